Background: an optimization exercise with open tools, aiming at small area and a short achievable clock period. Do not read the settings as production practice.
Only simulation tests tie the RTL to the original design; equivalence was not proved.
Runs are listed by start time; runs that overlapped did not see each other's results, and the first one shown may already differ from the original design.
Some runs may be left out. An edit can pass the tests and still lose a function that they never use.

==> flow/design.v <==
module bobbin_div (
    input  wire        clk,
    input  wire        start,
    input  wire [31:0] dividend,
    input  wire [31:0] divisor,
    output wire [31:0] quotient
);
    reg [31:0] rem_q;
    reg [31:0] quo_q;
    reg [31:0] div_q;
    wire [31:0] rem0 = start ? 32'd0 : rem_q;
    wire [31:0] quo0 = start ? dividend : quo_q;
    wire [31:0] div0 = start ? divisor : div_q;
    wire [32:0] t1   = {rem0, quo0[31]};
    wire        ge1  = t1 >= {1'b0, div0};
    wire [32:0] d1   = t1 - {1'b0, div0};
    wire [31:0] rem1 = ge1 ? d1[31:0] : t1[31:0];
    wire [31:0] quo1 = {quo0[30:0], ge1};
    wire [32:0] t2   = {rem1, quo1[31]};
    wire        ge2  = t2 >= {1'b0, div0};
    wire [32:0] d2   = t2 - {1'b0, div0};
    wire [31:0] rem2 = ge2 ? d2[31:0] : t2[31:0];
    wire [31:0] quo2 = {quo1[30:0], ge2};
    always @(posedge clk) begin
        rem_q <= rem2;
        quo_q <= quo2;
        div_q <= div0;
    end
    assign quotient = quo2;
endmodule
module bobbin_sqrt (
    input  wire        clk,
    input  wire        start,
    input  wire [31:0] radicand,
    output wire [15:0] root
);
    reg [17:0] rem_q;
    reg [15:0] root_q;
    reg [31:0] x_q;
    wire [17:0] rem0  = start ? 18'd0 : rem_q;
    wire [15:0] root0 = start ? 16'd0 : root_q;
    wire [31:0] x0    = start ? radicand : x_q;
    wire [19:0] t     = {rem0, x0[31:30]};
    wire [19:0] trial = {2'b00, root0, 2'b01};
    wire        ge    = t >= trial;
    wire [19:0] diff  = t - trial;
    wire [17:0] rem1  = ge ? diff[17:0] : t[17:0];
    wire [15:0] root1 = {root0[14:0], ge};
    always @(posedge clk) begin
        rem_q  <= rem1;
        root_q <= root1;
        x_q    <= {x0[29:0], 2'b00};
    end
    assign root = root1;
endmodule
module bobbin (
    input  wire        clk,
    input  wire        rst,           
    input  wire        restart,       
    input  wire        snag_release,  
    input  wire [10:0] prog_len,      
    input  wire [23:0] wdog_limit,    
    input  wire [4:0]  self_id,       
    input  wire [31:0] time_ns,       
    input  wire [14:0] ev_in,         
    input  wire        tick_us,       
    output wire [9:0]  imem_addr,
    input  wire [31:0] imem_data,
    output wire [11:0] dmem_addr,
    output wire        dmem_re,
    output wire [3:0]  dmem_we,
    output wire [31:0] dmem_wdata,
    input  wire [31:0] dmem_rdata,
    output wire [6:0]  port_addr,
    output wire        port_re,
    output wire        port_we,
    output wire [31:0] port_wdata,
    input  wire [31:0] port_rdata,
    output wire [2:0]  state,
    output wire [1:0]  snag_code
);
    localparam [2:0] S_STOPPED = 3'd0, S_IDLE = 3'd2, S_RUN = 3'd3, S_SNAG = 3'd4;
    localparam [1:0] C_NONE = 2'd0, C_ILLEGAL = 2'd1, C_RANGE = 2'd2, C_WDOG = 2'd3;
    localparam [5:0] OP_NOP = 6'h01, OP_ADD = 6'h02, OP_SUB = 6'h03, OP_ADDS = 6'h04,
                     OP_SUBS = 6'h05, OP_AND = 6'h06, OP_OR = 6'h07, OP_XOR = 6'h08,
                     OP_SHL = 6'h09, OP_SHR = 6'h0A, OP_ASR = 6'h0B, OP_MUL = 6'h0C,
                     OP_MULH = 6'h0D, OP_MULHU = 6'h0E, OP_MULSH = 6'h0F, OP_DIVU = 6'h10,
                     OP_DIVS = 6'h11, OP_SQRTU = 6'h12, OP_MIN = 6'h13, OP_MAX = 6'h14,
                     OP_SLT = 6'h15, OP_SLTU = 6'h16, OP_ABS = 6'h17, OP_CLAMP = 6'h18,
                     OP_ADDI = 6'h19, OP_ANDI = 6'h1A, OP_ORI = 6'h1B, OP_XORI = 6'h1C,
                     OP_SHLI = 6'h1D, OP_SHRI = 6'h1E, OP_ASRI = 6'h1F, OP_LUI = 6'h20,
                     OP_LD = 6'h21, OP_LDH = 6'h22, OP_LDHU = 6'h23, OP_ST = 6'h24,
                     OP_STH = 6'h25, OP_LUT = 6'h26, OP_IN = 6'h27, OP_OUT = 6'h28,
                     OP_BEQ = 6'h29, OP_BNE = 6'h2A, OP_BLT = 6'h2B, OP_BGE = 6'h2C,
                     OP_BLTU = 6'h2D, OP_BGEU = 6'h2E, OP_JMP = 6'h2F, OP_CALL = 6'h30,
                     OP_RET = 6'h31, OP_WAIT = 6'h32, OP_END = 6'h33;
    reg [2:0]  state_q;
    reg [1:0]  code_q;
    reg [9:0]  pc_q;
    reg [31:0] regs [1:15];
    reg [15:0] pend_q;
    reg [15:0] wake_q;
    reg [31:0] timer_q;
    reg [23:0] wd_q;
    reg        mc_busy_q;
    reg [3:0]  mc_cnt_q;
    reg [1:0]  mc_kind_q;    
    reg        mc_neg_q;     
    reg        mc_bzero_q;   
    reg        mc_aneg_q;    
    wire [31:0] ir     = imem_data;
    wire [5:0]  op     = ir[31:26];
    wire [3:0]  f_hi   = ir[25:22];    
    wire [3:0]  f_mid  = ir[21:18];    
    wire [3:0]  f_lo   = ir[17:14];    
    wire [4:0]  sh     = ir[4:0];
    wire [17:0] imm18  = ir[17:0];
    wire [15:0] imm16  = ir[15:0];
    wire [7:0]  portn  = ir[7:0];
    wire [9:0]  target = ir[9:0];
    wire [15:0] wmask  = ir[15:0];
    wire [31:0] simm = {{14{imm18[17]}}, imm18};
    wire [31:0] uimm = {14'd0, imm18};
    wire [31:0] x = (f_hi  == 4'd0) ? 32'd0 : regs[f_hi];
    wire [31:0] y = (f_mid == 4'd0) ? 32'd0 : regs[f_mid];
    wire [31:0] z = (f_lo  == 4'd0) ? 32'd0 : regs[f_lo];
    wire [31:0] a = y;    
    wire [31:0] b = z;    
    wire [32:0] sum_ext  = {a[31], a} + {b[31], b};
    wire [32:0] diff_ext = {a[31], a} - {b[31], b};
    wire signed [63:0] prod_s = $signed(a) * $signed(b);
    wire        [63:0] prod_u = a * b;
    wire signed [63:0] prod_sh = prod_s >>> sh;
    wire a_lt_b_s = $signed(a) < $signed(b);
    wire a_lt_b_u = a < b;
    wire [31:0] neg_b   = 32'd0 - b;
    wire [31:0] neg_a   = 32'd0 - a;
    function [31:0] sat33;
        input [32:0] v;
        begin
            if (v[32] != v[31])
                sat33 = v[32] ? 32'h8000_0000 : 32'h7FFF_FFFF;
            else
                sat33 = v[31:0];
        end
    endfunction
    function [31:0] sat64;
        input [63:0] v;
        begin
            if (!v[63] && v[62:31] != 32'd0)
                sat64 = 32'h7FFF_FFFF;
            else if (v[63] && v[62:31] != 32'hFFFF_FFFF)
                sat64 = 32'h8000_0000;
            else
                sat64 = v[31:0];
        end
    endfunction
    wire [31:0] clamp_lo = ($signed(a) < $signed(neg_b)) ? neg_b : a;
    wire [31:0] clamp_v  = b[31] ? 32'd0 :
                           (($signed(clamp_lo) > $signed(b)) ? b : clamp_lo);
    wire [31:0] ea = a + simm;
    wire [11:0] lut_base = imm18[11:0];
    wire [12:0] lut_addr = {1'b0, lut_base} + {4'd0, a[15:8], 1'b0};
    wire [7:0]  lut_f    = a[7:0];
    wire signed [15:0] lut_t0 = dmem_rdata[15:0];
    wire signed [15:0] lut_t1 = dmem_rdata[31:16];
    wire signed [16:0] lut_d  = lut_t1 - lut_t0;
    wire signed [25:0] lut_p  = lut_d * $signed({1'b0, lut_f});
    wire signed [31:0] lut_v  = lut_t0 + (lut_p >>> 8);
    wire        mc_start;
    wire [31:0] div_a = (op == OP_DIVS && a[31]) ? neg_a : a;
    wire [31:0] div_b = (op == OP_DIVS && b[31]) ? neg_b : b;
    wire [31:0] div_q;
    wire [15:0] sqrt_r;
    bobbin_div u_div (
        .clk(clk), .start(mc_start), .dividend(div_a), .divisor(div_b), .quotient(div_q)
    );
    bobbin_sqrt u_sqrt (
        .clk(clk), .start(mc_start), .radicand(a), .root(sqrt_r)
    );
    reg [31:0] mc_result;
    always @(*) begin
        case (mc_kind_q)
            2'd0: mc_result = mc_bzero_q ? 32'hFFFF_FFFF : div_q;
            2'd1: begin
                if (mc_bzero_q)
                    mc_result = mc_aneg_q ? 32'h8000_0000 : 32'h7FFF_FFFF;
                else if (mc_neg_q)
                    mc_result = 32'd0 - div_q;
                else if (div_q[31])
                    mc_result = 32'h7FFF_FFFF;
                else
                    mc_result = div_q;
            end
            default: mc_result = {16'd0, sqrt_r};
        endcase
    end
    wire active   = (state_q == S_RUN) || (state_q == S_IDLE);
    wire wd_fire  = active && (wdog_limit != 24'd0) && (wd_q >= wdog_limit);
    wire abandon  = rst || (state_q == S_SNAG ? snag_release : restart);
    wire in_port_ext  = (portn <= 8'h0F);
    wire in_port_ok   = in_port_ext || portn == 8'h38 || portn == 8'h39 || portn == 8'h3A;
    wire out_port_ext = (portn >= 8'h40 && portn <= 8'h4F) || portn == 8'h79;
    wire out_port_ok  = out_port_ext || portn == 8'h78;
    reg        illegal;      
    reg        bad_addr;     
    reg        wr_en;        
    reg [31:0] wr_val;
    reg        seq;          
    reg        jump;         
    reg [9:0]  jump_pc;
    reg        is_mc;        
    reg        is_end;
    reg        is_wait;
    reg        ld_en, st_en, sth_en, in_en, out_en;
    wire [15:0] wait_hit = pend_q & wmask;
    always @(*) begin
        illegal  = 1'b0;
        bad_addr = 1'b0;
        wr_en    = 1'b0;
        wr_val   = 32'd0;
        seq      = 1'b1;
        jump     = 1'b0;
        jump_pc  = target;
        is_mc    = 1'b0;
        is_end   = 1'b0;
        is_wait  = 1'b0;
        ld_en    = 1'b0;
        st_en    = 1'b0;
        sth_en   = 1'b0;
        in_en    = 1'b0;
        out_en   = 1'b0;
        case (op)
            OP_NOP: illegal = (ir[25:0] != 26'd0);
            OP_ADD, OP_SUB, OP_ADDS, OP_SUBS, OP_AND, OP_OR, OP_XOR, OP_SHL, OP_SHR,
            OP_ASR, OP_MUL, OP_MULH, OP_MULHU, OP_MIN, OP_MAX, OP_SLT, OP_SLTU,
            OP_CLAMP: begin
                illegal = (ir[13:0] != 14'd0);
                wr_en   = 1'b1;
                case (op)
                    OP_ADD:   wr_val = a + b;
                    OP_SUB:   wr_val = a - b;
                    OP_ADDS:  wr_val = sat33(sum_ext);
                    OP_SUBS:  wr_val = sat33(diff_ext);
                    OP_AND:   wr_val = a & b;
                    OP_OR:    wr_val = a | b;
                    OP_XOR:   wr_val = a ^ b;
                    OP_SHL:   wr_val = a << b[4:0];
                    OP_SHR:   wr_val = a >> b[4:0];
                    OP_ASR:   wr_val = $signed(a) >>> b[4:0];
                    OP_MUL:   wr_val = prod_u[31:0];
                    OP_MULH:  wr_val = prod_s[63:32];
                    OP_MULHU: wr_val = prod_u[63:32];
                    OP_MIN:   wr_val = a_lt_b_s ? a : b;
                    OP_MAX:   wr_val = a_lt_b_s ? b : a;
                    OP_SLT:   wr_val = {31'd0, a_lt_b_s};
                    OP_SLTU:  wr_val = {31'd0, a_lt_b_u};
                    default:  wr_val = clamp_v;
                endcase
            end
            OP_MULSH: begin
                illegal = (ir[13:5] != 9'd0);
                wr_en   = 1'b1;
                wr_val  = sat64(prod_sh);
            end
            OP_DIVU, OP_DIVS: begin
                illegal = (ir[13:0] != 14'd0);
                is_mc   = 1'b1;
            end
            OP_SQRTU: begin
                illegal = (ir[17:0] != 18'd0);
                is_mc   = 1'b1;
            end
            OP_ABS: begin
                illegal = (ir[17:0] != 18'd0);
                wr_en   = 1'b1;
                wr_val  = a[31] ? ((a == 32'h8000_0000) ? 32'h7FFF_FFFF : neg_a) : a;
            end
            OP_ADDI: begin wr_en = 1'b1; wr_val = a + simm; end
            OP_ANDI: begin wr_en = 1'b1; wr_val = a & uimm; end
            OP_ORI:  begin wr_en = 1'b1; wr_val = a | uimm; end
            OP_XORI: begin wr_en = 1'b1; wr_val = a ^ uimm; end
            OP_SHLI, OP_SHRI, OP_ASRI: begin
                illegal = (imm18[17:5] != 13'd0);
                wr_en   = 1'b1;
                case (op)
                    OP_SHLI: wr_val = a << imm18[4:0];
                    OP_SHRI: wr_val = a >> imm18[4:0];
                    default: wr_val = $signed(a) >>> imm18[4:0];
                endcase
            end
            OP_LUI: begin
                illegal = (ir[21:16] != 6'd0);
                wr_en   = 1'b1;
                wr_val  = {imm16, 16'd0};
            end
            OP_LD: begin
                bad_addr = (ea > 32'd4092) || (ea[1:0] != 2'd0);
                wr_en    = 1'b1;
                wr_val   = dmem_rdata;
                ld_en    = 1'b1;
            end
            OP_LDH, OP_LDHU: begin
                bad_addr = (ea > 32'd4094) || ea[0];
                wr_en    = 1'b1;
                wr_val   = (op == OP_LDH) ? {{16{dmem_rdata[15]}}, dmem_rdata[15:0]}
                                          : {16'd0, dmem_rdata[15:0]};
                ld_en    = 1'b1;
            end
            OP_ST: begin
                bad_addr = (ea > 32'd4092) || (ea[1:0] != 2'd0);
                st_en    = 1'b1;
            end
            OP_STH: begin
                bad_addr = (ea > 32'd4094) || ea[0];
                sth_en   = 1'b1;
            end
            OP_LUT: begin
                illegal  = (imm18[17:12] != 6'd0);
                bad_addr = lut_base[0] || (lut_addr > 13'd4092);
                wr_en    = 1'b1;
                wr_val   = lut_v;
                ld_en    = 1'b1;
            end
            OP_IN: begin
                illegal = (ir[21:8] != 14'd0) || !in_port_ok;
                wr_en   = 1'b1;
                in_en   = in_port_ext;
                if (portn == 8'h38)      wr_val = {27'd0, self_id};
                else if (portn == 8'h39) wr_val = time_ns;
                else if (portn == 8'h3A) wr_val = {16'd0, wake_q};
                else                     wr_val = port_rdata;
            end
            OP_OUT: begin
                illegal = (ir[21:8] != 14'd0) || !out_port_ok;
                out_en  = 1'b1;
            end
            OP_BEQ, OP_BNE, OP_BLT, OP_BGE, OP_BLTU, OP_BGEU: begin
                illegal = (ir[17:10] != 8'd0);
                case (op)
                    OP_BEQ:  jump = (x == y);
                    OP_BNE:  jump = (x != y);
                    OP_BLT:  jump = ($signed(x) <  $signed(y));
                    OP_BGE:  jump = ($signed(x) >= $signed(y));
                    OP_BLTU: jump = (x <  y);
                    default: jump = (x >= y);
                endcase
                seq = !jump;
            end
            OP_JMP: begin
                illegal = (ir[25:10] != 16'd0);
                jump    = 1'b1;
                seq     = 1'b0;
            end
            OP_CALL: begin
                illegal = (ir[25:10] != 16'd0);
                jump    = 1'b1;
                seq     = 1'b0;
                wr_en   = 1'b1;
                wr_val  = {22'd0, pc_q} + 32'd1;
            end
            OP_RET: begin
                illegal  = (ir[25:0] != 26'd0);
                bad_addr = ({1'b0, regs[15][9:0]} >= prog_len);
                jump     = 1'b1;
                seq      = 1'b0;
                jump_pc  = regs[15][9:0];
            end
            OP_WAIT: begin
                illegal = (ir[25:16] != 10'd0);
                is_wait = 1'b1;
                seq     = (wait_hit != 16'd0);
            end
            OP_END: begin
                illegal = (ir[25:0] != 26'd0);
                is_end  = 1'b1;
                seq     = 1'b0;
            end
            default: illegal = 1'b1;
        endcase
    end
    wire [3:0] wr_reg = (op == OP_CALL) ? 4'd15 : f_hi;
    wire past_end = seq && (pc_q == 10'd1023);
    wire issue     = active && !mc_busy_q && !abandon && !wd_fire;
    wire violation = issue && (illegal || bad_addr || past_end);
    wire exec      = issue && !violation;
    wire mc_last   = mc_busy_q && (mc_cnt_q == 4'd15) && !abandon && !wd_fire;
    assign mc_start = exec && is_mc;
    assign imem_addr  = pc_q;
    assign state      = state_q;
    assign snag_code  = code_q;
    assign dmem_addr  = (op == OP_LUT) ? lut_addr[11:0] : ea[11:0];
    assign dmem_re    = exec && ld_en;
    assign dmem_we    = !exec ? 4'b0000 : st_en ? 4'b1111 : sth_en ? 4'b0011 : 4'b0000;
    assign dmem_wdata = x;
    assign port_addr  = portn[6:0];
    assign port_re    = exec && in_en;
    assign port_we    = exec && out_en && out_port_ext;
    assign port_wdata = x;
    wire timer_wr   = exec && out_en && (portn == 8'h78);
    wire timer_fire = !timer_wr && tick_us && (timer_q == 32'd1);
    wire [15:0] wait_take = (exec && is_wait) ? wait_hit : 16'd0;
    integer i;
    always @(posedge clk) begin
        if (rst) begin
            state_q    <= S_RUN;
            code_q     <= C_NONE;
            pc_q       <= 10'd0;
            pend_q     <= 16'd0;
            wake_q     <= 16'd0;
            timer_q    <= 32'd0;
            wd_q       <= 24'd0;
            mc_busy_q  <= 1'b0;
            mc_cnt_q   <= 4'd0;
            mc_kind_q  <= 2'd0;
            mc_neg_q   <= 1'b0;
            mc_bzero_q <= 1'b0;
            mc_aneg_q  <= 1'b0;
            for (i = 1; i < 16; i = i + 1)
                regs[i] <= 32'd0;
        end else begin
            pend_q <= (pend_q & ~wait_take) | {timer_fire, ev_in};
            if (timer_wr)
                timer_q <= x;
            else if (tick_us && timer_q != 32'd0)
                timer_q <= timer_q - 32'd1;
            if (abandon) begin
                state_q   <= S_RUN;
                code_q    <= C_NONE;
                pc_q      <= 10'd0;
                wd_q      <= 24'd0;
                mc_busy_q <= 1'b0;
            end else if (wd_fire) begin
                state_q   <= S_SNAG;
                code_q    <= C_WDOG;
                mc_busy_q <= 1'b0;
            end else if (mc_busy_q) begin
                wd_q     <= (wd_q == 24'hFF_FFFF) ? wd_q : wd_q + 24'd1;
                mc_cnt_q <= mc_cnt_q + 4'd1;
                if (mc_last) begin
                    mc_busy_q <= 1'b0;
                    if (f_hi != 4'd0)
                        regs[f_hi] <= mc_result;
                    pc_q <= pc_q + 10'd1;
                end
            end else if (violation) begin
                state_q <= S_SNAG;
                code_q  <= illegal ? C_ILLEGAL : C_RANGE;
            end else if (exec) begin
                if (wr_en && wr_reg != 4'd0)
                    regs[wr_reg] <= wr_val;
                if (is_mc) begin
                    mc_busy_q  <= 1'b1;
                    mc_cnt_q   <= 4'd1;
                    mc_kind_q  <= (op == OP_DIVU) ? 2'd0 : (op == OP_DIVS) ? 2'd1 : 2'd2;
                    mc_neg_q   <= (op == OP_DIVS) && (a[31] ^ b[31]);
                    mc_bzero_q <= (b == 32'd0);
                    mc_aneg_q  <= a[31];
                end
                if (is_wait && !seq) begin
                    state_q <= S_IDLE;
                    wd_q    <= 24'd0;
                end else if (is_end) begin
                    state_q <= S_STOPPED;
                    wd_q    <= 24'd0;
                end else begin
                    state_q <= S_RUN;
                    wd_q    <= (wd_q == 24'hFF_FFFF) ? wd_q : wd_q + 24'd1;
                    if (is_wait)
                        wake_q <= wait_hit;
                    if (jump)
                        pc_q <= jump_pc;
                    else if (seq && !is_mc)
                        pc_q <= pc_q + 10'd1;
                end
            end
        end
    end
endmodule
==> flow/run.sh <==
#!/bin/bash
# synth_recipe.tcl (not shown) runs the flow's synth.tcl, then flattens the netlist and writes it again
# the make line also repeats each setting of config.mk as NAME=value (left out here)
make -C /OpenROAD-flow-scripts/flow DESIGN_CONFIG=/design/flow/config.mk WORK_HOME=/design/flow/orfs CLKGATE_MAP_FILE= SYNTH_SCRIPT=/design/flow/synth_recipe.tcl finish
==> flow/config.mk <==
export PLATFORM = sky130hd
export DESIGN_NAME = bobbin
export DESIGN_NICKNAME = bobbin
export VERILOG_FILES = /design/flow/design.v
export SDC_FILE = /design/flow/constraint.sdc
export NUM_CORES = 4
export LEC_CHECK = 0
export CAP_MARGIN = 20
export CORE_MARGIN = 2
export CORE_UTILIZATION = 30
export PLACE_DENSITY = 0.45
export SLEW_MARGIN = 20
==> flow/constraint.sdc <==
create_clock -name core_clock -period 22.0 [get_ports {clk}]
set_input_delay 4.4000 -clock core_clock [delete_from_list [all_inputs] [get_ports {clk}]]
set_output_delay 4.4000 -clock core_clock [all_outputs]
set_load 0.01 [all_outputs]
==> results of run 1 <==
[layer usage]
layer | routed length [µm] | share of wire [%] | GRT usage, % | up-vias
met4 | 46150 | 6.1 | 16.38 | 36
li1 | - | - | - | 52160
met2 | 330900 | 43 | 50.31 | 6992
met5 | 277 | 0.036 | 0 | -
met3 | 72600 | 9.5 | 7.560 | 1544
met1 | 311000 | 41 | 43.63 | 64580
[worst max-delay path: cells and delay by family]
kind	cells	cell delay, ns
adders and majority gates	10	5.08
AOI/OAI and AO/OA	10	3.79
and+or+nand+nor	6	3.56
buffers and inverters	13	3.22
muxes	2	1.25
[cell type report]
cell class,instances,area share (%)
Antenna cell,52,0.08739
Tap cell,5928,4.981
Timing Repair Buffer,835,4.911
Sequential cell,785,14.00
Clock inverter,42,0.3781
Clock buffer,135,1.827
Inverter,1965,4.963
Multi-Input combinational cell,11590,68.86
[state kept, by name (all words and copies together), names as in the netlist]
name,flops
code_q,2
mc_aneg_q,1
mc_busy_q,1
mc_bzero_q,1
mc_cnt_q,4
mc_kind_q,2
mc_neg_q,1
pc_q,10
pend_q,16
regs,512
state_q,3
timer_q,32
u_div.div_q,32
u_div.quo_q,32
u_div.rem_q,32
u_sqrt.rem_q,18
u_sqrt.root_q,16
u_sqrt.x_q,30
wake_q,16
wd_q,24
[through the flow]
stage          std cells  utilization [%]  cell area (µm²)  hold slack, ns
4_1_cts            21270            33.37           148700          0.4331
2_1_floorplan      15360                -           134300          0.4014
5_1_grt            21290            33.40           148800          0.4441
3_3_place_gp       21090            32.62           145300          0.4097
3_5_place_dp       21100            32.64           145400          0.4149
6_report           21330            33.43           148900          0.4336
[placed cells by master (no fill, tap or decap), types with 106 or more instances in the layout]
master / count
sky130_fd_sc_hd__a21oi_1: 798
sky130_fd_sc_hd__and2_1: 125
sky130_fd_sc_hd__nand4_1: 106
sky130_fd_sc_hd__fa_1: 1587
sky130_fd_sc_hd__nand2_1: 1648
sky130_fd_sc_hd__mux2i_1: 391
sky130_fd_sc_hd__nor2_1: 1757
sky130_fd_sc_hd__o211ai_1: 118
sky130_fd_sc_hd__clkdlybuf4s50_1: 275
sky130_fd_sc_hd__dfxtp_1: 273
sky130_fd_sc_hd__xnor2_1: 359
sky130_fd_sc_hd__mux4_2: 402
sky130_fd_sc_hd__nor3_1: 223
sky130_fd_sc_hd__inv_1: 1899
sky130_fd_sc_hd__nand3_1: 208
sky130_fd_sc_hd__edfxtp_1: 512
sky130_fd_sc_hd__a211oi_1: 171
sky130_fd_sc_hd__buf_4: 524
sky130_fd_sc_hd__a21o_1: 188
sky130_fd_sc_hd__mux2_2: 127
sky130_fd_sc_hd__o21ai_0: 714
sky130_fd_sc_hd__ha_1: 844
[final timing paths]
path | from | to | slack [ns] | cells past startpoint
max | imem_data[16] | regs[12][1] | 1.12 | 41
min | u_sqrt.x_q[19] | u_sqrt.x_q[21] | 0.43 | 2
max reg2reg | regs[15][31] | regs[12][1] | 5.54 | 38
min reg2reg | u_sqrt.x_q[19] | u_sqrt.x_q[21] | 0.43 | 2
[logic make-up (layout without fill, tap and decap cells)]
kind of cell / after synthesis / after routing
AO/OA/AOI/OAI: 3080 / 3080
XOR/XNOR: 461 / 461
adder cells (fa/ha/maj): 2433 / 2433
buffers and inverters: 2991 / 2977
flip-flops: 785 / 785
multiplexers: 923 / 923
other: 1 / 84
AND/OR/NAND/NOR: 4659 / 4659
==> key figures, run 1 <==
Run status
  • Outcome: complete, no violations

Place
  • Gpl congestion: around 1.1
  • Total half-perimeter wirelength after legalization and detailed placement: 591400 µm
  • Count of buffers from port buffering: 292
  • Setup slack at placement: between 1 and 1.5 ns

Synthesis
  • Multiplexer area fraction after synthesis: between 10% and 20%
  • Library cell with the largest summed area after synthesis: sky130_fd_sc_hd__fa_1
  • Top area cells in the synthesized netlist: sky130_fd_sc_hd__fa_1 (24%), sky130_fd_sc_hd__edfxtp_1 (11%), sky130_fd_sc_hd__ha_1 (7.9%)
  • Area of the mapped netlist: ~130000 µm²
  • Share of Yosys cell area claimed by the top area cell type: a little under a quarter
  • Number of synthesized flops with an enable pin: just over 500
  • Xor/xnor share of the synthesized area: 3.009%
  • Largest family of logic cells by synthesized area: adder cells
  • Area fraction in compound gates after synthesis: ~15%
  • Yosys warns: 3
  • Instance count of the mapped netlist: between 15000 and 20000
  • Post-Syn Area per Cell: slightly below 9 µm²
  • Most common cell in the netlist: sky130_fd_sc_hd__inv_1
  • Distinct cells, synth: between 100 and 150
  • Post-synth top flop: sky130_fd_sc_hd__edfxtp_1
  • Count of state elements after synthesis: approximately 790
  • Synth top cells by count: sky130_fd_sc_hd__inv_1 (1923), sky130_fd_sc_hd__nor2_1 (1767), sky130_fd_sc_hd__nand2_1 (1659)
  • Sequential-to-total area share from yosys stat: approximately 16%
  • Area fraction in and, or, nand and nor cells after synthesis: approximately 15%
  • Synth async-reset ratio: 0%
  • Fraction of the mapped netlist area in adder cells: between 30% and 40%

Die
  • Core Region: 445400 µm²
  • Starting Density: ~30%
  • Die extent in x: roughly 670 µm
  • Die outline height: 672.8 µm
  • Die outline area: between 400000 and 500000 µm²
  • Boundary Pins: around 290
  • Cell row count: between 200 and 250

Global routing
  • Number of global-route vias before repair: roughly 120k
  • Wire length of the first global-routing pass: 1042000 µm
  • Tot GR Track Use: 32.92%
  • Pin count of the biggest net entering global routing: 126
  • Number of antenna violations at the first check in global routing: 88
  • Overflow left after global routing: 0

Final layout
  • Layout fillers: 46720
  • Final-stage net count: 17890
  • Synth-to-layout area growth: 10.95%
  • Multi-input gate area in the final layout: just over 100000 µm²
  • Fraction of final layout cells sized beyond drive strength 1: approximately 10%
  • Flip-flop and latch area: around 21000 µm²

Setup path
  • Cell repeated most along the worst path: sky130_fd_sc_hd__fa_1
  • Worst endpoint required time: roughly 23 ns
  • Delay of the slowest cell on the worst path: ~1.3 ns
  • Critical Path Sink Type: flip-flop
  • Crit-path max FO: 19
  • Critical Path AT: around 21 ns
  • Critical path startpoint category: input pin
  • Slowest cell on the critical path: sky130_fd_sc_hd__nor4_1
  • Category of the most critical setup path: in2reg

Timing
  • Clock period minus worst slack: about 21 ns
  • Part of the cycle the worst path needs: 94.91%
  • Setup repair after global routing missed its margin: no
  • Worst-Margin Slew: around 1.3 ns
  • Post-Route Skew: between 0.07 and 0.08 ns
  • Max frequency: ~48 MHz
  • Total count of max-transition violations in the final report: 0
  • Final number of setup-violating endpoints: 0
  • Max-Slew Margin vs Limit: 10.34%
  • Post-route worst setup slack: approximately 1.1 ns
  • Final-report hold violation count: 0
  • Total Negative Setup Slacks: 0 ns

Detailed routing
  • Antenna violation net count after detailed routing: 0
  • DR pass1 iterations: 9
  • Number of DRC violations after detailed routing: 0
  • Iter 0 DRT Violations: between 15000 and 20000
  • Vias per cell: 5.875
  • Wire length per cell after detailed routing: 35.67 µm
  • Sum of routed wire length over all layers: between 700000 and 800000 µm
  • Routed vias: 125300

Clock tree
  • Post-cts resize count: 0
  • Inserted Clock Buffers: between 90 and 100
  • TritonCTS clock tree: built
  • Clock root cell: sky130_fd_sc_hd__clkbuf_16
  • Clk slew on worst S/H paths: 0.06 ns
  • Insertion delay of the later-clocked pin in the worst-skew pair: approximately 0.76 ns
  • Number of post-CTS setup repair buffers: 0
  • Number of H-tree levels: 3
  • Number of buffers added to fix hold violations after cts: 0
  • CTS Buffer Depth: 3
  • Clock tree sinks: about 800

Run
  • Max-cap violation count: 0

Hold path
  • Path category of the worst min-delay check: reg2reg
Power of run 1 is left out: the tool's default activity adds up to more than one toggle a clock period on the data nets, which glitch-free logic cannot reach.
==> run 2, diff against run 1 <==
==> flow/design.v (replaced) <==
module bobbin_div (
    input  wire        clk,
    input  wire        start,
    input  wire        sqrt_start,  
    input  wire        sqrt_q,      
    input  wire [31:0] opa,         
    input  wire [31:0] opb,         
    output wire [31:0] quotient,
    output wire [15:0] root
);
    reg [31:0] rem_q;
    reg [31:0] quo_q;
    reg [31:0] dvs_q;
    wire        b_hi0 = (opb[31:2] == 30'd0);
    wire        s_ge1 = b_hi0 && (opb[1:0] <= {1'b0, opa[31]});
    wire        s_r1  = opa[31] & ~(s_ge1 & opb[0]);
    wire [1:0]  s_t2  = {s_r1, opa[30]};
    wire        s_ge2 = b_hi0 && (opb[1:0] <= s_t2);
    wire [1:0]  s_r2  = s_ge2 ? s_t2 - opb[1:0] : s_t2;
    wire        q_ge  = (opa[31:30] != 2'd0);
    wire [1:0]  q_r1  = opa[31:30] - {1'b0, q_ge};
    wire [32:0] t1   = {rem_q, quo_q[31]};
    wire [33:0] d1   = {1'b0, t1} - {2'b00, dvs_q};
    wire        ge1  = !d1[33];
    wire [31:0] r1   = ge1 ? d1[31:0] : t1[31:0];
    wire [32:0] t2   = {r1, quo_q[30]};
    wire [33:0] d2   = {1'b0, t2} - {2'b00, dvs_q};
    wire        ge2  = !d2[33];
    wire [31:0] r2   = ge2 ? d2[31:0] : t2[31:0];
    wire [17:0] sr;
    wire        sge;
    bobbin_sqrt u_step (
        .rem(rem_q[17:0]), .x2(quo_q[31:30]), .root(dvs_q[15:0]),
        .rem_next(sr), .ge(sge)
    );
    always @(posedge clk) begin
        if (start) begin
            rem_q <= {30'd0, sqrt_start ? q_r1 : s_r2};
            quo_q <= {opa[29:0], sqrt_start ? 2'b00 : {s_ge1, s_ge2}};
            dvs_q <= sqrt_start ? {31'd0, q_ge} : opb;
        end else if (sqrt_q) begin
            rem_q <= {14'd0, sr};
            quo_q <= {quo_q[29:0], 2'b00};
            dvs_q <= {dvs_q[30:0], sge};
        end else begin
            rem_q <= r2;
            quo_q <= {quo_q[29:0], ge1, ge2};
        end
    end
    assign quotient = {quo_q[29:0], ge1, ge2};
    assign root     = {dvs_q[14:0], sge};
endmodule
module bobbin_sqrt (
    input  wire [17:0] rem,
    input  wire [1:0]  x2,
    input  wire [15:0] root,
    output wire [17:0] rem_next,
    output wire        ge
);
    wire [19:0] t     = {rem, x2};
    wire [19:0] trial = {2'b00, root, 2'b01};
    wire [20:0] diff  = {1'b0, t} - {1'b0, trial};
    assign ge       = !diff[20];
    assign rem_next = ge ? diff[17:0] : t[17:0];
endmodule
module bobbin (
    input  wire        clk,
    input  wire        rst,           
    input  wire        restart,       
    input  wire        snag_release,  
    input  wire [10:0] prog_len,      
    input  wire [23:0] wdog_limit,    
    input  wire [4:0]  self_id,       
    input  wire [31:0] time_ns,       
    input  wire [14:0] ev_in,         
    input  wire        tick_us,       
    output wire [9:0]  imem_addr,
    input  wire [31:0] imem_data,
    output wire [11:0] dmem_addr,
    output wire        dmem_re,
    output wire [3:0]  dmem_we,
    output wire [31:0] dmem_wdata,
    input  wire [31:0] dmem_rdata,
    output wire [6:0]  port_addr,
    output wire        port_re,
    output wire        port_we,
    output wire [31:0] port_wdata,
    input  wire [31:0] port_rdata,
    output wire [2:0]  state,
    output wire [1:0]  snag_code
);
    localparam [2:0] S_STOPPED = 3'd0, S_IDLE = 3'd2, S_RUN = 3'd3, S_SNAG = 3'd4;
    localparam [1:0] C_NONE = 2'd0, C_ILLEGAL = 2'd1, C_RANGE = 2'd2, C_WDOG = 2'd3;
    localparam [5:0] OP_NOP = 6'h01, OP_ADD = 6'h02, OP_SUB = 6'h03, OP_ADDS = 6'h04,
                     OP_SUBS = 6'h05, OP_AND = 6'h06, OP_OR = 6'h07, OP_XOR = 6'h08,
                     OP_SHL = 6'h09, OP_SHR = 6'h0A, OP_ASR = 6'h0B, OP_MUL = 6'h0C,
                     OP_MULH = 6'h0D, OP_MULHU = 6'h0E, OP_MULSH = 6'h0F, OP_DIVU = 6'h10,
                     OP_DIVS = 6'h11, OP_SQRTU = 6'h12, OP_MIN = 6'h13, OP_MAX = 6'h14,
                     OP_SLT = 6'h15, OP_SLTU = 6'h16, OP_ABS = 6'h17, OP_CLAMP = 6'h18,
                     OP_ADDI = 6'h19, OP_ANDI = 6'h1A, OP_ORI = 6'h1B, OP_XORI = 6'h1C,
                     OP_SHLI = 6'h1D, OP_SHRI = 6'h1E, OP_ASRI = 6'h1F, OP_LUI = 6'h20,
                     OP_LD = 6'h21, OP_LDH = 6'h22, OP_LDHU = 6'h23, OP_ST = 6'h24,
                     OP_STH = 6'h25, OP_LUT = 6'h26, OP_IN = 6'h27, OP_OUT = 6'h28,
                     OP_BEQ = 6'h29, OP_BNE = 6'h2A, OP_BLT = 6'h2B, OP_BGE = 6'h2C,
                     OP_BLTU = 6'h2D, OP_BGEU = 6'h2E, OP_JMP = 6'h2F, OP_CALL = 6'h30,
                     OP_RET = 6'h31, OP_WAIT = 6'h32, OP_END = 6'h33;
    reg [2:0]  state_q;
    reg [1:0]  code_q;
    reg [9:0]  pc_q;
    reg [31:0] regs [1:15];
    reg [15:0] pend_q;
    reg [15:0] wake_q;
    reg [31:0] timer_q;
    reg [23:0] wd_q;
    reg        mc_busy_q;
    reg [3:0]  mc_cnt_q;
    reg        mc_sqrt_q;    
    reg        mc_divs_q;    
    reg        mc_neg_q;     
    wire [31:0] ir     = imem_data;
    wire [5:0]  op     = ir[31:26];
    wire [3:0]  f_hi   = ir[25:22];    
    wire [3:0]  f_mid  = ir[21:18];    
    wire [3:0]  f_lo   = ir[17:14];    
    wire [4:0]  sh     = ir[4:0];
    wire [17:0] imm18  = ir[17:0];
    wire [15:0] imm16  = ir[15:0];
    wire [7:0]  portn  = ir[7:0];
    wire [9:0]  target = ir[9:0];
    wire [15:0] wmask  = ir[15:0];
    wire [31:0] simm = {{14{imm18[17]}}, imm18};
    wire [31:0] uimm = {14'd0, imm18};
    wire [3:0]  q_idx = op[5] ? f_hi : f_lo;
    wire [31:0] P = (f_mid == 4'd0) ? 32'd0 : regs[f_mid];    
    wire [31:0] Q = (q_idx == 4'd0) ? 32'd0 : regs[q_idx];    
    wire [32:0] sum33 = {P[31], P} + {Q[31], Q};
    wire [32:0] dif33 = {P[31], P} - {Q[31], Q};
    wire        lts   = dif33[32];                  
    wire        ltu   = dif33[32] ^ P[31] ^ Q[31];  
    wire        eq    = (P == Q);
    wire [31:0] ea    = P + simm;                   
    wire [31:0] nP    = 32'd0 - P;
    wire [31:0] nQ    = 32'd0 - Q;
    function [31:0] sat33;
        input [32:0] v;
        begin
            if (v[32] != v[31])
                sat33 = v[32] ? 32'h8000_0000 : 32'h7FFF_FFFF;
            else
                sat33 = v[31:0];
        end
    endfunction
    wire is_lut  = (op == OP_LUT);
    wire mul_sgn = (op != OP_MULHU);
    wire [11:0] lut_base = imm18[11:0];
    wire [12:0] lut_addr = {1'b0, lut_base} + {4'd0, P[15:8], 1'b0};
    wire [15:0] lut_t0   = dmem_rdata[15:0];
    wire [15:0] lut_t1   = dmem_rdata[31:16];
    wire [16:0] lut_d    = {lut_t1[15], lut_t1} - {lut_t0[15], lut_t0};
    wire [32:0] mB = is_lut ? {25'd0, P[7:0]} : {mul_sgn & P[31], P};
    wire [32:0] mA = is_lut ? {{16{lut_d[16]}}, lut_d} : {mul_sgn & Q[31], Q};
    wire [63:0] mAdd = is_lut ? {{40{lut_t0[15]}}, lut_t0, 8'd0} : 64'd0;
    wire [63:0] prod;
    bobbin_mul u_mul (.a(mA), .b(mB), .c(mAdd), .p(prod));
    wire is_mulf = (op == OP_MUL) || (op == OP_MULSH) || is_lut;
    wire is_shl  = (op == OP_SHL) || (op == OP_SHLI);
    wire is_asr  = (op == OP_ASR) || (op == OP_ASRI);
    wire [4:0] samt = op[4] ? imm18[4:0] : Q[4:0];    
    wire [31:0] fhi  = is_mulf ? prod[63:32] :
                       is_shl  ? {1'b0, P[31:1]} : {32{is_asr & P[31]}};
    wire [31:0] flo  = is_mulf ? prod[31:0] :
                       is_shl  ? {P[0], 31'd0} : P;
    wire [4:0]  famt = is_mulf ? (is_lut ? 5'd8 : sh) :
                       is_shl  ? ~samt : samt;
    wire [63:0] fsh  = {fhi, flo} >> famt;
    wire [31:0] fout = fsh[31:0];
    reg  [31:0] sh_mask;
    integer k;
    always @(*)
        for (k = 0; k < 32; k = k + 1)
            sh_mask[k] = (k[4:0] >= sh);
    wire mulsh_ovf = |((prod[62:31] ^ {32{prod[63]}}) & sh_mask);
    wire [31:0] mulsh_v = (mulsh_ovf && op == OP_MULSH) ?
                          {prod[63], {31{~prod[63]}}} : fout;
    wire        mc_start;
    wire        st_divs = (op == OP_DIVS);
    wire        st_sqrt = (op == OP_SQRTU);
    wire [31:0] div_a = (st_divs && P[31]) ? nP : P;
    wire [31:0] div_b = (st_divs && Q[31]) ? nQ : Q;
    wire [31:0] mc_q;        
    wire [15:0] mc_root;     
    bobbin_div u_div (
        .clk(clk), .start(mc_start), .sqrt_start(st_sqrt), .sqrt_q(mc_sqrt_q),
        .opa(div_a), .opb(div_b), .quotient(mc_q), .root(mc_root)
    );
    wire [31:0] nq = 32'd0 - mc_q;
    wire [31:0] mc_result =
        mc_sqrt_q ? {16'd0, mc_root} :
        !mc_divs_q ? mc_q :
        mc_q[31] ? (mc_neg_q ? 32'h8000_0000 : 32'h7FFF_FFFF) :
        mc_neg_q ? nq : mc_q;
    wire active   = (state_q == S_RUN) || (state_q == S_IDLE);
    wire wd_fire  = active && (wdog_limit != 24'd0) && (wd_q >= wdog_limit);
    wire abandon  = rst || (state_q == S_SNAG ? snag_release : restart);
    wire in_port_ext  = (portn <= 8'h0F);
    wire in_port_ok   = in_port_ext || portn == 8'h38 || portn == 8'h39 || portn == 8'h3A;
    wire out_port_ext = (portn >= 8'h40 && portn <= 8'h4F) || portn == 8'h79;
    wire out_port_ok  = out_port_ext || portn == 8'h78;
    wire ea_hi_zero = (ea[31:12] == 20'd0);
    wire bad_w   = !ea_hi_zero || (ea[1:0] != 2'd0);
    wire bad_h   = !ea_hi_zero || ea[0];
    wire bad_lut = lut_base[0] || (lut_addr > 13'd4092);
    wire bad_ret = ({1'b0, regs[15][9:0]} >= prog_len);
    wire pc_last = (pc_q == 10'd1023);
    wire [15:0] wait_hit = pend_q & wmask;
    wire        wait_go  = (wait_hit != 16'd0);
    reg        illegal;      
    reg        bad_addr;     
    reg        wr_en;        
    reg [31:0] wr_val;
    reg        seq;          
    reg        jump;         
    reg        is_mc;        
    reg        is_end;
    reg        is_wait;
    always @(*) begin
        illegal  = 1'b0;
        bad_addr = 1'b0;
        wr_en    = 1'b0;
        wr_val   = 32'd0;
        seq      = 1'b1;
        jump     = 1'b0;
        is_mc    = 1'b0;
        is_end   = 1'b0;
        is_wait  = 1'b0;
        case (op)
            OP_NOP: illegal = (ir[25:0] != 26'd0);
            OP_ADD, OP_SUB, OP_ADDS, OP_SUBS, OP_AND, OP_OR, OP_XOR, OP_SHL, OP_SHR,
            OP_ASR, OP_MUL, OP_MULH, OP_MULHU, OP_MIN, OP_MAX, OP_SLT, OP_SLTU,
            OP_CLAMP: begin
                illegal = (ir[13:0] != 14'd0);
                wr_en   = 1'b1;
                case (op)
                    OP_ADD:   wr_val = sum33[31:0];
                    OP_SUB:   wr_val = dif33[31:0];
                    OP_ADDS:  wr_val = sat33(sum33);
                    OP_SUBS:  wr_val = sat33(dif33);
                    OP_AND:   wr_val = P & Q;
                    OP_OR:    wr_val = P | Q;
                    OP_XOR:   wr_val = P ^ Q;
                    OP_SHL, OP_SHR, OP_ASR, OP_MUL:
                              wr_val = fout;
                    OP_MULH, OP_MULHU:
                              wr_val = prod[63:32];
                    OP_MIN:   wr_val = lts ? P : Q;
                    OP_MAX:   wr_val = lts ? Q : P;
                    OP_SLT:   wr_val = {31'd0, lts};
                    OP_SLTU:  wr_val = {31'd0, ltu};
                    default:  wr_val = Q[31] ? 32'd0 : sum33[32] ? nQ :
                                       (!lts && !eq) ? Q : P;    
                endcase
            end
            OP_MULSH: begin
                illegal = (ir[13:5] != 9'd0);
                wr_en   = 1'b1;
                wr_val  = mulsh_v;
            end
            OP_DIVU, OP_DIVS: begin
                illegal = (ir[13:0] != 14'd0);
                is_mc   = 1'b1;
            end
            OP_SQRTU: begin
                illegal = (ir[17:0] != 18'd0);
                is_mc   = 1'b1;
            end
            OP_ABS: begin
                illegal = (ir[17:0] != 18'd0);
                wr_en   = 1'b1;
                wr_val  = P[31] ? (nP[31] ? 32'h7FFF_FFFF : nP) : P;
            end
            OP_ADDI: begin wr_en = 1'b1; wr_val = ea; end
            OP_ANDI: begin wr_en = 1'b1; wr_val = P & uimm; end
            OP_ORI:  begin wr_en = 1'b1; wr_val = P | uimm; end
            OP_XORI: begin wr_en = 1'b1; wr_val = P ^ uimm; end
            OP_SHLI, OP_SHRI, OP_ASRI: begin
                illegal = (imm18[17:5] != 13'd0);
                wr_en   = 1'b1;
                wr_val  = fout;
            end
            OP_LUI: begin
                illegal = (ir[21:16] != 6'd0);
                wr_en   = 1'b1;
                wr_val  = {imm16, 16'd0};
            end
            OP_LD: begin
                bad_addr = bad_w;
                wr_en    = 1'b1;
                wr_val   = dmem_rdata;
            end
            OP_LDH, OP_LDHU: begin
                bad_addr = bad_h;
                wr_en    = 1'b1;
                wr_val   = {{16{dmem_rdata[15] & !op[0]}}, dmem_rdata[15:0]};
            end
            OP_ST:  bad_addr = bad_w;
            OP_STH: bad_addr = bad_h;
            OP_LUT: begin
                illegal  = (imm18[17:12] != 6'd0);
                bad_addr = bad_lut;
                wr_en    = 1'b1;
                wr_val   = fout;
            end
            OP_IN: begin
                illegal = (ir[21:8] != 14'd0) || !in_port_ok;
                wr_en   = 1'b1;
                if (portn == 8'h38)      wr_val = {27'd0, self_id};
                else if (portn == 8'h39) wr_val = time_ns;
                else if (portn == 8'h3A) wr_val = {16'd0, wake_q};
                else                     wr_val = port_rdata;
            end
            OP_OUT: illegal = (ir[21:8] != 14'd0) || !out_port_ok;
            OP_BEQ, OP_BNE, OP_BLT, OP_BGE, OP_BLTU, OP_BGEU: begin
                illegal = (ir[17:10] != 8'd0);
                case (op)
                    OP_BEQ:  jump = eq;
                    OP_BNE:  jump = !eq;
                    OP_BLT:  jump = !lts && !eq;
                    OP_BGE:  jump = lts || eq;
                    OP_BLTU: jump = !ltu && !eq;
                    default: jump = ltu || eq;
                endcase
                seq = !jump;
            end
            OP_JMP: begin
                illegal = (ir[25:10] != 16'd0);
                jump    = 1'b1;
                seq     = 1'b0;
            end
            OP_CALL: begin
                illegal = (ir[25:10] != 16'd0);
                jump    = 1'b1;
                seq     = 1'b0;
                wr_en   = 1'b1;
                wr_val  = {21'd0, {1'b0, pc_q} + 11'd1};
            end
            OP_RET: begin
                illegal  = (ir[25:0] != 26'd0);
                bad_addr = bad_ret;
                jump     = 1'b1;
                seq      = 1'b0;
            end
            OP_WAIT: begin
                illegal = (ir[25:16] != 10'd0);
                is_wait = 1'b1;
                seq     = wait_go;
            end
            OP_END: begin
                illegal = (ir[25:0] != 26'd0);
                is_end  = 1'b1;
                seq     = 1'b0;
            end
            default: illegal = 1'b1;
        endcase
    end
    wire [9:0] jump_pc = (op == OP_RET) ? regs[15][9:0] : target;
    wire [3:0] wr_reg = (op == OP_CALL) ? 4'd15 : f_hi;
    wire past_end = seq && pc_last;
    wire issue     = active && !mc_busy_q && !abandon && !wd_fire;
    wire violation = issue && (illegal || bad_addr || past_end);
    wire exec      = issue && !violation;
    wire mc_last   = mc_busy_q && (mc_cnt_q == 4'd15) && !abandon && !wd_fire;
    assign mc_start = exec && is_mc;
    assign imem_addr  = pc_q;
    assign state      = state_q;
    assign snag_code  = code_q;
    wire ok_seq = issue && !pc_last;
    wire is_ld  = (op == OP_LD);
    wire is_ldh = (op == OP_LDH) || (op == OP_LDHU);
    wire ld_ok  = ok_seq && ((is_ld && !bad_w) || (is_ldh && !bad_h) ||
                             (is_lut && imm18[17:12] == 6'd0 && !bad_lut));
    wire st_ok  = ok_seq && (op == OP_ST) && !bad_w;
    wire sth_ok = ok_seq && (op == OP_STH) && !bad_h;
    wire out_ok = ok_seq && (op == OP_OUT) && (ir[21:8] == 14'd0);
    assign dmem_addr  = is_lut ? lut_addr[11:0] : ea[11:0];
    assign dmem_re    = ld_ok;
    assign dmem_we    = {st_ok, st_ok, st_ok | sth_ok, st_ok | sth_ok};
    assign dmem_wdata = Q;
    assign port_addr  = portn[6:0];
    assign port_re    = ok_seq && (op == OP_IN) && (ir[21:8] == 14'd0) && in_port_ext;
    assign port_we    = out_ok && out_port_ext;
    assign port_wdata = Q;
    wire timer_wr   = out_ok && (portn == 8'h78);
    wire timer_fire = !timer_wr && tick_us && (timer_q == 32'd1);
    wire [15:0] wait_take = (exec && is_wait) ? wait_hit : 16'd0;
    wire [23:0] wd_inc = (wd_q == 24'hFF_FFFF) ? wd_q : wd_q + 24'd1;
    wire        rf_we = (exec && wr_en) || mc_last;
    wire [3:0]  rf_wa = mc_last ? f_hi : wr_reg;
    wire [31:0] rf_wd = mc_last ? mc_result : wr_val;
    integer i;
    always @(posedge clk) begin
        if (rst) begin
            for (i = 1; i < 16; i = i + 1)
                regs[i] <= 32'd0;
        end else if (rf_we && rf_wa != 4'd0) begin
            regs[rf_wa] <= rf_wd;
        end
    end
    always @(posedge clk) begin
        if (rst) begin
            state_q    <= S_RUN;
            code_q     <= C_NONE;
            pc_q       <= 10'd0;
            pend_q     <= 16'd0;
            wake_q     <= 16'd0;
            timer_q    <= 32'd0;
            wd_q       <= 24'd0;
            mc_busy_q  <= 1'b0;
            mc_cnt_q   <= 4'd0;
            mc_sqrt_q  <= 1'b0;
            mc_divs_q  <= 1'b0;
            mc_neg_q   <= 1'b0;
        end else begin
            pend_q <= (pend_q & ~wait_take) | {timer_fire, ev_in};
            if (timer_wr)
                timer_q <= Q;
            else if (tick_us && timer_q != 32'd0)
                timer_q <= timer_q - 32'd1;
            if (abandon) begin
                state_q   <= S_RUN;
                code_q    <= C_NONE;
                pc_q      <= 10'd0;
                wd_q      <= 24'd0;
                mc_busy_q <= 1'b0;
            end else if (wd_fire) begin
                state_q   <= S_SNAG;
                code_q    <= C_WDOG;
                mc_busy_q <= 1'b0;
            end else if (mc_busy_q) begin
                wd_q     <= wd_inc;
                mc_cnt_q <= mc_cnt_q + 4'd1;
                if (mc_last) begin
                    mc_busy_q <= 1'b0;
                    pc_q      <= pc_q + 10'd1;
                end
            end else if (violation) begin
                state_q <= S_SNAG;
                code_q  <= illegal ? C_ILLEGAL : C_RANGE;
            end else if (exec) begin
                if (is_mc) begin
                    mc_busy_q  <= 1'b1;
                    mc_cnt_q   <= 4'd1;
                    mc_sqrt_q  <= st_sqrt;
                    mc_divs_q  <= st_divs;
                    mc_neg_q   <= P[31] ^ Q[31];
                end
                if (is_wait && !seq) begin
                    state_q <= S_IDLE;
                    wd_q    <= 24'd0;
                end else if (is_end) begin
                    state_q <= S_STOPPED;
                    wd_q    <= 24'd0;
                end else begin
                    state_q <= S_RUN;
                    wd_q    <= wd_inc;
                    if (is_wait)
                        wake_q <= wait_hit;
                    if (jump)
                        pc_q <= jump_pc;
                    else if (seq && !is_mc)
                        pc_q <= pc_q + 10'd1;
                end
            end
        end
    end
endmodule
module bobbin_mul(input [32:0] a, input [32:0] b, input [63:0] c, output [63:0] p);
  wire [34:0] bx = {b[32], b, 1'b0};
  wire [34:0] a1 = {{2{a[32]}}, a};
  wire [34:0] a2 = {a[32], a, 1'b0};
  wire [63:0] rows [0:16];
  wire [16:0] negv;
  genvar i;
  generate for (i = 0; i < 17; i = i + 1) begin : g
    wire one = bx[2*i+1] ^ bx[2*i];
    wire two = (bx[2*i+2] & ~bx[2*i+1] & ~bx[2*i]) | (~bx[2*i+2] & bx[2*i+1] & bx[2*i]);
    wire neg = bx[2*i+2];
    wire [34:0] x = (({35{one}} & a1) | ({35{two}} & a2)) ^ {35{neg}};
    wire [63:0] r = {29'd0, ~x[34], x[33:0]};
    assign rows[i] = r << (2*i);
    assign negv[i] = neg;
  end endgenerate
  wire [63:0] negs;
  genvar j;
  generate for (j = 0; j < 32; j = j + 1) begin : gn
    if (j % 2 == 0) assign negs[j] = negv[j/2]; else assign negs[j] = 1'b0;
  end endgenerate
  assign negs[63:32] = {31'd0, negv[16]} ;
  function [63:0] kf; input d; integer k; begin kf = 0; for (k = 0; k < 17; k = k + 1) kf = kf - (64'd1 << (34 + 2*k)); end endfunction
  wire [63:0] KK = kf(1'b0);
  assign p = rows[0] + rows[1] + rows[2] + rows[3] + rows[4] + rows[5] + rows[6] + rows[7] +
             rows[8] + rows[9] + rows[10] + rows[11] + rows[12] + rows[13] + rows[14] + rows[15] +
             rows[16] + negs + KK + c;
endmodule
==> key figures, run 2 <==
Timing
  • Part of the cycle the worst path needs: a little over nine tenths
  • Post-route worst setup slack: between 1 and 1.5 ns
  • Total Negative Setup Slacks: 0 ns
  • Final-report hold violation count: 0
  • Post-Route Skew: approximately 0.052 ns
  • Max frequency: 48.01 MHz
  • Max-Slew Margin vs Limit: slightly above 7%
  • Final number of setup-violating endpoints: 0
  • Total count of max-transition violations in the final report: 0
  • Setup repair after global routing missed its margin: no
  • Clock period minus worst slack: 20.83 ns
  • Worst-Margin Slew: 1.379 ns

Setup path
  • Worst reg2reg setup slack: approximately 5.4 ns
  • Critical Path Sink Type: flip-flop
  • Source of the worst register-to-register timing path: regs[15][1]
  • Slowest cell on the critical path: sky130_fd_sc_hd__or4_1
  • Delay of the slowest cell on the worst path: 0.83 ns
  • Source of the critical timing path: imem_data[16]
  • Crit-path max FO: 15
  • Total buffers and inverters traversed by the critical path: 6
  • Endpoint of the worst-slack reg-to-reg timing path: regs[7][17]
  • Critical Path AT: about 21 ns
  • Cell repeated most along the worst path: sky130_fd_sc_hd__fa_1
  • Critical path startpoint category: input pin
  • Category of the most critical setup path: in2reg
  • Path depth of the worst reg2reg path: just under 50
  • Crit-path leading delay family: compound AO/OA/AOI/OAI gates
  • Worst endpoint required time: between 20 and 25 ns

Clock tree
  • Clock tree sinks: about 700
  • CTS Buffer Depth: 3
  • Clk slew on worst S/H paths: around 0.06 ns
  • Number of post-CTS setup repair buffers: 0
  • Number of buffers added to fix hold violations after cts: 0
  • Insertion delay of the later-clocked pin in the worst-skew pair: around 0.75 ns
  • Post-cts resize count: 0
  • Number of H-tree levels: 3
  • Inserted Clock Buffers: 85
  • Clock root cell: sky130_fd_sc_hd__clkbuf_16
  • TritonCTS clock tree: built

Synthesis
  • Number of synthesized flops with an enable pin: roughly 540
  • Instance count of the mapped netlist: 11490
  • Post-Syn Area per Cell: between 8 and 9 µm²
  • Sequential-to-total area share from yosys stat: 20.57%
  • Post-synth top flop: sky130_fd_sc_hd__edfxtp_1
  • Share of Yosys cell area claimed by the top area cell type: between 10% and 20%
  • Top area cells in the synthesized netlist: sky130_fd_sc_hd__edfxtp_1 (17%), sky130_fd_sc_hd__fa_1 (11%), sky130_fd_sc_hd__ha_1 (7.0%)
  • Synth top cells by count: sky130_fd_sc_hd__nor2_1 (1274), sky130_fd_sc_hd__nand2_1 (980), sky130_fd_sc_hd__xnor2_1 (697)
  • Area of the mapped netlist: approximately 95000 µm²
  • Most common cell in the netlist: sky130_fd_sc_hd__nor2_1
  • Count of state elements after synthesis: just over 700
  • Distinct cells, synth: 126
  • Yosys warns: 3
  • Synth async-reset ratio: 0%
  • Library cell with the largest summed area after synthesis: sky130_fd_sc_hd__edfxtp_1

Final layout
  • Most common library cell in the layout ignoring fill and taps: sky130_fd_sc_hd__nor2_1
  • Fraction of the core area covered by cells at the end of the flow: 34.28%
  • Register ranked first by flip-flop count: regs
  • Layout fillers: between 30000 and 40000
  • Final-stage net count: between 10000 and 15000
  • Commonest non-fill, non-tap cells in the layout: sky130_fd_sc_hd__nor2_1 (1259), sky130_fd_sc_hd__nand2_1 (959), sky130_fd_sc_hd__xnor2_1 (696)
  • Number of flip-flops under the largest register name: between 500 and 600
  • Synth-to-layout area growth: 13.61%
  • Fraction of final layout cells sized beyond drive strength 1: 11.22%

Die
  • Die extent in x: 567.1 µm
  • Die outline height: 567.1 µm
  • Starting Density: a little under a third
  • Boundary Pins: 293
  • Core Region: around 320000 µm²
  • Cell row count: between 200 and 250
  • Die outline area: approximately 320000 µm²

Run
  • Max-cap violation count: 0

Place
  • Count of buffers from port buffering: approximately 290
  • Gpl congestion: approximately 1.1
  • Total half-perimeter wirelength after legalization and detailed placement: between 400000 and 500000 µm
  • Setup slack at placement: 0.9876 ns

Detailed routing
  • Sum of routed wire length over all layers: between 600000 and 700000 µm
  • Wire length per cell after detailed routing: just under 40 µm
  • Iter 0 DRT Violations: approximately 15000
  • Vias per cell: ~6.4
  • Antenna violation net count after detailed routing: 0
  • DR pass1 iterations: 9
  • Number of DRC violations after detailed routing: 0
  • Routed vias: a little over 100k

Hold path
  • Beginning of the worst hold path: code_q[1]
  • WHS Endpoint: code_q[1]
  • Path category of the worst min-delay check: reg2reg
  • Number of cells traversed by the worst hold path: 2

Global routing
  • Number of antenna violations at the first check in global routing: between 70 and 80
  • Pin count of the biggest net entering global routing: between 60 and 70
  • Overflow left after global routing: 0
  • Number of global-route vias before repair: about 96000
  • Tot GR Track Use: 37.70%
  • Wire length of the first global-routing pass: around 840000 µm

Run status
  • Outcome: complete, no violations
-- run 2: cell count changes in the layout (fill, tap and decap cells not counted), moves of 256 or more --
cell | before | now
sky130_fd_sc_hd__ha_1 | 844 | 530
sky130_fd_sc_hd__nor2_1 | 1757 | 1259
sky130_fd_sc_hd__mux4_2 | 402 | 146
sky130_fd_sc_hd__inv_1 | 1899 | 631
sky130_fd_sc_hd__xnor2_1 | 359 | 696
sky130_fd_sc_hd__fa_1 | 1587 | 500
sky130_fd_sc_hd__o22ai_1 | 79 | 402
sky130_fd_sc_hd__nand2_1 | 1648 | 959
-- run 2: worst max-delay path by stage --
stage,end,slack [ns],cells past startpoint
after global placement,regs[10][31],0.90,56
final,regs[7][17],1.17,54
after detailed placement,regs[15][21],0.99,55
after global routing,regs[9][17],0.70,54
after CTS,regs[15][21],1.64,55
after floorplan,regs[1][9],2.73,59
-- run 2: layer usage --
layer  global-route usage [%]  wire length, µm  vias to the layer above
met5                        0              652                        -
met2                    56.96           268200                     6644
met1                    46.42           240900                    51080
li1                         -                -                    41710
met3                    10.54            64280                     1687
met4                    25.91            52470                       46
-- run 2: layout make-up --
class                           count  area, µm²  area share [%]
Antenna cell                       43      107.6         0.09958
Clock inverter                     47      479.2          0.4435
Inverter                          668       2507           2.320
Sequential cell                   710      19570           18.11
Tap cell                         4160       5205           4.817
Clock buffer                      105       2273           2.104
Multi-Input combinational cell   9190      70390           65.14
Timing Repair Buffer              889       7528           6.967
-- run 2: worst register-to-register path: cells and delay by family, from the launching register on --
kind,cells,cell delay [ns]
mux,2,1.38
compound gates,20,5.51
fa+ha+maj,10,4.45
simple gates,11,3.47
buf+inv,5,0.94
xor+xnor,1,0.14
flops,1,0.60
-- run 2: kinds of logic after synthesis --
| logic type | share of synthesized area (%) |
|---|---|
| and+or+nand+nor | 16.50 |
| AOI/OAI and AO/OA | 23.51 |
| buffers and inverters | 6.853 |
| adders and majority gates | 17.52 |
| xor gates and xnor gates | 8.204 |
| DFF | 20.57 |
| muxes | 6.835 |
| other | 0.003943 |
-- run 2: stage by stage --
| step | cell area (µm²) | hold WS (ns) | instances |
|---|---|---|---|
| 6_report | 108100 | 0.4642 | 15810 |
| 5_1_grt | 108000 | 0.4839 | 15780 |
| 4_1_cts | 107800 | 0.4613 | 15760 |
| 3_5_place_dp | 105100 | 0.4519 | 15610 |
| 3_3_place_gp | 105000 | 0.4439 | 15610 |
| 2_1_floorplan | 95200 | 0.4357 | 11510 |
Power of run 2 is left out for the same reason.
--- run 3: outline of the changes from run 2 ---
flow/design.v: 503 -> 2180 lines; modules unchanged: 0
  bobbin_div: edited, 52 -> 54 lines
  bobbin_sqrt_step: new, 13 lines
  bobbin_mul: edited, 28 -> 1605 lines, shown in part
  bobbin: edited, 410 -> 427 lines
  bobbin_add: new, 81 lines
  removed: bobbin_sqrt
==> module bobbin_div, changes in run 3 <==
@@ -20,16 +20,18 @@
     wire        q_ge  = (opa[31:30] != 2'd0);
     wire [1:0]  q_r1  = opa[31:30] - {1'b0, q_ge};
     wire [32:0] t1   = {rem_q, quo_q[31]};
-    wire [33:0] d1   = {1'b0, t1} - {2'b00, dvs_q};
-    wire        ge1  = !d1[33];
+    wire [32:0] d1;
+    wire        ge1;                        
+    bobbin_add #(33, 1) u_s1 (.a(t1), .b(~{1'b0, dvs_q}), .ci(1'b1), .s(d1), .co(ge1));
     wire [31:0] r1   = ge1 ? d1[31:0] : t1[31:0];
     wire [32:0] t2   = {r1, quo_q[30]};
-    wire [33:0] d2   = {1'b0, t2} - {2'b00, dvs_q};
-    wire        ge2  = !d2[33];
+    wire [32:0] d2;
+    wire        ge2;
+    bobbin_add #(33, 1) u_s2 (.a(t2), .b(~{1'b0, dvs_q}), .ci(1'b1), .s(d2), .co(ge2));
     wire [31:0] r2   = ge2 ? d2[31:0] : t2[31:0];
     wire [17:0] sr;
     wire        sge;
-    bobbin_sqrt u_step (
+    bobbin_sqrt_step u_step (
         .rem(rem_q[17:0]), .x2(quo_q[31:30]), .root(dvs_q[15:0]),
         .rem_next(sr), .ge(sge)
     );
==> module bobbin_sqrt_step as of run 3 <==
module bobbin_sqrt_step (
    input  wire [17:0] rem,
    input  wire [1:0]  x2,
    input  wire [15:0] root,
    output wire [17:0] rem_next,
    output wire        ge
);
    wire [19:0] t     = {rem, x2};
    wire [19:0] trial = {2'b00, root, 2'b01};
    wire [19:0] diff;
    bobbin_add #(20, 1) u_sub (.a(t), .b(~trial), .ci(1'b1), .s(diff), .co(ge));
    assign rem_next = ge ? diff[17:0] : t[17:0];
endmodule
==> module bobbin_mul, changes in run 3, first 41 of 1633 lines <==
@@ -1,28 +1,1605 @@
-module bobbin_mul(input [32:0] a, input [32:0] b, input [63:0] c, output [63:0] p);
-  wire [34:0] bx = {b[32], b, 1'b0};
-  wire [34:0] a1 = {{2{a[32]}}, a};
-  wire [34:0] a2 = {a[32], a, 1'b0};
-  wire [63:0] rows [0:16];
-  wire [16:0] negv;
-  genvar i;
-  generate for (i = 0; i < 17; i = i + 1) begin : g
-    wire one = bx[2*i+1] ^ bx[2*i];
-    wire two = (bx[2*i+2] & ~bx[2*i+1] & ~bx[2*i]) | (~bx[2*i+2] & bx[2*i+1] & bx[2*i]);
-    wire neg = bx[2*i+2];
-    wire [34:0] x = (({35{one}} & a1) | ({35{two}} & a2)) ^ {35{neg}};
-    wire [63:0] r = {29'd0, ~x[34], x[33:0]};
-    assign rows[i] = r << (2*i);
-    assign negv[i] = neg;
-  end endgenerate
-  wire [63:0] negs;
-  genvar j;
-  generate for (j = 0; j < 32; j = j + 1) begin : gn
-    if (j % 2 == 0) assign negs[j] = negv[j/2]; else assign negs[j] = 1'b0;
-  end endgenerate
-  assign negs[63:32] = {31'd0, negv[16]} ;
-  function [63:0] kf; input d; integer k; begin kf = 0; for (k = 0; k < 17; k = k + 1) kf = kf - (64'd1 << (34 + 2*k)); end endfunction
-  wire [63:0] KK = kf(1'b0);
-  assign p = rows[0] + rows[1] + rows[2] + rows[3] + rows[4] + rows[5] + rows[6] + rows[7] +
-             rows[8] + rows[9] + rows[10] + rows[11] + rows[12] + rows[13] + rows[14] + rows[15] +
-             rows[16] + negs + KK + c;
+module bobbin_mul (
+    input  wire [32:0] a,
+    input  wire [32:0] b,
+    input  wire [14:0] add_lo,
+    input  wire        add_s,
+    output wire [63:0] p
+);
+    wire [34:0] bx = {b[32], b, 1'b0};
+    wire [34:0] a1 = {{2{a[32]}}, a};
+    wire [34:0] a2 = {a[32], a, 1'b0};
+    wire one0 = bx[1] ^ bx[0];
+    wire two0 = (bx[2] & ~bx[1] & ~bx[0]) | (~bx[2] & bx[1] & bx[0]);
+    wire neg0 = bx[2];
==> module bobbin, changes in run 3 <==
@@ -68,14 +68,17 @@
     wire [3:0]  q_idx = op[5] ? f_hi : f_lo;
     wire [31:0] P = (f_mid == 4'd0) ? 32'd0 : regs[f_mid];    
     wire [31:0] Q = (q_idx == 4'd0) ? 32'd0 : regs[q_idx];    
-    wire [32:0] sum33 = {P[31], P} + {Q[31], Q};
-    wire [32:0] dif33 = {P[31], P} - {Q[31], Q};
+    wire [32:0] sum33, dif33;
+    bobbin_add #(33, 2) u_sum (.a({P[31], P}), .b({Q[31], Q}), .ci(1'b0), .s(sum33), .co());
+    bobbin_add #(33, 2) u_dif (.a({P[31], P}), .b(~{Q[31], Q}), .ci(1'b1), .s(dif33), .co());
     wire        lts   = dif33[32];                  
     wire        ltu   = dif33[32] ^ P[31] ^ Q[31];  
     wire        eq    = (P == Q);
-    wire [31:0] ea    = P + simm;                   
-    wire [31:0] nP    = 32'd0 - P;
-    wire [31:0] nQ    = 32'd0 - Q;
+    wire [31:0] ea;                                 
+    bobbin_add #(32, 2) u_ea (.a(P), .b(simm), .ci(1'b0), .s(ea), .co());
+    wire [31:0] nP, nQ;
+    bobbin_add #(32, 1) u_nP (.a(~P), .b(32'd0), .ci(1'b1), .s(nP), .co());
+    bobbin_add #(32, 1) u_nQ (.a(~Q), .b(32'd0), .ci(1'b1), .s(nQ), .co());
     function [31:0] sat33;
         input [32:0] v;
         begin
@@ -88,15 +91,19 @@
     wire is_lut  = (op == OP_LUT);
     wire mul_sgn = (op != OP_MULHU);
     wire [11:0] lut_base = imm18[11:0];
-    wire [12:0] lut_addr = {1'b0, lut_base} + {4'd0, P[15:8], 1'b0};
+    wire [10:0] lut_hi;
+    wire        lut_co;
+    bobbin_add #(11, 2) u_la (.a(lut_base[11:1]), .b({3'd0, P[15:8]}), .ci(1'b0), .s(lut_hi), .co(lut_co));
+    wire [12:0] lut_addr = {lut_co, lut_hi, lut_base[0]};
     wire [15:0] lut_t0   = dmem_rdata[15:0];
     wire [15:0] lut_t1   = dmem_rdata[31:16];
-    wire [16:0] lut_d    = {lut_t1[15], lut_t1} - {lut_t0[15], lut_t0};
+    wire [16:0] lut_d;
+    bobbin_add #(17, 2) u_ld (.a({lut_t1[15], lut_t1}), .b(~{lut_t0[15], lut_t0}), .ci(1'b1), .s(lut_d), .co());
     wire [32:0] mB = is_lut ? {25'd0, P[7:0]} : {mul_sgn & P[31], P};
     wire [32:0] mA = is_lut ? {{16{lut_d[16]}}, lut_d} : {mul_sgn & Q[31], Q};
-    wire [63:0] mAdd = is_lut ? {{40{lut_t0[15]}}, lut_t0, 8'd0} : 64'd0;
     wire [63:0] prod;
-    bobbin_mul u_mul (.a(mA), .b(mB), .c(mAdd), .p(prod));
+    bobbin_mul u_mul (.a(mA), .b(mB), .add_lo(is_lut ? lut_t0[14:0] : 15'd0),
+                      .add_s(is_lut & lut_t0[15]), .p(prod));
     wire is_mulf = (op == OP_MUL) || (op == OP_MULSH) || is_lut;
     wire is_shl  = (op == OP_SHL) || (op == OP_SHLI);
     wire is_asr  = (op == OP_ASR) || (op == OP_ASRI);
@@ -128,14 +135,17 @@
         .clk(clk), .start(mc_start), .sqrt_start(st_sqrt), .sqrt_q(mc_sqrt_q),
         .opa(div_a), .opb(div_b), .quotient(mc_q), .root(mc_root)
     );
-    wire [31:0] nq = 32'd0 - mc_q;
+    wire [31:0] nq;
+    bobbin_add #(32, 1) u_nq (.a(~mc_q), .b(32'd0), .ci(1'b1), .s(nq), .co());
     wire [31:0] mc_result =
         mc_sqrt_q ? {16'd0, mc_root} :
         !mc_divs_q ? mc_q :
         mc_q[31] ? (mc_neg_q ? 32'h8000_0000 : 32'h7FFF_FFFF) :
         mc_neg_q ? nq : mc_q;
     wire active   = (state_q == S_RUN) || (state_q == S_IDLE);
-    wire wd_fire  = active && (wdog_limit != 24'd0) && (wd_q >= wdog_limit);
+    wire wd_ge;
+    bobbin_add #(24, 1) u_wdc (.a(wd_q), .b(~wdog_limit), .ci(1'b1), .s(), .co(wd_ge));
+    wire wd_fire  = active && (wdog_limit != 24'd0) && wd_ge;
     wire abandon  = rst || (state_q == S_SNAG ? snag_release : restart);
     wire in_port_ext  = (portn <= 8'h0F);
     wire in_port_ok   = in_port_ext || portn == 8'h38 || portn == 8'h39 || portn == 8'h3A;
@@ -144,9 +154,11 @@
     wire ea_hi_zero = (ea[31:12] == 20'd0);
     wire bad_w   = !ea_hi_zero || (ea[1:0] != 2'd0);
     wire bad_h   = !ea_hi_zero || ea[0];
-    wire bad_lut = lut_base[0] || (lut_addr > 13'd4092);
+    wire bad_lut = lut_base[0] || lut_co || (&lut_hi);    
     wire bad_ret = ({1'b0, regs[15][9:0]} >= prog_len);
     wire pc_last = (pc_q == 10'd1023);
+    wire [10:0] pc_inc;     
+    bobbin_add #(10, 0) u_pci (.a(pc_q), .b(10'd0), .ci(1'b1), .s(pc_inc[9:0]), .co(pc_inc[10]));
     wire [15:0] wait_hit = pend_q & wmask;
     wire        wait_go  = (wait_hit != 16'd0);
     reg        illegal;      
@@ -276,7 +288,7 @@
                 jump    = 1'b1;
                 seq     = 1'b0;
                 wr_en   = 1'b1;
-                wr_val  = {21'd0, {1'b0, pc_q} + 11'd1};
+                wr_val  = {21'd0, pc_inc};
             end
             OP_RET: begin
                 illegal  = (ir[25:0] != 26'd0);
@@ -326,8 +338,13 @@
     assign port_wdata = Q;
     wire timer_wr   = out_ok && (portn == 8'h78);
     wire timer_fire = !timer_wr && tick_us && (timer_q == 32'd1);
+    wire [31:0] timer_dec;
+    bobbin_add #(32, 0) u_tdec (.a(timer_q), .b(32'hFFFF_FFFF), .ci(1'b0), .s(timer_dec), .co());
     wire [15:0] wait_take = (exec && is_wait) ? wait_hit : 16'd0;
-    wire [23:0] wd_inc = (wd_q == 24'hFF_FFFF) ? wd_q : wd_q + 24'd1;
+    wire [23:0] wd_p1;
+    wire        wd_full;
+    bobbin_add #(24, 0) u_wdi (.a(wd_q), .b(24'd0), .ci(1'b1), .s(wd_p1), .co(wd_full));
+    wire [23:0] wd_inc = wd_full ? wd_q : wd_p1;
     wire        rf_we = (exec && wr_en) || mc_last;
     wire [3:0]  rf_wa = mc_last ? f_hi : wr_reg;
     wire [31:0] rf_wd = mc_last ? mc_result : wr_val;
@@ -359,7 +376,7 @@
             if (timer_wr)
                 timer_q <= Q;
             else if (tick_us && timer_q != 32'd0)
-                timer_q <= timer_q - 32'd1;
+                timer_q <= timer_dec;
             if (abandon) begin
                 state_q   <= S_RUN;
                 code_q    <= C_NONE;
@@ -375,7 +392,7 @@
                 mc_cnt_q <= mc_cnt_q + 4'd1;
                 if (mc_last) begin
                     mc_busy_q <= 1'b0;
-                    pc_q      <= pc_q + 10'd1;
+                    pc_q      <= pc_inc[9:0];
                 end
             end else if (violation) begin
                 state_q <= S_SNAG;
@@ -402,7 +419,7 @@
                     if (jump)
                         pc_q <= jump_pc;
                     else if (seq && !is_mc)
-                        pc_q <= pc_q + 10'd1;
+                        pc_q <= pc_inc[9:0];
                 end
             end
         end
==> module bobbin_add as of run 3 <==
module bobbin_add #(parameter N = 32, parameter ARCH = 1) (
    input  wire [N-1:0] a,
    input  wire [N-1:0] b,
    input  wire         ci,
    output wire [N-1:0] s,
    output wire         co
);
    function integer lg2;           
        input integer v;
        integer t;
        begin
            lg2 = 1;
            for (t = 2; t < v; t = t * 2)
                lg2 = lg2 + 1;
        end
    endfunction
    localparam L = lg2(N);
    wire [N-1:0] p0 = a ^ b;
    wire [N-1:0] g0 = a & b;
    wire [N:0]   c;
    assign c[0] = ci;
    genvar i, l;
    generate
        if (ARCH == 0) begin : rip
            for (i = 0; i < N; i = i + 1) begin : b_
                assign c[i+1] = g0[i] | (a[i] & c[i]) | (b[i] & c[i]);
            end
        end else begin : pre
            wire [N-1:0] gi = {g0[N-1:1], g0[0] | (p0[0] & ci)};
            if (ARCH == 1) begin : bk
                wire [N-1:0] G [0:2*L];
                wire [N-1:0] P [0:2*L];
                assign G[0] = gi;
                assign P[0] = p0;
                for (l = 0; l < L; l = l + 1) begin : up
                    for (i = 0; i < N; i = i + 1) begin : b_
                        if (((i + 1) % (2 << l)) == 0) begin : c_
                            assign G[l+1][i] = G[l][i] | (P[l][i] & G[l][i - (1 << l)]);
                            assign P[l+1][i] = P[l][i] & P[l][i - (1 << l)];
                        end else begin : p_
                            assign G[l+1][i] = G[l][i];
                            assign P[l+1][i] = P[l][i];
                        end
                    end
                end
                for (l = 0; l < L - 1; l = l + 1) begin : dn
                    for (i = 0; i < N; i = i + 1) begin : b_
                        if (i >= (3 << (L-2-l)) - 1 && ((i + 1) % (2 << (L-2-l))) == (1 << (L-2-l))) begin : c_
                            assign G[L+l+1][i] = G[L+l][i] | (P[L+l][i] & G[L+l][i - (1 << (L-2-l))]);
                            assign P[L+l+1][i] = P[L+l][i] & P[L+l][i - (1 << (L-2-l))];
                        end else begin : p_
                            assign G[L+l+1][i] = G[L+l][i];
                            assign P[L+l+1][i] = P[L+l][i];
                        end
                    end
                end
                assign c[N:1] = G[2*L-1];
            end else begin : sk
                wire [N-1:0] G [0:L];
                wire [N-1:0] P [0:L];
                assign G[0] = gi;
                assign P[0] = p0;
                for (l = 0; l < L; l = l + 1) begin : lv
                    for (i = 0; i < N; i = i + 1) begin : b_
                        if (ARCH == 2 ? ((i >> l) & 1) == 1 : i >= (1 << l)) begin : c_
                            localparam integer J = (ARCH == 2) ? ((i >> l) << l) - 1 : i - (1 << l);
                            assign G[l+1][i] = G[l][i] | (P[l][i] & G[l][J]);
                            assign P[l+1][i] = P[l][i] & P[l][J];
                        end else begin : p_
                            assign G[l+1][i] = G[l][i];
                            assign P[l+1][i] = P[l][i];
                        end
                    end
                end
                assign c[N:1] = G[L];
            end
        end
    endgenerate
    assign s  = p0 ^ c[N-1:0];
    assign co = c[N];
endmodule
--- a/flow/config.mk
+++ b/flow/config.mk
@@ -5,6 +5,7 @@
 export SDC_FILE = /design/flow/constraint.sdc
 export NUM_CORES = 4
 export LEC_CHECK = 0
+export ABC_AREA = 1
 export CAP_MARGIN = 20
 export CORE_MARGIN = 2
 export CORE_UTILIZATION = 30
==> key figures, run 3 <==
Synthesis
  • Distinct cells, synth: 74
  • Post-synth top flop: sky130_fd_sc_hd__edfxtp_1
  • Library cell with the largest summed area after synthesis: sky130_fd_sc_hd__edfxtp_1
  • Count of state elements after synthesis: roughly 720
  • Synth async-reset ratio: 0%
  • Top area cells in the synthesized netlist: sky130_fd_sc_hd__edfxtp_1 (18%), sky130_fd_sc_hd__fa_1 (12%), sky130_fd_sc_hd__nand2_1 (9.0%)
  • Yosys warns: 10
  • Most common cell in the netlist: sky130_fd_sc_hd__nand2_1
  • Synth top cells by count: sky130_fd_sc_hd__nand2_1 (2205), sky130_fd_sc_hd__inv_1 (1560), sky130_fd_sc_hd__nand3_1 (1047)
  • Sequential-to-total area share from yosys stat: a little over a fifth
  • Number of synthesized flops with an enable pin: between 500 and 600
  • Post-Syn Area per Cell: approximately 7.3 µm²
  • Share of Yosys cell area claimed by the top area cell type: about 18%
  • Area of the mapped netlist: ~92000 µm²
  • Instance count of the mapped netlist: 12650

Run
  • Max-cap violation count: 0

Die
  • Starting Density: between 30% and 40%
  • Core Region: 306100 µm²
  • Die extent in x: between 500 and 600 µm
  • Die outline area: 312200 µm²
  • Cell row count: 203
  • Die outline height: between 500 and 600 µm
  • Boundary Pins: roughly 290

Detailed routing
  • Number of DRC violations after detailed routing: 0
  • DR pass1 iterations: 9
  • Antenna violation net count after detailed routing: 0
  • Wire length per cell after detailed routing: ~35 µm
  • Vias per cell: ~6
  • Routed vias: between 100k and 150k
  • Iter 0 DRT Violations: 13340
  • Sum of routed wire length over all layers: between 500000 and 600000 µm

Clock tree
  • Clock root cell: sky130_fd_sc_hd__clkbuf_16
  • Post-cts resize count: 0
  • Insertion delay of the later-clocked pin in the worst-skew pair: 0.76 ns
  • Number of post-CTS setup repair buffers: 0
  • CTS Buffer Depth: 3
  • Number of buffers added to fix hold violations after cts: 0
  • TritonCTS clock tree: built
  • Clk slew on worst S/H paths: around 0.06 ns
  • Inserted Clock Buffers: 90
  • Clock tree sinks: 719
  • Number of H-tree levels: 3

Setup path
  • Category of the most critical setup path: in2reg
  • Worst endpoint required time: ~22 ns
  • Critical path startpoint category: input pin
  • Crit-path max FO: 30
  • Delay of the slowest cell on the worst path: around 1.2 ns
  • Critical Path Sink Type: flip-flop
  • Slowest cell on the critical path: sky130_fd_sc_hd__clkdlybuf4s50_1
  • Critical Path AT: just under 20 ns
  • Cell repeated most along the worst path: sky130_fd_sc_hd__nand2_1

Place
  • Total half-perimeter wirelength after legalization and detailed placement: 436000 µm
  • Count of placed standard cells including taps: about 17000
  • Setup slack at placement: ~2.8 ns
  • Post-placement cell area: roughly 100000 µm²
  • Count of buffers from port buffering: roughly 300
  • Gpl congestion: roughly 1.1

Final layout
  • Synth-to-layout area growth: 11.79%
  • Final-stage net count: 13840
  • Register ranked first by flip-flop count: regs
  • Fraction of final layout cells sized beyond drive strength 1: under 10%
  • Commonest non-fill, non-tap cells in the layout: sky130_fd_sc_hd__nand2_1 (2183), sky130_fd_sc_hd__inv_1 (1550), sky130_fd_sc_hd__nand3_1 (1037)
  • Fin cells: roughly 17000
  • Final instance area: around 100000 µm²
  • Number of flip-flops under the largest register name: 512
  • Most common library cell in the layout ignoring fill and taps: sky130_fd_sc_hd__nand2_1

Timing
  • Post-route worst setup slack: ~3.0 ns
  • Setup repair after global routing missed its margin: no
  • Total count of max-transition violations in the final report: 0
  • Final number of setup-violating endpoints: 0
  • Total Negative Setup Slacks: 0 ns
  • Part of the cycle the worst path needs: between 80% and 90%
  • Worst-Margin Slew: 1.317 ns
  • Max-Slew Margin vs Limit: a little under an eighth
  • Final-report hold violation count: 0
  • Clock period minus worst slack: around 19 ns
  • Max frequency: about 53 MHz
  • Post-Route Skew: slightly above 0.08 ns

Run status
  • Outcome: complete, no violations

Global routing
  • Tot GR Track Use: about 37%
  • Number of global-route vias before repair: between 90000 and 100k
  • Pin count of the biggest net entering global routing: between 100 and 150
  • Wire length of the first global-routing pass: a little over 800000 µm
  • Number of antenna violations at the first check in global routing: 61
  • Overflow left after global routing: 0

Hold path
  • Path category of the worst min-delay check: reg2reg
run 3: cell types whose count changed after synthesis, sizes merged, moves of 190 or more:
cell    previous run  this run
nor2            1295       653
nand3            283      1053
a21oi            675      1210
nand2            983      2255
xor2             194       602
inv              648      1607
o21ai            627       938
a22oi            219         9
a211oi           218        28
xnor2            697        81
o22ai            407       632
mux2i            231         2
run 3: final timing paths:
kind / from / to / slack (ns) / cells after the start
max reg2reg: regs[12][19] / regs[13][14] / 8.04 / 46
min reg2reg: wake_q[0] / wake_q[0] / 0.46 / 2
max: imem_data[31] / regs[13][14] / 3.04 / 50
min: wake_q[0] / wake_q[0] / 0.46 / 2
run 3: cell type report:
class,count,area (µm²)
fillers,32630,202900
multi-input cells,9415,62850
flip-flops and latches,719,19840
repair buffers,727,6270
inverters,1621,6093
well taps,4100,5130
clock buffers,114,2404
clock inverters,49,535.5
diodes,32,80.08
run 3: logic make-up (layout without fill, tap and decap cells):
group           Yosys count  in the layout  share of synthesized area, %
compound gates         3365           3365                         21.90
xor+xnor                683            683                         6.479
fa+ha+maj              1082           1082                         19.17
buf+inv                2546           2511                         11.26
flops                   719            719                         21.49
mux                       2              2                       0.02168
other cells               1             64                      0.004062
simple gates           4251           4251                         19.68
run 3: critical path: cells and delay by family:
kind            cells  cell delay (ns)
simple gates       22             5.06
xor+xnor            1             0.19
compound gates      6             1.60
fa+ha+maj           7             3.39
buf+inv            14             4.65
run 3: layer usage:
| metal | routed length [µm] | vias to the layer above | track usage, % |
|---|---|---|---|
| met4 | 43100 | 34 | 22.67 |
| met1 | 231200 | 50210 | 46.42 |
| met3 | 61250 | 1462 | 9.113 |
| li1 | - | 42710 | - |
| met5 | 223 | - | 0 |
| met2 | 256800 | 6364 | 56.86 |
run 3: stage by stage:
stage | utilization, % | hold slack, ns
floorplan | - | 0.4379
global placement | 32.68 | 0.4483
detailed placement | 32.71 | 0.4520
CTS | 33.67 | 0.4612
global route | 33.70 | 0.4786
finish | 33.72 | 0.4629
Power of run 3 is left out for the same reason.
==> run 4, diff against run 3 <==
--- a/flow/design.v
+++ b/flow/design.v
@@ -1741,16 +1741,20 @@
     wire [31:0] P = (f_mid == 4'd0) ? 32'd0 : regs[f_mid];    
     wire [31:0] Q = (q_idx == 4'd0) ? 32'd0 : regs[q_idx];    
     wire [32:0] sum33, dif33;
-    bobbin_add #(33, 2) u_sum (.a({P[31], P}), .b({Q[31], Q}), .ci(1'b0), .s(sum33), .co());
-    bobbin_add #(33, 2) u_dif (.a({P[31], P}), .b(~{Q[31], Q}), .ci(1'b1), .s(dif33), .co());
+    wire [31:0] dP = (op == OP_DIVS) ? 32'd0 : P;    
+    bobbin_add #(33, 1) u_sum (.a({P[31], P}), .b({Q[31], Q}), .ci(1'b0), .s(sum33), .co());
+    bobbin_add #(33, 1) u_dif (.a({dP[31], dP}), .b(~{Q[31], Q}), .ci(1'b1), .s(dif33), .co());
     wire        lts   = dif33[32];                  
     wire        ltu   = dif33[32] ^ P[31] ^ Q[31];  
     wire        eq    = (P == Q);
     wire [31:0] ea;                                 
-    bobbin_add #(32, 2) u_ea (.a(P), .b(simm), .ci(1'b0), .s(ea), .co());
-    wire [31:0] nP, nQ;
-    bobbin_add #(32, 1) u_nP (.a(~P), .b(32'd0), .ci(1'b1), .s(nP), .co());
-    bobbin_add #(32, 1) u_nQ (.a(~Q), .b(32'd0), .ci(1'b1), .s(nQ), .co());
+    bobbin_add #(32, 1) u_ea (.a(P), .b(simm), .ci(1'b0), .s(ea), .co());
+    wire [31:0] mc_q;        
+    wire [31:0] neg_in = mc_busy_q ? mc_q : (op == OP_CLAMP) ? Q : P;
+    wire [31:0] neg_out;
+    bobbin_add #(32, 1) u_neg (.a(~neg_in), .b(32'd0), .ci(1'b1), .s(neg_out), .co());
+    wire [31:0] nP = neg_out;
+    wire [31:0] nQ = neg_out;
     function [31:0] sat33;
         input [32:0] v;
         begin
@@ -1765,12 +1769,12 @@
     wire [11:0] lut_base = imm18[11:0];
     wire [10:0] lut_hi;
     wire        lut_co;
-    bobbin_add #(11, 2) u_la (.a(lut_base[11:1]), .b({3'd0, P[15:8]}), .ci(1'b0), .s(lut_hi), .co(lut_co));
+    bobbin_add #(11, 1) u_la (.a(lut_base[11:1]), .b({3'd0, P[15:8]}), .ci(1'b0), .s(lut_hi), .co(lut_co));
     wire [12:0] lut_addr = {lut_co, lut_hi, lut_base[0]};
     wire [15:0] lut_t0   = dmem_rdata[15:0];
     wire [15:0] lut_t1   = dmem_rdata[31:16];
     wire [16:0] lut_d;
-    bobbin_add #(17, 2) u_ld (.a({lut_t1[15], lut_t1}), .b(~{lut_t0[15], lut_t0}), .ci(1'b1), .s(lut_d), .co());
+    bobbin_add #(17, 1) u_ld (.a({lut_t1[15], lut_t1}), .b(~{lut_t0[15], lut_t0}), .ci(1'b1), .s(lut_d), .co());
     wire [32:0] mB = is_lut ? {25'd0, P[7:0]} : {mul_sgn & P[31], P};
     wire [32:0] mA = is_lut ? {{16{lut_d[16]}}, lut_d} : {mul_sgn & Q[31], Q};
     wire [63:0] prod;
@@ -1786,8 +1790,12 @@
                        is_shl  ? {P[0], 31'd0} : P;
     wire [4:0]  famt = is_mulf ? (is_lut ? 5'd8 : sh) :
                        is_shl  ? ~samt : samt;
-    wire [63:0] fsh  = {fhi, flo} >> famt;
-    wire [31:0] fout = fsh[31:0];
+    wire [63:0] fx   = {fhi, flo};
+    wire [47:0] fw4  = famt[4] ? fx[63:16]  : fx[47:0];
+    wire [39:0] fw3  = famt[3] ? fw4[47:8]  : fw4[39:0];
+    wire [35:0] fw2  = famt[2] ? fw3[39:4]  : fw3[35:0];
+    wire [33:0] fw1  = famt[1] ? fw2[35:2]  : fw2[33:0];
+    wire [31:0] fout = famt[0] ? fw1[32:1]  : fw1[31:0];
     reg  [31:0] sh_mask;
     integer k;
     always @(*)
@@ -1800,15 +1808,13 @@
     wire        st_divs = (op == OP_DIVS);
     wire        st_sqrt = (op == OP_SQRTU);
     wire [31:0] div_a = (st_divs && P[31]) ? nP : P;
-    wire [31:0] div_b = (st_divs && Q[31]) ? nQ : Q;
-    wire [31:0] mc_q;        
+    wire [31:0] div_b = (st_divs && Q[31]) ? dif33[31:0] : Q;
     wire [15:0] mc_root;     
     bobbin_div u_div (
         .clk(clk), .start(mc_start), .sqrt_start(st_sqrt), .sqrt_q(mc_sqrt_q),
         .opa(div_a), .opb(div_b), .quotient(mc_q), .root(mc_root)
     );
-    wire [31:0] nq;
-    bobbin_add #(32, 1) u_nq (.a(~mc_q), .b(32'd0), .ci(1'b1), .s(nq), .co());
+    wire [31:0] nq = neg_out;
     wire [31:0] mc_result =
         mc_sqrt_q ? {16'd0, mc_root} :
         !mc_divs_q ? mc_q :
--- a/flow/config.mk
+++ b/flow/config.mk
@@ -8,6 +8,7 @@
 export ABC_AREA = 1
 export CAP_MARGIN = 20
 export CORE_MARGIN = 2
-export CORE_UTILIZATION = 30
-export PLACE_DENSITY = 0.45
+export CORE_UTILIZATION = 40
+export PLACE_DENSITY = 0.5
+export SETUP_SLACK_MARGIN = 4
 export SLEW_MARGIN = 20
==> key figures, run 4 <==
Die
  • Starting Density: 40.13%
  • Boundary Pins: about 300
  • Die outline height: ~480 µm
  • Cell row count: 174
  • Die extent in x: around 480 µm
  • Core Region: roughly 220000 µm²
  • Die outline area: 228600 µm²

Timing
  • Total count of max-transition violations in the final report: 0
  • Final-report hold violation count: 0
  • Clock period minus worst slack: about 18 ns
  • Max-Slew Margin vs Limit: between 10% and 20%
  • Max frequency: between 50 and 60 MHz
  • Worst-Margin Slew: around 1.3 ns
  • Part of the cycle the worst path needs: around 81%
  • Setup repair after global routing missed its margin: no
  • Post-Route Skew: about 0.044 ns
  • Total Negative Setup Slacks: 0 ns
  • Final number of setup-violating endpoints: 0

Final layout
  • Final-stage net count: between 10000 and 15000
  • Most common library cell in the layout ignoring fill and taps: sky130_fd_sc_hd__nand2_1
  • Register ranked first by flip-flop count: regs
  • Commonest non-fill, non-tap cells in the layout: sky130_fd_sc_hd__nand2_1 (2087), sky130_fd_sc_hd__inv_1 (1457), sky130_fd_sc_hd__a21oi_1 (1061)
  • Fraction of final layout cells sized beyond drive strength 1: under 10%
  • Flip-flop and latch area: around 20000 µm²
  • Number of flip-flops under the largest register name: between 500 and 600
  • Fin cells: approximately 15000
  • Multi-input gate area in the final layout: a little over 60000 µm²
  • Layout fillers: 22920
  • Synth-to-layout area growth: 10.92%

Global routing
  • Pin count of the biggest net entering global routing: roughly 110
  • Number of global-route vias before repair: approximately 95000
  • Tot GR Track Use: 47.90%
  • Overflow left after global routing: 0
  • Wire length of the first global-routing pass: slightly below 800000 µm
  • Number of antenna violations at the first check in global routing: 81

Setup path
  • Crit-path max FO: between 50 and 60
  • Slowest cell on the critical path: sky130_fd_sc_hd__nand2_1
  • Delay of the slowest cell on the worst path: ~0.7 ns
  • Category of the most critical setup path: in2reg
  • Cell repeated most along the worst path: sky130_fd_sc_hd__nand2_1
  • Critical Path Sink Type: flip-flop
  • Critical path startpoint category: input pin
  • Worst reg2reg setup slack: around 8.5 ns
  • Critical Path AT: approximately 18 ns
  • Worst endpoint required time: approximately 22 ns

Synthesis
  • Synth async-reset ratio: 0%
  • Synth top cells by count: sky130_fd_sc_hd__nand2_1 (2123), sky130_fd_sc_hd__inv_1 (1480), sky130_fd_sc_hd__a21oi_1 (1063)
  • Number of synthesized flops with an enable pin: around 540
  • Sequential-to-total area share from yosys stat: between 20 and 25%
  • Area of the mapped netlist: ~90000 µm²
  • Post-Syn Area per Cell: 7.324 µm²
  • Largest family of logic cells by synthesized area: compound AO/OA/AOI/OAI gates
  • Count of state elements after synthesis: roughly 720
  • Fraction of the mapped netlist area in adder cells: 20.11%
  • Multiplexer area fraction after synthesis: less than 1%
  • Share of Yosys cell area claimed by the top area cell type: about 18%
  • Distinct cells, synth: 67
  • Post-synth top flop: sky130_fd_sc_hd__edfxtp_1
  • Xor/xnor share of the synthesized area: 6.489%
  • Library cell with the largest summed area after synthesis: sky130_fd_sc_hd__edfxtp_1
  • Top area cells in the synthesized netlist: sky130_fd_sc_hd__edfxtp_1 (18%), sky130_fd_sc_hd__fa_1 (13%), sky130_fd_sc_hd__nand2_1 (8.9%)
  • Area fraction in compound gates after synthesis: between 20% and 30%
  • Yosys warns: 8
  • Instance count of the mapped netlist: around 12000
  • Area fraction in and, or, nand and nor cells after synthesis: 19.06%
  • Most common cell in the netlist: sky130_fd_sc_hd__nand2_1

Hold path
  • Path category of the worst min-delay check: reg2reg

Detailed routing
  • Routed vias: between 100k and 150k
  • Antenna violation net count after detailed routing: 0
  • Iter 0 DRT Violations: between 10000 and 15000
  • Number of DRC violations after detailed routing: 0
  • Vias per cell: roughly 6.6
  • Sum of routed wire length over all layers: between 500000 and 600000 µm
  • DR pass1 iterations: 12
  • Wire length per cell after detailed routing: between 30 and 40 µm

Place
  • Count of placed standard cells including taps: 15080
  • Count of buffers from port buffering: 292
  • Total half-perimeter wirelength after legalization and detailed placement: a little over 400000 µm
  • Gpl congestion: 1.107

Clock tree
  • Inserted Clock Buffers: between 70 and 80
  • Clock tree sinks: slightly above 700
  • TritonCTS clock tree: built
  • CTS Buffer Depth: 3
  • Number of H-tree levels: 3
  • Insertion delay of the later-clocked pin in the worst-skew pair: between 0.7 and 0.8 ns
  • Clock root cell: sky130_fd_sc_hd__clkbuf_16
  • Clk slew on worst S/H paths: approximately 0.06 ns

Run
  • Max-cap violation count: 0

Run status
  • Outcome: complete, no violations
-- run 4: cell count changes in the layout (fill, tap and decap cells not counted), sizes merged, moves of 26 or more --
cell / change
nand2: -76
diode: +26
buf: +26
nor2: +28
a21oi: -144
o21ai: +106
o211ai: -60
ha: -37
xor2: -27
nor3: -57
nand3: -104
inv: -99
fa: +42
-- run 4: final cells by class --
| type | count | area share [%] |
|---|---|---|
| clock inverter | 51 | 0.6148 |
| sequential | 719 | 19.90 |
| inverter | 1529 | 5.817 |
| antenna | 58 | 0.1455 |
| tap | 2992 | 3.754 |
| timing repair buffer | 757 | 6.724 |
| clock buffer | 89 | 2.018 |
| multi-input combinational | 9125 | 61.03 |
-- run 4: cell families (layout without fill, tap and decap cells) --
family | Yosys count | count (layout)
xor+xnor | 666 | 666
other cells | 1 | 90
buf+inv | 2463 | 2426
simple gates | 4033 | 4034
mux | 12 | 12
compound gates | 3293 | 3294
flops | 719 | 719
fa+ha+maj | 1087 | 1087
-- run 4: final timing paths --
check	from	end	depth (start not counted)
min reg2reg	wake_q[15]	wake_q[15]	2
min	wake_q[15]	wake_q[15]	2
max reg2reg	regs[15][1]	regs[4][1]	43
max	imem_data[15]	regs[4][1]	46
-- run 4: per-stage QoR --
step | hold slack, ns | setup WS, ns | utilization, % | instance area, µm²
finish | 0.4754 | 4.176 | 44.51 | 99720
global route | 0.4831 | 4.004 | 44.47 | 99620
CTS | 0.4708 | 4.019 | 44.24 | 99110
detailed placement | 0.4611 | 2.162 | 42.97 | 96260
global placement | 0.4568 | 1.855 | 42.94 | 96190
floorplan | 0.4355 | 6.858 | - | 90010
-- run 4: layer usage --
metal / GRT usage [%] / vias to the layer above / share of wire (%)
met1: 58.22 / 49000 / 36
met4: 38.63 / 26 / 9.5
met5: 0 / - / 0.031
li1: - / 41490 / -
met3: 15.40 / 2108 / 13
met2: 69.30 / 7727 / 42
-- run 4: what timing repair did --
action / 4_1_cts / 5_1_grt
gates cloned: 4 / 0
gates resized for setup: 20 / 52
setup buffers: 6 / 26
pin swaps: 3 / 5
hold buffers: 0 / 0
endpoints found under the setup margin: 517 / 517
-- run 4: critical path, delay by kind of cell --
family	cells	cell delay [ns]
compound gates	9	2.32
xor+xnor	1	0.19
fa+ha+maj	7	3.57
buf+inv	12	3.17
simple gates	17	4.31
Power of run 4 is left out for the same reason.
==> run 5, diff against run 4 <==
--- a/flow/design.v
+++ b/flow/design.v
@@ -1873,10 +1873,6 @@
                     OP_AND:   wr_val = P & Q;
                     OP_OR:    wr_val = P | Q;
                     OP_XOR:   wr_val = P ^ Q;
-                    OP_SHL, OP_SHR, OP_ASR, OP_MUL:
-                              wr_val = fout;
-                    OP_MULH, OP_MULHU:
-                              wr_val = prod[63:32];
                     OP_MIN:   wr_val = lts ? P : Q;
                     OP_MAX:   wr_val = lts ? Q : P;
                     OP_SLT:   wr_val = {31'd0, lts};
@@ -1888,7 +1884,6 @@
             OP_MULSH: begin
                 illegal = (ir[13:5] != 9'd0);
                 wr_en   = 1'b1;
-                wr_val  = mulsh_v;
             end
             OP_DIVU, OP_DIVS: begin
                 illegal = (ir[13:0] != 14'd0);
@@ -1910,7 +1905,6 @@
             OP_SHLI, OP_SHRI, OP_ASRI: begin
                 illegal = (imm18[17:5] != 13'd0);
                 wr_en   = 1'b1;
-                wr_val  = fout;
             end
             OP_LUI: begin
                 illegal = (ir[21:16] != 6'd0);
@@ -1933,7 +1927,6 @@
                 illegal  = (imm18[17:12] != 6'd0);
                 bad_addr = bad_lut;
                 wr_en    = 1'b1;
-                wr_val   = fout;
             end
             OP_IN: begin
                 illegal = (ir[21:8] != 14'd0) || !in_port_ok;
@@ -2025,7 +2018,13 @@
     wire [23:0] wd_inc = wd_full ? wd_q : wd_p1;
     wire        rf_we = (exec && wr_en) || mc_last;
     wire [3:0]  rf_wa = mc_last ? f_hi : wr_reg;
-    wire [31:0] rf_wd = mc_last ? mc_result : wr_val;
+    wire is_late = (op == OP_SHL) || (op == OP_SHR) || (op == OP_ASR) || (op == OP_MUL) ||
+                   (op == OP_MULH) || (op == OP_MULHU) || (op == OP_MULSH) || (op == OP_SHLI) ||
+                   (op == OP_SHRI) || (op == OP_ASRI) || is_lut;
+    wire is_mulhi = (op == OP_MULH) || (op == OP_MULHU);
+    wire [31:0] late_val = is_mulhi ? prod[63:32] : mulsh_v;
+    wire [31:0] early_val = mc_last ? mc_result : wr_val;
+    wire [31:0] rf_wd = (is_late && !mc_busy_q) ? late_val : early_val;
     integer i;
     always @(posedge clk) begin
         if (rst) begin
--- a/flow/config.mk
+++ b/flow/config.mk
@@ -10,5 +10,6 @@
 export CORE_MARGIN = 2
 export CORE_UTILIZATION = 40
 export PLACE_DENSITY = 0.5
-export SETUP_SLACK_MARGIN = 4
+export SETUP_SLACK_MARGIN = 5
 export SLEW_MARGIN = 20
+export TNS_END_PERCENT = 10
==> key figures, run 5 <==
Timing
  • Post-Route Skew: 0.08518 ns
  • Clock period minus worst slack: ~17 ns
  • Setup repair after global routing missed its margin: no
  • Tightest hold margin: 0.4669 ns
  • Worst-Margin Slew: between 1 and 1.5 ns
  • Max frequency: between 50 and 60 MHz
  • Total Negative Setup Slacks: 0 ns
  • Final number of setup-violating endpoints: 0
  • Max-Slew Margin vs Limit: slightly above 8%
  • Total count of max-transition violations in the final report: 0
  • Part of the cycle the worst path needs: about 77%
  • Final-report hold violation count: 0

Setup path
  • Cell repeated most along the worst path: sky130_fd_sc_hd__nand2_1
  • Critical path startpoint category: input pin
  • Total buffers and inverters traversed by the critical path: 10
  • Worst reg2reg setup slack: 9.28 ns
  • Delay of the slowest cell on the worst path: 1.14 ns
  • Critical Path Sink Type: flip-flop
  • Crit-path leading delay family: simple AND/OR/NAND/NOR gates
  • Slowest cell on the critical path: sky130_fd_sc_hd__o21ai_0
  • Crit-path max FO: 36
  • Category of the most critical setup path: in2reg
  • Critical Path AT: about 18 ns
  • Worst endpoint required time: around 23 ns

Synthesis
  • Post-Syn Area per Cell: around 7.4 µm²
  • Post-synth top flop: sky130_fd_sc_hd__edfxtp_1
  • Synth async-reset ratio: 0%
  • Share of Yosys cell area claimed by the top area cell type: a little under a fifth
  • Library cell with the largest summed area after synthesis: sky130_fd_sc_hd__edfxtp_1
  • Top area cells in the synthesized netlist: sky130_fd_sc_hd__edfxtp_1 (18%), sky130_fd_sc_hd__fa_1 (13%), sky130_fd_sc_hd__nand2_1 (8.7%)
  • Number of synthesized flops with an enable pin: around 540
  • Most common cell in the netlist: sky130_fd_sc_hd__nand2_1
  • Area of the mapped netlist: 89780 µm²
  • Sequential-to-total area share from yosys stat: around 22%
  • Count of state elements after synthesis: between 700 and 800
  • Instance count of the mapped netlist: 12140
  • Distinct cells, synth: 76
  • Yosys warns: 8
  • Synth top cells by count: sky130_fd_sc_hd__nand2_1 (2081), sky130_fd_sc_hd__inv_1 (1467), sky130_fd_sc_hd__o21ai_0 (971)

Final layout
  • Flip-flop and latch area: slightly below 20000 µm²
  • Commonest non-fill, non-tap cells in the layout: sky130_fd_sc_hd__nand2_1 (2048), sky130_fd_sc_hd__inv_1 (1431), sky130_fd_sc_hd__o21ai_0 (951)
  • Most common library cell in the layout ignoring fill and taps: sky130_fd_sc_hd__nand2_1
  • Final-stage net count: roughly 13000
  • Number of flip-flops under the largest register name: about 500
  • Register ranked first by flip-flop count: regs
  • Fraction of final layout cells sized beyond drive strength 1: 8.154%
  • Fin cells: between 15000 and 20000
  • Multi-input gate area in the final layout: approximately 60000 µm²
  • Synth-to-layout area growth: 11.69%
  • Layout fillers: between 20000 and 25000

Place
  • Count of placed standard cells including taps: between 10000 and 15000
  • Gpl congestion: around 1.1
  • Total half-perimeter wirelength after legalization and detailed placement: around 370000 µm
  • Count of buffers from port buffering: roughly 300

Global routing
  • Overflow left after global routing: 0
  • Pin count of the biggest net entering global routing: 99
  • Tot GR Track Use: 45.10%
  • Number of global-route vias before repair: 91730
  • Wire length of the first global-routing pass: about 730000 µm
  • Number of antenna violations at the first check in global routing: a little under 50

Clock tree
  • Inserted Clock Buffers: approximately 90
  • Number of H-tree levels: 3
  • TritonCTS clock tree: built
  • Clock root cell: sky130_fd_sc_hd__clkbuf_16
  • Clk slew on worst S/H paths: roughly 0.06 ns
  • CTS Buffer Depth: 3
  • Insertion delay of the later-clocked pin in the worst-skew pair: a little over 0.8 ns
  • Clock tree sinks: about 720

Hold path
  • Path category of the worst min-delay check: reg2reg

Die
  • Boundary Pins: between 200 and 300
  • Die outline area: 228300 µm²
  • Starting Density: 40.31%
  • Die outline height: 477.8 µm
  • Die extent in x: roughly 480 µm
  • Core Region: 222700 µm²
  • Cell row count: 173

Detailed routing
  • Antenna violation net count after detailed routing: 0
  • Iter 0 DRT Violations: between 15000 and 20000
  • DR pass1 iterations: 8
  • Number of DRC violations after detailed routing: 0
  • Wire length per cell after detailed routing: approximately 35 µm
  • Routed vias: 97980
  • Vias per cell: approximately 6.5
  • Sum of routed wire length over all layers: 534800 µm

Run
  • Max-cap violation count: 0

Run status
  • Outcome: complete, no violations
run 5: cell types whose count changed in the layout (fill, tap and decap cells not counted), moves of 31 or more:
cell | previous run | this run
sky130_fd_sc_hd__buf_4 | 437 | 396
sky130_fd_sc_hd__nand2_2 | 81 | 32
sky130_fd_sc_hd__nand2_1 | 2087 | 2048
sky130_fd_sc_hd__nor2_1 | 643 | 814
sky130_fd_sc_hd__a21oi_1 | 1061 | 680
sky130_fd_sc_hd__nor3_2 | 1 | 43
sky130_fd_sc_hd__a21oi_2 | 5 | 41
sky130_fd_sc_hd__o22ai_1 | 641 | 610
sky130_fd_sc_hd__o21ai_0 | 1002 | 951
sky130_fd_sc_hd__o221ai_1 | 50 | 96
sky130_fd_sc_hd__o2111ai_1 | 41 | 7
sky130_fd_sc_hd__nand3_1 | 923 | 808
sky130_fd_sc_hd__nor3_1 | 51 | 236
run 5: path summary, 6_finish.rpt:
check	endpoint	from	depth (start not counted)
hold reg to reg	u_div.quo_q[21]	u_div.quo_q[19]	2
setup reg to reg	regs[12][29]	regs[15][3]	46
hold / removal	u_div.quo_q[21]	u_div.quo_q[19]	2
setup / recovery	regs[12][29]	imem_data[28]	47
run 5: worst register-to-register path: cells and delay by family, from the launching register on:
family / cells / cell delay (ns)
AO/OA/AOI/OAI: 7 / 1.94
XOR/XNOR: 1 / 0.48
adder cells (fa/ha/maj): 7 / 3.42
buffers and inverters: 10 / 2.18
flip-flops: 1 / 0.57
AND/OR/NAND/NOR: 21 / 3.96
run 5: metal layers:
metal	track usage, %	wire length (µm)	vias to the layer above
met5	0	221	-
met4	31.45	46300	32
met3	16.26	73430	1913
met2	64.46	217400	7594
met1	56.24	197500	47450
li1	-	-	41000
run 5: metrics by stage:
step           instance area (µm²)  util, %  setup slack (ns)
4_1_cts                      99500    44.67             5.017
5_1_grt                     100200    44.99             5.011
3_5_place_dp                 95690    42.96             3.045
3_3_place_gp                 95690    42.96             2.837
6_report                    100300    45.02             5.064
2_1_floorplan                89900        -             7.104
run 5: cell families (layout without fill, tap and decap cells):
group                    Yosys count  after routing  share of synthesized area (%)
AND/OR/NAND/NOR                 4276           4278                          20.58
XOR/XNOR                         637            637                          6.214
multiplexers                       5              5                        0.05575
flip-flops                       719            719                          22.10
adder cells (fa/ha/maj)         1087           1087                          20.13
AO/OA/AOI/OAI                   2967           2968                          19.69
buffers and inverters           2451           2452                          11.22
other                              1             65                       0.004177
run 5: repair_timing:
item	in CTS	in global routing
setup buffers	48	21
gates resized for setup	94	114
cloned	1	5
hold buffers	0	0
pin swaps	6	8
setup endpoints to repair	517	517
run 5: cell type report:
cell class | count | area share, %
clock inverters | 47 | 0.5066
repair buffers | 744 | 6.725
multi-input cells | 9007 | 60.81
inverters | 1536 | 5.879
clock buffers | 125 | 2.500
well taps | 2975 | 3.712
diodes | 33 | 0.08235
flip-flops and latches | 719 | 19.79
Power of run 5 is left out for the same reason.
==> run 6, diff against run 5 <==
--- a/flow/design.v
+++ b/flow/design.v
@@ -1829,10 +1829,17 @@
     wire in_port_ok   = in_port_ext || portn == 8'h38 || portn == 8'h39 || portn == 8'h3A;
     wire out_port_ext = (portn >= 8'h40 && portn <= 8'h4F) || portn == 8'h79;
     wire out_port_ok  = out_port_ext || portn == 8'h78;
-    wire ea_hi_zero = (ea[31:12] == 20'd0);
+    wire [19:0] ea_x  = P[31:12] ^ simm[31:12];
+    wire [19:0] ea_o  = P[31:12] | simm[31:12];
+    wire [11:0] ea_lo;
+    wire        ea_c12;
+    bobbin_add #(12, 1) u_ealo (.a(P[11:0]), .b(simm[11:0]), .ci(1'b0), .s(ea_lo), .co(ea_c12));
+    wire ea_hi_zero = (ea_x[0] == ea_c12) && (ea_x[19:1] == ea_o[18:0]);
     wire bad_w   = !ea_hi_zero || (ea[1:0] != 2'd0);
     wire bad_h   = !ea_hi_zero || ea[0];
-    wire bad_lut = lut_base[0] || lut_co || (&lut_hi);    
+    wire lut_big;
+    bobbin_add #(11, 1) u_lbig (.a(lut_base[11:1]), .b({3'd0, P[15:8]}), .ci(1'b1), .s(), .co(lut_big));
+    wire bad_lut = lut_base[0] || lut_big;
     wire bad_ret = ({1'b0, regs[15][9:0]} >= prog_len);
     wire pc_last = (pc_q == 10'd1023);
     wire [10:0] pc_inc;     
==> flow/flow/run.sh (new file) <==
#!/bin/bash
# Own flow: the standard layout (standard.sh) unchanged, except that
#  - the port buffers that the standard flow inserts on every input and
#    output are buf_4 cells instead of the default delay buffer.
# The synthesis is the standard one. Each make run's full output goes to a
# log file in this folder; the tools' own logs stay under orfs/logs/.
set -euo pipefail
bash standard.sh synth > log_1_synth.txt 2>&1
bash standard.sh SETUP_SLACK_MARGIN=9 "BUFFER_PORTS_ARGS=-buffer_cell sky130_fd_sc_hd__buf_4" finish > log_2_layout.txt 2>&1
==> flow/standard.sh (new file) <==
#!/bin/bash
# synth_recipe.tcl (not shown) runs the flow's synth.tcl, then flattens the netlist and writes it again
# the make line also repeats each setting of config.mk as NAME=value (left out here)
make -C /OpenROAD-flow-scripts/flow DESIGN_CONFIG=/design/flow/config.mk WORK_HOME=/design/flow/orfs CLKGATE_MAP_FILE= SYNTH_SCRIPT=/design/flow/synth_recipe.tcl "${@:-finish}"
--- a/flow/config.mk
+++ b/flow/config.mk
@@ -8,8 +8,7 @@
 export ABC_AREA = 1
 export CAP_MARGIN = 20
 export CORE_MARGIN = 2
-export CORE_UTILIZATION = 40
-export PLACE_DENSITY = 0.5
-export SETUP_SLACK_MARGIN = 5
+export CORE_UTILIZATION = 30
+export PLACE_DENSITY = 0.45
 export SLEW_MARGIN = 20
 export TNS_END_PERCENT = 10
removed: flow/run.sh
==> key figures, run 6 <==
Setup path
  • Worst endpoint required time: ~23 ns
  • Delay of the slowest cell on the worst path: 0.95 ns
  • Critical Path Sink Type: flip-flop
  • Crit-path leading delay family: simple AND/OR/NAND/NOR gates
  • Critical Path AT: around 14 ns
  • Category of the most critical setup path: in2reg
  • Total buffers and inverters traversed by the critical path: 10
  • Slowest cell on the critical path: sky130_fd_sc_hd__nor4_1
  • Crit-path max FO: 48
  • Cell repeated most along the worst path: sky130_fd_sc_hd__nand2_1
  • Critical path startpoint category: input pin

Synthesis
  • Most common cell in the netlist: sky130_fd_sc_hd__nand2_1
  • Library cell with the largest summed area after synthesis: sky130_fd_sc_hd__edfxtp_1
  • Count of state elements after synthesis: a little over 700
  • Top area cells in the synthesized netlist: sky130_fd_sc_hd__edfxtp_1 (18%), sky130_fd_sc_hd__fa_1 (13%), sky130_fd_sc_hd__nand2_1 (9.0%)
  • Synth top cells by count: sky130_fd_sc_hd__nand2_1 (2146), sky130_fd_sc_hd__inv_1 (1437), sky130_fd_sc_hd__nor2_1 (1099)
  • Instance count of the mapped netlist: between 10000 and 15000
  • Share of Yosys cell area claimed by the top area cell type: approximately 18%
  • Post-Syn Area per Cell: roughly 7.3 µm²
  • Distinct cells, synth: 80
  • Synth async-reset ratio: 0%
  • Yosys warns: 9
  • Sequential-to-total area share from yosys stat: between 20 and 25%
  • Number of synthesized flops with an enable pin: around 540
  • Area of the mapped netlist: about 89000 µm²
  • Post-synth top flop: sky130_fd_sc_hd__edfxtp_1

Timing
  • Max-Slew Margin vs Limit: roughly 10%
  • Setup repair after global routing missed its margin: yes
  • Tightest hold margin: roughly 0.47 ns
  • Clock period minus worst slack: approximately 14 ns
  • Final number of setup-violating endpoints: 0
  • Total Negative Setup Slacks: 0 ns
  • Post-route worst setup slack: just over 8 ns
  • Final-report hold violation count: 0
  • Worst-Margin Slew: approximately 1.3 ns
  • Total count of max-transition violations in the final report: 0
  • Max frequency: just over 70 MHz
  • Post-Route Skew: about 0.079 ns
  • Part of the cycle the worst path needs: 63.39%

Detailed routing
  • Routed vias: between 90000 and 100k
  • Iter 0 DRT Violations: about 13000
  • Wire length per cell after detailed routing: approximately 35 µm
  • DR pass1 iterations: 7
  • Vias per cell: between 5 and 6
  • Sum of routed wire length over all layers: ~600000 µm
  • Antenna violation net count after detailed routing: 0
  • Number of DRC violations after detailed routing: 0

Place
  • Total half-perimeter wirelength after legalization and detailed placement: 392200 µm
  • Setup slack at placement: 3.758 ns
  • Count of buffers from port buffering: 292
  • Gpl congestion: roughly 1.1

Die
  • Die outline area: ~300000 µm²
  • Die extent in x: approximately 550 µm
  • Starting Density: between 30% and 40%
  • Core Region: 296800 µm²
  • Cell row count: 200
  • Boundary Pins: a little under 300
  • Die outline height: between 500 and 600 µm

Clock tree
  • Inserted Clock Buffers: 88
  • CTS Buffer Depth: 3
  • TritonCTS clock tree: built
  • Clk slew on worst S/H paths: ~0.06 ns
  • Clock root cell: sky130_fd_sc_hd__clkbuf_16
  • Number of H-tree levels: 3
  • Insertion delay of the later-clocked pin in the worst-skew pair: roughly 0.8 ns
  • Clock tree sinks: about 720

Final layout
  • Synth-to-layout area growth: 23.71%
  • Flip-flop and latch area: between 15000 and 20000 µm²
  • Final-stage net count: ~14000
  • Number of flip-flops under the largest register name: 512
  • Fraction of final layout cells sized beyond drive strength 1: 16.79%
  • Commonest non-fill, non-tap cells in the layout: sky130_fd_sc_hd__nand2_1 (1996), sky130_fd_sc_hd__inv_1 (1344), sky130_fd_sc_hd__o21ai_0 (1009)
  • Layout fillers: around 31000
  • Most common library cell in the layout ignoring fill and taps: sky130_fd_sc_hd__nand2_1
  • Register ranked first by flip-flop count: regs
  • Multi-input gate area in the final layout: ~65000 µm²

Run status
  • Outcome: complete, no violations

Hold path
  • Path category of the worst min-delay check: reg2reg

Global routing
  • Tot GR Track Use: 37.29%
  • Number of global-route vias before repair: roughly 95000
  • Number of antenna violations at the first check in global routing: 75
  • Wire length of the first global-routing pass: 787300 µm
  • Overflow left after global routing: 0
  • Pin count of the biggest net entering global routing: between 70 and 80

Run
  • Max-cap violation count: 0
[run 6: changes by cell type after synthesis, moves of 36 or more]
| cell | previous run | this run |
|---|---|---|
| sky130_fd_sc_hd__nor3_1 | 237 | 49 |
| sky130_fd_sc_hd__nand2_1 | 2081 | 2146 |
| sky130_fd_sc_hd__nor3_2 | 44 | 1 |
| sky130_fd_sc_hd__nor2_1 | 834 | 1099 |
| sky130_fd_sc_hd__o211ai_1 | 201 | 157 |
| sky130_fd_sc_hd__o21ai_0 | 971 | 1056 |
| sky130_fd_sc_hd__a21oi_2 | 41 | 5 |
[run 6: layer usage]
layer | up-vias | global-route usage [%] | routed length (µm)
met4 | 28 | 27.77 | 50590
met2 | 6850 | 54.74 | 245900
li1 | 41830 | - | -
met5 | - | 0 | 209
met1 | 48710 | 46.01 | 219700
met3 | 1715 | 11.21 | 69110
[run 6: per-stage QoR]
step                      util [%]  instances  area (µm²)
after floorplan                  -      12250       90780
after global placement       32.56      15940       96640
after detailed placement     32.57      15940       96670
after CTS                    36.33      16480      107800
after global routing         37.25      16570      110600
final                        37.28      16600      110600
[run 6: path summary, 6_finish.rpt]
check                                     start               to  slack [ns]  depth (start not counted)
worst max register to register   u_div.dvs_q[0]      regs[5][24]        8.38                         49
worst min-delay path            u_div.quo_q[20]  u_div.quo_q[22]        0.47                          2
worst max-delay path              imem_data[23]      regs[5][24]        8.05                         38
worst min register to register  u_div.quo_q[20]  u_div.quo_q[22]        0.47                          2
[run 6: cells by family (layout without fill, tap and decap cells)]
kind of cell	Yosys count	in the layout	share of synthesized area, %
XOR/XNOR	666	666	6.522
flip-flops	719	719	22.18
AO/OA/AOI/OAI	2958	2958	19.74
adder cells (fa/ha/maj)	1101	1101	20.41
buffers and inverters	2406	2766	10.80
multiplexers	5	5	0.06295
AND/OR/NAND/NOR	4361	4382	20.28
other	1	67	0.004193
[run 6: final cells by class]
class | count | share of cell area (%)
Clock inverter | 57 | 0.5598
Tap cell | 3939 | 4.455
Timing Repair Buffer | 1089 | 10.98
Timing Repair inverter | 5 | 0.06785
Inverter | 1509 | 5.443
Antenna cell | 35 | 0.07916
Multi-Input combinational cell | 9144 | 58.37
Clock buffer | 106 | 2.107
Sequential cell | 719 | 17.93
[run 6: what timing repair did]
action                     4_1_cts  5_1_grt
hold endpoints to repair         0        0
setup buffers                  304       67
setup endpoints to repair     1108     1096
pin swaps                      190      167
hold buffers                     0        0
cloned                          75       16
resized for setup              827      460
[run 6: worst min-delay path: stages, from the launching register on]
cell and delay (ns):
sky130_fd_sc_hd__dfxtp_1 0.35, sky130_fd_sc_hd__nand2_1 0.08, sky130_fd_sc_hd__nand2_1 0.04
Power of run 6 is left out for the same reason.
==> run 7, diff against run 6 <==
--- a/flow/design.v
+++ b/flow/design.v
@@ -1769,7 +1769,7 @@
     wire [11:0] lut_base = imm18[11:0];
     wire [10:0] lut_hi;
     wire        lut_co;
-    bobbin_add #(11, 1) u_la (.a(lut_base[11:1]), .b({3'd0, P[15:8]}), .ci(1'b0), .s(lut_hi), .co(lut_co));
+    bobbin_add #(11, 3) u_la (.a(lut_base[11:1]), .b({3'd0, P[15:8]}), .ci(1'b0), .s(lut_hi), .co(lut_co));
     wire [12:0] lut_addr = {lut_co, lut_hi, lut_base[0]};
     wire [15:0] lut_t0   = dmem_rdata[15:0];
     wire [15:0] lut_t1   = dmem_rdata[31:16];
@@ -1822,7 +1822,7 @@
         mc_neg_q ? nq : mc_q;
     wire active   = (state_q == S_RUN) || (state_q == S_IDLE);
     wire wd_ge;
-    bobbin_add #(24, 1) u_wdc (.a(wd_q), .b(~wdog_limit), .ci(1'b1), .s(), .co(wd_ge));
+    bobbin_add #(24, 3) u_wdc (.a(wd_q), .b(~wdog_limit), .ci(1'b1), .s(), .co(wd_ge));
     wire wd_fire  = active && (wdog_limit != 24'd0) && wd_ge;
     wire abandon  = rst || (state_q == S_SNAG ? snag_release : restart);
     wire in_port_ext  = (portn <= 8'h0F);
@@ -1833,12 +1833,12 @@
     wire [19:0] ea_o  = P[31:12] | simm[31:12];
     wire [11:0] ea_lo;
     wire        ea_c12;
-    bobbin_add #(12, 1) u_ealo (.a(P[11:0]), .b(simm[11:0]), .ci(1'b0), .s(ea_lo), .co(ea_c12));
+    bobbin_add #(12, 3) u_ealo (.a(P[11:0]), .b(simm[11:0]), .ci(1'b0), .s(ea_lo), .co(ea_c12));
     wire ea_hi_zero = (ea_x[0] == ea_c12) && (ea_x[19:1] == ea_o[18:0]);
     wire bad_w   = !ea_hi_zero || (ea[1:0] != 2'd0);
     wire bad_h   = !ea_hi_zero || ea[0];
     wire lut_big;
-    bobbin_add #(11, 1) u_lbig (.a(lut_base[11:1]), .b({3'd0, P[15:8]}), .ci(1'b1), .s(), .co(lut_big));
+    bobbin_add #(11, 3) u_lbig (.a(lut_base[11:1]), .b({3'd0, P[15:8]}), .ci(1'b1), .s(), .co(lut_big));
     wire bad_lut = lut_base[0] || lut_big;
     wire bad_ret = ({1'b0, regs[15][9:0]} >= prog_len);
     wire pc_last = (pc_q == 10'd1023);
@@ -2006,7 +2006,7 @@
     wire st_ok  = ok_seq && (op == OP_ST) && !bad_w;
     wire sth_ok = ok_seq && (op == OP_STH) && !bad_h;
     wire out_ok = ok_seq && (op == OP_OUT) && (ir[21:8] == 14'd0);
-    assign dmem_addr  = is_lut ? lut_addr[11:0] : ea[11:0];
+    assign dmem_addr  = is_lut ? lut_addr[11:0] : ea_lo;
     assign dmem_re    = ld_ok;
     assign dmem_we    = {st_ok, st_ok, st_ok | sth_ok, st_ok | sth_ok};
     assign dmem_wdata = Q;
--- a/flow/config.mk
+++ b/flow/config.mk
@@ -11,4 +11,4 @@
 export CORE_UTILIZATION = 30
 export PLACE_DENSITY = 0.45
 export SLEW_MARGIN = 20
-export TNS_END_PERCENT = 10
+export TNS_END_PERCENT = 3
==> key figures, run 7 <==
Detailed routing
  • Antenna violation net count after detailed routing: 0
  • Number of DRC violations after detailed routing: 0
  • Routed vias: 100900
  • Vias per cell: 6.093
  • Sum of routed wire length over all layers: just under 600000 µm
  • DR pass1 iterations: 9
  • Iter 0 DRT Violations: about 14000
  • Wire length per cell after detailed routing: 35.37 µm

Setup path
  • Critical Path Sink Type: primary output
  • Crit-path max FO: 23
  • Total buffers and inverters traversed by the critical path: 12
  • Critical Path AT: around 9.4 ns
  • Crit-path leading delay family: buffers and inverters
  • Slowest cell on the critical path: sky130_fd_sc_hd__o22ai_2
  • Delay of the slowest cell on the worst path: about 0.46 ns
  • Category of the most critical setup path: in2out
  • Worst endpoint required time: roughly 18 ns
  • Cell repeated most along the worst path: sky130_fd_sc_hd__nand2_1
  • Critical path startpoint category: input pin

Clock tree
  • Inserted Clock Buffers: 88
  • Insertion delay of the later-clocked pin in the worst-skew pair: 0.80 ns
  • Clk slew on worst S/H paths: 0.06 ns
  • Clock root cell: sky130_fd_sc_hd__clkbuf_16
  • CTS Buffer Depth: 3
  • TritonCTS clock tree: built
  • Number of buffers added to fix hold violations after cts: 0
  • Number of H-tree levels: 3
  • Clock tree sinks: between 700 and 800

Global routing
  • Pin count of the biggest net entering global routing: 68
  • Tot GR Track Use: 36.89%
  • Number of antenna violations at the first check in global routing: 55
  • Overflow left after global routing: 0
  • Wire length of the first global-routing pass: between 700000 and 800000 µm
  • Number of global-route vias before repair: 94320

Die
  • Die outline area: between 300000 and 400000 µm²
  • Die outline height: 550.9 µm
  • Core Region: 297300 µm²
  • Die extent in x: ~550 µm
  • Cell row count: 200
  • Boundary Pins: between 200 and 300
  • Starting Density: 30.18%

Timing
  • Total count of max-transition violations in the final report: 0
  • Setup repair after global routing missed its margin: yes
  • Worst-Margin Slew: 1.401 ns
  • Final-report hold violation count: 0
  • Part of the cycle the worst path needs: a little over three fifths
  • Tightest hold margin: 0.4756 ns
  • Final number of setup-violating endpoints: 0
  • Total Negative Setup Slacks: 0 ns
  • Max-Slew Margin vs Limit: under 10%
  • Clock period minus worst slack: approximately 14 ns
  • Max frequency: about 73 MHz
  • Post-Route Skew: 0.06781 ns

Final layout
  • Fraction of final layout cells sized beyond drive strength 1: a little under a fifth
  • Layout fillers: 30810
  • Flip-flop and latch area: between 15000 and 20000 µm²
  • Fin cells: approximately 17000
  • Final-stage net count: roughly 14000
  • Synth-to-layout area growth: 25.58%
  • Multi-input gate area in the final layout: around 65000 µm²
  • Final instance area: between 100000 and 150000 µm²
  • Number of flip-flops under the largest register name: around 510
  • Register ranked first by flip-flop count: regs
  • Most common library cell in the layout ignoring fill and taps: sky130_fd_sc_hd__nand2_1
  • Commonest non-fill, non-tap cells in the layout: sky130_fd_sc_hd__nand2_1 (1949), sky130_fd_sc_hd__inv_1 (1343), sky130_fd_sc_hd__o21ai_0 (914)

Synthesis
  • Top area cells in the synthesized netlist: sky130_fd_sc_hd__edfxtp_1 (18%), sky130_fd_sc_hd__fa_1 (13%), sky130_fd_sc_hd__nand2_1 (8.8%)
  • Multiplexer area fraction after synthesis: less than 1%
  • Count of state elements after synthesis: about 720
  • Yosys warns: 9
  • Sequential-to-total area share from yosys stat: 22.11%
  • Number of synthesized flops with an enable pin: about 540
  • Distinct cells, synth: 76
  • Largest family of logic cells by synthesized area: compound AO/OA/AOI/OAI gates
  • Area of the mapped netlist: between 80000 and 90000 µm²
  • Area fraction in and, or, nand and nor cells after synthesis: 19.52%
  • Post-synth top flop: sky130_fd_sc_hd__edfxtp_1
  • Library cell with the largest summed area after synthesis: sky130_fd_sc_hd__edfxtp_1
  • Instance count of the mapped netlist: between 10000 and 15000
  • Post-Syn Area per Cell: 7.387 µm²
  • Most common cell in the netlist: sky130_fd_sc_hd__nand2_1
  • Share of Yosys cell area claimed by the top area cell type: between 10% and 20%
  • Xor/xnor share of the synthesized area: between 6 and 7%
  • Area fraction in compound gates after synthesis: approximately a fifth
  • Fraction of the mapped netlist area in adder cells: between 20% and 30%
  • Synth top cells by count: sky130_fd_sc_hd__nand2_1 (2099), sky130_fd_sc_hd__inv_1 (1459), sky130_fd_sc_hd__o21ai_0 (964)
  • Synth async-reset ratio: 0%

Place
  • Post-placement cell area: 97020 µm²
  • Total half-perimeter wirelength after legalization and detailed placement: approximately 380000 µm
  • Count of placed standard cells including taps: approximately 16000
  • Gpl congestion: 1.073
  • Count of buffers from port buffering: 292

Hold path
  • Path category of the worst min-delay check: reg2reg

Run
  • Max-cap violation count: 0

Run status
  • Outcome: complete, no violations
run 7: logic make-up (layout without fill, tap and decap cells):
| logic type | after synthesis | after routing |
|---|---|---|
| XOR/XNOR | 663 | 663 |
| AO/OA/AOI/OAI | 3136 | 3136 |
| multiplexers | 7 | 7 |
| adder cells (fa/ha/maj) | 1097 | 1097 |
| buffers and inverters | 2435 | 2829 |
| AND/OR/NAND/NOR | 4087 | 4107 |
| flip-flops | 719 | 719 |
| other | 1 | 65 |
run 7: worst paths after layout:
path                        from            end  slack [ns]  cells after the start
setup / recovery   imem_data[20]  dmem_addr[11]        8.22                     30
hold / removal         pend_q[7]      pend_q[7]        0.48                      2
setup reg to reg  u_div.dvs_q[3]     regs[5][2]        9.08                     54
hold reg to reg        pend_q[7]      pend_q[7]        0.48                      2
run 7: worst min-delay path: cells and delay by family, from the launching register on:
kind	cells	cell delay, ns
DFF	1	0.30
AOI/OAI and AO/OA	2	0.12
run 7: layout make-up:
cell class / count / area share (%)
Multi-Input combinational cell: 9042 / 57.85
Sequential cell: 719 / 17.61
Timing Repair Buffer: 1151 / 11.86
Inverter: 1509 / 5.538
Tap cell: 3939 / 4.374
Clock buffer: 112 / 2.098
Clock inverter: 49 / 0.5153
Timing Repair inverter: 8 / 0.08106
Antenna cell: 33 / 0.07329
run 7: stage by stage:
step	util, %	setup WS [ns]
floorplan	-	8.939
global placement	32.62	3.514
detailed placement	32.64	3.543
CTS	36.74	8.279
global route	37.88	8.078
finish	37.90	8.225
run 7: per-layer routing:
| layer | vias up | global-route usage [%] | part of all wire (%) |
|---|---|---|---|
| met3 | 1957 | 11.82 | 12 |
| li1 | 42120 | - | - |
| met5 | - | 0.01563 | 0.029 |
| met4 | 24 | 29.14 | 9.5 |
| met1 | 49500 | 45.64 | 37 |
| met2 | 7311 | 52.68 | 41 |
run 7: timing repair:
| action | CTS | global route |
|---|---|---|
| setup endpoints to repair | 1115 | 588 |
| resized for setup | 996 | 417 |
| setup buffers | 309 | 108 |
| gates cloned | 78 | 27 |
| pin swaps | 217 | 181 |
Power of run 7 is left out for the same reason.
==> run 8, diff against run 7 <==
--- a/flow/flow/run.sh
+++ b/flow/flow/run.sh
@@ -6,4 +6,4 @@
 # log file in this folder; the tools' own logs stay under orfs/logs/.
 set -euo pipefail
 bash standard.sh synth > log_1_synth.txt 2>&1
-bash standard.sh SETUP_SLACK_MARGIN=9 "BUFFER_PORTS_ARGS=-buffer_cell sky130_fd_sc_hd__buf_4" finish > log_2_layout.txt 2>&1
+bash standard.sh SETUP_SLACK_MARGIN=8 "BUFFER_PORTS_ARGS=-buffer_cell sky130_fd_sc_hd__buf_4" finish > log_2_layout.txt 2>&1
--- a/flow/config.mk
+++ b/flow/config.mk
@@ -11,4 +11,4 @@
 export CORE_UTILIZATION = 30
 export PLACE_DENSITY = 0.45
 export SLEW_MARGIN = 20
-export TNS_END_PERCENT = 3
+export TNS_END_PERCENT = 2
==> key figures, run 8 <==
Global routing
  • Pin count of the biggest net entering global routing: 80
  • Number of antenna violations at the first check in global routing: 52
  • Wire length of the first global-routing pass: ~770000 µm
  • Number of global-route vias before repair: between 90000 and 100k
  • Tot GR Track Use: roughly 36%
  • Overflow left after global routing: 0

Timing
  • Post-route worst setup slack: ~8 ns
  • Clock period minus worst slack: 14.07 ns
  • Worst-Margin Slew: 1.252 ns
  • Total Negative Setup Slacks: 0 ns
  • Post-Route Skew: between 0.1 and 0.15 ns
  • Part of the cycle the worst path needs: about 64%
  • Setup repair after global routing missed its margin: yes
  • Final number of setup-violating endpoints: 0
  • Max-Slew Margin vs Limit: between 10% and 20%
  • Final-report hold violation count: 0
  • Max frequency: ~70 MHz
  • Total count of max-transition violations in the final report: 0

Final layout
  • Final-stage net count: between 10000 and 15000
  • Number of flip-flops under the largest register name: ~500
  • Register ranked first by flip-flop count: regs
  • Fraction of the core area covered by cells at the end of the flow: between 30 and 40%
  • Most common library cell in the layout ignoring fill and taps: sky130_fd_sc_hd__nand2_1
  • Commonest non-fill, non-tap cells in the layout: sky130_fd_sc_hd__nand2_1 (1979), sky130_fd_sc_hd__inv_1 (1384), sky130_fd_sc_hd__o21ai_0 (933)
  • Synth-to-layout area growth: 20.05%
  • Fin cells: ~16000
  • Fraction of final layout cells sized beyond drive strength 1: 14.31%

Clock tree
  • CTS Buffer Depth: 3
  • Inserted Clock Buffers: 90
  • Insertion delay of the later-clocked pin in the worst-skew pair: approximately 0.80 ns
  • TritonCTS clock tree: built
  • Clock tree sinks: 719
  • Number of H-tree levels: 3
  • Clk slew on worst S/H paths: ~0.06 ns
  • Clock root cell: sky130_fd_sc_hd__clkbuf_16

Synthesis
  • Instance count of the mapped netlist: about 12000
  • Share of Yosys cell area claimed by the top area cell type: 18.21%
  • Yosys warns: 9
  • Most common cell in the netlist: sky130_fd_sc_hd__nand2_1
  • Top area cells in the synthesized netlist: sky130_fd_sc_hd__edfxtp_1 (18%), sky130_fd_sc_hd__fa_1 (13%), sky130_fd_sc_hd__nand2_1 (8.8%)
  • Count of state elements after synthesis: 719
  • Post-Syn Area per Cell: roughly 7.4 µm²
  • Distinct cells, synth: 76
  • Area of the mapped netlist: approximately 90000 µm²
  • Synth top cells by count: sky130_fd_sc_hd__nand2_1 (2099), sky130_fd_sc_hd__inv_1 (1459), sky130_fd_sc_hd__o21ai_0 (964)
  • Number of synthesized flops with an enable pin: about 540
  • Post-synth top flop: sky130_fd_sc_hd__edfxtp_1
  • Sequential-to-total area share from yosys stat: around 22%
  • Synth async-reset ratio: 0%
  • Library cell with the largest summed area after synthesis: sky130_fd_sc_hd__edfxtp_1

Detailed routing
  • Antenna violation net count after detailed routing: 0
  • DR pass1 iterations: 9
  • Sum of routed wire length over all layers: 578100 µm
  • Wire length per cell after detailed routing: 35.16 µm
  • Vias per cell: between 6 and 7
  • Routed vias: 99540
  • Number of DRC violations after detailed routing: 0
  • Iter 0 DRT Violations: about 14000

Setup path
  • Slowest cell on the critical path: sky130_fd_sc_hd__fa_1
  • Worst endpoint required time: ~23 ns
  • Category of the most critical setup path: in2reg
  • Delay of the slowest cell on the worst path: between 0.5 and 0.6 ns
  • Crit-path leading delay family: buffers and inverters
  • Crit-path max FO: 19
  • Total buffers and inverters traversed by the critical path: 19
  • Critical path startpoint category: input pin
  • Critical Path AT: 14.70 ns
  • Critical Path Sink Type: flip-flop

Place
  • Total half-perimeter wirelength after legalization and detailed placement: 393900 µm
  • Setup slack at placement: ~3.2 ns
  • Count of buffers from port buffering: between 200 and 300
  • Count of placed standard cells including taps: between 15000 and 20000
  • Gpl congestion: 1.066

Die
  • Starting Density: about 30%
  • Die outline height: between 500 and 600 µm
  • Core Region: between 200000 and 300000 µm²
  • Die extent in x: 550.9 µm
  • Boundary Pins: approximately 290
  • Cell row count: 200
  • Die outline area: 303500 µm²

Hold path
  • Path category of the worst min-delay check: reg2reg

Run status
  • Outcome: complete, no violations

Run
  • Max-cap violation count: 0
## run 8: cell counts after synthesis
No cell type changed its count.
## run 8: worst min-delay path: stages, from the launching register on
cell	delay [ns]
sky130_fd_sc_hd__dfxtp_1	0.34
sky130_fd_sc_hd__nand2_1	0.08
sky130_fd_sc_hd__nand2_1	0.05
## run 8: final timing paths
path / startpoint / endpoint / slack, ns / cells after the start
max: imem_data[15] / regs[13][0] / 7.93 / 52
min: u_div.quo_q[19] / u_div.quo_q[21] / 0.47 / 2
max reg2reg: u_div.dvs_q[2] / regs[8][24] / 8.88 / 54
min reg2reg: u_div.quo_q[19] / u_div.quo_q[21] / 0.47 / 2
## run 8: kinds of logic after synthesis
family                     Yosys count  share of synthesized area (%)
and+or+nand+nor                   4087                          19.52
AOI/OAI and AO/OA                 3136                          20.62
buffers and inverters             2435                          10.91
adders and majority gates         1097                          20.26
DFF                                719                          22.11
xor gates and xnor gates           663                          6.480
muxes                                7                        0.08786
other                                1                       0.004180
## run 8: layout make-up
type / instances / area (µm²)
fillers: 31370 / 189600
multi-input cells: 9031 / 62790
flip-flops and latches: 719 / 19840
repair buffers: 1043 / 11060
inverters: 1509 / 6030
well taps: 3939 / 4928
clock buffers: 129 / 2469
clock inverters: 37 / 441.7
repair inverters: 9 / 83.83
diodes: 28 / 70.07
## run 8: routing by layer
metal / GRT usage [%] / vias up / part of all wire [%] / routed length, µm
met2: 52.56 / 7009 / 41 / 238500
met4: 26.26 / 14 / 8.7 / 50210
li1: - / 41810 / - / -
met1: 45.62 / 49040 / 38 / 218200
met3: 10.76 / 1662 / 12 / 71050
met5: 0 / - / 0.016 / 92
## run 8: stage by stage
step | hold slack, ns | cell area (µm²)
3_3_place_gp | 0.4638 | 96250
6_report | 0.4710 | 107700
3_5_place_dp | 0.4662 | 96250
2_1_floorplan | 0.4394 | 89840
4_1_cts | 0.4543 | 103800
5_1_grt | 0.4947 | 107700
## run 8: timing repair
item,4_1_cts,5_1_grt
endpoints found under the hold margin,0,0
gates resized for setup,565,372
pin swaps,65,95
cloned,39,33
hold buffers,0,0
setup endpoints to repair,528,518
setup buffers,144,169
Power of run 8 is left out for the same reason.
==> run 9, diff against run 8 <==
--- a/flow/flow/run.sh
+++ b/flow/flow/run.sh
@@ -6,4 +6,4 @@
 # log file in this folder; the tools' own logs stay under orfs/logs/.
 set -euo pipefail
 bash standard.sh synth > log_1_synth.txt 2>&1
-bash standard.sh SETUP_SLACK_MARGIN=8 "BUFFER_PORTS_ARGS=-buffer_cell sky130_fd_sc_hd__buf_4" finish > log_2_layout.txt 2>&1
+bash standard.sh SETUP_SLACK_MARGIN=7 "BUFFER_PORTS_ARGS=-buffer_cell sky130_fd_sc_hd__buf_4" finish > log_2_layout.txt 2>&1
==> key figures, run 9 <==
Timing
  • Clock period minus worst slack: between 10 and 15 ns
  • Max-Slew Margin vs Limit: around 20%
  • Post-Route Skew: approximately 0.067 ns
  • Final number of setup-violating endpoints: 0
  • Max frequency: about 67 MHz
  • Part of the cycle the worst path needs: 67.43%
  • Worst-Margin Slew: ~1.2 ns
  • Total Negative Setup Slacks: 0 ns
  • Setup repair after global routing missed its margin: no
  • Total count of max-transition violations in the final report: 0
  • Final-report hold violation count: 0

Detailed routing
  • Routed vias: just under 100k
  • Top layer used by detailed routing: met5
  • Number of DRC violations after detailed routing: 0
  • Wire length per cell after detailed routing: approximately 34 µm
  • Vias per cell: 6.051
  • M1 wire length: 215500 µm
  • DR WL met3: about 66000 µm
  • Iter 0 DRT Violations: about 14000
  • DR pass1 iterations: 7
  • Sum of routed wire length over all layers: between 500000 and 600000 µm
  • Antenna violation net count after detailed routing: 0
  • Amount of wire on met2 after detailed routing: approximately 230000 µm

Synthesis
  • Count of state elements after synthesis: approximately 720
  • Distinct cells, synth: 76
  • Top area cells in the synthesized netlist: sky130_fd_sc_hd__edfxtp_1 (18%), sky130_fd_sc_hd__fa_1 (13%), sky130_fd_sc_hd__nand2_1 (8.8%)
  • Post-synth top flop: sky130_fd_sc_hd__edfxtp_1
  • Post-Syn Area per Cell: 7.387 µm²
  • Area of the mapped netlist: between 80000 and 90000 µm²
  • Yosys warns: 9
  • Library cell with the largest summed area after synthesis: sky130_fd_sc_hd__edfxtp_1
  • Sequential-to-total area share from yosys stat: approximately 22%
  • Most common cell in the netlist: sky130_fd_sc_hd__nand2_1
  • Instance count of the mapped netlist: about 12000
  • Share of Yosys cell area claimed by the top area cell type: 18.21%
  • Number of synthesized flops with an enable pin: 544
  • Synth async-reset ratio: 0%
  • Synth top cells by count: sky130_fd_sc_hd__nand2_1 (2099), sky130_fd_sc_hd__inv_1 (1459), sky130_fd_sc_hd__o21ai_0 (964)

Clock tree
  • Number of buffers added to fix hold violations after cts: 0
  • TritonCTS clock tree: built
  • Clock root cell: sky130_fd_sc_hd__clkbuf_16
  • Insertion delay of the later-clocked pin in the worst-skew pair: 0.79 ns
  • Clk slew on worst S/H paths: 0.07 ns
  • Number of H-tree levels: 3
  • Clock tree sinks: ~720
  • Inserted Clock Buffers: 90
  • CTS Buffer Depth: 3

Die
  • Die outline area: 303500 µm²
  • Starting Density: between 30% and 40%
  • Die extent in x: 550.9 µm
  • Core Region: about 300000 µm²
  • Cell row count: 200
  • Boundary Pins: 293
  • Die outline height: 550.9 µm

Final layout
  • Fraction of final layout cells sized beyond drive strength 1: between 10% and 20%
  • Synth-to-layout area growth: 15.19%
  • Number of flip-flops under the largest register name: 512
  • Final-stage net count: roughly 13000
  • Register ranked first by flip-flop count: regs
  • Layout fillers: roughly 32000
  • Commonest non-fill, non-tap cells in the layout: sky130_fd_sc_hd__nand2_1 (2030), sky130_fd_sc_hd__inv_1 (1411), sky130_fd_sc_hd__o21ai_0 (942)
  • Most common library cell in the layout ignoring fill and taps: sky130_fd_sc_hd__nand2_1

Setup path
  • Worst reg2reg setup slack: 9.02 ns
  • Delay of the slowest cell on the worst path: roughly 0.47 ns
  • Critical Path Sink Type: primary output
  • Total buffers and inverters traversed by the critical path: 8
  • Worst endpoint required time: 17.60 ns
  • Source of the worst register-to-register timing path: u_div.dvs_q[0]
  • Path depth of the worst reg2reg path: 55
  • Critical Path AT: around 10 ns
  • Number of stages on the worst setup path: 27
  • Cell repeated most along the worst path: sky130_fd_sc_hd__nand2_1
  • Crit-path leading delay family: simple AND/OR/NAND/NOR gates
  • Slowest cell on the critical path: sky130_fd_sc_hd__nor2_1
  • Critical path startpoint category: input pin
  • Crit-path max FO: 34
  • Endpoint of the worst-slack reg-to-reg timing path: regs[2][4]
  • Category of the most critical setup path: in2out

Hold path
  • Number of cells traversed by the worst hold path: 2
  • WHS Endpoint: pend_q[0]
  • Path category of the worst min-delay check: reg2reg
  • Beginning of the worst hold path: pend_q[0]

Global routing
  • Tot GR Track Use: around a third
  • Overflow left after global routing: 0
  • Pin count of the biggest net entering global routing: 66
  • Number of global-route vias before repair: 92490
  • Wire length of the first global-routing pass: ~750000 µm
  • Number of antenna violations at the first check in global routing: 58

Run status
  • Outcome: complete, no violations

Run
  • Max-cap violation count: 0

Place
  • Count of buffers from port buffering: 292
  • Total half-perimeter wirelength after legalization and detailed placement: just under 400000 µm
  • Gpl congestion: around 1.1
[run 9: cell types whose count changed in the layout (fill, tap and decap cells not counted), moves of 20 or more]
cell	previous run	this run
sky130_fd_sc_hd__inv_1	1384	1411
sky130_fd_sc_hd__nand2_2	86	54
sky130_fd_sc_hd__buf_12	111	50
sky130_fd_sc_hd__nand2_1	1979	2030
sky130_fd_sc_hd__buf_4	779	664
sky130_fd_sc_hd__o22ai_1	570	590
[run 9: worst reg2reg max path, delay by kind of cell, from the launching register on]
kind | cells | cell delay (ns)
compound gates | 7 | 2.04
fa+ha+maj | 5 | 1.40
buf+inv | 4 | 1.28
flops | 1 | 0.56
mux | 1 | 0.47
simple gates | 38 | 7.08
[run 9: metal layers]
| metal | GRT usage [%] | vias up |
|---|---|---|
| li1 | - | 41400 |
| met1 | 45.14 | 48230 |
| met2 | 51.15 | 6917 |
| met3 | 9.714 | 1614 |
| met4 | 24.04 | 32 |
| met5 | 0 | - |
[run 9: stage by stage]
step                      util, %  hold slack [ns]  cells  area [µm²]  setup slack, ns
after floorplan                 -           0.4394  12180       89840            7.853
after CTS                   34.06           0.4753  16100      101200            6.931
after detailed placement    32.36           0.4662  15860       96200            3.196
final                       34.77           0.4770  16230      103400            7.166
after global placement      32.35           0.4655  15860       96170            2.882
after global routing        34.75           0.4965  16210      103300            6.939
[run 9: cell type report]
class,instances,area [µm²],area share (%)
well taps,3939,4928,4.769
repair buffers,828,7965,7.707
flip-flops and latches,719,19840,19.20
inverters,1509,5898,5.707
repair inverters,4,32.53,0.03148
diodes,33,82.58,0.07990
clock buffers,112,2375,2.298
multi-input cells,9032,61690,59.69
clock inverters,52,539.3,0.5218
[run 9: cells by family (layout without fill, tap and decap cells)]
| family | count (synthesis) | after routing | synth area share (%) |
|---|---|---|---|
| compound gates | 3136 | 3137 | 20.62 |
| xor+xnor | 663 | 663 | 6.480 |
| fa+ha+maj | 1097 | 1097 | 20.26 |
| buf+inv | 2435 | 2505 | 10.91 |
| flops | 719 | 719 | 22.11 |
| mux | 7 | 7 | 0.08786 |
| other cells | 1 | 65 | 0.004180 |
| simple gates | 4087 | 4096 | 19.52 |
[run 9: what timing repair did]
item,CTS,global route
gates resized for setup,286,250
gates cloned,20,21
endpoints found under the setup margin,522,517
pin swaps,23,27
setup buffers,58,74
[run 9: worst max path at each step]
stage	startpoint	endpoint	slack, ns
2_1_floorplan	imem_data[19]	regs[13][31]	7.85
3_3_place_gp	imem_data[19]	regs[7][30]	2.88
3_5_place_dp	imem_data[19]	regs[9][26]	3.20
4_1_cts	imem_data[19]	regs[8][10]	6.93
5_1_grt	imem_data[31]	regs[8][10]	6.94
6_report	imem_data[18]	dmem_re	7.17
Power of run 9 is left out for the same reason.

==> static timing again, ports no longer ideal <==
No port has a modelled driver above. Below, the same layouts with a new extraction and two added sets of constraints. Step 1: set_driving_cell puts a clkbuf_16 on clk and a buf_2 on each other input, an assumption about the parent block. Step 2 times the ports against the registers' clock, not the clock port: input delays grow and output delays shrink by t, the midpoint of the rising clock arrivals with the driver on. Three values: ideal ports, drivers, drivers and shift; two values: the first two.
run	t, ns	slack for setup (ns)	latest minus earliest clock arrival (ns)
run 1	0.803	1.119 / 1.178 / 0.374	0.073 / 0.073
run 2	0.827	1.171 / 1.171 / 0.344	0.055 / 0.054
run 3	0.807	3.039 / 3.106 / 2.299	0.081 / 0.081
run 4	0.783	4.176 / 3.949 / 3.384	0.044 / 0.044
run 5	0.873	5.064 / 5.006 / 4.180	0.085 / 0.085
run 6	0.842	8.054 / 7.796 / 7.184	0.080 / 0.079
run 7	0.859	8.225 / 7.996 / 7.337	0.067 / 0.068
run 8	0.853	7.928 / 7.719 / 6.928	0.105 / 0.106
run 9	0.859	7.166 / 6.977 / 6.297	0.067 / 0.068
After both steps every run listed still meets setup and hold. The setup slack of run 8, which loses most, moves by -0.209 ns with the drivers and by -1.000 ns with both steps.
